This design comes from an exercise in tuning for small area on the open sky130 flow, not from production work.
RTL that was checked went through simulation tests only; none was proved equivalent to the original.
The runs stand in the order in which they began. Some may have run side by side, so a run need not build on the results above it, and the first need not be the original design.
Not every run is shown, and edits may drop behaviour that the tests do not exercise.
For runs 1, 6, 15, 21 and 23, only the layout was checked, not whether the RTL still works.
The clock port is modelled as an ideal driver; clocking choices that lean on that would not hold on a real chip.
Power is estimated from default activity; no workload was simulated.

==> design/flow/run.sh <==
#!/bin/bash
# synth_recipe.tcl (not shown) runs the flow's synth.tcl, then flattens the netlist and writes it again
# the make line also repeats each setting of config.mk as NAME=value (left out here)
make -C /OpenROAD-flow-scripts/flow DESIGN_CONFIG=/design/flow/config.mk WORK_HOME=/design/flow/orfs CLKGATE_MAP_FILE= SYNTH_SCRIPT=/design/flow/synth_recipe.tcl finish
==> design/flow/config.mk <==
export PLATFORM = sky130hd
export DESIGN_NAME = twist_deframer
export DESIGN_NICKNAME = twist_deframer
export VERILOG_FILES = /design/flow/design.v
export SDC_FILE = /design/flow/constraint.sdc
export NUM_CORES = 4
export LEC_CHECK = 0
export CAP_MARGIN = 20
export CORE_MARGIN = 2
export CORE_UTILIZATION = 40
export SLEW_MARGIN = 20
==> design/flow/constraint.sdc <==
create_clock -name core_clock -period 8.0 [get_ports {clk}]
set_input_delay 1.6000 -clock core_clock [delete_from_list [all_inputs] [get_ports {clk}]]
set_output_delay 1.6000 -clock core_clock [all_outputs]
set_load 0.01 [all_outputs]
==> design/flow/design.v <==
module twist_deframer (
    input  wire        clk,
    input  wire        rst,           
    input  wire [3:0]  lane,          
    input  wire [1:0]  sym,           
    output reg         locked,
    output reg         pol_inv,
    output reg         oh_valid,
    output reg  [63:0] oh_word,
    output reg         oh_crc_ok,
    output reg         pl_valid,
    output reg  [39:0] pl_word,
    output reg         stuff_rm,
    output reg         rx_ovf
);
    localparam [30:0] FAW       = 31'h7125_B696;
    localparam [13:0] LAST_POS  = 14'd16383;
    localparam [14:0] N_CONTENT = 15'd16344;
    localparam [5:0]  MAX_RUN   = 6'd47;
    localparam [43:0] SEED_LOW  = 44'h5A5_A5A5_A5A5;
    localparam [1:0] S_HUNT   = 2'd0;
    localparam [1:0] S_VERIFY = 2'd1;
    localparam [1:0] S_LOCK   = 2'd2;
    wire        bit_in = sym[1];
    reg  [30:0] win;
    wire [30:0] win_next = {win[29:0], bit_in};
    wire [30:0] diff     = win_next ^ FAW;
    function [4:0] popcount31;
        input [30:0] v;
        integer n;
        reg [4:0] c;
        begin
            c = 5'd0;
            for (n = 0; n < 31; n = n + 1)
                c = c + {4'd0, v[n]};
            popcount31 = c;
        end
    endfunction
    wire [4:0] ndiff     = popcount31(diff);
    wire       faw_match = (ndiff <= 5'd3);
    wire       faw_inv   = (ndiff >= 5'd28);
    function [1:0] ungray;
        input [1:0] lvl;
        case (lvl)
            2'd0:    ungray = 2'b00;
            2'd1:    ungray = 2'b01;
            2'd2:    ungray = 2'b11;
            default: ungray = 2'b10;
        endcase
    endfunction
    reg [1:0]  state;
    reg        cand_pol;      
    reg [1:0]  nmatch;        
    reg [2:0]  nmiss;         
    reg [4:0]  ncrc_bad;      
    reg [13:0] fpos;          
    reg [1:0]  run_level;
    reg [5:0]  run_len;       
    reg [14:0] ci;            
    reg [8:0]  kcnt;          
    reg [62:0] oh_sr;         
    reg [7:0]  crc;           
    reg [57:0] scr;
    reg [37:0] wsr;           
    reg [4:0]  wsym;
    reg [9:0]  widx;
    reg [1:0]  just_q;        
    reg [4:0]  prev_fn;
    reg [2:0]  prev_ofs;
    reg [1:0]  prev_just;
    reg        prev_ovf;      
    wire [13:0] pos = (fpos == LAST_POS) ? 14'd0 : fpos + 14'd1;
    wire lock_match = cand_pol ? faw_inv : faw_match;
    wire in_body      = (state == S_LOCK) && (pos >= 14'd31) && (pos != LAST_POS);
    wire is_guard     = (state == S_LOCK) && (pos == LAST_POS);
    wire content_left = (ci < N_CONTENT);
    wire is_stuff     = in_body && (run_len == MAX_RUN) && content_left;
    wire is_content   = in_body && !is_stuff && content_left;
    wire is_oh        = is_content && (ci < 15'd64);
    wire is_oh_last   = is_content && (ci == 15'd63);
    wire is_payload   = is_content && (ci >= 15'd64);
    wire        oh_bit   = bit_in ^ cand_pol;
    wire [63:0] oh_full  = {oh_sr, oh_bit};
    wire        crc_fb   = crc[7] ^ oh_bit;
    wire [7:0]  crc_next = {crc[6:0], 1'b0} ^ (crc_fb ? 8'h07 : 8'h00);
    wire        crc_good = (crc == oh_full[7:0]);
    wire [4:0]  rx_fn    = oh_full[39:35];
    wire [2:0]  rx_ofs   = oh_full[34:32];
    wire [1:0]  rx_just  = (oh_full[27:26] == 2'd3) ? 2'd1 : oh_full[27:26];
    wire [4:0]  pr_fn    = (prev_fn == 5'd23) ? 5'd0 : prev_fn + 5'd1;
    wire [2:0]  pr_ofs   = prev_ofs + {2'd0, prev_ovf};
    wire [4:0]  use_fn   = crc_good ? rx_fn : pr_fn;
    wire [2:0]  use_ofs  = crc_good ? rx_ofs : pr_ofs;
    wire [1:0]  use_just = crc_good ? rx_just : prev_just;
    wire [1:0]  pbits_raw = ungray(sym) ^ {cand_pol, 1'b0};
    wire        sb1  = scr[57] ^ scr[38];
    wire [57:0] scr1 = {scr[56:0], sb1};
    wire        sb2  = scr1[57] ^ scr1[38];
    wire [57:0] scr2 = {scr1[56:0], sb2};
    wire [1:0]  dbits = pbits_raw ^ {sb1, sb2};
    wire [9:0]  n_data = 10'd814 - {8'd0, just_q};
    always @(posedge clk) begin
        if (rst) begin
            win       <= 31'd0;
            state     <= S_HUNT;
            cand_pol  <= 1'b0;
            nmatch    <= 2'd0;
            nmiss     <= 3'd0;
            ncrc_bad  <= 5'd0;
            fpos      <= 14'd0;
            run_level <= 2'd0;
            run_len   <= 6'd0;
            ci        <= 15'd0;
            kcnt      <= 9'd0;
            wsym      <= 5'd0;
            widx      <= 10'd0;
            just_q    <= 2'd0;
            prev_fn   <= 5'd0;
            prev_ofs  <= 3'd0;
            prev_just <= 2'd0;
            prev_ovf  <= 1'b0;
            locked    <= 1'b0;
            pol_inv   <= 1'b0;
            oh_valid  <= 1'b0;
            oh_word   <= 64'd0;
            oh_crc_ok <= 1'b0;
            pl_valid  <= 1'b0;
            pl_word   <= 40'd0;
            stuff_rm  <= 1'b0;
            rx_ovf    <= 1'b0;
        end else begin
            win      <= win_next;
            fpos     <= pos;
            oh_valid <= 1'b0;
            pl_valid <= 1'b0;
            stuff_rm <= is_stuff;
            rx_ovf   <= 1'b0;
            if (sym == run_level) begin
                if (run_len != 6'd63)
                    run_len <= run_len + 6'd1;
            end else begin
                run_level <= sym;
                run_len   <= 6'd1;
            end
            case (state)
                S_HUNT: begin
                    if (faw_match || faw_inv) begin
                        state    <= S_VERIFY;
                        cand_pol <= faw_inv;
                        nmatch   <= 2'd1;
                        fpos     <= 14'd30;
                    end
                end
                S_VERIFY: begin
                    if (pos == 14'd30) begin
                        if (lock_match) begin
                            if (nmatch == 2'd2) begin
                                state    <= S_LOCK;
                                nmiss    <= 3'd0;
                                ncrc_bad <= 5'd0;
                                locked   <= 1'b1;
                                pol_inv  <= cand_pol;
                            end
                            nmatch <= nmatch + 2'd1;
                        end else begin
                            state <= S_HUNT;
                        end
                    end
                end
                default: begin  
                    if (pos == 14'd30) begin
                        if (lock_match) begin
                            nmiss <= 3'd0;
                        end else if (nmiss == 3'd3) begin
                            state   <= S_HUNT;
                            locked  <= 1'b0;
                            pol_inv <= 1'b0;
                        end else begin
                            nmiss <= nmiss + 3'd1;
                        end
                    end
                end
            endcase
            if (state != S_HUNT && pos == 14'd30) begin
                ci   <= 15'd0;
                kcnt <= 9'd0;
                wsym <= 5'd0;
                widx <= 10'd0;
                crc  <= 8'h00;
            end
            if (is_stuff)
                kcnt <= kcnt + 9'd1;
            if (is_content)
                ci <= ci + 15'd1;
            if (is_oh) begin
                oh_sr <= oh_full[62:0];
                if (ci < 15'd56)
                    crc <= crc_next;
            end
            if (is_oh_last) begin
                oh_valid  <= 1'b1;
                oh_word   <= oh_full;
                oh_crc_ok <= crc_good;
                just_q    <= use_just;
                prev_fn   <= use_fn;
                prev_ofs  <= use_ofs;
                prev_just <= use_just;
                scr       <= {2'b10, use_ofs, use_fn, lane, SEED_LOW};
                if (crc_good) begin
                    ncrc_bad <= 5'd0;
                end else if (ncrc_bad == 5'd15) begin
                    state   <= S_HUNT;
                    locked  <= 1'b0;
                    pol_inv <= 1'b0;
                end else begin
                    ncrc_bad <= ncrc_bad + 5'd1;
                end
            end
            if (is_payload) begin
                scr <= scr2;
                if (wsym == 5'd19) begin
                    wsym <= 5'd0;
                    widx <= widx + 10'd1;
                    if (widx < n_data) begin
                        pl_valid <= 1'b1;
                        pl_word  <= {wsr, dbits};
                    end
                end else begin
                    wsym <= wsym + 5'd1;
                    wsr  <= {wsr[35:0], dbits};
                end
            end
            if (is_guard) begin
                prev_ovf <= (kcnt > 9'd8);
                rx_ovf   <= content_left;
            end
        end
    end
endmodule
==> flow_summary.toml, run 1 <==
[timing]
worst_slew_margin_rel = 0.360
fin_crit_sh = 0.921
timing.final.setup_violations = 0
worstMarginPinSlew_ps = 960
layout_min_cycle_time_ps = 7370
slew_viol_final = 0
fin_skew_ps = 13.0
report.final.hold_viol_count = 0
totalNegativeSetupSlack_ps = 0
min_setup_slack_post_route_ps = 630
setup_repair_after_global_routing_missed_its_margin = "false"
max_freq_mhz = 136

[finish]
number_of_inserted_diodes = 0
layout-drive-gt1-share = 0.0646
finalNetCount = 1669
final_cell_mix = "nand2_1, dfxtp_1, edfxtp_1, nor2_1, clkdlybuf4s50_1"
area.growth.synth_to_final_pct = 19.7
most_frequent_standard_cell_in_the_layout_excluding_fill_and_tap_cells = "nand2_1"

[critical_path]
cp-end-kind = "flip-flop"
worst_setup_path_start_kind = "input port"
path_class = "in2reg"
cp_required_ps = 8460
worst_r2r_path_depth = 21
critPathMaxFanout = 6
critical_path_arrival_ps = 7830
worst_path_max_stage_delay_ps = 580
critical-path-top-cell-by-count = "fa_1"
worst_path_max_delay_cell = "fa_1"
critical_path.cell_chain = "clkdlybuf4s50_1 > fa_1 > fa_1 > fa_1 > inv_1 > fa_1 > fa_1 > fa_1 > fa_1 > fa_1 > nand2b_1 > o2bb2ai_1 > a2111oi_0 > a31oi_1 > buf_4 > a21oi_1 > o21bai_1 > or3_1 > a21oi_1"

[synthesis]
post_synth_inst_count = 1492
syn-num-nets = 1552
seq_area_frac_synth = 0.599
synth-warning-count = 1
synthTopCellsByArea = "edfxtp_1, dfxtp_1, nand2_1, a21oi_1, mux2i_1"
post_synth_num_cell_types = 68
postSynth.asyncResetShare = 0
synth_enable_flop_cells = 167
synth_top_area_share = 0.315
yosys.area.top_type = "edfxtp_1"
synth_seq_cells = 393
synth.cell_area_um2 = 15900
avgSynthCellArea_um2 = 10.7
dominantRegCellSynth = "dfxtp_1"

[floorplan]
core_area_um2 = 39500
boundaryPins = 119
rows = 73
start_util = 0.403
die_y_um = 204
die_area_um2 = 41400
chipWidth_um = 204

[cts]
cts_buffers = 42
clkTransAtPathRegs_ps = 60
post_cts_resize_count = 0
cts_hold_buf = 0
post_cts_buffers = 0
clk_root_buffer_cell = "clkbuf_16"
clk_latency_ps = 540
clk_path_buf_depth = 3
clock_tree.htree_level_count = 2
clock_sinks = 393
tritoncts = "done"

[power]
post-layout-total-power_w = 0.00430
cellLeakagePower_nw = 6.95
ir_drop_v = 0.000120
power_density_over_the_cells_nw_per_um2 = 226

[place]
post-place-ws_ps = 124
post-dp-hpwl_um = 20600
placer_congestion_estimate = 0.819
io_buffer_count = 118

[drt]
drt.antenna.violating_nets = 0
detailedRoute.firstPassIterationCount = 5
wl_um = 32500
starting_drt_drc_count = 587
dr_total_vias = 10900
drt-vias-per-instance = 5.02
wl_per_cell_um = 15.0
post-route-drc-count = 0

[global_route]
grt_first_pass_wirelength_um = 54300
grt_antenna_before_repair = 0
largest_net_degree_at_the_start_of_global_routing = 78
overflow = 0
first_global_vias = 10700
grt_usage = 0.159

[status]
run_status = "finished clean"

[worst_hold_path]
min-delay-path-class = "reg2reg"
holdPathStages = 0

[job]
max_cap_violations = 0
power by group:
group          total, W  internal, W  switching (W)
Clock           0.00193      0.00116       0.000769
Sequential      0.00214      0.00210      0.0000404
Combinational  0.000227    0.0000913       0.000136
Total           0.00430      0.00336       0.000945
flip-flops by register name (all words and copies together) (netlist names), 9 cells and up:
signal,flops
oh_word,64
oh_sr,63
scr,58
pl_word,40
wsr,38
win,30
ci,15
fpos,14
widx,10
kcnt,9
cell type report:
cell class                 count  area [um^2]
fill                        3589        20500
timing repair buffer         136         1320
clock inverter                19          196
sequential                   393         9540
tap                          525          657
multi-input combinational    966         5900
clock buffer                  58         1180
inverter                      70          263
final timing paths:
check                           slack, ps                    end                start
worst min-delay path                  450    oh_sr[46]$_DFFE_PP_  oh_sr[45]$_DFFE_PP_
worst max register to register       1820  nmiss[0]$_SDFFE_PP0P_    win[0]$_SDFF_PP0_
worst min register to register        450    oh_sr[46]$_DFFE_PP_  oh_sr[45]$_DFFE_PP_
worst max-delay path                  630  nmiss[0]$_SDFFE_PP0P_               sym[1]
kinds of logic (layout without fill, tap and decap cells):
logic type,after synthesis,count (layout),synth area share
simple gates,595,595,0.176
flops,393,393,0.599
compound gates,225,225,0.0832
buf+inv,133,283,0.0338
mux,56,56,0.0354
fa+ha+maj,52,52,0.0517
xor+xnor,38,38,0.0209
critical path, delay by kind of cell:
family,cells,cell delay [ps]
AOI/OAI and AO/OA,6,1160
buffers and inverters,3,700
adders and majority gates,8,3800
and+or+nand+nor,2,560
through the flow:
stage	util	hold WS (ps)	area, um^2	std cells
2_1_floorplan	-	426	15900	1492
3_3_place_gp	0.447	429	17700	2090
3_5_place_dp	0.447	433	17700	2090
4_1_cts	0.482	447	19100	2167
5_1_grt	0.482	453	19100	2167
6_report	0.482	447	19100	2167
per-layer routing:
layer,part of all wire,vias to the layer above,track usage
met1,0.48,5246,0.221
met2,0.45,220,0.255
met4,0.019,0,0.0456
met3,0.043,41,0.0288
met5,0,-,0
li1,-,5379,-
cells in the mapped netlist (7+ instances only):
cell        n
xnor2_1    18
nand4_1     7
ha_1       29
o21ai_0    51
a22o_1      9
buf_2      16
nor2_1    135
dfxtp_1   226
a21oi_1   109
edfxtp_1  167
nor2b_1    19
nand2_1   233
inv_1      70
a31oi_1     7
fa_1       23
nand3_1    45
nand2b_1   37
mux2i_1    54
or3_1       9
nor4_1     10
xor2_1     20
and2_1     12
a21o_1      7
clkbuf_1   41
nor3_1     21
and3_1     37
==> run 2, diff against run 1 <==
==> design/flow/design.v (replaced) <==
module twist_deframer (
    input  wire        clk,
    input  wire        rst,           
    input  wire [3:0]  lane,          
    input  wire [1:0]  sym,           
    output reg         locked,
    output wire        pol_inv,
    output reg         oh_valid,
    output reg  [63:0] oh_word,
    output wire        oh_crc_ok,
    output reg         pl_valid,
    output reg  [39:0] pl_word,
    output reg         stuff_rm,
    output reg         rx_ovf
);
    localparam [30:0] FAW       = 31'h7125_B696;
    localparam [43:0] SEED_LOW  = 44'h5A5_A5A5_A5A5;
    wire        bit_in = sym[1];
    reg  [29:0] win;
    wire [30:0] diff   = {win, bit_in} ^ FAW;
    function [4:0] popcount31;
        input [30:0] v;
        integer n;
        reg [4:0] c;
        begin
            c = 5'd0;
            for (n = 0; n < 31; n = n + 1)
                c = c + {4'd0, v[n]};
            popcount31 = c;
        end
    endfunction
    wire [4:0] ndiff     = popcount31(diff);
    wire       faw_match = (ndiff <= 5'd3);
    wire       faw_inv   = (ndiff >= 5'd28);
    reg        verif;         
    reg        cand_pol;      
    reg [1:0]  cnt2;          
    reg [3:0]  ncrc_bad;      
    reg [13:0] fpos;          
    reg [1:0]  run_level;
    reg [5:0]  run_len;       
    reg        pay;           
    reg        first;         
    reg [5:0]  cnt;           
    reg [9:0]  widx;          
    reg [4:0]  prev_fn;
    reg [2:0]  prev_ofs;
    reg [1:0]  prev_just;
    reg        prev_ovf;
    assign pol_inv = locked & cand_pol;
    wire [13:0] pos     = fpos + 14'd1;
    wire        at_30   = (fpos == 14'd29);
    wire        at_last = (fpos == 14'd16382);
    wire        in_body = (fpos >= 14'd30) && (fpos < 14'd16382);
    wire lock_match = cand_pol ? faw_inv : faw_match;
    wire content_left = ~&(widx | ~10'd814);
    wire body_l       = locked && in_body && content_left;
    wire is_stuff     = body_l && (run_len == 6'd47);
    wire is_content   = body_l && (run_len != 6'd47);
    wire is_oh        = is_content && !pay;
    wire is_oh_last   = is_oh && (cnt == 6'd63);
    wire is_payload   = is_content && pay;
    wire is_guard     = locked && at_last;
    wire        oh_bit   = bit_in ^ cand_pol;
    wire [7:0]  crc      = pl_word[7:0];
    wire        crc_fb   = crc[7] ^ oh_bit;
    wire [7:0]  crc_next = {crc[6:0], 1'b0} ^ (crc_fb ? 8'h07 : 8'h00);
    wire        crc_good = (crc_next == 8'h00);
    assign oh_crc_ok = oh_valid & (crc == 8'h00);
    wire [4:0]  rx_fn    = oh_word[38:34];
    wire [2:0]  rx_ofs   = oh_word[33:31];
    wire [1:0]  rx_just  = (oh_word[26:25] == 2'd3) ? 2'd1 : oh_word[26:25];
    wire [4:0]  pr_fn    = (prev_fn == 5'd23) ? 5'd0 : prev_fn + 5'd1;
    wire [2:0]  pr_ofs   = prev_ofs + {2'd0, prev_ovf};
    wire [4:0]  use_fn   = crc_good ? rx_fn : pr_fn;
    wire [2:0]  use_ofs  = crc_good ? rx_ofs : pr_ofs;
    wire [1:0]  use_just = crc_good ? rx_just : prev_just;
    wire [1:0]  pbits_raw = {sym[1] ^ cand_pol, sym[1] ^ sym[0]};
    wire [57:0] seed = {2'b10, prev_ofs, prev_fn, pl_word[11:8], SEED_LOW};
    wire [57:0] scr  = first ? seed : oh_word[57:0];
    wire        sb1  = scr[57] ^ scr[38];
    wire        sb2  = scr[56] ^ scr[37];
    wire [1:0]  dbits = pbits_raw ^ {sb1, sb2};
    wire        word_end = (cnt == 6'd19);
    wire        deliver  = (widx < 10'd812) ||
                           (widx == 10'd812 && !prev_just[1]) ||
                           (widx == 10'd813 && prev_just == 2'd0);
    always @(posedge clk) begin
        if (rst) begin
            win       <= 30'd0;
            locked    <= 1'b0;
            verif     <= 1'b0;
            cand_pol  <= 1'b0;
            cnt2      <= 2'd0;
            ncrc_bad  <= 4'd0;
            fpos      <= 14'd0;
            run_level <= 2'd0;
            run_len   <= 6'd0;
            pay       <= 1'b0;
            first     <= 1'b0;
            cnt       <= 6'd0;
            widx      <= 10'd0;
            prev_fn   <= 5'd0;
            prev_ofs  <= 3'd0;
            prev_just <= 2'd0;
            prev_ovf  <= 1'b0;
            oh_valid  <= 1'b0;
            pl_valid  <= 1'b0;
            stuff_rm  <= 1'b0;
            rx_ovf    <= 1'b0;
        end else begin
            win      <= {win[28:0], bit_in};
            fpos     <= pos;
            oh_valid <= 1'b0;
            pl_valid <= 1'b0;
            stuff_rm <= is_stuff;
            rx_ovf   <= 1'b0;
            if (sym == run_level) begin
                if (run_len != 6'd63)
                    run_len <= run_len + 6'd1;
            end else begin
                run_level <= sym;
                run_len   <= 6'd1;
            end
            if (!locked && !verif) begin
                if (faw_match || faw_inv) begin
                    verif    <= 1'b1;
                    cand_pol <= faw_inv;
                    cnt2     <= 2'd1;
                    fpos     <= 14'd30;
                end
            end else if (verif) begin
                if (at_30) begin
                    if (lock_match) begin
                        if (cnt2 == 2'd2) begin
                            verif    <= 1'b0;
                            locked   <= 1'b1;
                            cnt2     <= 2'd0;
                            ncrc_bad <= 4'd0;
                        end else begin
                            cnt2 <= cnt2 + 2'd1;
                        end
                    end else begin
                        verif <= 1'b0;
                    end
                end
            end else begin  
                if (at_30) begin
                    if (lock_match)
                        cnt2 <= 2'd0;
                    else if (cnt2 == 2'd3)
                        locked <= 1'b0;
                    else
                        cnt2 <= cnt2 + 2'd1;
                end
            end
            if ((locked || verif) && at_30) begin
                pay          <= 1'b0;
                first        <= 1'b0;
                cnt          <= 6'd0;
                widx         <= 10'd0;
                pl_word[7:0] <= 8'h00;
            end
            if (is_oh) begin
                oh_word      <= {oh_word[62:0], oh_bit};
                pl_word[7:0] <= crc_next;
                cnt          <= cnt + 6'd1;
            end
            if (is_oh_last) begin
                oh_valid      <= 1'b1;
                pay           <= 1'b1;
                first         <= 1'b1;
                pl_word[11:8] <= lane;
                prev_fn       <= use_fn;
                prev_ofs      <= use_ofs;
                prev_just     <= use_just;
                if (crc_good) begin
                    ncrc_bad <= 4'd0;
                end else if (ncrc_bad == 4'd15) begin
                    locked <= 1'b0;
                end else begin
                    ncrc_bad <= ncrc_bad + 4'd1;
                end
            end
            if (is_payload) begin
                first         <= 1'b0;
                oh_word[57:0] <= {scr[55:0], sb1, sb2};
                pl_word       <= {pl_word[37:0], dbits};
                if (word_end) begin
                    cnt      <= 6'd0;
                    widx     <= widx + 10'd1;
                    pl_valid <= deliver;
                end else begin
                    cnt <= cnt + 6'd1;
                end
            end
            if (is_guard) begin
                prev_ovf <= content_left;
                rx_ovf   <= content_left;
            end
        end
    end
endmodule
==> flow_summary.toml, run 2 <==
[cts]
clock_sinks = 198
post_cts_resize_count = 0
clk_latency_ps = 440
clock_tree.htree_level_count = 4
clkTransAtPathRegs_ps = 80
cts_buffers = 17
cts_hold_buf = 0
clk_root_buffer_cell = "clkbuf_16"
post_cts_buffers = 0
clk_path_buf_depth = 2
tritoncts = "done"

[drt]
met2_length_um = 9140
dr_total_vias = 6681
detailed_routed_wire_length_on_met3_um = 803
drt.antenna.violating_nets = 0
drt-vias-per-instance = 4.96
starting_drt_drc_count = 468
detailedRoute.firstPassIterationCount = 5
wl_um = 20000
top_signal_layer_used = "met4"
wl_per_cell_um = 14.9
post-route-drc-count = 0
drt-met1-wl_um = 9800

[critical_path]
worst_setup_path_start_kind = "input port"
path_class = "in2reg"
critical_path_arrival_ps = 7580
cp_top_family = "adder cells"
cp_required_ps = 8300
critPathMaxFanout = 10
cp-end-kind = "flip-flop"
crit_buf_inv = 4
reg2reg_from = "win[10]$_SDFF_PP0_"
critical_path.cell_chain = "clkdlybuf4s50_1 > inv_1 > fa_1 > inv_1 > fa_1 > fa_1 > inv_1 > fa_1 > fa_1 > fa_1 > fa_1 > fa_1 > nand2b_1 > o22a_1 > a211oi_1 > o21ai_0 > nand2b_1 > nor2_1"
worst_path_max_stage_delay_ps = 540
critical-path-top-cell-by-count = "fa_1"
worst_path_max_delay_cell = "fa_1"
setup.worst_path.start = "sym[1]"

[power]
cellLeakagePower_nw = 4.13
post-layout-total-power_w = 0.00218
ir_drop_v = 0.000109
power_density_over_the_cells_nw_per_um2 = 191

[worst_hold_path]
holdCritStartpoint = "oh_word[60]$_DFFE_PP_"
min-delay-path-class = "reg2reg"

[status]
run_status = "finished clean"

[place]
post-dp-hpwl_um = 13500
place.detailed.instances = 1315
io_buffer_count = 118
placer_congestion_estimate = 0.826

[synthesis]
avgSynthCellArea_um2 = 10.2
synth_top_area_share = 0.334
post_synth_num_cell_types = 61
synthTopCellsByArea = "edfxtp_1, dfxtp_1, fa_1, o21ai_0, nor2_1"
dominantRegCellSynth = "edfxtp_1"
synth.cell_area_um2 = 9350
synth_commonest_cells = "nor2_1, edfxtp_1, dfxtp_1"
synth_seq_cells = 198
synth-warning-count = 1
yosys.area.top_type = "edfxtp_1"
post_synth_inst_count = 920
seq_area_frac_synth = 0.535
synth_enable_flop_cells = 104
postSynth.asyncResetShare = 0
syn-num-nets = 975
most_common_cell_in_the_synthesized_netlist = "nor2_1"

[job]
max_cap_violations = 0

[global_route]
grt_first_pass_wirelength_um = 33000
overflow = 0
first_global_vias = 6365
grt_usage = 0.169
largest_net_degree_at_the_start_of_global_routing = 122
grt_antenna_before_repair = 0

[timing]
report.final.hold_viol_count = 0
worst_slew_margin_rel = 0.427
finalHoldWorstSlack_ps = 449
totalNegativeSetupSlack_ps = 0
max_freq_mhz = 138
slew_viol_final = 0
timing.final.setup_violations = 0
setup_repair_after_global_routing_missed_its_margin = "false"
worstMarginPinSlew_ps = 858
layout_min_cycle_time_ps = 7270
fin_skew_ps = 15.0
fin_crit_sh = 0.909

[floorplan]
start_util = 0.411
core_area_um2 = 22800
boundaryPins = 119
rows = 55
chipWidth_um = 157
die_y_um = 157
die_area_um2 = 24600

[finish]
most_frequent_standard_cell_in_the_layout_excluding_fill_and_tap_cells = "clkdlybuf4s50_1"
final_cell_count_no_fill = 1346
layout-drive-gt1-share = 0.0600
finalNetCount = 1076
num-fill-cells = 2105
largest_registers = "oh_word (64), pl_word (40), win (30)"
largest_register_ffs = 64
final_cell_mix = "clkdlybuf4s50_1, nor2_1, edfxtp_1, dfxtp_1, nand2_1"
area.growth.synth_to_final_pct = 21.9
number_of_inserted_diodes = 0
register_with_the_most_flip_flops = "oh_word"
## run 2: layout make-up
| cell class | count | area, um^2 | share of cell area |
|---|---|---|---|
| clock buffers | 17 | 425 | 0.0373 |
| clock inverters | 14 | 140 | 0.0123 |
| inverters | 58 | 218 | 0.0191 |
| multi-input cells | 619 | 3970 | 0.349 |
| flip-flops and latches | 198 | 5010 | 0.439 |
| well taps | 313 | 392 | 0.0344 |
| repair buffers | 127 | 1240 | 0.109 |
## run 2: final timing paths
check                           depth (start not counted)               endpoint  slack [ps]
worst max-delay path                                   18    fpos[13]$_SDFF_PP0_         730
worst min-delay path                                    0  oh_word[61]$_DFFE_PP_         450
worst max register to register                         17    fpos[13]$_SDFF_PP0_        2070
worst min register to register                          0  oh_word[61]$_DFFE_PP_         450
## run 2: cell families after synthesis
group                      share of synthesized area
AOI/OAI and AO/OA                              0.102
xor gates and xnor gates                      0.0258
adders and majority gates                     0.0813
buffers and inverters                         0.0435
DFF                                            0.535
muxes                                         0.0285
and+or+nand+nor                                0.184
## run 2: layer usage
metal / GRT usage / vias up
li1: - / 3372
met4: 0.0467 / 0
met2: 0.260 / 121
met1: 0.238 / 3169
met5: 0 / -
met3: 0.0410 / 19
## run 2: metrics by stage
step	instance area, um^2	setup slack, ps	utilization
after global routing	11400	370	0.500
after floorplan	9350	735	-
after CTS	11400	731	0.500
after detailed placement	10800	291	0.475
after global placement	10800	341	0.475
final	11400	728	0.500
## run 2: worst register-to-register path, cell delays in order, from the launching register on
cell and delay (ps):
dfxtp_1 320, inv_1 60, fa_1 540, inv_1 70, fa_1 460, fa_1 510, inv_1 50, fa_1 470
fa_1 530, fa_1 430, fa_1 430, fa_1 400, nand2b_1 200, o22a_1 190, a211oi_1 340, o21ai_0 330
nand2b_1 380, nor2_1 90
## run 2: where the power goes
part / internal (W) / total (W) / switching, W
Combinational: 0.0000904 / 0.000212 / 0.000121
Sequential: 0.00108 / 0.00112 / 0.0000384
Clock: 0.000439 / 0.000847 / 0.000409
Total: 0.00161 / 0.00218 / 0.000569
==> run 3, diff against run 2 <==
--- a/design/flow/config.mk
+++ b/design/flow/config.mk
@@ -5,6 +5,7 @@
 export SDC_FILE = /design/flow/constraint.sdc
 export NUM_CORES = 4
 export LEC_CHECK = 0
+export ABC_AREA = 1
 export CAP_MARGIN = 20
 export CORE_MARGIN = 2
 export CORE_UTILIZATION = 40
==> flow_summary.toml, run 3 <==
[cts]
tritoncts = "done"
clock_sinks = 198
cts_buffers = 17
post_cts_resize_count = 0
clk_latency_ps = 440
clock_tree.htree_level_count = 4
clk_path_buf_depth = 2
clkTransAtPathRegs_ps = 70
clk_root_buffer_cell = "clkbuf_16"
cts_hold_buf = 0
post_cts_buffers = 0

[place]
io_buffer_count = 118
post-dp-hpwl_um = 14700
post-place-ws_ps = 411
placer_congestion_estimate = 0.851

[critical_path]
reg2reg_from = "win[10]$_SDFF_PP0_"
worst_r2r_path_depth = 23
critPathMaxFanout = 6
worst_setup_path_start_kind = "input port"
critical_path_arrival_ps = 7410
setup.worst_path.start = "sym[1]"
path_class = "in2reg"
crit-reg2reg-capture = "ncrc_bad[2]$_SDFF_PP0_"
endpoint = "ncrc_bad[2]$_SDFF_PP0_"
cp_required_ps = 8280
cp-end-kind = "flip-flop"
regToRegSetupSlack_ps = 2440

[synthesis]
post_synth_xor_area_fraction = 0.0223
yosys-mux-area-fraction = 0
synth_commonest_cells = "nand2_1, inv_1, nor2_1"
synth_top_area_share = 0.331
synth_compound_area_frac = 0.111
synth-warning-count = 1
synthTopCellsByArea = "edfxtp_1, dfxtp_1, nand2_1, inv_1, fa_1"
yosys.area.top_type = "edfxtp_1"
avgSynthCellArea_um2 = 9.28
post_synth_num_cell_types = 47
post_synth_inst_count = 1016
syn-num-nets = 1071
dominantRegCellSynth = "edfxtp_1"
seq_area_frac_synth = 0.531
synth_comb_area_leader = "simple AND/OR/NAND/NOR gates"
post_synth_and_or_nand_nor_area_fraction = 0.174
fraction_of_the_mapped_netlist_area_in_adder_cells = 0.0807
synth.cell_area_um2 = 9430
synth_enable_flop_cells = 104
synth_seq_cells = 198
postSynth.asyncResetShare = 0
most_common_cell_in_the_synthesized_netlist = "nand2_1"

[drt]
wl_per_cell_um = 14.6
wl_um = 21300
drt-vias-per-instance = 4.87
detailedRoute.firstPassIterationCount = 5
post-route-drc-count = 0
dr_total_vias = 7066
drt.antenna.violating_nets = 0
starting_drt_drc_count = 418

[global_route]
first_global_vias = 6896
grt_first_pass_wirelength_um = 35100
grt_usage = 0.180
overflow = 0
largest_net_degree_at_the_start_of_global_routing = 68
grt_antenna_before_repair = 0

[timing]
totalNegativeSetupSlack_ps = 0
report.final.hold_viol_count = 0
worstMarginPinSlew_ps = 946
min_setup_slack_post_route_ps = 877
timing.final.setup_violations = 0
setup_repair_after_global_routing_missed_its_margin = "false"
max_freq_mhz = 140
slew_viol_final = 0
layout_min_cycle_time_ps = 7120
worst_slew_margin_rel = 0.370
fin_skew_ps = 16.1
fin_crit_sh = 0.890

[finish]
number_of_inserted_diodes = 0
register_with_the_most_flip_flops = "oh_word"
final_cell_mix = "nand2_1, inv_1, clkdlybuf4s50_1, nor2_1, edfxtp_1"
num-fill-cells = 2231
layout-drive-gt1-share = 0.0521
largest_register_ffs = 64
most_frequent_standard_cell_in_the_layout_excluding_fill_and_tap_cells = "nand2_1"
largest_registers = "oh_word (64), pl_word (40), win (30)"
finalNetCount = 1175
area.growth.synth_to_final_pct = 21.3

[floorplan]
core_area_um2 = 23300
chipWidth_um = 158
die_area_um2 = 24800
die_y_um = 158
boundaryPins = 119
rows = 56
start_util = 0.404

[power]
ir_drop_v = 0.000149
cellLeakagePower_nw = 4.45
power_density_over_the_cells_nw_per_um2 = 192
post-layout-total-power_w = 0.00219

[job]
max_cap_violations = 0

[status]
run_status = "finished clean"

[worst_hold_path]
min-delay-path-class = "reg2reg"
run 3: cell types whose count changed after synthesis, moves of 16 or more:
cell      delta
nand2b_1    -28
nand2_1     +86
o21ai_1     +16
nand3_1     +28
mux2i_1     -21
inv_1       +89
run 3: power breakdown:
| group | switching [W] | internal, W | total (W) |
|---|---|---|---|
| clock | 0.000416 | 0.000475 | 0.000891 |
| sequential | 0.0000310 | 0.00108 | 0.00111 |
| combinational | 0.000121 | 0.0000693 | 0.000190 |
| total | 0.000568 | 0.00162 | 0.00219 |
run 3: through the flow:
stage	hold WS, ps	cell area, um^2	instances	utilization
after CTS	451	11400	1452	0.490
after global placement	433	10800	1420	0.464
after floorplan	416	9430	1016	-
after detailed placement	433	10800	1420	0.464
after global routing	464	11400	1452	0.490
final	449	11400	1452	0.490
run 3: kinds of logic after synthesis:
logic type               Yosys count
AND/OR/NAND/NOR                  380
flip-flops                       198
XOR/XNOR                          24
buffers and inverters            185
AO/OA/AOI/OAI                    182
adder cells (fa/ha/maj)           47
run 3: area by class of cell:
| type | count | area, um^2 | share of cell area |
|---|---|---|---|
| timing repair buffer | 123 | 1210 | 0.106 |
| clock buffer | 17 | 425 | 0.0372 |
| clock inverter | 15 | 176 | 0.0154 |
| multi-input combinational | 633 | 3670 | 0.320 |
| sequential | 198 | 5010 | 0.438 |
| tap | 319 | 399 | 0.0349 |
| inverter | 147 | 552 | 0.0482 |
run 3: per-layer routing:
layer  vias up  wire [um]  global-route usage
met5         -          0                   0
met1      3322       9940               0.237
met4         0        303              0.0506
met2       160       9800               0.292
li1       3560          -                   -
met3        24       1230              0.0485
run 3: worst min-delay path by stage:
| stage | startpoint | to | cells after the start |
|---|---|---|---|
| final | pl_word[15]$_DFFE_PP_ | pl_word[17]$_DFFE_PP_ | 0 |
| after detailed placement | pl_word[15]$_DFFE_PP_ | pl_word[17]$_DFFE_PP_ | 0 |
| after global routing | pl_word[24]$_DFFE_PP_ | pl_word[26]$_DFFE_PP_ | 0 |
| after global placement | pl_word[25]$_DFFE_PP_ | pl_word[27]$_DFFE_PP_ | 0 |
| after CTS | pl_word[15]$_DFFE_PP_ | pl_word[17]$_DFFE_PP_ | 0 |
| after floorplan | win[0]$_SDFF_PP0_ | win[1]$_SDFF_PP0_ | 2 |
run 3: worst max-delay path, stage by stage:
cell,delay [ps]
clkdlybuf4s50_1,620
inv_1,160
fa_1,550
inv_1,50
fa_1,470
fa_1,510
inv_1,50
fa_1,470
fa_1,530
fa_1,420
fa_1,400
fa_1,410
inv_1,90
nand2_1,50
nand2_1,70
nand3_1,70
nand2_1,100
nand4_1,190
nand2_1,160
nand2_1,140
nand2_1,110
nand2_1,60
nand2_1,60
a21oi_1,50
==> run 4, diff against run 3 <==
--- a/design/flow/config.mk
+++ b/design/flow/config.mk
@@ -5,8 +5,10 @@
 export SDC_FILE = /design/flow/constraint.sdc
 export NUM_CORES = 4
 export LEC_CHECK = 0
-export ABC_AREA = 1
 export CAP_MARGIN = 20
 export CORE_MARGIN = 2
 export CORE_UTILIZATION = 40
+export CTS_BUF_LIST = sky130_fd_sc_hd__clkbuf_8
+export CTS_CLUSTER_DIAMETER = 100
+export CTS_CLUSTER_SIZE = 20
 export SLEW_MARGIN = 20
==> flow_summary.toml, run 4 <==
[synthesis]
syn-num-nets = 975
post_synth_and_or_nand_nor_area_fraction = 0.184
avgSynthCellArea_um2 = 10.2
seq_area_frac_synth = 0.535
synth.cell_area_um2 = 9350
postSynth.asyncResetShare = 0
synthTopCellsByArea = "edfxtp_1, dfxtp_1, fa_1, o21ai_0, nor2_1"
synth-warning-count = 1
synth_seq_cells = 198
synth_compound_area_frac = 0.102
post_synth_num_cell_types = 61
dominantRegCellSynth = "edfxtp_1"
synth_commonest_cells = "nor2_1, edfxtp_1, dfxtp_1"
yosys-mux-area-fraction = 0.0285
synth_comb_area_leader = "simple AND/OR/NAND/NOR gates"
synth_top_area_share = 0.334
synth_enable_flop_cells = 104
yosys.area.top_type = "edfxtp_1"
fraction_of_the_mapped_netlist_area_in_adder_cells = 0.0813
most_common_cell_in_the_synthesized_netlist = "nor2_1"
post_synth_xor_area_fraction = 0.0258
post_synth_inst_count = 920

[place]
post-dp-hpwl_um = 13500
post-place-ws_ps = 291
placer_congestion_estimate = 0.826
io_buffer_count = 118

[timing]
max_freq_mhz = 138
setup_repair_after_global_routing_missed_its_margin = "false"
report.final.hold_viol_count = 0
slew_viol_final = 0
min_setup_slack_post_route_ps = 772
worst_slew_margin_rel = 0.426
fin_skew_ps = 21.3
fin_crit_sh = 0.903
layout_min_cycle_time_ps = 7230
totalNegativeSetupSlack_ps = 0
worstMarginPinSlew_ps = 860
timing.final.setup_violations = 0

[cts]
post_cts_buffers = 0
tritoncts = "done"
clock_sinks = 198
clk_path_buf_depth = 2
clock_tree.htree_level_count = 4
post_cts_resize_count = 0
cts_hold_buf = 0
clkTransAtPathRegs_ps = 110
clk_root_buffer_cell = "clkbuf_8"
clk_latency_ps = 470
cts_buffers = 17

[job]
max_cap_violations = 0

[power]
cellInternalPower_w = 0.00143
ir_drop_v = 0.0000919
combPwrFrac = 0.107
cellLeakagePower_nw = 4.04
netSwitchingPower_w = 0.000542
power_density_over_the_cells_nw_per_um2 = 176
share_clk_of_total_power = 0.324
power.share.switching = 0.275
power.share.sequential = 0.569
post-layout-total-power_w = 0.00197

[floorplan]
rows = 55
core_area_um2 = 22800
die_y_um = 157
boundaryPins = 119
chipWidth_um = 157
start_util = 0.411
die_area_um2 = 24600

[status]
run_status = "finished clean"

[critical_path]
critPathMaxFanout = 10
cp_required_ps = 8340
critical_path_arrival_ps = 7570
cp-end-kind = "flip-flop"
worst_setup_path_start_kind = "input port"
path_class = "in2reg"

[finish]
utilization = 0.492
num-fill-cells = 2124
multi_input_area_um2 = 3970
ff_latch_area_um2 = 5010
layout-drive-gt1-share = 0.0600
largest_register_ffs = 64
finalNetCount = 1076
register_with_the_most_flip_flops = "oh_word"
final_cell_mix = "clkdlybuf4s50_1, nor2_1, edfxtp_1, dfxtp_1, nand2_1"
most_frequent_standard_cell_in_the_layout_excluding_fill_and_tap_cells = "clkdlybuf4s50_1"
area.growth.synth_to_final_pct = 19.8
number_of_inserted_diodes = 0
largest_registers = "oh_word (64), pl_word (40), win (30)"

[global_route]
first_global_vias = 6366
grt_first_pass_wirelength_um = 32900
overflow = 0
largest_net_degree_at_the_start_of_global_routing = 122
grt_antenna_before_repair = 0
grt_usage = 0.169

[drt]
wl_um = 20000
detailedRoute.firstPassIterationCount = 5
post-route-drc-count = 0
drt.antenna.violating_nets = 0
drt-vias-per-instance = 4.98
starting_drt_drc_count = 428
wl_per_cell_um = 14.9
dr_total_vias = 6709

[worst_hold_path]
min-delay-path-class = "reg2reg"
==> run 4: changes by cell type after synthesis, sizes merged, moves of 7 or more <==
| cell | delta |
|---|---|
| a21oi | +11 |
| and3 | +10 |
| buf | -7 |
| clkbuf | +14 |
| inv | -89 |
| mux2i | +21 |
| nand2 | -91 |
| nand2b | +28 |
| nand3 | -30 |
| nand3b | +8 |
| nor2b | +7 |
| o211ai | -7 |
| o22ai | -9 |
| o31ai | -14 |
==> run 4: per-layer routing <==
layer	up-vias	track usage	wire length [um]
li1	3368	-	-
met1	3212	0.235	9720
met2	113	0.261	9210
met3	16	0.0416	824
met4	0	0.0481	284
met5	-	0	0
==> run 4: path summary, 6_finish.rpt <==
kind                              start               endpoint  slack [ps]  cells after the start
setup / recovery                 sym[1]    fpos[13]$_SDFF_PP0_         770                     18
hold / removal    oh_word[60]$_DFFE_PP_  oh_word[61]$_DFFE_PP_         450                      0
setup reg to reg     win[10]$_SDFF_PP0_    fpos[13]$_SDFF_PP0_        2070                     17
hold reg to reg   oh_word[60]$_DFFE_PP_  oh_word[61]$_DFFE_PP_         450                      0
==> run 4: cells by family (layout without fill, tap and decap cells) <==
kind of cell / count (synthesis) / in the layout
DFF: 198 / 198
buffers and inverters: 103 / 216
adders and majority gates: 47 / 47
AOI/OAI and AO/OA: 169 / 169
and+or+nand+nor: 351 / 351
muxes: 26 / 26
xor gates and xnor gates: 26 / 26
==> run 4: power groups by stage <==
stage	clock network (W)	logic, W	registers (W)
after floorplan	0	0.000177	0.00112
after global placement	0	0.000207	0.00114
after detailed placement	0	0.000212	0.00114
after CTS	0.000662	0.000213	0.00112
after global routing	0.000701	0.000244	0.00113
final	0.000638	0.000212	0.00112
==> run 4: metrics by stage <==
stage | hold WS [ps] | area [um^2] | std cells
CTS | 454 | 11200 | 1346
global placement | 430 | 10800 | 1315
finish | 452 | 11200 | 1346
detailed placement | 433 | 10800 | 1315
floorplan | 427 | 9350 | 920
global route | 466 | 11200 | 1346
==> run 4: layout make-up <==
class	count	area share
Sequential cell	198	0.447
Timing Repair Buffer	127	0.111
Clock buffer	17	0.0209
Inverter	58	0.0194
Tap cell	313	0.0349
Clock inverter	14	0.0125
Multi-Input combinational cell	619	0.355
==> run 4: critical path: stages <==
cell and delay (ps):
clkdlybuf4s50_1 480, inv_1 90, fa_1 540, inv_1 50, fa_1 470, fa_1 510
inv_1 50, fa_1 470, fa_1 530, fa_1 430, fa_1 430, fa_1 400
nand2b_1 210, o22a_1 190, a211oi_1 330, o21ai_0 330, nand2b_1 380, nor2_1 90
==> run 5, diff against run 4 <==
--- a/design/flow/config.mk
+++ b/design/flow/config.mk
@@ -8,7 +8,6 @@
 export CAP_MARGIN = 20
 export CORE_MARGIN = 2
 export CORE_UTILIZATION = 40
-export CTS_BUF_LIST = sky130_fd_sc_hd__clkbuf_8
 export CTS_CLUSTER_DIAMETER = 100
-export CTS_CLUSTER_SIZE = 20
+export CTS_CLUSTER_SIZE = 30
 export SLEW_MARGIN = 20
==> flow_summary.toml, run 5 <==
[status]
run_status = "finished clean"

[cts]
post_cts_resize_count = 0
cts_hold_buf = 0
clk_path_buf_depth = 2
clk_root_buffer_cell = "clkbuf_16"
clkTransAtPathRegs_ps = 80
clk_latency_ps = 440
tritoncts = "done"
clock_sinks = 198
clock_tree.htree_level_count = 4
cts_buffers = 17
post_cts_buffers = 0

[global_route]
first_global_vias = 6365
grt_antenna_before_repair = 0
largest_net_degree_at_the_start_of_global_routing = 122
grt_first_pass_wirelength_um = 33000
overflow = 0
grt_usage = 0.169

[timing]
report.final.hold_viol_count = 0
slew_viol_final = 0
totalNegativeSetupSlack_ps = 0
worstMarginPinSlew_ps = 858
timing.final.setup_violations = 0
max_freq_mhz = 138
fin_crit_sh = 0.909
finalHoldWorstSlack_ps = 449
worst_slew_margin_rel = 0.427
fin_skew_ps = 15.0
min_setup_slack_post_route_ps = 728
setup_repair_after_global_routing_missed_its_margin = "false"
layout_min_cycle_time_ps = 7270

[power]
cellLeakagePower_nw = 4.13
ir_drop_v = 0.000109
post-layout-total-power_w = 0.00218
power_density_over_the_cells_nw_per_um2 = 191

[worst_hold_path]
holdCritStartpoint = "oh_word[60]$_DFFE_PP_"
timing.hold.worst_endpoint = "oh_word[61]$_DFFE_PP_"
min-delay-path-class = "reg2reg"
holdPathStages = 0

[synthesis]
synth-warning-count = 1
synth_comb_area_leader = "simple AND/OR/NAND/NOR gates"
yosys-mux-area-fraction = 0.0285
synth_compound_area_frac = 0.102
synth_seq_cells = 198
dominantRegCellSynth = "edfxtp_1"
yosys.area.top_type = "edfxtp_1"
synth_top_area_share = 0.334
most_common_cell_in_the_synthesized_netlist = "nor2_1"
post_synth_and_or_nand_nor_area_fraction = 0.184
synthTopCellsByArea = "edfxtp_1, dfxtp_1, fa_1, o21ai_0, nor2_1"
fraction_of_the_mapped_netlist_area_in_adder_cells = 0.0813
syn-num-nets = 975
postSynth.asyncResetShare = 0
avgSynthCellArea_um2 = 10.2
post_synth_inst_count = 920
synth_commonest_cells = "nor2_1, edfxtp_1, dfxtp_1"
synth.cell_area_um2 = 9350
seq_area_frac_synth = 0.535
post_synth_xor_area_fraction = 0.0258
post_synth_num_cell_types = 61
synth_enable_flop_cells = 104

[drt]
wl_per_cell_um = 14.9
detailedRoute.firstPassIterationCount = 5
drt.antenna.violating_nets = 0
drt-vias-per-instance = 4.96
starting_drt_drc_count = 468
dr_total_vias = 6681
wl_um = 20000
post-route-drc-count = 0

[critical_path]
critical_path_arrival_ps = 7580
path_class = "in2reg"
worst_r2r_path_depth = 17
regToRegSetupSlack_ps = 2070
cp_required_ps = 8300
reg2reg_from = "win[10]$_SDFF_PP0_"
crit-reg2reg-capture = "fpos[13]$_SDFF_PP0_"
worst_setup_path_start_kind = "input port"
cp-end-kind = "flip-flop"
critPathMaxFanout = 10

[finish]
final_cell_mix = "clkdlybuf4s50_1, nor2_1, edfxtp_1, dfxtp_1, nand2_1"
largest_register_ffs = 64
area.growth.synth_to_final_pct = 21.9
finalNetCount = 1076
number_of_inserted_diodes = 0
most_frequent_standard_cell_in_the_layout_excluding_fill_and_tap_cells = "clkdlybuf4s50_1"
layout-drive-gt1-share = 0.0600
largest_registers = "oh_word (64), pl_word (40), win (30)"
register_with_the_most_flip_flops = "oh_word"

[floorplan]
die_y_um = 157
chipWidth_um = 157
core_area_um2 = 22800
boundaryPins = 119
start_util = 0.411
rows = 55
die_area_um2 = 24600

[place]
post-dp-hpwl_um = 13500
post-place-ws_ps = 291
placer_congestion_estimate = 0.826
io_buffer_count = 118

[job]
max_cap_violations = 0
run 5: power breakdown:
part | leakage, nW | internal [W] | switching, W | total, W
clock network | 0.276 | 0.000439 | 0.000409 | 0.000847
logic | 2.16 | 0.0000904 | 0.000121 | 0.000212
registers | 1.70 | 0.00108 | 0.0000384 | 0.00112
total | 4.13 | 0.00161 | 0.000569 | 0.00218
run 5: per-stage QoR:
stage | cells | util | cell area [um^2]
2_1_floorplan | 920 | - | 9350
3_3_place_gp | 1315 | 0.475 | 10800
3_5_place_dp | 1315 | 0.475 | 10800
4_1_cts | 1346 | 0.500 | 11400
5_1_grt | 1346 | 0.500 | 11400
6_report | 1346 | 0.500 | 11400
run 5: area by class of cell:
cell class / instances / area, um^2
inverters: 58 / 218
repair buffers: 127 / 1240
clock buffers: 17 / 425
flip-flops and latches: 198 / 5010
fillers: 2105 / 11400
multi-input cells: 619 / 3970
clock inverters: 14 / 140
well taps: 313 / 392
run 5: cell families after synthesis:
group / after synthesis
DFF: 198
AOI/OAI and AO/OA: 169
xor gates and xnor gates: 26
and+or+nand+nor: 351
buffers and inverters: 103
adders and majority gates: 47
muxes: 26
run 5: layer usage:
layer / GRT usage / share of wire / vias to the layer above
met4: 0.0467 / 0.015 / 0
met1: 0.238 / 0.49 / 3169
met3: 0.0410 / 0.040 / 19
met5: 0 / 0 / -
li1: - / - / 3372
met2: 0.260 / 0.46 / 121
run 5: worst max-delay path, stage by stage:
cell	delay, ps
clkdlybuf4s50_1	470
inv_1	90
fa_1	540
inv_1	50
fa_1	470
fa_1	510
inv_1	50
fa_1	470
fa_1	530
fa_1	430
fa_1	430
fa_1	400
nand2b_1	200
o22a_1	190
a211oi_1	340
o21ai_0	330
nand2b_1	380
nor2_1	90
run 5: worst max-delay path by stage:
stage	from	to	slack [ps]
2_1_floorplan	sym[1]	ncrc_bad[0]$_SDFF_PP0_	730
3_3_place_gp	sym[1]	fpos[9]$_SDFF_PP0_	340
3_5_place_dp	sym[1]	fpos[12]$_SDFF_PP0_	290
4_1_cts	sym[1]	fpos[12]$_SDFF_PP0_	730
5_1_grt	sym[1]	fpos[13]$_SDFF_PP0_	370
6_report	sym[1]	fpos[13]$_SDFF_PP0_	730
==> run 6, diff against run 5 <==
--- a/design/flow/design.v
+++ b/design/flow/design.v
@@ -7,9 +7,9 @@
     output wire        pol_inv,
     output reg         oh_valid,
     output reg  [63:0] oh_word,
-    output wire        oh_crc_ok,
+    output reg         oh_crc_ok,
     output reg         pl_valid,
-    output reg  [39:0] pl_word,
+    output wire [39:0] pl_word,
     output reg         stuff_rm,
     output reg         rx_ovf
 );
@@ -43,11 +43,13 @@
     reg        first;         
     reg [5:0]  cnt;           
     reg [9:0]  widx;          
+    reg [7:0]  crc;
     reg [4:0]  prev_fn;
     reg [2:0]  prev_ofs;
     reg [1:0]  prev_just;
     reg        prev_ovf;
     assign pol_inv = locked & cand_pol;
+    assign pl_word = oh_word[39:0];
     wire [13:0] pos     = fpos + 14'd1;
     wire        at_30   = (fpos == 14'd29);
     wire        at_last = (fpos == 14'd16382);
@@ -62,11 +64,10 @@
     wire is_payload   = is_content && pay;
     wire is_guard     = locked && at_last;
     wire        oh_bit   = bit_in ^ cand_pol;
-    wire [7:0]  crc      = pl_word[7:0];
     wire        crc_fb   = crc[7] ^ oh_bit;
     wire [7:0]  crc_next = {crc[6:0], 1'b0} ^ (crc_fb ? 8'h07 : 8'h00);
     wire        crc_good = (crc_next == 8'h00);
-    assign oh_crc_ok = oh_valid & (crc == 8'h00);
+    wire        crc_drop = !crc_good && (ncrc_bad == 4'd15);
     wire [4:0]  rx_fn    = oh_word[38:34];
     wire [2:0]  rx_ofs   = oh_word[33:31];
     wire [1:0]  rx_just  = (oh_word[26:25] == 2'd3) ? 2'd1 : oh_word[26:25];
@@ -76,40 +77,36 @@
     wire [2:0]  use_ofs  = crc_good ? rx_ofs : pr_ofs;
     wire [1:0]  use_just = crc_good ? rx_just : prev_just;
     wire [1:0]  pbits_raw = {sym[1] ^ cand_pol, sym[1] ^ sym[0]};
-    wire [57:0] seed = {2'b10, prev_ofs, prev_fn, pl_word[11:8], SEED_LOW};
-    wire [57:0] scr  = first ? seed : oh_word[57:0];
+    wire [57:0] seed = {2'b10, prev_ofs, prev_fn, crc[7:4], SEED_LOW};
+    wire [57:0] scr  = first ? seed : {oh_word[63:40], win, crc[3:0]};
     wire        sb1  = scr[57] ^ scr[38];
     wire        sb2  = scr[56] ^ scr[37];
+    wire [57:0] scr2 = {scr[55:0], sb1, sb2};
     wire [1:0]  dbits = pbits_raw ^ {sb1, sb2};
     wire        word_end = (cnt == 6'd19);
     wire        deliver  = (widx < 10'd812) ||
                            (widx == 10'd812 && !prev_just[1]) ||
                            (widx == 10'd813 && prev_just == 2'd0);
     always @(posedge clk) begin
+        if (!pay)
+            win <= {win[28:0], bit_in};
         if (rst) begin
             win       <= 30'd0;
             locked    <= 1'b0;
             verif     <= 1'b0;
-            cand_pol  <= 1'b0;
-            cnt2      <= 2'd0;
-            ncrc_bad  <= 4'd0;
-            fpos      <= 14'd0;
             run_level <= 2'd0;
             run_len   <= 6'd0;
             pay       <= 1'b0;
-            first     <= 1'b0;
-            cnt       <= 6'd0;
-            widx      <= 10'd0;
             prev_fn   <= 5'd0;
             prev_ofs  <= 3'd0;
             prev_just <= 2'd0;
             prev_ovf  <= 1'b0;
             oh_valid  <= 1'b0;
+            oh_crc_ok <= 1'b0;
             pl_valid  <= 1'b0;
             stuff_rm  <= 1'b0;
             rx_ovf    <= 1'b0;
         end else begin
-            win      <= {win[28:0], bit_in};
             fpos     <= pos;
             oh_valid <= 1'b0;
             pl_valid <= 1'b0;
@@ -154,38 +151,37 @@
                         cnt2 <= cnt2 + 2'd1;
                 end
             end
-            if ((locked || verif) && at_30) begin
-                pay          <= 1'b0;
-                first        <= 1'b0;
-                cnt          <= 6'd0;
-                widx         <= 10'd0;
-                pl_word[7:0] <= 8'h00;
+            if (at_30) begin
+                cnt  <= 6'd0;
+                widx <= 10'd0;
+                crc  <= 8'h00;
             end
             if (is_oh) begin
-                oh_word      <= {oh_word[62:0], oh_bit};
-                pl_word[7:0] <= crc_next;
-                cnt          <= cnt + 6'd1;
+                oh_word <= {oh_word[62:0], oh_bit};
+                crc     <= crc_next;
+                cnt     <= cnt + 6'd1;
             end
             if (is_oh_last) begin
-                oh_valid      <= 1'b1;
-                pay           <= 1'b1;
-                first         <= 1'b1;
-                pl_word[11:8] <= lane;
-                prev_fn       <= use_fn;
-                prev_ofs      <= use_ofs;
-                prev_just     <= use_just;
-                if (crc_good) begin
+                oh_valid  <= 1'b1;
+                oh_crc_ok <= crc_good;
+                pay       <= !crc_drop;
+                first     <= 1'b1;
+                crc[7:4]  <= lane;
+                prev_fn   <= use_fn;
+                prev_ofs  <= use_ofs;
+                prev_just <= use_just;
+                if (crc_good)
                     ncrc_bad <= 4'd0;
-                end else if (ncrc_bad == 4'd15) begin
+                else if (crc_drop)
                     locked <= 1'b0;
-                end else begin
+                else
                     ncrc_bad <= ncrc_bad + 4'd1;
-                end
             end
             if (is_payload) begin
-                first         <= 1'b0;
-                oh_word[57:0] <= {scr[55:0], sb1, sb2};
-                pl_word       <= {pl_word[37:0], dbits};
+                first   <= 1'b0;
+                oh_word <= {scr2[57:34], oh_word[37:0], dbits};
+                win     <= scr2[33:4];
+                crc[3:0] <= scr2[3:0];
                 if (word_end) begin
                     cnt      <= 6'd0;
                     widx     <= widx + 10'd1;
@@ -195,6 +191,7 @@
                 end
             end
             if (is_guard) begin
+                pay      <= 1'b0;
                 prev_ovf <= content_left;
                 rx_ovf   <= content_left;
             end
--- a/design/flow/config.mk
+++ b/design/flow/config.mk
@@ -8,6 +8,4 @@
 export CAP_MARGIN = 20
 export CORE_MARGIN = 2
 export CORE_UTILIZATION = 40
-export CTS_CLUSTER_DIAMETER = 100
-export CTS_CLUSTER_SIZE = 30
 export SLEW_MARGIN = 20
==> flow_summary.toml, run 6 <==
[floorplan]
core_area_um2 = 22800
start_util = 0.409
rows = 55
chipWidth_um = 157
die_y_um = 157
die_area_um2 = 24500
boundaryPins = 119

[global_route]
grt_first_pass_wirelength_um = 36400
largest_net_degree_at_the_start_of_global_routing = 81
grt_usage = 0.189
overflow = 0
grt_antenna_before_repair = 0
first_global_vias = 6701

[timing]
setup_repair_after_global_routing_missed_its_margin = "false"
totalNegativeSetupSlack_ps = 0
max_freq_mhz = 137
layout_min_cycle_time_ps = 7280
report.final.hold_viol_count = 0
fin_skew_ps = 11.4
finalHoldWorstSlack_ps = 460
worst_slew_margin_rel = 0.295
fin_crit_sh = 0.910
slew_viol_final = 0
worstMarginPinSlew_ps = 1050
timing.final.setup_violations = 0

[cts]
cts_hold_buf = 0
clk_root_buffer_cell = "clkbuf_16"
clock_tree.htree_level_count = 4
clk_path_buf_depth = 2
cts_buffers = 17
post_cts_buffers = 0
tritoncts = "done"
clkTransAtPathRegs_ps = 70
clock_sinks = 167
clk_latency_ps = 430
post_cts_resize_count = 0

[synthesis]
dominantRegCellSynth = "edfxtp_1"
syn-num-nets = 1033
synth_enable_flop_cells = 110
synth.cell_area_um2 = 9320
avgSynthCellArea_um2 = 9.53
postSynth.asyncResetShare = 0
synth-warning-count = 1
synth_top_area_share = 0.354
seq_area_frac_synth = 0.477
synthTopCellsByArea = "edfxtp_1, dfxtp_1, nand2_1, fa_1, buf_4"
post_synth_num_cell_types = 64
post_synth_inst_count = 978
yosys.area.top_type = "edfxtp_1"
synth_seq_cells = 167
synth_commonest_cells = "nand2_1, edfxtp_1, nor2_1"
most_common_cell_in_the_synthesized_netlist = "nand2_1"

[status]
run_status = "finished clean"

[worst_hold_path]
min-delay-path-class = "reg2reg"

[critical_path]
endpoint = "cnt2[1]$_SDFFCE_PP0P_"
critical_path_arrival_ps = 7400
worst_r2r_path_depth = 17
worst_setup_path_start_kind = "input port"
critPathMaxFanout = 3
setup.worst_path.start = "sym[1]"
path_class = "in2reg"
cp_required_ps = 8120
crit-reg2reg-capture = "cnt2[1]$_SDFFCE_PP0P_"
regToRegSetupSlack_ps = 1910
cp-end-kind = "flip-flop"
reg2reg_from = "win[10]$_SDFFE_PP0P_"

[drt]
post-route-drc-count = 0
starting_drt_drc_count = 555
drt-vias-per-instance = 5.21
detailedRoute.firstPassIterationCount = 5
dr_total_vias = 7122
wl_per_cell_um = 16.3
wl_um = 22300
drt.antenna.violating_nets = 0

[finish]
largest_registers = "oh_word (64), win (30), fpos (14)"
layout-drive-gt1-share = 0.0597
finalNetCount = 1097
number_of_inserted_diodes = 0
final_cell_mix = "nand2_1, clkdlybuf4s50_1, edfxtp_1, nor2_1, inv_1"
register_with_the_most_flip_flops = "oh_word"
largest_register_ffs = 64
most_frequent_standard_cell_in_the_layout_excluding_fill_and_tap_cells = "nand2_1"
area.growth.synth_to_final_pct = 18.6

[power]
post-layout-total-power_w = 0.00204
cellLeakagePower_nw = 4.09
ir_drop_v = 0.000125
power_density_over_the_cells_nw_per_um2 = 185

[job]
max_cap_violations = 0

[place]
post-dp-hpwl_um = 15100
placer_congestion_estimate = 0.829
io_buffer_count = 118
-- run 6: logic make-up after synthesis --
| logic type | count (synthesis) | synth area share |
|---|---|---|
| adder cells (fa/ha/maj) | 47 | 0.0816 |
| multiplexers | 22 | 0.0239 |
| XOR/XNOR | 30 | 0.0297 |
| AND/OR/NAND/NOR | 412 | 0.199 |
| buffers and inverters | 151 | 0.0803 |
| flip-flops | 167 | 0.477 |
| AO/OA/AOI/OAI | 149 | 0.109 |
-- run 6: cell type report --
| type | instances | area (um^2) |
|---|---|---|
| Fill cell | 2132 | 11700 |
| Sequential cell | 167 | 4440 |
| Multi-Input combinational cell | 660 | 4140 |
| Timing Repair Buffer | 130 | 1270 |
| Clock buffer | 18 | 429 |
| Tap cell | 313 | 392 |
| Inverter | 66 | 248 |
| Clock inverter | 14 | 134 |
-- run 6: routing by layer --
| metal | track usage | wire length [um] | up-vias |
|---|---|---|---|
| met2 | 0.297 | 10500 | 151 |
| met1 | 0.268 | 10700 | 3463 |
| met4 | 0.0489 | 335 | 0 |
| li1 | - | - | 3484 |
| met5 | 0 | 0 | - |
| met3 | 0.0352 | 804 | 24 |
-- run 6: stage by stage --
stage	cells	setup WS (ps)	utilization	area [um^2]
after detailed placement	1336	285	0.460	10500
after global routing	1368	394	0.485	11100
final	1368	723	0.485	11100
after CTS	1368	714	0.485	11100
after global placement	1336	359	0.460	10500
after floorplan	978	790	-	9320
-- run 6: how the worst min path moves through the flow --
stage | cells after the start | startpoint | slack (ps) | endpoint
2_1_floorplan | 2 | prev_just[1]$_SDFFE_PP0P_ | 430 | prev_just[1]$_SDFFE_PP0P_
3_3_place_gp | 2 | prev_just[0]$_SDFFE_PP0P_ | 450 | prev_just[0]$_SDFFE_PP0P_
3_5_place_dp | 2 | prev_just[0]$_SDFFE_PP0P_ | 460 | prev_just[0]$_SDFFE_PP0P_
4_1_cts | 2 | prev_just[0]$_SDFFE_PP0P_ | 470 | prev_just[0]$_SDFFE_PP0P_
5_1_grt | 2 | oh_crc_ok$_SDFFE_PP0P_ | 490 | oh_crc_ok$_SDFFE_PP0P_
6_report | 2 | prev_just[0]$_SDFFE_PP0P_ | 460 | prev_just[0]$_SDFFE_PP0P_
-- run 6: worst max-delay path: stages --
cell and delay [ps]:
clkdlybuf4s50_1 480, inv_1 80, fa_1 530, inv_1 50, fa_1 470, fa_1 520, inv_1 50, fa_1 470
fa_1 530, fa_1 420, fa_1 420, fa_1 400, nand2b_1 190, a21oi_1 200, xnor2_1 120, or3b_1 380
a31o_2 260, a21oi_1 210
-- run 6: power breakdown --
part	switching (W)	internal [W]	leakage, nW
clock	0.000383	0.000413	0.274
combinational	0.000124	0.000102	2.34
sequential	0.0000515	0.000968	1.48
==> run 7, diff against run 6 <==
--- a/design/flow/design.v
+++ b/design/flow/design.v
@@ -6,7 +6,7 @@
     output reg         locked,
     output wire        pol_inv,
     output reg         oh_valid,
-    output reg  [63:0] oh_word,
+    output wire [63:0] oh_word,
     output reg         oh_crc_ok,
     output reg         pl_valid,
     output wire [39:0] pl_word,
@@ -44,12 +44,24 @@
     reg [5:0]  cnt;           
     reg [9:0]  widx;          
     reg [7:0]  crc;
+    reg [28:0] s_od;          
+    reg [19:0] p_ev;          
+    reg [14:0] p_od;          
     reg [4:0]  prev_fn;
     reg [2:0]  prev_ofs;
     reg [1:0]  prev_just;
     reg        prev_ovf;
+    wire [28:0] s_ev = win[28:0];           
+    wire [19:0] p_odf = {crc[4:0], p_od};   
     assign pol_inv = locked & cand_pol;
-    assign pl_word = oh_word[39:0];
+    assign oh_word = {s_od, p_ev, p_od};
+    genvar gi;
+    generate
+        for (gi = 0; gi < 20; gi = gi + 1) begin : g_pl
+            assign pl_word[2*gi]   = p_ev[gi];
+            assign pl_word[2*gi+1] = p_odf[gi];
+        end
+    endgenerate
     wire [13:0] pos     = fpos + 14'd1;
     wire        at_30   = (fpos == 14'd29);
     wire        at_last = (fpos == 14'd16382);
@@ -68,21 +80,30 @@
     wire [7:0]  crc_next = {crc[6:0], 1'b0} ^ (crc_fb ? 8'h07 : 8'h00);
     wire        crc_good = (crc_next == 8'h00);
     wire        crc_drop = !crc_good && (ncrc_bad == 4'd15);
-    wire [4:0]  rx_fn    = oh_word[38:34];
-    wire [2:0]  rx_ofs   = oh_word[33:31];
-    wire [1:0]  rx_just  = (oh_word[26:25] == 2'd3) ? 2'd1 : oh_word[26:25];
+    wire [63:0] oh_full  = {oh_word[62:0], oh_bit};
+    wire [4:0]  rx_fn    = oh_full[39:35];
+    wire [2:0]  rx_ofs   = oh_full[34:32];
+    wire [1:0]  rx_just  = (oh_full[27:26] == 2'd3) ? 2'd1 : oh_full[27:26];
     wire [4:0]  pr_fn    = (prev_fn == 5'd23) ? 5'd0 : prev_fn + 5'd1;
     wire [2:0]  pr_ofs   = prev_ofs + {2'd0, prev_ovf};
     wire [4:0]  use_fn   = crc_good ? rx_fn : pr_fn;
     wire [2:0]  use_ofs  = crc_good ? rx_ofs : pr_ofs;
     wire [1:0]  use_just = crc_good ? rx_just : prev_just;
     wire [1:0]  pbits_raw = {sym[1] ^ cand_pol, sym[1] ^ sym[0]};
-    wire [57:0] seed = {2'b10, prev_ofs, prev_fn, crc[7:4], SEED_LOW};
-    wire [57:0] scr  = first ? seed : {oh_word[63:40], win, crc[3:0]};
-    wire        sb1  = scr[57] ^ scr[38];
-    wire        sb2  = scr[56] ^ scr[37];
-    wire [57:0] scr2 = {scr[55:0], sb1, sb2};
+    wire [57:0] seed  = {2'b10, prev_ofs, prev_fn, crc[3:0], SEED_LOW};
+    wire        sd1   = seed[57] ^ seed[38];
+    wire        sd2   = seed[56] ^ seed[37];
+    wire [57:0] seed2 = {seed[55:0], sd1, sd2};
+    wire        sb1   = first ? sd1 : s_od[28] ^ s_ev[19];
+    wire        sb2   = first ? sd2 : s_ev[28] ^ s_od[18];
     wire [1:0]  dbits = pbits_raw ^ {sb1, sb2};
+    wire [28:0] s_od_ld, s_ev_ld;
+    generate
+        for (gi = 0; gi < 29; gi = gi + 1) begin : g_sd
+            assign s_od_ld[gi] = seed2[2*gi+1];
+            assign s_ev_ld[gi] = seed2[2*gi];
+        end
+    endgenerate
     wire        word_end = (cnt == 6'd19);
     wire        deliver  = (widx < 10'd812) ||
                            (widx == 10'd812 && !prev_just[1]) ||
@@ -157,16 +178,16 @@
                 crc  <= 8'h00;
             end
             if (is_oh) begin
-                oh_word <= {oh_word[62:0], oh_bit};
-                crc     <= crc_next;
-                cnt     <= cnt + 6'd1;
+                {s_od, p_ev, p_od} <= oh_full;
+                crc <= crc_next;
+                cnt <= cnt + 6'd1;
             end
             if (is_oh_last) begin
                 oh_valid  <= 1'b1;
                 oh_crc_ok <= crc_good;
                 pay       <= !crc_drop;
                 first     <= 1'b1;
-                crc[7:4]  <= lane;
+                crc[3:0]  <= lane;
                 prev_fn   <= use_fn;
                 prev_ofs  <= use_ofs;
                 prev_just <= use_just;
@@ -178,10 +199,12 @@
                     ncrc_bad <= ncrc_bad + 4'd1;
             end
             if (is_payload) begin
-                first   <= 1'b0;
-                oh_word <= {scr2[57:34], oh_word[37:0], dbits};
-                win     <= scr2[33:4];
-                crc[3:0] <= scr2[3:0];
+                first    <= 1'b0;
+                s_od     <= first ? s_od_ld : {s_od[27:0], sb1};
+                win      <= {win[28], first ? s_ev_ld : {s_ev[27:0], sb2}};
+                p_ev     <= {p_ev[18:0], dbits[0]};
+                p_od     <= {p_od[13:0], dbits[1]};
+                crc[4:0] <= {crc[3:0], p_od[14]};
                 if (word_end) begin
                     cnt      <= 6'd0;
                     widx     <= widx + 10'd1;
==> flow_summary.toml, run 7 <==
[drt]
wl_um = 18400
detailedRoute.firstPassIterationCount = 5
wl_per_cell_um = 16.1
drt-vias-per-instance = 5.14
drt.antenna.violating_nets = 0
post-route-drc-count = 0
starting_drt_drc_count = 467
dr_total_vias = 5850

[place]
post-place-ws_ps = 117
io_buffer_count = 118
place.detailed.instances = 1106
post-dp-hpwl_um = 12800
placer_congestion_estimate = 0.800

[floorplan]
die_area_um2 = 22100
core_area_um2 = 20400
boundaryPins = 119
die_y_um = 149
rows = 52
chipWidth_um = 149
start_util = 0.411

[timing]
fin_skew_ps = 9.14
report.final.hold_viol_count = 0
timing.final.setup_violations = 0
slew_viol_final = 0
fin_crit_sh = 0.933
max_freq_mhz = 134
min_setup_slack_post_route_ps = 536
totalNegativeSetupSlack_ps = 0
worst_slew_margin_rel = 0.371
layout_min_cycle_time_ps = 7460
worstMarginPinSlew_ps = 944
setup_repair_after_global_routing_missed_its_margin = "false"

[finish]
area.growth.synth_to_final_pct = 20.1
most_frequent_standard_cell_in_the_layout_excluding_fill_and_tap_cells = "clkdlybuf4s50_1"
utilization = 0.494
multi_input_area_um2 = 3240
finalNetCount = 910
number_of_inserted_diodes = 0
ff_latch_area_um2 = 4440
largest_register_ffs = 30
register_with_the_most_flip_flops = "win"
largest_registers = "win (30), s_od (29), p_ev (20)"
num-fill-cells = 1896
final_cell_mix = "clkdlybuf4s50_1, edfxtp_1, nor2_1, nand2_1, inv_1"
layout-drive-gt1-share = 0.0611
final_cell_count_no_fill = 1138

[power]
share_clk_of_total_power = 0.396
netSwitchingPower_w = 0.000565
power.share.sequential = 0.500
cellInternalPower_w = 0.00147
ir_drop_v = 0.000145
power.share.switching = 0.277
power_density_over_the_cells_nw_per_um2 = 203
combPwrFrac = 0.104
cellLeakagePower_nw = 3.65
post-layout-total-power_w = 0.00204

[critical_path]
regToRegSetupSlack_ps = 1700
worst_r2r_path_depth = 18
cp-end-kind = "flip-flop"
cp_top_family = "adder cells"
crit_cells = 19
critical_path_arrival_ps = 7580
critical-path-top-cell-by-count = "fa_1"
setup.worst_path.start = "sym[1]"
worst_path_max_delay_cell = "fa_1"
path_class = "in2reg"
cp_required_ps = 8120
critPathMaxFanout = 9
worst_path_max_stage_delay_ps = 540
crit_buf_inv = 4
reg2reg_from = "win[19]$_SDFFE_PP0P_"
critical_path.cell_chain = "clkdlybuf4s50_1 > inv_1 > fa_1 > inv_1 > fa_1 > fa_1 > inv_1 > fa_1 > fa_1 > fa_1 > fa_1 > fa_1 > nand2b_1 > a21oi_1 > xor2_1 > and3_1 > a21o_1 > o221ai_1 > a21oi_1"
worst_setup_path_start_kind = "input port"

[synthesis]
dominantRegCellSynth = "edfxtp_1"
synth_enable_flop_cells = 110
synth_top_area_share = 0.394
post_synth_num_cell_types = 58
postSynth.asyncResetShare = 0
seq_area_frac_synth = 0.531
synth.cell_area_um2 = 8380
avgSynthCellArea_um2 = 10.7
syn-num-nets = 839
post_synth_inst_count = 784
synth_commonest_cells = "edfxtp_1, nor2_1, nand2_1"
synth-warning-count = 1
synthTopCellsByArea = "edfxtp_1, dfxtp_1, fa_1, buf_4, ha_1"
most_common_cell_in_the_synthesized_netlist = "edfxtp_1"
yosys.area.top_type = "edfxtp_1"
synth_seq_cells = 167

[worst_hold_path]
holdCritStartpoint = "win[3]$_SDFFE_PP0P_"
min-delay-path-class = "reg2reg"
holdPathStages = 2

[cts]
cts_hold_buf = 0
post_cts_buffers = 0
clkTransAtPathRegs_ps = 70
clk_path_buf_depth = 2
tritoncts = "done"
clock_tree.htree_level_count = 4
clk_latency_ps = 430
clock_sinks = 167
cts_buffers = 17
clk_root_buffer_cell = "clkbuf_16"
post_cts_resize_count = 0

[status]
run_status = "finished clean"

[global_route]
grt_first_pass_wirelength_um = 29300
grt_antenna_before_repair = 0
overflow = 0
largest_net_degree_at_the_start_of_global_routing = 45
first_global_vias = 5440
grt_usage = 0.170

[job]
max_cap_violations = 0
[run 7: cell families after synthesis]
| logic type | share of synthesized area |
|---|---|
| buffers and inverters | 0.0838 |
| DFF | 0.531 |
| AOI/OAI and AO/OA | 0.0980 |
| adders and majority gates | 0.0908 |
| xor gates and xnor gates | 0.0333 |
| muxes | 0.00851 |
| and+or+nand+nor | 0.155 |
[run 7: worst paths after layout]
check,end
worst max-delay path,cnt2[1]$_SDFFCE_PP0P_
worst min-delay path,win[3]$_SDFFE_PP0P_
worst max register to register,cnt2[1]$_SDFFCE_PP0P_
worst min register to register,win[3]$_SDFFE_PP0P_
[run 7: worst reg2reg max path, stage by stage (launching register included)]
cell	delay [ps]
dfxtp_1	460
inv_1	110
fa_1	510
inv_1	70
fa_1	460
fa_1	510
inv_1	50
fa_1	470
fa_1	550
fa_1	430
fa_1	420
fa_1	430
nand2b_1	160
a21oi_1	150
xor2_1	220
and3_1	240
a21o_1	320
o221ai_1	170
a21oi_1	260
[run 7: cell type report]
cell class | instances | share of cell area
sequential | 167 | 0.442
multi-input combinational | 484 | 0.322
timing repair buffer | 127 | 0.124
clock buffer | 17 | 0.0423
tap | 270 | 0.0336
inverter | 58 | 0.0216
clock inverter | 15 | 0.0153
[run 7: through the flow]
step	hold slack [ps]	area (um^2)
after floorplan	432	8380
after global placement	444	9480
after detailed placement	452	9480
after CTS	473	10100
after global routing	492	10100
final	476	10100
[run 7: power groups by stage]
stage	clock network, W	logic [W]	registers, W
6_report	0.000807	0.000212	0.00102
3_3_place_gp	0	0.000206	0.00104
5_1_grt	0.000858	0.000244	0.00103
4_1_cts	0.000820	0.000215	0.00102
3_5_place_dp	0	0.000212	0.00104
2_1_floorplan	0	0.000178	0.00102
[run 7: metal layers]
metal  GRT usage  part of all wire  routed length, um  vias to the layer above
li1            -                 -                  -                     2817
met1       0.244              0.48               8830                     2848
met2       0.260              0.45               8270                      164
met3      0.0356             0.055               1000                       21
met4      0.0548             0.014                257                        0
met5           0                 0                  0                        -
==> run 8, diff against run 7 <==
--- a/design/flow/config.mk
+++ b/design/flow/config.mk
@@ -8,4 +8,5 @@
 export CAP_MARGIN = 20
 export CORE_MARGIN = 2
 export CORE_UTILIZATION = 40
+export CTS_BUF_LIST = sky130_fd_sc_hd__clkbuf_8
 export SLEW_MARGIN = 20
==> flow_summary.toml, run 8 <==
[place]
io_buffer_count = 118
post-dp-hpwl_um = 12800
placement.cell_area_um2 = 9480
placer_congestion_estimate = 0.800
place.detailed.instances = 1106

[drt]
wl_um = 18000
drt-vias-per-instance = 5.06
detailedRoute.firstPassIterationCount = 6
wl_per_cell_um = 15.8
starting_drt_drc_count = 454
post-route-drc-count = 0
drt.antenna.violating_nets = 0
dr_total_vias = 5756

[timing]
fin_skew_ps = 14.3
finalHoldWorstSlack_ps = 468
timing.final.setup_violations = 0
report.final.hold_viol_count = 0
setup_repair_after_global_routing_missed_its_margin = "false"
layout_min_cycle_time_ps = 7390
worstMarginPinSlew_ps = 907
totalNegativeSetupSlack_ps = 0
slew_viol_final = 0
worst_slew_margin_rel = 0.396
max_freq_mhz = 135
fin_crit_sh = 0.924

[synthesis]
synth_enable_flop_cells = 110
synth_seq_cells = 167
avgSynthCellArea_um2 = 10.7
synthTopCellsByArea = "edfxtp_1, dfxtp_1, fa_1, buf_4, ha_1"
synth-warning-count = 1
postSynth.asyncResetShare = 0
synth_commonest_cells = "edfxtp_1, nor2_1, nand2_1"
dominantRegCellSynth = "edfxtp_1"
synth_top_area_share = 0.394
yosys.area.top_type = "edfxtp_1"
post_synth_num_cell_types = 58
post_synth_inst_count = 784
synth.cell_area_um2 = 8380
most_common_cell_in_the_synthesized_netlist = "edfxtp_1"
seq_area_frac_synth = 0.531
syn-num-nets = 839

[global_route]
grt_antenna_before_repair = 0
overflow = 0
grt_usage = 0.167
largest_net_degree_at_the_start_of_global_routing = 45
grt_first_pass_wirelength_um = 28700
first_global_vias = 5376

[finish]
largest_registers = "win (30), s_od (29), p_ev (20)"
register_with_the_most_flip_flops = "win"
final_cell_mix = "clkdlybuf4s50_1, edfxtp_1, nor2_1, nand2_1, inv_1"
number_of_inserted_diodes = 0
final_design_area_no_fill_um2 = 9870
largest_register_ffs = 30
finalNetCount = 910
layout-drive-gt1-share = 0.0611
area.growth.synth_to_final_pct = 17.8
utilization = 0.485
most_frequent_standard_cell_in_the_layout_excluding_fill_and_tap_cells = "clkdlybuf4s50_1"
final_cell_count_no_fill = 1138

[floorplan]
boundaryPins = 119
chipWidth_um = 149
rows = 52
core_area_um2 = 20400
start_util = 0.411
die_area_um2 = 22100
die_y_um = 149

[critical_path]
critical_path_arrival_ps = 7540
cp-end-kind = "flip-flop"
path_class = "in2reg"
cp_required_ps = 8150
critPathMaxFanout = 9
worst_setup_path_start_kind = "input port"

[worst_hold_path]
min-delay-path-class = "reg2reg"

[cts]
clk_latency_ps = 460
post_cts_resize_count = 0
clk_root_buffer_cell = "clkbuf_8"
tritoncts = "done"
clk_path_buf_depth = 2
clock_tree.htree_level_count = 4
cts_hold_buf = 0
post_cts_buffers = 0
clkTransAtPathRegs_ps = 90
cts_buffers = 17
clock_sinks = 167

[power]
ir_drop_v = 0.0000975
cellLeakagePower_nw = 3.57
power_density_over_the_cells_nw_per_um2 = 185

[status]
run_status = "finished clean"

[job]
max_cap_violations = 0
[run 8: cell families (layout without fill, tap and decap cells)]
kind of cell	count (synthesis)	after routing	synth area share
fa+ha+maj	47	47	0.0908
buf+inv	133	217	0.0838
flops	167	167	0.531
mux	7	7	0.00851
simple gates	271	271	0.155
compound gates	128	128	0.0980
xor+xnor	31	31	0.0333
[run 8: layout make-up]
cell class | instances | area, um^2
Fill cell | 1907 | 10500
Sequential cell | 167 | 4440
Multi-Input combinational cell | 484 | 3240
Timing Repair Buffer | 127 | 1240
Tap cell | 270 | 338
Clock buffer | 17 | 234
Inverter | 58 | 218
Clock inverter | 15 | 154
[run 8: power by group]
group / leakage, nW / switching [W] / total, W / internal, W
combinational: 1.90 / 0.000121 / 0.000210 / 0.0000889
sequential: 1.47 / 0.0000529 / 0.00102 / 0.000968
clock: 0.197 / 0.000363 / 0.000597 / 0.000234
total: 3.57 / 0.000537 / 0.00183 / 0.00129
[run 8: path summary, 6_finish.rpt]
check                          endpoint  cells past startpoint                 start  slack, ps
setup / recovery  cnt2[1]$_SDFFCE_PP0P_                     19                sym[1]        610
hold / removal     win[29]$_SDFFE_PP0P_                      2  win[29]$_SDFFE_PP0P_        470
hold reg to reg    win[29]$_SDFFE_PP0P_                      2  win[29]$_SDFFE_PP0P_        470
setup reg to reg  cnt2[1]$_SDFFCE_PP0P_                     18  win[19]$_SDFFE_PP0P_       1740
[run 8: worst max-delay path, stage by stage]
cell and delay [ps]:
clkdlybuf4s50_1 470, inv_1 70, fa_1 530, inv_1 50
fa_1 470, fa_1 510, inv_1 50, fa_1 470
fa_1 530, fa_1 420, fa_1 420, fa_1 420
nand2b_1 160, a21oi_1 150, xor2_1 220, and3_1 240
a21o_1 310, o221ai_1 170, a21oi_1 260
[run 8: metrics by stage]
step / setup slack, ps / total power, W
3_3_place_gp: 207 / 0.00125
6_report: 611 / 0.00183
3_5_place_dp: 117 / 0.00125
5_1_grt: 270 / 0.00192
2_1_floorplan: 633 / 0.00120
4_1_cts: 612 / 0.00184
[run 8: routing by layer]
metal,GRT usage,vias to the layer above,wire length (um)
met3,0.0374,12,1030
met4,0.0510,0,191
met5,0,-,0
met1,0.243,2775,8790
li1,-,2811,-
met2,0.248,158,8000
==> run 9, diff against run 8 <==
==> design/flow/flow/run.sh (new file) <==
#!/bin/bash
set -euo pipefail
export BUFFER_PORTS_ARGS="-buffer_cell sky130_fd_sc_hd__buf_1"
export CTS_ARGS="-sink_clustering_enable -repair_clock_nets -dont_use_dummy_load -buf_list sky130_fd_sc_hd__clkbuf_16 -sink_clustering_size 30 -sink_clustering_max_diameter 150"
bash standard.sh > flow_make.log 2>&1
==> design/flow/standard.sh (new file) <==
#!/bin/bash
# synth_recipe.tcl (not shown) runs the flow's synth.tcl, then flattens the netlist and writes it again
# the make line also repeats each setting of config.mk as NAME=value (left out here)
make -C /OpenROAD-flow-scripts/flow DESIGN_CONFIG=/design/flow/config.mk WORK_HOME=/design/flow/orfs CLKGATE_MAP_FILE= SYNTH_SCRIPT=/design/flow/synth_recipe.tcl "${@:-finish}"
==> design/flow/config.mk (replaced) <==
export PLATFORM = sky130hd
export DESIGN_NAME = twist_deframer
export DESIGN_NICKNAME = twist_deframer
export VERILOG_FILES = /design/flow/design.v
export SDC_FILE = /design/flow/constraint.sdc
export NUM_CORES = 4
export LEC_CHECK = 0
export CAP_MARGIN = 0
export CORE_MARGIN = 2
export CORE_UTILIZATION = 40
export SLEW_MARGIN = 0
removed: design/flow/run.sh
==> flow_summary.toml, run 9 <==
[synthesis]
dominantRegCellSynth = "edfxtp_1"
seq_area_frac_synth = 0.531
post_synth_inst_count = 784
synth-warning-count = 1
synth.cell_area_um2 = 8380
synth_commonest_cells = "edfxtp_1, nor2_1, nand2_1"
synth_enable_flop_cells = 110
synthTopCellsByArea = "edfxtp_1, dfxtp_1, fa_1, buf_4, ha_1"
synth_seq_cells = 167
avgSynthCellArea_um2 = 10.7
postSynth.asyncResetShare = 0
yosys.area.top_type = "edfxtp_1"
syn-num-nets = 839
most_common_cell_in_the_synthesized_netlist = "edfxtp_1"
post_synth_num_cell_types = 58
synth_top_area_share = 0.394

[timing]
report.final.hold_viol_count = 0
layout_min_cycle_time_ps = 7060
worst_slew_margin_rel = 0.425
setup_repair_after_global_routing_missed_its_margin = "false"
totalNegativeSetupSlack_ps = 0
worstMarginPinSlew_ps = 861
timing.final.setup_violations = 0
min_setup_slack_post_route_ps = 936
slew_viol_final = 0
fin_crit_sh = 0.883
fin_skew_ps = 21.4
max_freq_mhz = 142

[finish]
finalNetCount = 909
largest_register_ffs = 30
area.growth.synth_to_final_pct = 9.44
final_cell_mix = "buf_1, edfxtp_1, nor2_1, nand2_1, inv_1"
layout-drive-gt1-share = 0.0434
most_frequent_standard_cell_in_the_layout_excluding_fill_and_tap_cells = "buf_1"
largest_registers = "win (30), s_od (29), p_ev (20)"
number_of_inserted_diodes = 0
final_design_area_no_fill_um2 = 9170
register_with_the_most_flip_flops = "win"
final_cell_count_no_fill = 1122

[drt]
starting_drt_drc_count = 344
dr_total_vias = 5718
detailedRoute.firstPassIterationCount = 4
wl_um = 17500
post-route-drc-count = 0
wl_per_cell_um = 15.6
drt-vias-per-instance = 5.10
drt.antenna.violating_nets = 0

[floorplan]
chipWidth_um = 149
core_area_um2 = 20400
rows = 52
die_area_um2 = 22100
start_util = 0.411
die_y_um = 149
boundaryPins = 119

[job]
max_cap_violations = 0

[global_route]
overflow = 0
grt_antenna_before_repair = 0
largest_net_degree_at_the_start_of_global_routing = 58
grt_first_pass_wirelength_um = 28300
grt_usage = 0.164
first_global_vias = 5307

[critical_path]
worst_path_max_stage_delay_ps = 530
critical_path_arrival_ps = 7170
critical_path.cell_chain = "buf_1 > inv_1 > fa_1 > inv_1 > fa_1 > fa_1 > inv_1 > fa_1 > fa_1 > fa_1 > fa_1 > fa_1 > nand2b_1 > a21oi_1 > xor2_1 > and3_1 > a21o_1 > o221ai_1 > a21oi_1"
critPathMaxFanout = 9
critical-path-top-cell-by-count = "fa_1"
cp-end-kind = "flip-flop"
path_class = "in2reg"
cp_required_ps = 8100
worst_setup_path_start_kind = "input port"
worst_path_max_delay_cell = "fa_1"

[place]
post-place-ws_ps = 492
place.detailed.instances = 1105
io_buffer_count = 118
post-dp-hpwl_um = 12300
placer_congestion_estimate = 0.796
placement.cell_area_um2 = 8740

[cts]
post_cts_resize_count = 0
clock_tree.htree_level_count = 4
tritoncts = "done"
clkTransAtPathRegs_ps = 50
clock_sinks = 167
cts_buffers = 17
clk_path_buf_depth = 2
clk_root_buffer_cell = "clkbuf_16"
clk_latency_ps = 430
post_cts_buffers = 0
cts_hold_buf = 0

[power]
share_clk_of_total_power = 0.351
combPwrFrac = 0.110
power.share.switching = 0.249
cellInternalPower_w = 0.00143
ir_drop_v = 0.000103
netSwitchingPower_w = 0.000472
power_density_over_the_cells_nw_per_um2 = 207
cellLeakagePower_nw = 3.26
power.share.sequential = 0.539

[status]
run_status = "finished clean"

[worst_hold_path]
min-delay-path-class = "reg2reg"
[run 9: cell type report]
| cell class | instances | area (um^2) |
|---|---|---|
| timing repair buffer | 126 | 504 |
| clock buffer | 17 | 425 |
| multi-input combinational | 484 | 3240 |
| tap | 270 | 338 |
| fill | 1923 | 11200 |
| sequential | 167 | 4440 |
| inverter | 58 | 218 |
[run 9: routing by layer]
metal	track usage	part of all wire	wire [um]	up-vias
li1	-	-	-	2798
met1	0.237	0.50	8750	2748
met4	0.0371	0.0069	121	0
met5	0	0	0	-
met2	0.250	0.44	7790	165
met3	0.0414	0.050	871	7
[run 9: power groups by stage]
| stage | logic, W | clock network (W) | registers (W) |
|---|---|---|---|
| detailed placement | 0.000210 | 0 | 0.00104 |
| global route | 0.000242 | 0.000717 | 0.00103 |
| global placement | 0.000204 | 0 | 0.00104 |
| finish | 0.000208 | 0.000666 | 0.00102 |
| floorplan | 0.000178 | 0 | 0.00102 |
| CTS | 0.000211 | 0.000682 | 0.00102 |
[run 9: worst paths after layout]
path	start	to	slack (ps)	cells after the start
setup / recovery	sym[1]	cnt2[0]$_SDFFCE_PP1P_	940	19
setup reg to reg	win[19]$_SDFFE_PP0P_	cnt2[0]$_SDFFCE_PP1P_	1780	18
hold / removal	win[29]$_SDFFE_PP0P_	win[29]$_SDFFE_PP0P_	460	2
hold reg to reg	win[29]$_SDFFE_PP0P_	win[29]$_SDFFE_PP0P_	460	2
[run 9: critical path, delay by kind of cell]
family,cells,cell delay (ps)
adder cells (fa/ha/maj),8,3760
AND/OR/NAND/NOR,2,410
XOR/XNOR,1,240
buffers and inverters,4,270
AO/OA/AOI/OAI,4,890
[run 9: cell families (layout without fill, tap and decap cells)]
| group | count (synthesis) | after routing | synth area share |
|---|---|---|---|
| simple gates | 271 | 271 | 0.155 |
| compound gates | 128 | 128 | 0.0980 |
| xor+xnor | 31 | 31 | 0.0333 |
| flops | 167 | 167 | 0.531 |
| mux | 7 | 7 | 0.00851 |
| fa+ha+maj | 47 | 47 | 0.0908 |
| buf+inv | 133 | 201 | 0.0838 |
[run 9: through the flow]
step	power [W]	hold WS, ps	utilization
2_1_floorplan	0.00120	432	-
3_3_place_gp	0.00124	439	0.429
3_5_place_dp	0.00125	457	0.429
4_1_cts	0.00191	466	0.450
5_1_grt	0.00199	485	0.450
6_report	0.00190	461	0.450
==> run 10, diff against run 9 <==
==> design/flow/flow/run.sh (replaced) <==
#!/bin/bash
set -euo pipefail
export BUFFER_PORTS_ARGS="-buffer_cell sky130_fd_sc_hd__buf_1"
export CTS_ARGS="-sink_clustering_enable -repair_clock_nets -dont_use_dummy_load -buf_list sky130_fd_sc_hd__clkbuf_8"
bash standard.sh > flow_make.log 2>&1
--- a/design/flow/config.mk
+++ b/design/flow/config.mk
@@ -5,7 +5,7 @@
 export SDC_FILE = /design/flow/constraint.sdc
 export NUM_CORES = 4
 export LEC_CHECK = 0
-export CAP_MARGIN = 0
+export CAP_MARGIN = 20
 export CORE_MARGIN = 2
 export CORE_UTILIZATION = 40
-export SLEW_MARGIN = 0
+export SLEW_MARGIN = 20
==> flow_summary.toml, run 10 <==
[cts]
cts_hold_buf = 0
clkTransAtPathRegs_ps = 70
cts_buffers = 17
post_cts_buffers = 0
clk_latency_ps = 470
clk_root_buffer_cell = "clkbuf_8"
clk_path_buf_depth = 2
clock_tree.htree_level_count = 4
post_cts_resize_count = 0
tritoncts = "done"
clock_sinks = 167

[power]
power_density_over_the_cells_nw_per_um2 = 188
ir_drop_v = 0.0000839
post-layout-total-power_w = 0.00169
cellLeakagePower_nw = 3.17

[synthesis]
yosys.area.top_type = "edfxtp_1"
synth_commonest_cells = "edfxtp_1, nor2_1, nand2_1"
avgSynthCellArea_um2 = 10.7
post_synth_num_cell_types = 58
post_synth_inst_count = 784
synth_enable_flop_cells = 110
synth_top_area_share = 0.394
most_common_cell_in_the_synthesized_netlist = "edfxtp_1"
dominantRegCellSynth = "edfxtp_1"
seq_area_frac_synth = 0.531
syn-num-nets = 839
postSynth.asyncResetShare = 0
synth_seq_cells = 167
synthTopCellsByArea = "edfxtp_1, dfxtp_1, fa_1, buf_4, ha_1"
synth-warning-count = 1
synth.cell_area_um2 = 8380

[floorplan]
rows = 52
core_area_um2 = 20400
chipWidth_um = 149
die_area_um2 = 22100
start_util = 0.411
die_y_um = 149
boundaryPins = 119

[critical_path]
cp-end-kind = "flip-flop"
critPathMaxFanout = 9
worst_setup_path_start_kind = "input port"
critical_path_arrival_ps = 7180
cp_required_ps = 8130
path_class = "in2reg"

[place]
post-place-ws_ps = 492
post-dp-hpwl_um = 12300
placement.cell_area_um2 = 8740
placer_congestion_estimate = 0.796
io_buffer_count = 118

[finish]
register_with_the_most_flip_flops = "win"
final_design_area_no_fill_um2 = 8980
most_frequent_standard_cell_in_the_layout_excluding_fill_and_tap_cells = "buf_1"
largest_register_ffs = 30
layout-drive-gt1-share = 0.0434
num-fill-cells = 1951
number_of_inserted_diodes = 0
finalNetCount = 909
area.growth.synth_to_final_pct = 7.15
final_cell_mix = "buf_1, edfxtp_1, nor2_1, nand2_1, inv_1"
largest_registers = "win (30), s_od (29), p_ev (20)"

[timing]
setup_repair_after_global_routing_missed_its_margin = "false"
worst_slew_margin_rel = 0.428
timing.final.setup_violations = 0
max_freq_mhz = 142
report.final.hold_viol_count = 0
totalNegativeSetupSlack_ps = 0
layout_min_cycle_time_ps = 7050
min_setup_slack_post_route_ps = 946
worstMarginPinSlew_ps = 856
fin_skew_ps = 33.4
fin_crit_sh = 0.882
slew_viol_final = 0

[global_route]
largest_net_degree_at_the_start_of_global_routing = 58
grt_first_pass_wirelength_um = 28200
grt_usage = 0.163
first_global_vias = 5288
overflow = 0
grt_antenna_before_repair = 0

[drt]
dr_total_vias = 5730
starting_drt_drc_count = 397
drt-vias-per-instance = 5.11
met2_length_um = 7750
detailedRoute.firstPassIterationCount = 6
detailed_routed_wire_length_on_met3_um = 842
top_signal_layer_used = "met4"
post-route-drc-count = 0
wl_per_cell_um = 15.6
drt-met1-wl_um = 8760
drt.antenna.violating_nets = 0
wl_um = 17500

[worst_hold_path]
min-delay-path-class = "reg2reg"

[job]
max_cap_violations = 0

[status]
run_status = "finished clean"
-- run 10: cell counts after synthesis --
Identical to the previous run, type by type.
-- run 10: cells by family after synthesis --
group	Yosys count	share of synthesized area
buffers and inverters	133	0.0838
adders and majority gates	47	0.0908
muxes	7	0.00851
xor gates and xnor gates	31	0.0333
AOI/OAI and AO/OA	128	0.0980
and+or+nand+nor	271	0.155
DFF	167	0.531
-- run 10: critical path, stage by stage --
cell and delay (ps):
buf_1 100, inv_1 70, fa_1 530, inv_1 50
fa_1 470, fa_1 520, inv_1 50, fa_1 470
fa_1 530, fa_1 420, fa_1 420, fa_1 400
nand2b_1 160, a21oi_1 160, xor2_1 240, and3_1 250
a21o_1 310, o221ai_1 170, a21oi_1 260
-- run 10: final timing paths --
check	cells after the start	slack, ps	endpoint	start
min reg2reg	2	460	win[29]$_SDFFE_PP0P_	win[29]$_SDFFE_PP0P_
max	19	950	cnt2[0]$_SDFFCE_PP1P_	sym[1]
max reg2reg	18	1780	cnt2[0]$_SDFFCE_PP1P_	win[19]$_SDFFE_PP0P_
min	2	460	win[29]$_SDFFE_PP0P_	win[29]$_SDFFE_PP0P_
-- run 10: per-stage QoR --
| stage | std cells | utilization | hold slack, ps |
|---|---|---|---|
| finish | 1122 | 0.441 | 464 |
| global route | 1122 | 0.441 | 486 |
| CTS | 1122 | 0.441 | 468 |
| detailed placement | 1105 | 0.429 | 457 |
| global placement | 1105 | 0.429 | 439 |
| floorplan | 784 | - | 432 |
-- run 10: cell type report --
type	instances	area (um^2)	share of cell area
clock buffers	17	234	0.0261
inverters	58	218	0.0243
multi-input cells	484	3240	0.361
flip-flops and latches	167	4440	0.495
well taps	270	338	0.0376
repair buffers	126	504	0.0562
-- run 10: layer usage --
layer,track usage,vias up
li1,-,2792
met1,0.237,2772
met2,0.250,158
met3,0.0377,8
met4,0.0371,0
met5,0,-
-- run 10: where the power goes --
| part | internal (W) | switching [W] |
|---|---|---|
| Clock | 0.000188 | 0.000272 |
| Combinational | 0.0000868 | 0.000122 |
| Sequential | 0.000968 | 0.0000532 |
==> run 11, diff against run 10 <==
--- a/design/flow/config.mk
+++ b/design/flow/config.mk
@@ -7,5 +7,5 @@
 export LEC_CHECK = 0
 export CAP_MARGIN = 20
 export CORE_MARGIN = 2
-export CORE_UTILIZATION = 40
+export CORE_UTILIZATION = 70
 export SLEW_MARGIN = 20
==> flow_summary.toml, run 11 <==
[timing]
finalHoldWorstSlack_ps = 463
max_freq_mhz = 140
report.final.hold_viol_count = 0
layout_min_cycle_time_ps = 7140
slew_viol_final = 0
totalNegativeSetupSlack_ps = 0
fin_skew_ps = 21.6
worstMarginPinSlew_ps = 876
worst_slew_margin_rel = 0.414
timing.final.setup_violations = 0
setup_repair_after_global_routing_missed_its_margin = "false"
fin_crit_sh = 0.892

[place]
io_buffer_count = 118
placer_congestion_estimate = 0.867
post-dp-hpwl_um = 11600
place.detailed.instances = 977

[power]
cellLeakagePower_nw = 3.17
share_clk_of_total_power = 0.265
cellInternalPower_w = 0.00124
power.share.sequential = 0.610
power_density_over_the_cells_nw_per_um2 = 190
netSwitchingPower_w = 0.000433
ir_drop_v = 0.000238
combPwrFrac = 0.126
power.share.switching = 0.259

[floorplan]
core_area_um2 = 11600
start_util = 0.724
rows = 39
chipWidth_um = 113
boundaryPins = 119
die_area_um2 = 12900
die_y_um = 113

[cts]
post_cts_resize_count = 0
clk_latency_ps = 460
tritoncts = "done"
clk_root_buffer_cell = "clkbuf_8"
clk_path_buf_depth = 2
clock_sinks = 167
clock_tree.htree_level_count = 4
cts_hold_buf = 0
post_cts_buffers = 0
cts_buffers = 17
clkTransAtPathRegs_ps = 70

[synthesis]
post_synth_num_cell_types = 58
synth_enable_flop_cells = 110
dominantRegCellSynth = "edfxtp_1"
synthTopCellsByArea = "edfxtp_1, dfxtp_1, fa_1, buf_4, ha_1"
synth_seq_cells = 167
yosys.area.top_type = "edfxtp_1"
synth_commonest_cells = "edfxtp_1, nor2_1, nand2_1"
avgSynthCellArea_um2 = 10.7
synth.cell_area_um2 = 8380
post_synth_inst_count = 784
postSynth.asyncResetShare = 0
synth_top_area_share = 0.394
synth-warning-count = 1
syn-num-nets = 839
most_common_cell_in_the_synthesized_netlist = "edfxtp_1"
seq_area_frac_synth = 0.531

[status]
run_status = "finished clean"

[finish]
largest_register_ffs = 30
register_with_the_most_flip_flops = "win"
num-fill-cells = 815
layout-drive-gt1-share = 0.0423
utilization = 0.762
finalNetCount = 908
final_cell_mix = "buf_1, edfxtp_1, nor2_1, nand2_1, inv_1"
most_frequent_standard_cell_in_the_layout_excluding_fill_and_tap_cells = "buf_1"
final_cell_count_no_fill = 994
number_of_inserted_diodes = 0
area.growth.synth_to_final_pct = 5.17
largest_registers = "win (30), s_od (29), p_ev (20)"

[global_route]
first_global_vias = 5530
global_route.peak_usage_layer = "met2"
grt_util_met3 = 0.0770
grt_first_pass_wirelength_um = 26600
largest_net_degree_at_the_start_of_global_routing = 66
grt_usage = 0.264
overflow = 0
grtUsageMet2 = 0.433
grt_antenna_before_repair = 0
grt_use_met1 = 0.345

[critical_path]
worst_path_max_delay_cell = "fa_1"
path_class = "in2reg"
crit_buf_inv = 4
cp-end-kind = "flip-flop"
critical_path.cell_chain = "buf_1 > inv_1 > fa_1 > inv_1 > fa_1 > fa_1 > inv_1 > fa_1 > fa_1 > fa_1 > fa_1 > fa_1 > nand2b_1 > a21oi_1 > xor2_1 > and3_1 > a21o_1 > o221ai_1 > a21oi_1"
critPathMaxFanout = 9
critical-path-top-cell-by-count = "fa_1"
critical_path_arrival_ps = 7280
cp_top_family = "adder cells"
worst_path_max_stage_delay_ps = 540
worst_setup_path_start_kind = "input port"
cp_required_ps = 8140

[drt]
wl_per_cell_um = 16.4
starting_drt_drc_count = 484
detailedRoute.firstPassIterationCount = 5
drt-vias-per-instance = 5.85
dr_total_vias = 5819
drt.antenna.violating_nets = 0
post-route-drc-count = 0
wl_um = 16300

[job]
max_cap_violations = 0

[worst_hold_path]
min-delay-path-class = "reg2reg"
[run 11: cell families (layout without fill, tap and decap cells)]
group                    Yosys count  in the layout  share of synthesized area
AND/OR/NAND/NOR                  271            271                      0.155
XOR/XNOR                          31             31                     0.0333
flip-flops                       167            167                      0.531
AO/OA/AOI/OAI                    128            128                     0.0980
adder cells (fa/ha/maj)           47             47                     0.0908
buffers and inverters            133            200                     0.0838
multiplexers                       7              7                    0.00851
[run 11: final cells by class]
type | count | area [um^2] | share of cell area
Clock buffer | 17 | 234 | 0.0266
Inverter | 58 | 218 | 0.0247
Multi-Input combinational cell | 484 | 3240 | 0.368
Sequential cell | 167 | 4440 | 0.504
Tap cell | 143 | 179 | 0.0203
Timing Repair Buffer | 125 | 497 | 0.0564
[run 11: final timing paths]
| kind | slack, ps | endpoint | from | cells past startpoint |
|---|---|---|---|---|
| max | 860 | cnt2[0]$_SDFFCE_PP1P_ | sym[1] | 19 |
| min | 460 | win[29]$_SDFFE_PP0P_ | win[29]$_SDFFE_PP0P_ | 2 |
| max reg2reg | 1790 | cnt2[0]$_SDFFCE_PP1P_ | win[19]$_SDFFE_PP0P_ | 18 |
| min reg2reg | 460 | win[29]$_SDFFE_PP0P_ | win[29]$_SDFFE_PP0P_ | 2 |
[run 11: worst min-delay path, stage by stage, from the launching register on]
cell     delay, ps
dfxtp_1        310
nand2_1         50
a21oi_1         50
[run 11: stage by stage]
step / worst slack [ps] / area, um^2 / total power (W)
6_report: 860 / 8810 / 0.00168
5_1_grt: 616 / 8810 / 0.00175
4_1_cts: 877 / 8810 / 0.00168
3_5_place_dp: 388 / 8580 / 0.00125
3_3_place_gp: 544 / 8580 / 0.00123
2_1_floorplan: 633 / 8380 / 0.00120
[run 11: power groups by stage]
stage                     logic [W]  clock network [W]  registers [W]
after floorplan            0.000178                  0        0.00102
after global placement     0.000198                  0        0.00104
after detailed placement   0.000210                  0        0.00104
after CTS                  0.000211           0.000450        0.00102
after global routing       0.000242           0.000480        0.00103
final                      0.000211           0.000443        0.00102
[run 11: layer usage]
layer	part of all wire	wire, um
met3	0.067	1100
met5	0	0
met1	0.42	6920
met2	0.49	8090
met4	0.014	232
==> run 12, diff against run 11 <==
==> design/flow/flow/run.sh (replaced) <==
#!/bin/bash
set -euo pipefail
here=$(pwd)
export BUFFER_PORTS_ARGS="-buffer_cell sky130_fd_sc_hd__buf_1"
export CTS_ARGS="-sink_clustering_enable -repair_clock_nets -dont_use_dummy_load -root_buf sky130_fd_sc_hd__clkbuf_8 -buf_list sky130_fd_sc_hd__clkbuf_4"
export POST_CTS_TCL="$here/flow/post_cts.tcl"
export CLK_UPSIZE_SLEW=0.100
bash standard.sh > "$here/flow_make.log" 2>&1
==> design/flow/flow/post_cts.tcl (new file) <==
# After clock tree synthesis: the leaf clock buffers are clkbuf_4; upsize to
# clkbuf_8 those whose output slew is above CLK_UPSIZE_SLEW (ns), then
# legalize the placement again.
estimate_parasitics -placement
set nup 0
foreach inst [get_cells clkbuf_*] {
  if {[get_property $inst ref_name] ne "sky130_fd_sc_hd__clkbuf_4"} { continue }
  set s [get_property [get_pins [get_name $inst]/X] slew_max]
  if {$s > $::env(CLK_UPSIZE_SLEW)} {
    replace_cell $inst sky130_fd_sc_hd__clkbuf_8
    incr nup
  }
}
puts "post_cts: upsized $nup clock buffers"
if {$nup > 0} {
  detailed_placement
  estimate_parasitics -placement
}
==> flow_summary.toml, run 12 <==
[status]
run_status = "finished clean"

[finish]
ff_latch_area_um2 = 4440
area.growth.synth_to_final_pct = 4.79
num-fill-cells = 819
finalNetCount = 908
largest_registers = "win (30), s_od (29), p_ev (20)"
final_cell_mix = "buf_1, edfxtp_1, nor2_1, nand2_1, inv_1"
register_with_the_most_flip_flops = "win"
most_frequent_standard_cell_in_the_layout_excluding_fill_and_tap_cells = "buf_1"
layout-drive-gt1-share = 0.0423
final_cell_count_no_fill = 994
number_of_inserted_diodes = 0
final_design_area_no_fill_um2 = 8780
largest_register_ffs = 30
multi_input_area_um2 = 3240

[critical_path]
endpoint = "cnt2[0]$_SDFFCE_PP1P_"
critical-path-top-cell-by-count = "fa_1"
critPathMaxFanout = 9
path_class = "in2reg"
crit-reg2reg-capture = "cnt2[0]$_SDFFCE_PP1P_"
worst_setup_path_start_kind = "input port"
regToRegSetupSlack_ps = 1800
critical_path.cell_chain = "buf_1 > inv_1 > fa_1 > inv_1 > fa_1 > fa_1 > inv_1 > fa_1 > fa_1 > fa_1 > fa_1 > fa_1 > nand2b_1 > a21oi_1 > xor2_1 > and3_1 > a21o_1 > o221ai_1 > a21oi_1"
reg2reg_from = "win[19]$_SDFFE_PP0P_"
worst_path_max_delay_cell = "fa_1"
cp_top_family = "adder cells"
cp-end-kind = "flip-flop"
critical_path_arrival_ps = 7280
crit_buf_inv = 4
setup.worst_path.start = "sym[1]"
worst_path_max_stage_delay_ps = 540
crit_cells = 19
worst_r2r_path_depth = 18
cp_required_ps = 8130

[global_route]
grtUsageMet2 = 0.437
grt_antenna_before_repair = 0
grt_usage = 0.263
first_global_vias = 5526
grt_util_met3 = 0.0659
largest_net_degree_at_the_start_of_global_routing = 66
global_route.peak_usage_layer = "met2"
grt_first_pass_wirelength_um = 26600
overflow = 0
grt_use_met1 = 0.349

[power]
power_density_over_the_cells_nw_per_um2 = 187
power.share.switching = 0.260
power.share.sequential = 0.621
cellLeakagePower_nw = 3.15
post-layout-total-power_w = 0.00164
combPwrFrac = 0.128
share_clk_of_total_power = 0.252
cellInternalPower_w = 0.00122
ir_drop_v = 0.000240
netSwitchingPower_w = 0.000428

[cts]
clock_sinks = 167
clkTransAtPathRegs_ps = 70
tritoncts = "done"
clk_latency_ps = 470

[timing]
worst_slew_margin_rel = 0.422
setup_repair_after_global_routing_missed_its_margin = "false"
totalNegativeSetupSlack_ps = 0
fin_crit_sh = 0.894
layout_min_cycle_time_ps = 7150
min_setup_slack_post_route_ps = 845
report.final.hold_viol_count = 0
fin_skew_ps = 34.9
worstMarginPinSlew_ps = 865
slew_viol_final = 0
timing.final.setup_violations = 0
max_freq_mhz = 140

[drt]
drt.antenna.violating_nets = 0
dr_total_vias = 5872
wl_per_cell_um = 16.4
detailedRoute.firstPassIterationCount = 5
post-route-drc-count = 0
wl_um = 16300
drt-vias-per-instance = 5.91
starting_drt_drc_count = 496

[floorplan]
rows = 39
die_area_um2 = 12900
core_area_um2 = 11600
chipWidth_um = 113
die_y_um = 113
boundaryPins = 119
start_util = 0.724

[place]
placer_congestion_estimate = 0.867
post-dp-hpwl_um = 11600
placement.cell_area_um2 = 8580
place.detailed.instances = 977
post-place-ws_ps = 388
io_buffer_count = 118

[synthesis]
avgSynthCellArea_um2 = 10.7
post_synth_inst_count = 784
post_synth_num_cell_types = 58
synth_top_area_share = 0.394
synthTopCellsByArea = "edfxtp_1, dfxtp_1, fa_1, buf_4, ha_1"
synth-warning-count = 1
synth.cell_area_um2 = 8380
synth_enable_flop_cells = 110
postSynth.asyncResetShare = 0
seq_area_frac_synth = 0.531
syn-num-nets = 839
synth_commonest_cells = "edfxtp_1, nor2_1, nand2_1"
yosys.area.top_type = "edfxtp_1"
synth_seq_cells = 167
dominantRegCellSynth = "edfxtp_1"
most_common_cell_in_the_synthesized_netlist = "edfxtp_1"

[job]
max_cap_violations = 0

[worst_hold_path]
min-delay-path-class = "reg2reg"
## run 12: cell types whose count changed in the layout (fill, tap and decap cells not counted)
cell      delta
clkbuf_4     +5
clkbuf_8     -5
## run 12: worst reg2reg max path, stage by stage, from the launching register on
cell and delay, ps:
dfxtp_1 420, inv_1 80, fa_1 480, inv_1 70, fa_1 460, fa_1 510, inv_1 50, fa_1 470
fa_1 530, fa_1 420, fa_1 410, fa_1 410, nand2b_1 170, a21oi_1 150, xor2_1 240, and3_1 250
a21o_1 310, o221ai_1 180, a21oi_1 260
## run 12: power by group through the flow
stage	combinational, W	clock (W)	sequential, W
2_1_floorplan	0.000178	0	0.00102
6_report	0.000210	0.000414	0.00102
3_5_place_dp	0.000210	0	0.00104
5_1_grt	0.000242	0.000446	0.00103
3_3_place_gp	0.000198	0	0.00104
## run 12: how the worst min path moves through the flow
| stage | end | start | slack [ps] | cells past startpoint |
|---|---|---|---|---|
| after floorplan | win[29]$_SDFFE_PP0P_ | win[29]$_SDFFE_PP0P_ | 430 | 2 |
| after global routing | p_od[2]$_DFFE_PP_ | p_od[1]$_DFFE_PP_ | 490 | 0 |
| final | win[29]$_SDFFE_PP0P_ | win[29]$_SDFFE_PP0P_ | 460 | 2 |
| after global placement | win[29]$_SDFFE_PP0P_ | win[29]$_SDFFE_PP0P_ | 440 | 2 |
| after detailed placement | p_od[8]$_DFFE_PP_ | p_od[7]$_DFFE_PP_ | 450 | 0 |
## run 12: cell families after synthesis
group,after synthesis,synth area share
buffers and inverters,133,0.0838
AND/OR/NAND/NOR,271,0.155
AO/OA/AOI/OAI,128,0.0980
flip-flops,167,0.531
adder cells (fa/ha/maj),47,0.0908
XOR/XNOR,31,0.0333
multiplexers,7,0.00851
## run 12: final cells by class
class,count,share of cell area
sequential,167,0.506
tap,143,0.0204
inverter,58,0.0248
clock buffer,17,0.0231
timing repair buffer,125,0.0566
multi-input combinational,484,0.369
## run 12: per-stage QoR
| stage | hold WS (ps) | utilization |
|---|---|---|
| floorplan | 432 | - |
| global placement | 443 | 0.742 |
| detailed placement | 454 | 0.742 |
| global route | 488 | 0.759 |
| finish | 459 | 0.759 |
## run 12: layer usage
layer | up-vias | share of wire
li1 | 2795 | -
met1 | 2823 | 0.43
met2 | 219 | 0.49
met3 | 35 | 0.061
met4 | 0 | 0.016
met5 | - | 0
==> run 13, diff against run 12 <==
==> design/flow/flow/run.sh (replaced) <==
#!/bin/bash
set -euo pipefail
here=$(pwd)
export BUFFER_PORTS_ARGS="-buffer_cell sky130_fd_sc_hd__buf_1"
export CTS_ARGS="-sink_clustering_enable -repair_clock_nets -dont_use_dummy_load -root_buf sky130_fd_sc_hd__clkbuf_8 -buf_list sky130_fd_sc_hd__clkbuf_4"
export POST_CTS_TCL="$here/flow/post_cts.tcl"
export CLK_UPSIZE_SLEW=0.115
bash standard.sh > "$here/flow_make.log" 2>&1
==> flow_summary.toml, run 13 <==
[floorplan]
die_area_um2 = 12900
core_area_um2 = 11600
chipWidth_um = 113
rows = 39
die_y_um = 113
boundaryPins = 119
start_util = 0.724

[global_route]
largest_net_degree_at_the_start_of_global_routing = 66
grt_usage = 0.263
grt_antenna_before_repair = 0
grtUsageMet2 = 0.434
global_route.peak_usage_layer = "met2"
grt_util_met3 = 0.0691
grt_use_met1 = 0.350
overflow = 0
first_global_vias = 5512
grt_first_pass_wirelength_um = 26600

[critical_path]
setup.worst_path.start = "sym[1]"
crit-reg2reg-capture = "cnt2[0]$_SDFFCE_PP1P_"
regToRegSetupSlack_ps = 1770
cp-end-kind = "flip-flop"
critical_path.cell_chain = "buf_1 > inv_1 > fa_1 > inv_1 > fa_1 > fa_1 > inv_1 > fa_1 > fa_1 > fa_1 > fa_1 > fa_1 > nand2b_1 > a21oi_1 > xor2_1 > and3_1 > a21o_1 > o221ai_1 > a21oi_1"
cp_top_family = "adder cells"
worst_path_max_stage_delay_ps = 540
cp_required_ps = 8160
crit_buf_inv = 4
worst_r2r_path_depth = 18
path_class = "in2reg"
reg2reg_from = "win[2]$_SDFFE_PP0P_"
worst_path_max_delay_cell = "fa_1"
critPathMaxFanout = 9
critical_path_arrival_ps = 7310
worst_setup_path_start_kind = "input port"
critical-path-top-cell-by-count = "fa_1"

[timing]
worst_slew_margin_rel = 0.423
totalNegativeSetupSlack_ps = 0
max_freq_mhz = 140
fin_crit_sh = 0.894
worstMarginPinSlew_ps = 864
timing.final.setup_violations = 0
layout_min_cycle_time_ps = 7150
setup_repair_after_global_routing_missed_its_margin = "false"
report.final.hold_viol_count = 0
slew_viol_final = 0
fin_skew_ps = 38.3
finalHoldWorstSlack_ps = 461

[synthesis]
synth-warning-count = 1
yosys.area.top_type = "edfxtp_1"
synth_top_area_share = 0.394
synth_seq_cells = 167
synthTopCellsByArea = "edfxtp_1, dfxtp_1, fa_1, buf_4, ha_1"
most_common_cell_in_the_synthesized_netlist = "edfxtp_1"
syn-num-nets = 839
post_synth_inst_count = 784
synth_enable_flop_cells = 110
avgSynthCellArea_um2 = 10.7
dominantRegCellSynth = "edfxtp_1"
synth_commonest_cells = "edfxtp_1, nor2_1, nand2_1"
seq_area_frac_synth = 0.531
post_synth_num_cell_types = 58
postSynth.asyncResetShare = 0
synth.cell_area_um2 = 8380

[finish]
final_cell_mix = "buf_1, edfxtp_1, nor2_1, nand2_1, inv_1"
num-fill-cells = 826
most_frequent_standard_cell_in_the_layout_excluding_fill_and_tap_cells = "buf_1"
final_cell_count_no_fill = 994
register_with_the_most_flip_flops = "win"
largest_registers = "win (30), s_od (29), p_ev (20)"
area.growth.synth_to_final_pct = 4.27
layout-drive-gt1-share = 0.0423
final_design_area_no_fill_um2 = 8730
number_of_inserted_diodes = 0
finalNetCount = 908
largest_register_ffs = 30

[drt]
post-route-drc-count = 0
drt-vias-per-instance = 5.90
wl_per_cell_um = 16.4
starting_drt_drc_count = 530
drt.antenna.violating_nets = 0
wl_um = 16300
dr_total_vias = 5869
detailedRoute.firstPassIterationCount = 6

[power]
ir_drop_v = 0.000213
cellLeakagePower_nw = 3.13
power_density_over_the_cells_nw_per_um2 = 184

[place]
placement.cell_area_um2 = 8580
place.detailed.instances = 977
post-dp-hpwl_um = 11600
io_buffer_count = 118
placer_congestion_estimate = 0.867

[cts]
clock_sinks = 167
clk_latency_ps = 460
tritoncts = "done"
clkTransAtPathRegs_ps = 110

[worst_hold_path]
holdCritStartpoint = "p_ev[0]$_DFFE_PP_"
min-delay-path-class = "reg2reg"
holdPathStages = 0
timing.hold.worst_endpoint = "p_ev[1]$_DFFE_PP_"

[job]
max_cap_violations = 0

[status]
run_status = "finished clean"
-- run 13: power breakdown --
part           internal (W)  switching, W
combinational     0.0000869      0.000124
clock              0.000125      0.000248
sequential         0.000968     0.0000524
-- run 13: logic make-up (layout without fill, tap and decap cells) --
logic type / Yosys count / after routing / share of synthesized area
AOI/OAI and AO/OA: 128 / 128 / 0.0980
buffers and inverters: 133 / 200 / 0.0838
adders and majority gates: 47 / 47 / 0.0908
muxes: 7 / 7 / 0.00851
xor gates and xnor gates: 31 / 31 / 0.0333
and+or+nand+nor: 271 / 271 / 0.155
DFF: 167 / 167 / 0.531
-- run 13: routing by layer --
layer | routed length [um] | vias up | part of all wire
met5 | 0 | - | 0
li1 | - | 2797 | -
met2 | 8050 | 215 | 0.49
met1 | 7000 | 2833 | 0.43
met4 | 217 | 0 | 0.013
met3 | 1050 | 24 | 0.064
-- run 13: worst max path at each step --
stage,endpoint,slack [ps],cells past startpoint
after floorplan,cnt2[0]$_SDFFCE_PP1P_,630,20
after global placement,cnt2[1]$_SDFFCE_PP0P_,540,19
after detailed placement,cnt2[1]$_SDFFCE_PP0P_,390,19
after global routing,cnt2[0]$_SDFFCE_PP1P_,630,19
final,cnt2[0]$_SDFFCE_PP1P_,850,19
-- run 13: per-stage QoR --
step	total power [W]	worst slack (ps)	util
after floorplan	0.00120	633	-
after global placement	0.00123	544	0.742
after detailed placement	0.00125	388	0.742
after global routing	0.00168	631	0.755
final	0.00160	848	0.755
-- run 13: final cells by class --
type | instances | area (um^2) | area share
flip-flops and latches | 167 | 4440 | 0.509
inverters | 58 | 218 | 0.0249
multi-input cells | 484 | 3240 | 0.371
repair buffers | 125 | 497 | 0.0569
well taps | 143 | 179 | 0.0205
clock buffers | 17 | 159 | 0.0182
==> run 14, diff against run 13 <==
==> design/flow/flow/run.sh (replaced) <==
#!/bin/bash
# The standard layout (standard.sh) with these changes:
#  - synthesis: the standard flow's own synthesis script, except that ABC maps the
#    logic with flow/area.abc (area-oriented) instead of ORFS's speed
#    script. Flip-flops are mapped before ABC, so the registers are the
#    standard synthesis's.
#  - buf_1 port buffers;
#  - a clock tree without dummy loads, clkbuf_8 at the root and clkbuf_4
#    leaves; leaves with a high slew are upsized after CTS
#    (flow/post_cts.tcl).
# The make output goes to flow_make.log here; ORFS's per-step logs, one per
# tool run, are under orfs/logs.
set -euo pipefail
here=$(pwd)

awk -v abc="$here/flow/area.abc" '
  /^[ \t]*log_cmd abc \{\*\}\$abc_args[ \t]*$/ {
    print "  set abc_args [lreplace $abc_args 1 1 " abc "]"; n++ }
  { print }
  END { if (n != 1) exit 1 }' "$FLOW_HOME/scripts/synth.tcl" > "$here/my_synth_core.tcl"
awk -v core="$here/my_synth_core.tcl" '
  $0 == "source $::env(SCRIPTS_DIR)/synth.tcl" { print "source " core; n++; next }
  { print }
  END { if (n != 1) exit 1 }' "$here/synth_recipe.tcl" > "$here/my_synth.tcl"
sed -e "s#SYNTH_SCRIPT=[^ ]*#SYNTH_SCRIPT=$here/my_synth.tcl#" "$here/standard.sh" > "$here/my_standard.sh"
grep -q "SYNTH_SCRIPT=$here/my_synth.tcl" "$here/my_standard.sh"

export BUFFER_PORTS_ARGS="-buffer_cell sky130_fd_sc_hd__buf_1"
export CTS_ARGS="-sink_clustering_enable -repair_clock_nets -dont_use_dummy_load -root_buf sky130_fd_sc_hd__clkbuf_8 -buf_list sky130_fd_sc_hd__clkbuf_4"
export POST_CTS_TCL="$here/flow/post_cts.tcl"
export CLK_UPSIZE_SLEW=0.115
bash "$here/my_standard.sh" > "$here/flow_make.log" 2>&1
==> design/flow/flow/area.abc (new file) <==
&get -n
&st
&syn3
&dch
&nf -R 1000
&st
&syn3
&dch
&nf -R 1000
&st
&syn3
&dch
&nf -R 1000
&st
&syn3
&dch
&nf -R 1000
&put
==> flow_summary.toml, run 14 <==
[status]
run_status = "finished clean"

[synthesis]
synthTopCellsByArea = "edfxtp_1, dfxtp_1, fa_1, buf_4, ha_1"
dominantRegCellSynth = "edfxtp_1"
post_synth_num_cell_types = 43
syn-num-nets = 773
post_synth_and_or_nand_nor_area_fraction = 0.143
seq_area_frac_synth = 0.557
synth_compound_area_frac = 0.0977
post_synth_xor_area_fraction = 0.0362
synth_top_area_share = 0.414
avgSynthCellArea_um2 = 11.1
synth-warning-count = 1
synth_seq_cells = 167
yosys.area.top_type = "edfxtp_1"
synth_enable_flop_cells = 110
synth_comb_area_leader = "simple AND/OR/NAND/NOR gates"
post_synth_inst_count = 718
yosys-mux-area-fraction = 0.00267
fraction_of_the_mapped_netlist_area_in_adder_cells = 0.0954
synth.cell_area_um2 = 7980
postSynth.asyncResetShare = 0
most_common_cell_in_the_synthesized_netlist = "edfxtp_1"
synth_commonest_cells = "edfxtp_1, nand2_1, nor2_1"

[critical_path]
critPathMaxFanout = 6
cp_required_ps = 8190
cp-end-kind = "flip-flop"
reg2reg_from = "win[19]$_SDFFE_PP0P_"
critical_path_arrival_ps = 7620
path_class = "in2reg"
setup.worst_path.start = "sym[1]"
regToRegSetupSlack_ps = 1630
worst_setup_path_start_kind = "input port"

[job]
max_cap_violations = 0

[finish]
register_with_the_most_flip_flops = "win"
multi_input_area_um2 = 3010
num-fill-cells = 744
finalNetCount = 876
final_design_area_no_fill_um2 = 8550
area.growth.synth_to_final_pct = 7.15
final_cell_mix = "buf_1, edfxtp_1, nand2_1, clkinv_1, nor2_1"
largest_register_ffs = 30
layout-drive-gt1-share = 0.0330
largest_registers = "win (30), s_od (29), p_ev (20)"
number_of_inserted_diodes = 0
ff_latch_area_um2 = 4440
most_frequent_standard_cell_in_the_layout_excluding_fill_and_tap_cells = "buf_1"

[floorplan]
die_y_um = 111
boundaryPins = 119
start_util = 0.726
rows = 38
core_area_um2 = 11000
die_area_um2 = 12300
chipWidth_um = 111

[timing]
min_setup_slack_post_route_ps = 579
max_freq_mhz = 135
worstMarginPinSlew_ps = 1060
setup_repair_after_global_routing_missed_its_margin = "false"
totalNegativeSetupSlack_ps = 0
fin_crit_sh = 0.928
slew_viol_final = 0
layout_min_cycle_time_ps = 7420
report.final.hold_viol_count = 0
fin_skew_ps = 31.5
worst_slew_margin_rel = 0.284
timing.final.setup_violations = 0

[global_route]
largest_net_degree_at_the_start_of_global_routing = 65
grt_first_pass_wirelength_um = 27300
overflow = 0
grt_antenna_before_repair = 0
grt_usage = 0.280
first_global_vias = 5535

[power]
cellLeakagePower_nw = 2.92
power_density_over_the_cells_nw_per_um2 = 187
ir_drop_v = 0.000164
post-layout-total-power_w = 0.00160

[place]
post-place-ws_ps = 137
post-dp-hpwl_um = 11800
placer_congestion_estimate = 0.890
io_buffer_count = 118
placement.cell_area_um2 = 8350

[drt]
drt.antenna.violating_nets = 0
starting_drt_drc_count = 663
dr_total_vias = 5736
drt-vias-per-instance = 5.98
detailedRoute.firstPassIterationCount = 5
wl_um = 16300
post-route-drc-count = 0
wl_per_cell_um = 17.0

[worst_hold_path]
min-delay-path-class = "reg2reg"
holdCritStartpoint = "prev_just[0]$_SDFFE_PP0P_"

[cts]
tritoncts = "done"
clkTransAtPathRegs_ps = 110
clk_latency_ps = 450
clock_sinks = 167
==> run 14: worst paths after layout <==
path,endpoint,cells after the start
worst min register to register,prev_just[0]$_SDFFE_PP0P_,2
worst max-delay path,cnt2[0]$_SDFFCE_PP1P_,21
worst max register to register,cnt2[0]$_SDFFCE_PP1P_,20
worst min-delay path,prev_just[0]$_SDFFE_PP0P_,2
==> run 14: cell type report <==
| cell class | instances | share of cell area |
|---|---|---|
| Sequential cell | 167 | 0.520 |
| Multi-Input combinational cell | 447 | 0.352 |
| Timing Repair Buffer | 124 | 0.0596 |
| Inverter | 64 | 0.0281 |
| Tap cell | 140 | 0.0205 |
| Clock buffer | 17 | 0.0201 |
==> run 14: logic make-up after synthesis <==
family,count (synthesis)
simple gates,241
flops,167
compound gates,124
buf+inv,104
fa+ha+maj,47
xor+xnor,33
mux,2
==> run 14: power by group <==
part	total [W]	switching, W	leakage, nW	internal [W]
registers	0.00102	0.0000479	1.48	0.000968
clock network	0.000385	0.000249	0.0963	0.000136
logic	0.000197	0.000116	1.35	0.0000811
==> run 14: per-layer routing <==
layer  GRT usage  share of wire
met5           0              0
met4      0.0808          0.016
met3      0.0722          0.072
met2       0.459           0.49
met1       0.372           0.43
==> run 14: metrics by stage <==
step,utilization,hold slack [ps],std cells
floorplan,-,420,718
global placement,0.760,444,941
detailed placement,0.760,448,941
global route,0.778,484,959
finish,0.778,465,959
==> run 14: worst max-delay path, stage by stage <==
cell	delay, ps
buf_1	210
clkinv_1	190
fa_1	570
clkinv_1	90
fa_1	480
fa_1	520
clkinv_1	80
fa_1	480
fa_1	530
fa_1	420
fa_1	420
fa_1	420
clkinv_1	60
a21o_1	100
a21oi_1	70
xnor2_1	160
or3_1	170
clkinv_1	80
o21ai_0	580
nor2_1	140
o22a_1	240
==> run 15, diff against run 14 <==
--- a/design/flow/design.v
+++ b/design/flow/design.v
@@ -62,17 +62,20 @@
             assign pl_word[2*gi+1] = p_odf[gi];
         end
     endgenerate
-    wire [13:0] pos     = fpos + 14'd1;
-    wire        at_30   = (fpos == 14'd29);
-    wire        at_last = (fpos == 14'd16382);
-    wire        in_body = (fpos >= 14'd30) && (fpos < 14'd16382);
+    wire        fz13    = (fpos[12:0] == 13'd0);
+    wire [13:0] pos     = {fpos[12:0], fpos[13] ^ fpos[4] ^ fpos[2] ^ fpos[0] ^ fz13};
+    wire        at_30   = fz13 && !fpos[13];
+    wire        at_lm1  = (fpos == 14'd3857);
+    reg         at_last;      
+    reg         in_body;      
     wire lock_match = cand_pol ? faw_inv : faw_match;
-    wire content_left = ~&(widx | ~10'd814);
+    wire content_left = (widx != 10'd972);
     wire body_l       = locked && in_body && content_left;
     wire is_stuff     = body_l && (run_len == 6'd47);
     wire is_content   = body_l && (run_len != 6'd47);
     wire is_oh        = is_content && !pay;
-    wire is_oh_last   = is_oh && (cnt == 6'd63);
+    wire [5:0] cnt_inc = {cnt[4:0], cnt[5] ^ cnt[4] ^ (cnt[4:0] == 5'd0)};
+    wire is_oh_last   = is_oh && (cnt == 6'd32);
     wire is_payload   = is_content && pay;
     wire is_guard     = locked && at_last;
     wire        oh_bit   = bit_in ^ cand_pol;
@@ -104,10 +107,9 @@
             assign s_ev_ld[gi] = seed2[2*gi];
         end
     endgenerate
-    wire        word_end = (cnt == 6'd19);
-    wire        deliver  = (widx < 10'd812) ||
-                           (widx == 10'd812 && !prev_just[1]) ||
-                           (widx == 10'd813 && prev_just == 2'd0);
+    wire        word_end = (cnt == 6'd15);
+    wire        deliver  = !((widx == 10'd998 && prev_just != 2'd0) ||
+                             (widx == 10'd1011 && prev_just[1]));
     always @(posedge clk) begin
         if (!pay)
             win <= {win[28:0], bit_in};
@@ -129,6 +131,8 @@
             rx_ovf    <= 1'b0;
         end else begin
             fpos     <= pos;
+            at_last  <= at_lm1;
+            in_body  <= at_30 || (in_body && !at_lm1);
             oh_valid <= 1'b0;
             pl_valid <= 1'b0;
             stuff_rm <= is_stuff;
@@ -145,7 +149,7 @@
                     verif    <= 1'b1;
                     cand_pol <= faw_inv;
                     cnt2     <= 2'd1;
-                    fpos     <= 14'd30;
+                    fpos     <= 14'd1;
                 end
             end else if (verif) begin
                 if (at_30) begin
@@ -174,13 +178,13 @@
             end
             if (at_30) begin
                 cnt  <= 6'd0;
-                widx <= 10'd0;
+                widx <= 10'd1;
                 crc  <= 8'h00;
             end
             if (is_oh) begin
                 {s_od, p_ev, p_od} <= oh_full;
                 crc <= crc_next;
-                cnt <= cnt + 6'd1;
+                cnt <= cnt_inc;
             end
             if (is_oh_last) begin
                 oh_valid  <= 1'b1;
@@ -207,10 +211,10 @@
                 crc[4:0] <= {crc[3:0], p_od[14]};
                 if (word_end) begin
                     cnt      <= 6'd0;
-                    widx     <= widx + 10'd1;
+                    widx     <= {widx[8:0], widx[9] ^ widx[6]};
                     pl_valid <= deliver;
                 end else begin
-                    cnt <= cnt + 6'd1;
+                    cnt <= cnt_inc;
                 end
             end
             if (is_guard) begin
==> flow_summary.toml, run 15 <==
[floorplan]
die_y_um = 109
start_util = 0.714
rows = 38
boundaryPins = 119
die_area_um2 = 11900
core_area_um2 = 10800
chipWidth_um = 109

[finish]
most_frequent_standard_cell_in_the_layout_excluding_fill_and_tap_cells = "buf_1"
ff_latch_area_um2 = 4500
largest_register_ffs = 30
finalNetCount = 803
final_cell_mix = "buf_1, edfxtp_1, clkinv_1, dfxtp_1, nand2_1"
multi_input_area_um2 = 2710
register_with_the_most_flip_flops = "win"
area.growth.synth_to_final_pct = 7.34
largest_registers = "win (30), s_od (29), p_ev (20)"
number_of_inserted_diodes = 0
num-fill-cells = 715
layout-drive-gt1-share = 0.0373

[global_route]
grt_first_pass_wirelength_um = 23900
grt_usage = 0.268
global_route.peak_usage_layer = "met2"
grtUsageMet2 = 0.432
first_global_vias = 4902
grt_use_met1 = 0.360
grt_util_met3 = 0.0652
grt_antenna_before_repair = 0
largest_net_degree_at_the_start_of_global_routing = 66
overflow = 0

[synthesis]
synth_seq_cells = 169
synth_enable_flop_cells = 112
synth-warning-count = 1
most_common_cell_in_the_synthesized_netlist = "edfxtp_1"
yosys.area.top_type = "edfxtp_1"
avgSynthCellArea_um2 = 11.9
post_synth_inst_count = 649
synth_commonest_cells = "edfxtp_1, clkinv_1, dfxtp_1"
dominantRegCellSynth = "edfxtp_1"
synth_top_area_share = 0.436
seq_area_frac_synth = 0.584
postSynth.asyncResetShare = 0
post_synth_num_cell_types = 42
synth.cell_area_um2 = 7710
syn-num-nets = 699
synthTopCellsByArea = "edfxtp_1, dfxtp_1, fa_1, buf_4, ha_1"

[timing]
finalHoldWorstSlack_ps = 423
worstMarginPinSlew_ps = 997
max_freq_mhz = 136
setup_repair_after_global_routing_missed_its_margin = "false"
fin_crit_sh = 0.917
report.final.hold_viol_count = 0
totalNegativeSetupSlack_ps = 0
timing.final.setup_violations = 0
layout_min_cycle_time_ps = 7340
worst_slew_margin_rel = 0.335
slew_viol_final = 0
fin_skew_ps = 35.3

[critical_path]
cp-end-kind = "flip-flop"
crit_buf_inv = 5
worst_path_max_delay_cell = "fa_1"
path_class = "in2reg"
worst_setup_path_start_kind = "input port"
critPathMaxFanout = 6
setup.worst_path.start = "sym[1]"
cp_top_family = "adder cells"
cp_required_ps = 8270
critical_path_arrival_ps = 7610
critical-path-top-cell-by-count = "fa_1"
worst_path_max_stage_delay_ps = 570
reg2reg_from = "win[19]$_SDFFE_PP0P_"
critical_path.cell_chain = "buf_1 > clkinv_1 > fa_1 > clkinv_1 > fa_1 > fa_1 > clkinv_1 > fa_1 > fa_1 > fa_1 > fa_1 > fa_1 > clkinv_1 > a21o_1 > a21oi_1 > xnor2_1 > and3_1 > mux2_1 > and4_1 > nor2_1 > nand2_1 > o21ai_0"

[drt]
starting_drt_drc_count = 347
post-route-drc-count = 0
detailedRoute.firstPassIterationCount = 5
drt.antenna.violating_nets = 0
wl_um = 15300
wl_per_cell_um = 17.2
drt-vias-per-instance = 5.79
dr_total_vias = 5162

[power]
ir_drop_v = 0.000199
share_clk_of_total_power = 0.247
cellLeakagePower_nw = 2.82
power.share.switching = 0.241
power_density_over_the_cells_nw_per_um2 = 189
cellInternalPower_w = 0.00119
netSwitchingPower_w = 0.000378
power.share.sequential = 0.643
combPwrFrac = 0.110

[cts]
tritoncts = "done"
clkTransAtPathRegs_ps = 110
clk_latency_ps = 450
clock_sinks = 169

[status]
run_status = "finished clean"

[place]
io_buffer_count = 118
placer_congestion_estimate = 0.886
post-dp-hpwl_um = 11000

[worst_hold_path]
min-delay-path-class = "reg2reg"
holdCritStartpoint = "at_last$_DFFE_PN_"

[job]
max_cap_violations = 0
[run 15: cell type report]
type / count / share of cell area
clock buffer: 17 / 0.0207
timing repair buffer: 125 / 0.0600
sequential: 169 / 0.544
multi-input combinational: 383 / 0.328
tap: 140 / 0.0212
inverter: 57 / 0.0259
[run 15: stage by stage]
| stage | instance area [um^2] | worst slack (ps) | utilization | total power [W] | std cells |
|---|---|---|---|---|---|
| floorplan | 7710 | 595 | - | 0.00115 | 649 |
| finish | 8270 | 662 | 0.767 | 0.00157 | 891 |
| global placement | 8100 | 447 | 0.750 | 0.00118 | 874 |
| global route | 8270 | 404 | 0.767 | 0.00163 | 891 |
| detailed placement | 8100 | 227 | 0.750 | 0.00120 | 874 |
[run 15: worst paths after layout]
check / to / slack (ps) / cells after the start
hold reg to reg: pay$_SDFFE_PP0P_ / 420 / 1
setup / recovery: ncrc_bad[3]$_DFFE_PN_ / 660 / 22
hold / removal: pay$_SDFFE_PP0P_ / 420 / 1
setup reg to reg: ncrc_bad[3]$_DFFE_PN_ / 1770 / 21
[run 15: power by group through the flow]
stage	Clock, W	Combinational, W	Sequential (W)
6_report	0.000388	0.000172	0.00101
3_5_place_dp	0	0.000171	0.00103
3_3_place_gp	0	0.000159	0.00102
5_1_grt	0.000422	0.000196	0.00101
2_1_floorplan	0	0.000131	0.00102
[run 15: per-layer routing]
layer | vias to the layer above | share of wire | routed length [um]
met3 | 20 | 0.060 | 928
met2 | 176 | 0.49 | 7530
met1 | 2515 | 0.44 | 6680
met4 | 0 | 0.013 | 201
li1 | 2451 | - | -
met5 | - | 0 | 0
[run 15: cells by family (layout without fill, tap and decap cells)]
family                   Yosys count  after routing  synth area share
adder cells (fa/ha/maj)           42             42            0.0906
flip-flops                       169            169             0.584
AO/OA/AOI/OAI                    101            101            0.0854
multiplexers                      10             10            0.0143
AND/OR/NAND/NOR                  205            205             0.130
XOR/XNOR                          25             25            0.0284
buffers and inverters             97            199            0.0667
[run 15: worst register-to-register path: stages, from the launching register on]
cell and delay, ps:
dfxtp_1 420, clkinv_1 140, fa_1 500, clkinv_1 70, fa_1 460, fa_1 520, clkinv_1 80, fa_1 480
fa_1 530, fa_1 430, fa_1 420, fa_1 420, clkinv_1 60, a21o_1 100, a21oi_1 70, xnor2_1 150
and3_1 200, mux2_1 380, and4_1 240, nor2_1 200, nand2_1 90, o21ai_0 100
==> run 16, diff against run 15 <==
--- a/design/flow/design.v
+++ b/design/flow/design.v
@@ -71,8 +71,9 @@
     wire lock_match = cand_pol ? faw_inv : faw_match;
     wire content_left = (widx != 10'd972);
     wire body_l       = locked && in_body && content_left;
-    wire is_stuff     = body_l && (run_len == 6'd47);
-    wire is_content   = body_l && (run_len != 6'd47);
+    wire run_47       = (run_len == 6'd51);
+    wire is_stuff     = body_l && run_47;
+    wire is_content   = body_l && !run_47;
     wire is_oh        = is_content && !pay;
     wire [5:0] cnt_inc = {cnt[4:0], cnt[5] ^ cnt[4] ^ (cnt[4:0] == 5'd0)};
     wire is_oh_last   = is_oh && (cnt == 6'd32);
@@ -82,7 +83,7 @@
     wire        crc_fb   = crc[7] ^ oh_bit;
     wire [7:0]  crc_next = {crc[6:0], 1'b0} ^ (crc_fb ? 8'h07 : 8'h00);
     wire        crc_good = (crc_next == 8'h00);
-    wire        crc_drop = !crc_good && (ncrc_bad == 4'd15);
+    wire        crc_drop = !crc_good && (ncrc_bad == 4'd8);
     wire [63:0] oh_full  = {oh_word[62:0], oh_bit};
     wire [4:0]  rx_fn    = oh_full[39:35];
     wire [2:0]  rx_ofs   = oh_full[34:32];
@@ -118,7 +119,7 @@
             locked    <= 1'b0;
             verif     <= 1'b0;
             run_level <= 2'd0;
-            run_len   <= 6'd0;
+            run_len   <= 6'd32;
             pay       <= 1'b0;
             prev_fn   <= 5'd0;
             prev_ofs  <= 3'd0;
@@ -138,8 +139,8 @@
             stuff_rm <= is_stuff;
             rx_ovf   <= 1'b0;
             if (sym == run_level) begin
-                if (run_len != 6'd63)
-                    run_len <= run_len + 6'd1;
+                if (run_len != 6'd38)
+                    run_len <= {run_len[4:0], run_len[5] ^ run_len[4]};
             end else begin
                 run_level <= sym;
                 run_len   <= 6'd1;
@@ -200,7 +201,7 @@
                 else if (crc_drop)
                     locked <= 1'b0;
                 else
-                    ncrc_bad <= ncrc_bad + 4'd1;
+                    ncrc_bad <= {ncrc_bad[2:0], ncrc_bad[3] ^ ncrc_bad[2] ^ (ncrc_bad[2:0] == 3'd0)};
             end
             if (is_payload) begin
                 first    <= 1'b0;
==> flow_summary.toml, run 16 <==
[status]
run_status = "finished clean"

[global_route]
largest_net_degree_at_the_start_of_global_routing = 56
overflow = 0
grt_first_pass_wirelength_um = 23500
grt_usage = 0.264
first_global_vias = 4811
grt_antenna_before_repair = 0

[place]
placer_congestion_estimate = 0.864
placement.cell_area_um2 = 8050
post-dp-hpwl_um = 10700
io_buffer_count = 118

[timing]
report.final.hold_viol_count = 0
slew_viol_final = 0
max_freq_mhz = 135
fin_skew_ps = 36.3
fin_crit_sh = 0.923
worstMarginPinSlew_ps = 922
timing.final.setup_violations = 0
layout_min_cycle_time_ps = 7380
worst_slew_margin_rel = 0.385
setup_repair_after_global_routing_missed_its_margin = "false"
totalNegativeSetupSlack_ps = 0

[synthesis]
synth.cell_area_um2 = 7660
synth_top_area_share = 0.439
synth_commonest_cells = "edfxtp_1, clkinv_1, dfxtp_1"
most_common_cell_in_the_synthesized_netlist = "edfxtp_1"
synth_enable_flop_cells = 112
seq_area_frac_synth = 0.588
synth_seq_cells = 169
yosys.area.top_type = "edfxtp_1"
post_synth_inst_count = 638
post_synth_num_cell_types = 41
synth-warning-count = 1
syn-num-nets = 687
postSynth.asyncResetShare = 0
synthTopCellsByArea = "edfxtp_1, dfxtp_1, fa_1, buf_4, and2_0"
dominantRegCellSynth = "edfxtp_1"
avgSynthCellArea_um2 = 12.0

[floorplan]
chipWidth_um = 109
core_area_um2 = 10700
start_util = 0.713
die_y_um = 109
die_area_um2 = 11800
rows = 38
boundaryPins = 119

[drt]
drt-vias-per-instance = 5.75
wl_um = 14600
starting_drt_drc_count = 329
dr_total_vias = 5053
post-route-drc-count = 0
wl_per_cell_um = 16.6
drt.antenna.violating_nets = 0
detailedRoute.firstPassIterationCount = 6

[finish]
final_design_area_no_fill_um2 = 8210
most_frequent_standard_cell_in_the_layout_excluding_fill_and_tap_cells = "buf_1"
finalNetCount = 790
area.growth.synth_to_final_pct = 7.15
final_cell_mix = "buf_1, edfxtp_1, clkinv_1, dfxtp_1, nor2_1"
layout-drive-gt1-share = 0.0379
largest_register_ffs = 30
register_with_the_most_flip_flops = "win"
largest_registers = "win (30), s_od (29), p_ev (20)"
number_of_inserted_diodes = 0

[critical_path]
critical_path_arrival_ps = 7590
crit-reg2reg-capture = "ncrc_bad[0]$_DFFE_PN_"
regToRegSetupSlack_ps = 1670
cp_required_ps = 8200
reg2reg_from = "win[19]$_SDFFE_PP0P_"
worst_setup_path_start_kind = "input port"
path_class = "in2reg"
worst_r2r_path_depth = 20
cp-end-kind = "flip-flop"
critPathMaxFanout = 6

[power]
netSwitchingPower_w = 0.000364
combPwrFrac = 0.111
ir_drop_v = 0.000150
cellInternalPower_w = 0.00118
power.share.switching = 0.236
power_density_over_the_cells_nw_per_um2 = 188
power.share.sequential = 0.651
share_clk_of_total_power = 0.238
cellLeakagePower_nw = 2.79

[cts]
clock_sinks = 169
tritoncts = "done"
clk_latency_ps = 440
clkTransAtPathRegs_ps = 110

[worst_hold_path]
holdCritStartpoint = "p_ev[3]$_DFFE_PP_"
min-delay-path-class = "reg2reg"
timing.hold.worst_endpoint = "p_ev[4]$_DFFE_PP_"
holdPathStages = 0

[job]
max_cap_violations = 0
==> run 16: cell types whose count changed in the layout (fill, tap and decap cells not counted), sizes merged, moves of 2 or more <==
cell / delta
and3: -4
and4: +2
a22oi: +2
and2: +5
nand3: -7
nor2: +3
nand2: -9
o31ai: +2
a22o: +4
o22ai: -2
o21ai: -7
clkinv: +2
==> run 16: worst max-delay path by stage <==
stage                start                     to  slack (ps)  cells past startpoint
finish              sym[1]  ncrc_bad[0]$_DFFE_PN_         620                     21
detailed placement  sym[1]  ncrc_bad[0]$_DFFE_PN_         140                     21
floorplan           sym[1]  cnt2[0]$_SDFFCE_PP1P_         620                     19
global placement    sym[1]  ncrc_bad[0]$_DFFE_PN_         330                     21
global route        sym[1]  ncrc_bad[0]$_DFFE_PN_         270                     21
==> run 16: final cells by class <==
type                       count  area [um^2]
clock buffer                  17          159
timing repair buffer         124          489
inverter                      59          221
sequential                   169         4500
tap                          140          175
fill                         731         2530
multi-input combinational    370         2660
==> run 16: worst max-delay path: stages <==
cell	delay [ps]
buf_1	190
clkinv_1	210
fa_1	570
clkinv_1	70
fa_1	470
fa_1	530
clkinv_1	90
fa_1	490
fa_1	540
fa_1	430
fa_1	420
fa_1	420
clkinv_1	70
a21o_1	100
a21oi_1	70
xnor2_1	180
and3_1	220
mux2_1	240
and4_1	290
o32ai_1	110
a22o_1	270
==> run 16: layer usage <==
layer  vias to the layer above  global-route usage  part of all wire
met5                         -                   0                 0
met4                         0              0.0934             0.015
met3                        20              0.0556             0.062
met2                       166               0.423              0.48
met1                      2459               0.364              0.44
li1                       2408                   -                 -
==> run 16: logic make-up (layout without fill, tap and decap cells) <==
logic type,Yosys count,after routing,share of synthesized area
simple gates,197,197,0.128
mux,10,10,0.0144
xor+xnor,23,23,0.0263
buf+inv,99,200,0.0681
fa+ha+maj,41,41,0.0895
flops,169,169,0.588
compound gates,99,99,0.0857
==> run 16: stage by stage <==
step	setup slack [ps]	total power [W]	utilization	cells	hold slack (ps)
6_report	619	0.00154	0.764	879	454
5_1_grt	265	0.00161	0.764	879	475
3_5_place_dp	138	0.00120	0.749	862	434
3_3_place_gp	328	0.00118	0.749	862	431
2_1_floorplan	624	0.00114	-	638	418
==> run 16: power groups by stage <==
stage	registers, W	clock network (W)	logic (W)
after global placement	0.00102	0	0.000161
after floorplan	0.00101	0	0.000130
after detailed placement	0.00102	0	0.000172
final	0.00100	0.000366	0.000172
after global routing	0.00101	0.000402	0.000198
==> run 17, diff against run 16 <==
--- a/design/flow/config.mk
+++ b/design/flow/config.mk
@@ -5,7 +5,7 @@
 export SDC_FILE = /design/flow/constraint.sdc
 export NUM_CORES = 4
 export LEC_CHECK = 0
-export CAP_MARGIN = 20
+export CAP_MARGIN = 0
 export CORE_MARGIN = 2
 export CORE_UTILIZATION = 70
-export SLEW_MARGIN = 20
+export SLEW_MARGIN = 0
==> flow_summary.toml, run 17 <==
[synthesis]
seq_area_frac_synth = 0.588
fraction_of_the_mapped_netlist_area_in_adder_cells = 0.0895
post_synth_xor_area_fraction = 0.0263
postSynth.asyncResetShare = 0
dominantRegCellSynth = "edfxtp_1"
most_common_cell_in_the_synthesized_netlist = "edfxtp_1"
synthTopCellsByArea = "edfxtp_1, dfxtp_1, fa_1, buf_4, and2_0"
post_synth_inst_count = 638
post_synth_and_or_nand_nor_area_fraction = 0.128
synth-warning-count = 1
synth_commonest_cells = "edfxtp_1, clkinv_1, dfxtp_1"
synth_comb_area_leader = "simple AND/OR/NAND/NOR gates"
syn-num-nets = 687
synth_enable_flop_cells = 112
yosys-mux-area-fraction = 0.0144
synth.cell_area_um2 = 7660
yosys.area.top_type = "edfxtp_1"
synth_compound_area_frac = 0.0857
avgSynthCellArea_um2 = 12.0
synth_seq_cells = 169
synth_top_area_share = 0.439
post_synth_num_cell_types = 41

[finish]
finalNetCount = 790
most_frequent_standard_cell_in_the_layout_excluding_fill_and_tap_cells = "buf_1"
final_cell_mix = "buf_1, edfxtp_1, clkinv_1, dfxtp_1, nor2_1"
register_with_the_most_flip_flops = "win"
largest_registers = "win (30), s_od (29), p_ev (20)"
largest_register_ffs = 30
num-fill-cells = 741
area.growth.synth_to_final_pct = 6.87
final_design_area_no_fill_um2 = 8190
layout-drive-gt1-share = 0.0365
number_of_inserted_diodes = 0

[drt]
dr_total_vias = 5060
wl_um = 14700
post-route-drc-count = 0
detailedRoute.firstPassIterationCount = 5
starting_drt_drc_count = 332
drt.antenna.violating_nets = 0
drt-vias-per-instance = 5.76
wl_per_cell_um = 16.7

[place]
placement.cell_area_um2 = 8050
io_buffer_count = 118
post-dp-hpwl_um = 10700
placer_congestion_estimate = 0.864

[power]
cellLeakagePower_nw = 2.77
power.share.sequential = 0.653
power_density_over_the_cells_nw_per_um2 = 188
combPwrFrac = 0.112
share_clk_of_total_power = 0.235
ir_drop_v = 0.000169
post-layout-total-power_w = 0.00154
netSwitchingPower_w = 0.000370
power.share.switching = 0.240
cellInternalPower_w = 0.00117

[timing]
fin_skew_ps = 35.7
slew_viol_final = 0
timing.final.setup_violations = 0
max_freq_mhz = 135
worstMarginPinSlew_ps = 1230
setup_repair_after_global_routing_missed_its_margin = "false"
fin_crit_sh = 0.923
totalNegativeSetupSlack_ps = 0
layout_min_cycle_time_ps = 7390
worst_slew_margin_rel = 0.174
report.final.hold_viol_count = 0

[critical_path]
critical_path_arrival_ps = 7600
cp-end-kind = "flip-flop"
path_class = "in2reg"
regToRegSetupSlack_ps = 1600
critPathMaxFanout = 6
cp_required_ps = 8210
worst_setup_path_start_kind = "input port"

[status]
run_status = "finished clean"

[global_route]
grt_antenna_before_repair = 0
overflow = 0
largest_net_degree_at_the_start_of_global_routing = 56
grt_usage = 0.266
first_global_vias = 4767
grt_first_pass_wirelength_um = 23300

[floorplan]
core_area_um2 = 10700
chipWidth_um = 109
boundaryPins = 119
rows = 38
start_util = 0.713
die_area_um2 = 11800
die_y_um = 109

[cts]
clkTransAtPathRegs_ps = 100
clock_sinks = 169
clk_latency_ps = 460
tritoncts = "done"

[job]
max_cap_violations = 0

[worst_hold_path]
min-delay-path-class = "reg2reg"
[run 17: cell counts after synthesis]
No cell type changed its count.
[run 17: final cells by class]
| class | count | area, um^2 | share of cell area |
|---|---|---|---|
| clock buffers | 17 | 146 | 0.0179 |
| repair buffers | 124 | 489 | 0.0597 |
| flip-flops and latches | 169 | 4500 | 0.550 |
| well taps | 140 | 175 | 0.0214 |
| inverters | 59 | 221 | 0.0270 |
| multi-input cells | 370 | 2660 | 0.324 |
[run 17: power by group through the flow]
stage	registers [W]	logic (W)	clock network, W
after floorplan	0.00101	0.000130	0
after detailed placement	0.00102	0.000172	0
after global routing	0.00101	0.000198	0.000394
after global placement	0.00102	0.000161	0
final	0.00100	0.000172	0.000361
[run 17: worst max-delay path, cell delays in order]
cell and delay, ps:
buf_1 190, clkinv_1 210, fa_1 570, clkinv_1 70
fa_1 480, fa_1 540, clkinv_1 100, fa_1 490
fa_1 540, fa_1 430, fa_1 420, fa_1 420
clkinv_1 70, a21o_1 100, a21oi_1 70, xnor2_1 140
nor3_1 220, mux2_1 260, and4_1 300, o32ai_1 110
a22o_1 270
[run 17: cell families (layout without fill, tap and decap cells)]
group	Yosys count	after routing
flip-flops	169	169
AND/OR/NAND/NOR	197	197
adder cells (fa/ha/maj)	41	41
multiplexers	10	10
buffers and inverters	99	200
XOR/XNOR	23	23
AO/OA/AOI/OAI	99	99
[run 17: layer usage]
metal | vias to the layer above | global-route usage | wire, um
met5 | - | 0 | 0
met4 | 0 | 0.0998 | 325
met1 | 2447 | 0.357 | 6330
met2 | 178 | 0.417 | 7040
met3 | 32 | 0.0771 | 1020
li1 | 2403 | - | -
[run 17: path summary, 6_finish.rpt]
kind	startpoint	endpoint	cells past startpoint
max	sym[1]	ncrc_bad[0]$_DFFE_PN_	21
min	run_len[2]$_SDFFE_PP0N_	run_len[3]$_SDFFE_PP0N_	2
max reg2reg	win[19]$_SDFFE_PP0P_	ncrc_bad[0]$_DFFE_PN_	20
min reg2reg	run_len[2]$_SDFFE_PP0N_	run_len[3]$_SDFFE_PP0N_	2
[run 17: through the flow]
step	utilization	setup slack [ps]	instances	hold WS, ps
after floorplan	-	624	638	418
after global placement	0.749	328	862	431
after detailed placement	0.749	131	862	438
after global routing	0.762	255	879	493
final	0.762	613	879	463
==> run 18, diff against run 17 <==
--- a/design/flow/config.mk
+++ b/design/flow/config.mk
@@ -5,7 +5,8 @@
 export SDC_FILE = /design/flow/constraint.sdc
 export NUM_CORES = 4
 export LEC_CHECK = 0
-export CAP_MARGIN = 0
+export CAP_MARGIN = 20
 export CORE_MARGIN = 2
 export CORE_UTILIZATION = 70
-export SLEW_MARGIN = 0
+export GPL_TIMING_DRIVEN = 0
+export SLEW_MARGIN = 20
==> flow_summary.toml, run 18 <==
[status]
run_status = "finished clean"

[timing]
fin_skew_ps = 41.2
fin_crit_sh = 0.947
layout_min_cycle_time_ps = 7580
finalHoldWorstSlack_ps = 453
timing.final.setup_violations = 0
totalNegativeSetupSlack_ps = 0
slew_viol_final = 0
setup_repair_after_global_routing_missed_its_margin = "false"
worstMarginPinSlew_ps = 858
min_setup_slack_post_route_ps = 422
max_freq_mhz = 132
report.final.hold_viol_count = 0
worst_slew_margin_rel = 0.428

[finish]
register_with_the_most_flip_flops = "win"
num-fill-cells = 662
area.growth.synth_to_final_pct = 11.5
layout-drive-gt1-share = 0.0887
number_of_inserted_diodes = 0
final_cell_mix = "buf_1, edfxtp_1, clkinv_1, dfxtp_1, nor2_1"
largest_registers = "win (30), s_od (29), p_ev (20)"
finalNetCount = 829
most_frequent_standard_cell_in_the_layout_excluding_fill_and_tap_cells = "buf_1"
largest_register_ffs = 30

[power]
power_density_over_the_cells_nw_per_um2 = 181
ir_drop_v = 0.000170
post-layout-total-power_w = 0.00154
cellLeakagePower_nw = 2.98

[cts]
clock_sinks = 169
clk_latency_ps = 460
tritoncts = "done"
clkTransAtPathRegs_ps = 100

[critical_path]
cp-end-kind = "flip-flop"
reg2reg_from = "win[19]$_SDFFE_PP0P_"
worst_path_max_delay_cell = "o21ai_1"
worst_setup_path_start_kind = "input port"
setup.worst_path.start = "sym[1]"
cp_required_ps = 8200
critical_path_arrival_ps = 7780
critical-path-top-cell-by-count = "fa_1"
path_class = "in2reg"
regToRegSetupSlack_ps = 1580
worst_r2r_path_depth = 19
endpoint = "cnt2[0]$_SDFFCE_PP1P_"
crit-reg2reg-capture = "cnt2[0]$_SDFFCE_PP1P_"
worst_path_max_stage_delay_ps = 660
critical_path.cell_chain = "buf_1 > clkinv_1 > fa_1 > clkinv_1 > fa_1 > fa_1 > clkinv_1 > fa_1 > fa_1 > fa_1 > fa_1 > fa_1 > clkinv_1 > a21o_1 > a21oi_1 > xnor2_1 > and3_1 > o21ai_1 > nor2_1 > o22a_1"
critPathMaxFanout = 16

[synthesis]
synth-warning-count = 1
post_synth_xor_area_fraction = 0.0263
post_synth_num_cell_types = 41
fraction_of_the_mapped_netlist_area_in_adder_cells = 0.0895
synth_compound_area_frac = 0.0857
avgSynthCellArea_um2 = 12.0
dominantRegCellSynth = "edfxtp_1"
synth_seq_cells = 169
postSynth.asyncResetShare = 0
synth.cell_area_um2 = 7660
most_common_cell_in_the_synthesized_netlist = "edfxtp_1"
post_synth_and_or_nand_nor_area_fraction = 0.128
syn-num-nets = 687
seq_area_frac_synth = 0.588
synth_top_area_share = 0.439
synth_enable_flop_cells = 112
yosys.area.top_type = "edfxtp_1"
synth_comb_area_leader = "simple AND/OR/NAND/NOR gates"
synthTopCellsByArea = "edfxtp_1, dfxtp_1, fa_1, buf_4, and2_0"
synth_commonest_cells = "edfxtp_1, clkinv_1, dfxtp_1"
yosys-mux-area-fraction = 0.0144
post_synth_inst_count = 638

[drt]
dr_total_vias = 5215
drt.antenna.violating_nets = 0
post-route-drc-count = 0
wl_um = 15000
wl_per_cell_um = 16.3
detailedRoute.firstPassIterationCount = 5
starting_drt_drc_count = 298
drt-vias-per-instance = 5.68

[place]
post-place-ws_ps = -88.0
post-dp-hpwl_um = 11100
placer_congestion_estimate = 0.900
io_buffer_count = 118

[floorplan]
start_util = 0.713
chipWidth_um = 109
rows = 38
core_area_um2 = 10700
die_y_um = 109
die_area_um2 = 11800
boundaryPins = 119

[worst_hold_path]
min-delay-path-class = "reg2reg"
holdCritStartpoint = "run_len[2]$_SDFFE_PP0N_"

[global_route]
grt_first_pass_wirelength_um = 23500
grt_usage = 0.267
grt_antenna_before_repair = 0
largest_net_degree_at_the_start_of_global_routing = 37
first_global_vias = 4831
overflow = 0

[job]
max_cap_violations = 0
[run 18: worst max-delay path, delay by kind of cell]
kind | cells | cell delay, ps
adder cells (fa/ha/maj) | 8 | 3950
AND/OR/NAND/NOR | 2 | 320
XOR/XNOR | 1 | 130
AO/OA/AOI/OAI | 4 | 1060
buffers and inverters | 5 | 720
[run 18: layout make-up]
type	instances	area [um^2]	share of cell area
clock buffers	17	159	0.0186
multi-input cells	370	2660	0.311
plain buffers	40	300	0.0351
well taps	140	175	0.0205
repair buffers	123	522	0.0611
inverters	59	223	0.0261
flip-flops and latches	169	4500	0.527
[run 18: logic make-up after synthesis]
kind of cell / after synthesis
buf+inv: 99
simple gates: 197
compound gates: 99
mux: 10
flops: 169
xor+xnor: 23
fa+ha+maj: 41
[run 18: power by group]
part	internal, W	switching (W)
registers	0.000975	0.0000308
logic	0.0000750	0.0000915
clock network	0.000125	0.000247
[run 18: stage by stage]
step | utilization | instances | instance area [um^2]
after floorplan | - | 638 | 7660
after global placement | 0.771 | 896 | 8280
after detailed placement | 0.780 | 901 | 8380
after global routing | 0.795 | 918 | 8540
final | 0.795 | 918 | 8540
[run 18: layer usage]
metal,routed length (um),vias up,global-route usage,share of wire
met5,0,-,0,0
met4,282,0,0.0989,0.019
met3,965,25,0.0628,0.064
met2,7210,191,0.420,0.48
met1,6510,2527,0.366,0.43
li1,-,2472,-,-
[run 18: how the worst min path moves through the flow]
stage / endpoint / slack (ps) / depth (start not counted)
floorplan: run_len[3]$_SDFFE_PP0N_ / 420 / 2
global placement: run_len[3]$_SDFFE_PP0N_ / 420 / 2
detailed placement: run_len[3]$_SDFFE_PP0N_ / 440 / 2
global route: p_od[5]$_DFFE_PP_ / 460 / 0
finish: run_len[3]$_SDFFE_PP0N_ / 450 / 2
==> run 19, diff against run 18 <==
--- a/design/flow/design.v
+++ b/design/flow/design.v
@@ -18,18 +18,59 @@
     wire        bit_in = sym[1];
     reg  [29:0] win;
     wire [30:0] diff   = {win, bit_in} ^ FAW;
-    function [4:0] popcount31;
-        input [30:0] v;
-        integer n;
-        reg [4:0] c;
-        begin
-            c = 5'd0;
-            for (n = 0; n < 31; n = n + 1)
-                c = c + {4'd0, v[n]};
-            popcount31 = c;
-        end
-    endfunction
-    wire [4:0] ndiff     = popcount31(diff);
+    wire pc_s0, pc_c0;
+    assign {pc_c0, pc_s0} = diff[0] + diff[1] + diff[2];
+    wire pc_s1, pc_c1;
+    assign {pc_c1, pc_s1} = diff[3] + diff[4] + diff[5];
+    wire pc_s2, pc_c2;
+    assign {pc_c2, pc_s2} = diff[6] + diff[7] + diff[8];
+    wire pc_s3, pc_c3;
+    assign {pc_c3, pc_s3} = diff[9] + diff[10] + diff[11];
+    wire pc_s4, pc_c4;
+    assign {pc_c4, pc_s4} = diff[12] + diff[13] + diff[14];
+    wire pc_s5, pc_c5;
+    assign {pc_c5, pc_s5} = diff[15] + diff[16] + diff[17];
+    wire pc_s6, pc_c6;
+    assign {pc_c6, pc_s6} = diff[18] + diff[19] + diff[20];
+    wire pc_s7, pc_c7;
+    assign {pc_c7, pc_s7} = diff[21] + diff[22] + diff[23];
+    wire pc_s8, pc_c8;
+    assign {pc_c8, pc_s8} = diff[24] + diff[25] + diff[26];
+    wire pc_s9, pc_c9;
+    assign {pc_c9, pc_s9} = diff[27] + diff[28] + diff[29];
+    wire pc_s10, pc_c10;
+    assign {pc_c10, pc_s10} = diff[30] + pc_s0 + pc_s1;
+    wire pc_s11, pc_c11;
+    assign {pc_c11, pc_s11} = pc_s2 + pc_s3 + pc_s4;
+    wire pc_s12, pc_c12;
+    assign {pc_c12, pc_s12} = pc_s5 + pc_s6 + pc_s7;
+    wire pc_s13, pc_c13;
+    assign {pc_c13, pc_s13} = pc_s8 + pc_s9 + pc_s10;
+    wire pc_s14, pc_c14;
+    assign {pc_c14, pc_s14} = pc_s11 + pc_s12 + pc_s13;
+    wire pc_s15, pc_c15;
+    assign {pc_c15, pc_s15} = pc_c0 + pc_c1 + pc_c2;
+    wire pc_s16, pc_c16;
+    assign {pc_c16, pc_s16} = pc_c3 + pc_c4 + pc_c5;
+    wire pc_s17, pc_c17;
+    assign {pc_c17, pc_s17} = pc_c6 + pc_c7 + pc_c8;
+    wire pc_s18, pc_c18;
+    assign {pc_c18, pc_s18} = pc_c9 + pc_c10 + pc_c11;
+    wire pc_s19, pc_c19;
+    assign {pc_c19, pc_s19} = pc_c12 + pc_c13 + pc_c14;
+    wire pc_s20, pc_c20;
+    assign {pc_c20, pc_s20} = pc_s15 + pc_s16 + pc_s17;
+    wire pc_s21, pc_c21;
+    assign {pc_c21, pc_s21} = pc_s18 + pc_s19 + pc_s20;
+    wire pc_s22, pc_c22;
+    assign {pc_c22, pc_s22} = pc_c15 + pc_c16 + pc_c17;
+    wire pc_s23, pc_c23;
+    assign {pc_c23, pc_s23} = pc_c18 + pc_c19 + pc_c20;
+    wire pc_s24, pc_c24;
+    assign {pc_c24, pc_s24} = pc_c21 + pc_s22 + pc_s23;
+    wire pc_s25, pc_c25;
+    assign {pc_c25, pc_s25} = pc_c22 + pc_c23 + pc_c24;
+    wire [4:0] ndiff = {pc_c25, pc_s25, pc_s24, pc_s21, pc_s14};
     wire       faw_match = (ndiff <= 5'd3);
     wire       faw_inv   = (ndiff >= 5'd28);
     reg        verif;         
--- a/design/flow/config.mk
+++ b/design/flow/config.mk
@@ -8,5 +8,4 @@
 export CAP_MARGIN = 20
 export CORE_MARGIN = 2
 export CORE_UTILIZATION = 70
-export GPL_TIMING_DRIVEN = 0
 export SLEW_MARGIN = 20
==> flow_summary.toml, run 19 <==
[synthesis]
synth_seq_cells = 169
seq_area_frac_synth = 0.600
yosys.area.top_type = "edfxtp_1"
synth_enable_flop_cells = 112
post_synth_num_cell_types = 42
synth_commonest_cells = "edfxtp_1, nor2_1, dfxtp_1"
postSynth.asyncResetShare = 0
synth-warning-count = 1
avgSynthCellArea_um2 = 12.2
dominantRegCellSynth = "edfxtp_1"
synthTopCellsByArea = "edfxtp_1, dfxtp_1, fa_1, buf_4, nor2_1"
synth.cell_area_um2 = 7510
post_synth_inst_count = 614
synth_top_area_share = 0.448
most_common_cell_in_the_synthesized_netlist = "edfxtp_1"
syn-num-nets = 659

[critical_path]
path_class = "in2reg"
worst_r2r_path_depth = 18
setup.worst_path.start = "sym[1]"
worst_setup_path_start_kind = "input port"
critPathMaxFanout = 4
cp_required_ps = 8160
worst_path_max_stage_delay_ps = 590
cp-end-kind = "flip-flop"
reg2reg_from = "win[3]$_SDFFE_PP0P_"
worst_path_max_delay_cell = "fa_1"
regToRegSetupSlack_ps = 2110
critical_path_arrival_ps = 7160
critical-path-top-cell-by-count = "fa_1"
critical_path.cell_chain = "buf_1 > clkinv_1 > fa_1 > fa_1 > fa_1 > fa_1 > fa_1 > fa_1 > clkinv_1 > fa_1 > fa_1 > nor3_1 > nor2_1 > a21o_1 > nor3_1 > nor2_1 > o21ai_0 > o21ai_0"

[floorplan]
die_area_um2 = 11600
die_y_um = 108
boundaryPins = 119
start_util = 0.724
core_area_um2 = 10400
chipWidth_um = 108
rows = 37

[place]
io_buffer_count = 118
placer_congestion_estimate = 0.866
post-dp-hpwl_um = 10500

[drt]
wl_um = 14900
wl_per_cell_um = 17.5
detailed_routed_wire_length_on_met3_um = 1090
drt-met1-wl_um = 6140
dr_total_vias = 4973
drt-vias-per-instance = 5.83
starting_drt_drc_count = 371
post-route-drc-count = 0
drt.antenna.violating_nets = 0
detailedRoute.firstPassIterationCount = 5
met2_length_um = 7430
top_signal_layer_used = "met4"

[status]
run_status = "finished clean"

[finish]
most_frequent_standard_cell_in_the_layout_excluding_fill_and_tap_cells = "buf_1"
num-fill-cells = 698
largest_register_ffs = 30
multi_input_area_um2 = 2590
layout-drive-gt1-share = 0.0404
finalNetCount = 764
area.growth.synth_to_final_pct = 7.47
largest_registers = "win (30), s_od (29), p_ev (20)"
final_cell_mix = "buf_1, edfxtp_1, nor2_1, dfxtp_1, nand2_1"
number_of_inserted_diodes = 0
register_with_the_most_flip_flops = "win"
ff_latch_area_um2 = 4500

[timing]
max_freq_mhz = 143
slew_viol_final = 0
worstMarginPinSlew_ps = 812
setup_repair_after_global_routing_missed_its_margin = "false"
layout_min_cycle_time_ps = 7000
report.final.hold_viol_count = 0
totalNegativeSetupSlack_ps = 0
worst_slew_margin_rel = 0.459
fin_crit_sh = 0.875
timing.final.setup_violations = 0
finalHoldWorstSlack_ps = 453
fin_skew_ps = 31.5

[global_route]
first_global_vias = 4773
overflow = 0
grt_usage = 0.270
grt_antenna_before_repair = 0
largest_net_degree_at_the_start_of_global_routing = 65
grt_first_pass_wirelength_um = 23700

[cts]
clk_latency_ps = 440
clkTransAtPathRegs_ps = 110
tritoncts = "done"
clock_sinks = 169

[job]
max_cap_violations = 0

[worst_hold_path]
holdCritStartpoint = "p_ev[8]$_DFFE_PP_"
holdPathStages = 0
min-delay-path-class = "reg2reg"

[power]
cellLeakagePower_nw = 2.77
ir_drop_v = 0.000156
power_density_over_the_cells_nw_per_um2 = 191
-- run 19: layer usage --
layer | GRT usage | up-vias
li1 | - | 2333
met1 | 0.367 | 2411
met2 | 0.436 | 211
met3 | 0.0623 | 18
met4 | 0.0888 | 0
met5 | 0 | -
-- run 19: logic make-up (layout without fill, tap and decap cells) --
logic type / Yosys count / in the layout / synth area share
mux: 8 / 8 / 0.0118
fa+ha+maj: 37 / 37 / 0.0877
simple gates: 206 / 206 / 0.133
xor+xnor: 17 / 17 / 0.0198
flops: 169 / 169 / 0.600
buf+inv: 76 / 179 / 0.0580
compound gates: 101 / 101 / 0.0900
-- run 19: final timing paths --
path | endpoint
worst max-delay path | ncrc_bad[0]$_DFFE_PN_
worst min-delay path | p_ev[9]$_DFFE_PP_
worst max register to register | ncrc_bad[0]$_DFFE_PN_
worst min register to register | p_ev[9]$_DFFE_PP_
-- run 19: layout make-up --
cell class | instances | area share
well taps | 136 | 0.0211
inverters | 36 | 0.0167
repair buffers | 126 | 0.0625
clock buffers | 17 | 0.0205
flip-flops and latches | 169 | 0.558
multi-input cells | 369 | 0.321
-- run 19: worst max-delay path: cells and delay by family --
kind | cells | cell delay [ps]
AND/OR/NAND/NOR | 4 | 790
AO/OA/AOI/OAI | 3 | 450
adder cells (fa/ha/maj) | 8 | 3790
buffers and inverters | 3 | 520
-- run 19: stage by stage --
stage	setup WS (ps)	total power (W)	cells	cell area, um^2	utilization
global route	683	0.00160	853	8070	0.778
global placement	749	0.00117	835	7890	0.760
finish	997	0.00154	853	8070	0.778
detailed placement	541	0.00118	835	7890	0.760
floorplan	1090	0.00113	614	7510	-
-- run 19: power breakdown --
group          leakage (nW)  internal (W)  total [W]  switching (W)
clock                0.0937      0.000131   0.000375       0.000244
sequential             1.50      0.000976    0.00101      0.0000328
combinational          1.18     0.0000683   0.000154      0.0000861
==> run 20, diff against run 19 <==
--- a/design/flow/design.v
+++ b/design/flow/design.v
@@ -155,6 +155,9 @@
     always @(posedge clk) begin
         if (!pay)
             win <= {win[28:0], bit_in};
+        fpos    <= pos;
+        at_last <= at_lm1;
+        in_body <= at_30 || (in_body && !at_lm1);
         if (rst) begin
             win       <= 30'd0;
             locked    <= 1'b0;
@@ -172,9 +175,6 @@
             stuff_rm  <= 1'b0;
             rx_ovf    <= 1'b0;
         end else begin
-            fpos     <= pos;
-            at_last  <= at_lm1;
-            in_body  <= at_30 || (in_body && !at_lm1);
             oh_valid <= 1'b0;
             pl_valid <= 1'b0;
             stuff_rm <= is_stuff;
==> flow_summary.toml, run 20 <==
[synthesis]
synth_commonest_cells = "edfxtp_1, dfxtp_1, nor2_1"
synth_compound_area_frac = 0.0890
post_synth_num_cell_types = 41
seq_area_frac_synth = 0.591
synth_seq_cells = 169
synth-warning-count = 1
post_synth_xor_area_fraction = 0.0215
synth_enable_flop_cells = 96
post_synth_and_or_nand_nor_area_fraction = 0.137
synth_comb_area_leader = "simple AND/OR/NAND/NOR gates"
yosys.area.top_type = "edfxtp_1"
synth.cell_area_um2 = 7350
yosys-mux-area-fraction = 0.0123
avgSynthCellArea_um2 = 12.1
postSynth.asyncResetShare = 0
synth_top_area_share = 0.392
post_synth_inst_count = 609
synthTopCellsByArea = "edfxtp_1, dfxtp_1, fa_1, buf_4, nor2_1"
dominantRegCellSynth = "edfxtp_1"
fraction_of_the_mapped_netlist_area_in_adder_cells = 0.0895
most_common_cell_in_the_synthesized_netlist = "edfxtp_1"
syn-num-nets = 654

[timing]
timing.final.setup_violations = 0
report.final.hold_viol_count = 0
worstMarginPinSlew_ps = 1030
layout_min_cycle_time_ps = 6840
totalNegativeSetupSlack_ps = 0
fin_crit_sh = 0.855
min_setup_slack_post_route_ps = 1160
setup_repair_after_global_routing_missed_its_margin = "false"
slew_viol_final = 0
worst_slew_margin_rel = 0.312
finalHoldWorstSlack_ps = 438
fin_skew_ps = 36.7
max_freq_mhz = 146

[floorplan]
start_util = 0.715
rows = 37
die_y_um = 106
core_area_um2 = 10300
boundaryPins = 119
chipWidth_um = 106
die_area_um2 = 11300

[drt]
drt-vias-per-instance = 5.74
detailedRoute.firstPassIterationCount = 5
starting_drt_drc_count = 299
dr_total_vias = 4857
wl_um = 14200
wl_per_cell_um = 16.8
post-route-drc-count = 0
drt.antenna.violating_nets = 0

[global_route]
first_global_vias = 4687
largest_net_degree_at_the_start_of_global_routing = 65
grt_first_pass_wirelength_um = 22700
overflow = 0
grt_antenna_before_repair = 0
grt_usage = 0.265

[power]
ir_drop_v = 0.000193
power_density_over_the_cells_nw_per_um2 = 193
cellLeakagePower_nw = 2.73

[critical_path]
cp_required_ps = 8200
critPathMaxFanout = 6
path_class = "in2reg"
cp-end-kind = "flip-flop"
critical-path-top-cell-by-count = "fa_1"
critical_path_arrival_ps = 7040
critical_path.cell_chain = "buf_1 > clkinv_1 > fa_1 > fa_1 > fa_1 > fa_1 > fa_1 > fa_1 > clkinv_1 > fa_1 > fa_1 > and3_1 > mux2_1 > nand3_1 > nor2_1 > nor2_1 > o21ai_0 > o21ai_0"
worst_path_max_stage_delay_ps = 590
crit_buf_inv = 3
cp_top_family = "adder cells"
worst_setup_path_start_kind = "input port"
worst_path_max_delay_cell = "fa_1"

[finish]
layout-drive-gt1-share = 0.0380
ff_latch_area_um2 = 4340
largest_registers = "win (30), s_od (29), p_ev (20)"
utilization = 0.768
finalNetCount = 757
area.growth.synth_to_final_pct = 7.34
final_cell_mix = "buf_1, edfxtp_1, dfxtp_1, nor2_1, nand2_1"
number_of_inserted_diodes = 0
final_cell_count_no_fill = 846
most_frequent_standard_cell_in_the_layout_excluding_fill_and_tap_cells = "buf_1"
largest_register_ffs = 30
num-fill-cells = 705
register_with_the_most_flip_flops = "win"
multi_input_area_um2 = 2590

[worst_hold_path]
min-delay-path-class = "reg2reg"

[place]
place.detailed.instances = 829
io_buffer_count = 118
post-place-ws_ps = 690
placer_congestion_estimate = 0.845
post-dp-hpwl_um = 10000

[cts]
tritoncts = "done"
clock_sinks = 169
clkTransAtPathRegs_ps = 110
clk_latency_ps = 440

[status]
run_status = "finished clean"

[job]
max_cap_violations = 0
## run 20: cell types whose count changed in the layout (fill, tap and decap cells not counted), moves of 2 or more
| cell | change |
|---|---|
| dfxtp_1 | +16 |
| edfxtp_1 | -16 |
| nand2_1 | -8 |
| nand4b_1 | +3 |
| a21oi_1 | -2 |
| and2_0 | +2 |
| and3_1 | -2 |
| buf_4 | -2 |
| nand2b_1 | +2 |
| o21ai_0 | -2 |
| o22ai_1 | -2 |
## run 20: per-stage QoR
step | area, um^2 | power [W]
2_1_floorplan | 7350 | 0.00113
3_3_place_gp | 7720 | 0.00116
3_5_place_dp | 7720 | 0.00117
5_1_grt | 7890 | 0.00159
6_report | 7890 | 0.00152
## run 20: logic make-up (layout without fill, tap and decap cells)
kind of cell,count (synthesis),after routing
flip-flops,169,169
adder cells (fa/ha/maj),37,37
AND/OR/NAND/NOR,204,204
buffers and inverters,77,178
multiplexers,8,8
XOR/XNOR,18,18
AO/OA/AOI/OAI,96,96
## run 20: cell type report
type | count | area share
multi-input cells | 363 | 0.328
flip-flops and latches | 169 | 0.551
inverters | 37 | 0.0176
clock buffers | 17 | 0.0201
repair buffers | 124 | 0.0620
well taps | 136 | 0.0216
## run 20: final timing paths
check | from | cells past startpoint | endpoint | slack [ps]
worst min register to register | fpos[5]$_DFF_P_ | 1 | fpos[6]$_DFF_P_ | 440
worst min-delay path | fpos[5]$_DFF_P_ | 1 | fpos[6]$_DFF_P_ | 440
worst max-delay path | sym[1] | 18 | ncrc_bad[0]$_DFFE_PN_ | 1160
worst max register to register | win[3]$_SDFFE_PP0P_ | 18 | ncrc_bad[0]$_DFFE_PN_ | 2270
## run 20: metal layers
metal  track usage  routed length [um]  part of all wire  vias to the layer above
met5             0                   0                 0                        -
met4         0.113                 280             0.020                        0
met3        0.0570                 778             0.055                       22
met2         0.432                7000              0.49                      158
met1         0.347                6170              0.43                     2374
li1              -                   -                 -                     2303
## run 20: power by group
group	total [W]	internal (W)	switching [W]	leakage, nW
clock network	0.000369	0.000125	0.000244	0.0912
registers	0.00100	0.000963	0.0000396	1.47
logic	0.000149	0.0000705	0.0000783	1.17
total	0.00152	0.00116	0.000362	2.73
==> run 21, diff against run 20 <==
--- a/design/flow/design.v
+++ b/design/flow/design.v
@@ -82,7 +82,7 @@
     reg [5:0]  run_len;       
     reg        pay;           
     reg        first;         
-    reg [5:0]  cnt;           
+    reg [4:0]  cnt;           
     reg [9:0]  widx;          
     reg [7:0]  crc;
     reg [28:0] s_od;          
@@ -116,8 +116,9 @@
     wire is_stuff     = body_l && run_47;
     wire is_content   = body_l && !run_47;
     wire is_oh        = is_content && !pay;
-    wire [5:0] cnt_inc = {cnt[4:0], cnt[5] ^ cnt[4] ^ (cnt[4:0] == 5'd0)};
-    wire is_oh_last   = is_oh && (cnt == 6'd32);
+    wire [4:0] cnt_inc = {cnt[3:0], cnt[4] ^ cnt[2]};
+    wire [9:0] widx_inc = {widx[8:0], widx[9] ^ widx[6]};
+    wire is_oh_last   = is_oh && (widx == 10'd941);
     wire is_payload   = is_content && pay;
     wire is_guard     = locked && at_last;
     wire        oh_bit   = bit_in ^ cand_pol;
@@ -149,7 +150,7 @@
             assign s_ev_ld[gi] = seed2[2*gi];
         end
     endgenerate
-    wire        word_end = (cnt == 6'd15);
+    wire        word_end = (cnt == 5'd6);
     wire        deliver  = !((widx == 10'd998 && prev_just != 2'd0) ||
                              (widx == 10'd1011 && prev_just[1]));
     always @(posedge clk) begin
@@ -219,18 +220,19 @@
                 end
             end
             if (at_30) begin
-                cnt  <= 6'd0;
+                cnt  <= 5'd1;
                 widx <= 10'd1;
                 crc  <= 8'h00;
             end
             if (is_oh) begin
                 {s_od, p_ev, p_od} <= oh_full;
-                crc <= crc_next;
-                cnt <= cnt_inc;
+                crc  <= crc_next;
+                widx <= widx_inc;
             end
             if (is_oh_last) begin
                 oh_valid  <= 1'b1;
                 oh_crc_ok <= crc_good;
+                widx      <= 10'd1;
                 pay       <= !crc_drop;
                 first     <= 1'b1;
                 crc[3:0]  <= lane;
@@ -252,8 +254,8 @@
                 p_od     <= {p_od[13:0], dbits[1]};
                 crc[4:0] <= {crc[3:0], p_od[14]};
                 if (word_end) begin
-                    cnt      <= 6'd0;
-                    widx     <= {widx[8:0], widx[9] ^ widx[6]};
+                    cnt      <= 5'd1;
+                    widx     <= widx_inc;
                     pl_valid <= deliver;
                 end else begin
                     cnt <= cnt_inc;
==> flow_summary.toml, run 21 <==
[drt]
post-route-drc-count = 0
wl_um = 14400
wl_per_cell_um = 17.5
drt-vias-per-instance = 5.86
detailedRoute.firstPassIterationCount = 5
starting_drt_drc_count = 332
drt.antenna.violating_nets = 0
dr_total_vias = 4842

[place]
io_buffer_count = 118
post-dp-hpwl_um = 10200
placer_congestion_estimate = 0.877

[cts]
clk_latency_ps = 440
tritoncts = "done"
clock_sinks = 168
clkTransAtPathRegs_ps = 110

[synthesis]
seq_area_frac_synth = 0.592
synth_enable_flop_cells = 95
dominantRegCellSynth = "edfxtp_1"
post_synth_inst_count = 591
postSynth.asyncResetShare = 0
yosys.area.top_type = "edfxtp_1"
synth.cell_area_um2 = 7290
post_synth_num_cell_types = 45
synth-warning-count = 1
avgSynthCellArea_um2 = 12.3
synth_commonest_cells = "edfxtp_1, dfxtp_1, nor2_1"
synth_top_area_share = 0.391
synthTopCellsByArea = "edfxtp_1, dfxtp_1, fa_1, buf_4, and2_0"
syn-num-nets = 634
most_common_cell_in_the_synthesized_netlist = "edfxtp_1"
synth_seq_cells = 168

[finish]
area.growth.synth_to_final_pct = 7.03
num-fill-cells = 710
ff_latch_area_um2 = 4310
layout-drive-gt1-share = 0.0348
final_cell_mix = "buf_1, edfxtp_1, dfxtp_1, nor2_1, clkinv_1"
number_of_inserted_diodes = 0
largest_registers = "win (30), s_od (29), p_ev (20)"
register_with_the_most_flip_flops = "win"
largest_register_ffs = 30
most_frequent_standard_cell_in_the_layout_excluding_fill_and_tap_cells = "buf_1"
multi_input_area_um2 = 2550
finalNetCount = 735

[critical_path]
endpoint = "ncrc_bad[0]$_DFFE_PN_"
worst_r2r_path_depth = 17
reg2reg_from = "win[3]$_SDFFE_PP0P_"
critical_path_arrival_ps = 7150
regToRegSetupSlack_ps = 2150
worst_setup_path_start_kind = "input port"
path_class = "in2reg"
setup.worst_path.start = "sym[1]"
critPathMaxFanout = 6
cp_required_ps = 8240
cp-end-kind = "flip-flop"
crit-reg2reg-capture = "ncrc_bad[0]$_DFFE_PN_"

[floorplan]
die_area_um2 = 11300
boundaryPins = 119
chipWidth_um = 106
core_area_um2 = 10200
die_y_um = 106
rows = 37
start_util = 0.713

[timing]
layout_min_cycle_time_ps = 6910
max_freq_mhz = 145
fin_crit_sh = 0.864
totalNegativeSetupSlack_ps = 0
worst_slew_margin_rel = 0.305
worstMarginPinSlew_ps = 1030
slew_viol_final = 0
report.final.hold_viol_count = 0
fin_skew_ps = 34.1
setup_repair_after_global_routing_missed_its_margin = "false"
timing.final.setup_violations = 0

[power]
ir_drop_v = 0.000231
power.share.switching = 0.242
cellLeakagePower_nw = 2.68
power_density_over_the_cells_nw_per_um2 = 195
cellInternalPower_w = 0.00116
netSwitchingPower_w = 0.000370
share_clk_of_total_power = 0.243
combPwrFrac = 0.104
post-layout-total-power_w = 0.00153
power.share.sequential = 0.654

[global_route]
grt_first_pass_wirelength_um = 23000
largest_net_degree_at_the_start_of_global_routing = 65
overflow = 0
grt_antenna_before_repair = 0
first_global_vias = 4646
grt_usage = 0.267

[status]
run_status = "finished clean"

[worst_hold_path]
min-delay-path-class = "reg2reg"

[job]
max_cap_violations = 0
==> run 21: logic make-up after synthesis <==
logic type	Yosys count	share of synthesized area
DFF	168	0.592
and+or+nand+nor	182	0.127
buffers and inverters	76	0.0597
adders and majority gates	35	0.0868
muxes	9	0.0136
xor gates and xnor gates	18	0.0216
AOI/OAI and AO/OA	103	0.100
==> run 21: how the worst min path moves through the flow <==
stage | cells after the start | end | slack, ps | startpoint
3_5_place_dp | 2 | run_len[3]$_SDFFE_PP0P_ | 440 | run_len[2]$_SDFFE_PP0P_
2_1_floorplan | 2 | run_len[3]$_SDFFE_PP0P_ | 420 | run_len[2]$_SDFFE_PP0P_
5_1_grt | 0 | p_od[12]$_DFFE_PP_ | 460 | p_od[11]$_DFFE_PP_
6_report | 0 | p_od[12]$_DFFE_PP_ | 440 | p_od[11]$_DFFE_PP_
3_3_place_gp | 2 | run_len[3]$_SDFFE_PP0P_ | 430 | run_len[2]$_SDFFE_PP0P_
==> run 21: power by group through the flow <==
| stage | sequential, W | combinational (W) | clock [W] |
|---|---|---|---|
| floorplan | 0.00100 | 0.000121 | 0 |
| finish | 0.000998 | 0.000158 | 0.000370 |
| global placement | 0.00101 | 0.000146 | 0 |
| global route | 0.00100 | 0.000177 | 0.000415 |
| detailed placement | 0.00102 | 0.000158 | 0 |
==> run 21: routing by layer <==
metal | global-route usage | part of all wire | routed length [um]
met1 | 0.371 | 0.42 | 6060
met3 | 0.0662 | 0.074 | 1070
met5 | 0 | 0 | 0
met4 | 0.108 | 0.020 | 282
met2 | 0.411 | 0.49 | 7020
==> run 21: per-stage QoR <==
stage          std cells  setup slack [ps]   util  area [um^2]  hold WS (ps)
2_1_floorplan        591              1130      -         7290           418
3_3_place_gp         809               874  0.747         7640           431
3_5_place_dp         809               718  0.747         7640           437
5_1_grt              826               799  0.763         7810           463
6_report             826              1090  0.763         7810           442
==> run 21: final cells by class <==
| class | instances | area share |
|---|---|---|
| Sequential cell | 168 | 0.553 |
| Timing Repair Buffer | 122 | 0.0607 |
| Clock buffer | 17 | 0.0204 |
| Tap cell | 136 | 0.0218 |
| Multi-Input combinational cell | 347 | 0.327 |
| Inverter | 36 | 0.0173 |
==> run 21: critical path, stage by stage <==
cell      delay, ps
buf_1           230
clkinv_1        220
fa_1            590
fa_1            440
fa_1            500
fa_1            430
fa_1            410
fa_1            510
clkinv_1         80
fa_1            420
fa_1            480
and3_1          220
mux2i_1         440
nor2_1          150
a21oi_1         210
o21ai_0         120
o21ai_0         100
==> run 22, diff against run 21 <==
--- a/design/flow/design.v
+++ b/design/flow/design.v
@@ -84,7 +84,7 @@
     reg        first;         
     reg [4:0]  cnt;           
     reg [9:0]  widx;          
-    reg [7:0]  crc;
+    reg [4:0]  crcl;          
     reg [28:0] s_od;          
     reg [19:0] p_ev;          
     reg [14:0] p_od;          
@@ -93,7 +93,8 @@
     reg [1:0]  prev_just;
     reg        prev_ovf;
     wire [28:0] s_ev = win[28:0];           
-    wire [19:0] p_odf = {crc[4:0], p_od};   
+    wire [7:0]  crc   = {cnt[2:0], crcl};
+    wire [19:0] p_odf = {crcl, p_od};       
     assign pol_inv = locked & cand_pol;
     assign oh_word = {s_od, p_ev, p_od};
     genvar gi;
@@ -220,14 +221,15 @@
                 end
             end
             if (at_30) begin
-                cnt  <= 5'd1;
+                cnt  <= 5'd0;
                 widx <= 10'd1;
-                crc  <= 8'h00;
+                crcl <= 5'd0;
             end
             if (is_oh) begin
                 {s_od, p_ev, p_od} <= oh_full;
-                crc  <= crc_next;
-                widx <= widx_inc;
+                crcl     <= crc_next[4:0];
+                cnt[2:0] <= crc_next[7:5];
+                widx     <= widx_inc;
             end
             if (is_oh_last) begin
                 oh_valid  <= 1'b1;
@@ -235,7 +237,8 @@
                 widx      <= 10'd1;
                 pay       <= !crc_drop;
                 first     <= 1'b1;
-                crc[3:0]  <= lane;
+                crcl[3:0] <= lane;
+                cnt       <= 5'd1;
                 prev_fn   <= use_fn;
                 prev_ofs  <= use_ofs;
                 prev_just <= use_just;
@@ -252,7 +255,7 @@
                 win      <= {win[28], first ? s_ev_ld : {s_ev[27:0], sb2}};
                 p_ev     <= {p_ev[18:0], dbits[0]};
                 p_od     <= {p_od[13:0], dbits[1]};
-                crc[4:0] <= {crc[3:0], p_od[14]};
+                crcl     <= {crcl[3:0], p_od[14]};
                 if (word_end) begin
                     cnt      <= 5'd1;
                     widx     <= widx_inc;
==> flow_summary.toml, run 22 <==
[critical_path]
critPathMaxFanout = 5
worst_path_max_stage_delay_ps = 570
cp_required_ps = 8310
path_class = "in2reg"
critical-path-top-cell-by-count = "fa_1"
cp_top_family = "adder cells"
reg2reg_from = "win[3]$_SDFFE_PP0P_"
regToRegSetupSlack_ps = 1960
worst_r2r_path_depth = 17
critical_path_arrival_ps = 7430
crit_buf_inv = 3
crit_cells = 17
critical_path.cell_chain = "buf_1 > clkinv_1 > fa_1 > fa_1 > fa_1 > fa_1 > fa_1 > fa_1 > clkinv_1 > fa_1 > fa_1 > and3_1 > mux2_1 > and3_1 > and2_0 > nor3_1 > a22o_1"
crit-reg2reg-capture = "ncrc_bad[2]$_DFFE_PN_"
worst_path_max_delay_cell = "fa_1"
worst_setup_path_start_kind = "input port"
cp-end-kind = "flip-flop"

[global_route]
grt_first_pass_wirelength_um = 23100
first_global_vias = 4640
grt_usage = 0.273
largest_net_degree_at_the_start_of_global_routing = 65
grt_antenna_before_repair = 0
overflow = 0

[power]
cellLeakagePower_nw = 2.66
ir_drop_v = 0.000193
power_density_over_the_cells_nw_per_um2 = 194

[cts]
tritoncts = "done"
clock_sinks = 165
clk_latency_ps = 450
clkTransAtPathRegs_ps = 110

[drt]
drt.antenna.violating_nets = 0
post-route-drc-count = 0
drt-vias-per-instance = 5.82
wl_per_cell_um = 17.2
starting_drt_drc_count = 280
dr_total_vias = 4813
detailedRoute.firstPassIterationCount = 5
wl_um = 14200

[floorplan]
core_area_um2 = 10100
die_y_um = 105
chipWidth_um = 105
die_area_um2 = 11100
start_util = 0.709
boundaryPins = 119
rows = 37

[timing]
totalNegativeSetupSlack_ps = 0
report.final.hold_viol_count = 0
fin_skew_ps = 37.0
worstMarginPinSlew_ps = 1080
fin_crit_sh = 0.890
max_freq_mhz = 141
worst_slew_margin_rel = 0.277
slew_viol_final = 0
timing.final.setup_violations = 0
layout_min_cycle_time_ps = 7120
setup_repair_after_global_routing_missed_its_margin = "false"

[synthesis]
synthTopCellsByArea = "edfxtp_1, dfxtp_1, fa_1, buf_4, nor2_1"
postSynth.asyncResetShare = 0
synth_commonest_cells = "edfxtp_1, dfxtp_1, nor2_1"
post_synth_inst_count = 587
dominantRegCellSynth = "edfxtp_1"
syn-num-nets = 630
most_common_cell_in_the_synthesized_netlist = "edfxtp_1"
post_synth_num_cell_types = 48
yosys.area.top_type = "edfxtp_1"
synth_seq_cells = 165
seq_area_frac_synth = 0.587
synth-warning-count = 1
synth_top_area_share = 0.384
synth.cell_area_um2 = 7190
synth_enable_flop_cells = 92
avgSynthCellArea_um2 = 12.3

[finish]
most_frequent_standard_cell_in_the_layout_excluding_fill_and_tap_cells = "buf_1"
finalNetCount = 736
num-fill-cells = 692
number_of_inserted_diodes = 0
area.growth.synth_to_final_pct = 7.74
final_cell_mix = "buf_1, edfxtp_1, dfxtp_1, nor2_1, clkinv_1"
layout-drive-gt1-share = 0.0347
final_design_area_no_fill_um2 = 7750
largest_registers = "win (30), s_od (29), p_ev (20)"
register_with_the_most_flip_flops = "win"
largest_register_ffs = 30

[worst_hold_path]
holdCritStartpoint = "p_ev[4]$_DFFE_PP_"
holdPathStages = 0
timing.hold.worst_endpoint = "p_ev[5]$_DFFE_PP_"
min-delay-path-class = "reg2reg"

[place]
io_buffer_count = 118
placement.cell_area_um2 = 7580
post-dp-hpwl_um = 9920
placer_congestion_estimate = 0.908

[job]
max_cap_violations = 0

[status]
run_status = "finished clean"
## run 22: cell count changes after synthesis, moves of 2 or more
cell      previous run  this run
o22ai_1              8         6
nand3_1              9         7
nor4b_1              0         2
o31ai_1              0         2
nor3_1              15        13
o21ai_0             17        15
nor4_1               5         1
edfxtp_1            95        92
nor2_1              54        65
buf_4               40        35
a221oi_1             1         3
clkinv_1            36        34
a211oi_1             8        11
## run 22: worst max path at each step
stage | slack, ps | from | endpoint
floorplan | 1060 | sym[1] | cnt2[0]$_SDFFCE_PP1P_
global placement | 680 | sym[1] | ncrc_bad[2]$_DFFE_PN_
detailed placement | 450 | sym[1] | ncrc_bad[3]$_DFFE_PN_
global route | 640 | sym[1] | ncrc_bad[2]$_DFFE_PN_
finish | 880 | sym[1] | ncrc_bad[2]$_DFFE_PN_
## run 22: per-stage QoR
stage          total power [W]  hold slack [ps]  instances   util  setup slack, ps
6_report               0.00150              446        827  0.764              883
3_3_place_gp           0.00113              429        810  0.748              684
2_1_floorplan          0.00110              418        587      -             1060
3_5_place_dp           0.00115              448        810  0.748              447
5_1_grt                0.00157              472        827  0.764              636
## run 22: worst reg2reg max path, delay by kind of cell (launching register included)
kind / cells / cell delay [ps]
fa+ha+maj: 8 / 3800
simple gates: 4 / 930
flops: 1 / 370
mux: 1 / 370
buf+inv: 3 / 260
compound gates: 1 / 180
## run 22: where the power goes
group / leakage, nW / switching, W / internal (W)
Sequential: 1.43 / 0.0000380 / 0.000939
Combinational: 1.14 / 0.0000791 / 0.0000718
Clock: 0.0937 / 0.000244 / 0.000131
## run 22: routing by layer
layer  up-vias  global-route usage  share of wire
met5         -                   0              0
met4         0              0.0990          0.016
met3        21              0.0705          0.059
met2       167               0.408           0.48
met1      2362               0.392           0.45
li1       2263                   -              -
## run 22: kinds of logic (layout without fill, tap and decap cells)
| kind of cell | count (synthesis) | after routing | share of synthesized area |
|---|---|---|---|
| muxes | 10 | 10 | 0.0153 |
| buffers and inverters | 69 | 173 | 0.0543 |
| adders and majority gates | 35 | 35 | 0.0880 |
| DFF | 165 | 165 | 0.587 |
| and+or+nand+nor | 187 | 187 | 0.130 |
| AOI/OAI and AO/OA | 104 | 104 | 0.104 |
| xor gates and xnor gates | 17 | 17 | 0.0207 |
## run 22: layout make-up
type,count,area (um^2),share of cell area
sequential,165,4220,0.545
multi-input combinational,353,2590,0.334
timing repair buffer,122,474,0.0612
tap,136,170,0.0220
clock buffer,17,165,0.0213
inverter,34,128,0.0165
==> run 23, diff against run 22 <==
--- a/design/flow/design.v
+++ b/design/flow/design.v
@@ -76,14 +76,24 @@
     reg        verif;         
     reg        cand_pol;      
     reg [1:0]  cnt2;          
-    reg [3:0]  ncrc_bad;      
-    reg [13:0] fpos;          
+    reg [3:0]  ncrc_bad_q;      
+    localparam [3:0] NCRC_BAD_M = 4'd10;
+    wire [3:0] ncrc_bad = ncrc_bad_q ^ NCRC_BAD_M;
+    reg [13:0]  fpos_q;          
+    localparam [13:0] FPOS_M = 14'd10922;
+    wire [13:0] fpos = fpos_q ^ FPOS_M;
     reg [1:0]  run_level;
-    reg [5:0]  run_len;       
+    reg [5:0]  run_len_q;       
+    localparam [5:0] RUN_LEN_M = 6'd42;
+    wire [5:0] run_len = run_len_q ^ RUN_LEN_M;
     reg        pay;           
     reg        first;         
-    reg [4:0]  cnt;           
-    reg [9:0]  widx;          
+    reg [4:0]  cnt_q;           
+    localparam [4:0] CNT_M = 5'd21;
+    wire [4:0] cnt = cnt_q ^ CNT_M;
+    reg [9:0]  widx_q;          
+    localparam [9:0] WIDX_M = 10'd341;
+    wire [9:0] widx = widx_q ^ WIDX_M;
     reg [4:0]  crcl;          
     reg [28:0] s_od;          
     reg [19:0] p_ev;          
@@ -157,7 +167,7 @@
     always @(posedge clk) begin
         if (!pay)
             win <= {win[28:0], bit_in};
-        fpos    <= pos;
+        fpos_q    <= (pos) ^ FPOS_M;
         at_last <= at_lm1;
         in_body <= at_30 || (in_body && !at_lm1);
         if (rst) begin
@@ -165,7 +175,7 @@
             locked    <= 1'b0;
             verif     <= 1'b0;
             run_level <= 2'd0;
-            run_len   <= 6'd32;
+            run_len_q   <= (6'd32) ^ RUN_LEN_M;
             pay       <= 1'b0;
             prev_fn   <= 5'd0;
             prev_ofs  <= 3'd0;
@@ -183,17 +193,17 @@
             rx_ovf   <= 1'b0;
             if (sym == run_level) begin
                 if (run_len != 6'd38)
-                    run_len <= {run_len[4:0], run_len[5] ^ run_len[4]};
+                    run_len_q <= ({run_len[4:0], run_len[5] ^ run_len[4]}) ^ RUN_LEN_M;
             end else begin
                 run_level <= sym;
-                run_len   <= 6'd1;
+                run_len_q   <= (6'd1) ^ RUN_LEN_M;
             end
             if (!locked && !verif) begin
                 if (faw_match || faw_inv) begin
                     verif    <= 1'b1;
                     cand_pol <= faw_inv;
                     cnt2     <= 2'd1;
-                    fpos     <= 14'd1;
+                    fpos_q     <= (14'd1) ^ FPOS_M;
                 end
             end else if (verif) begin
                 if (at_30) begin
@@ -202,7 +212,7 @@
                             verif    <= 1'b0;
                             locked   <= 1'b1;
                             cnt2     <= 2'd0;
-                            ncrc_bad <= 4'd0;
+                            ncrc_bad_q <= (4'd0) ^ NCRC_BAD_M;
                         end else begin
                             cnt2 <= cnt2 + 2'd1;
                         end
@@ -221,33 +231,33 @@
                 end
             end
             if (at_30) begin
-                cnt  <= 5'd0;
-                widx <= 10'd1;
+                cnt_q  <= (5'd0) ^ CNT_M;
+                widx_q <= (10'd1) ^ WIDX_M;
                 crcl <= 5'd0;
             end
             if (is_oh) begin
                 {s_od, p_ev, p_od} <= oh_full;
                 crcl     <= crc_next[4:0];
-                cnt[2:0] <= crc_next[7:5];
-                widx     <= widx_inc;
+                cnt_q[2:0] <= (crc_next[7:5]) ^ CNT_M[2:0];
+                widx_q     <= (widx_inc) ^ WIDX_M;
             end
             if (is_oh_last) begin
                 oh_valid  <= 1'b1;
                 oh_crc_ok <= crc_good;
-                widx      <= 10'd1;
+                widx_q      <= (10'd1) ^ WIDX_M;
                 pay       <= !crc_drop;
                 first     <= 1'b1;
                 crcl[3:0] <= lane;
-                cnt       <= 5'd1;
+                cnt_q       <= (5'd1) ^ CNT_M;
                 prev_fn   <= use_fn;
                 prev_ofs  <= use_ofs;
                 prev_just <= use_just;
                 if (crc_good)
-                    ncrc_bad <= 4'd0;
+                    ncrc_bad_q <= (4'd0) ^ NCRC_BAD_M;
                 else if (crc_drop)
                     locked <= 1'b0;
                 else
-                    ncrc_bad <= {ncrc_bad[2:0], ncrc_bad[3] ^ ncrc_bad[2] ^ (ncrc_bad[2:0] == 3'd0)};
+                    ncrc_bad_q <= ({ncrc_bad[2:0], ncrc_bad[3] ^ ncrc_bad[2] ^ (ncrc_bad[2:0] == 3'd0)}) ^ NCRC_BAD_M;
             end
             if (is_payload) begin
                 first    <= 1'b0;
@@ -257,11 +267,11 @@
                 p_od     <= {p_od[13:0], dbits[1]};
                 crcl     <= {crcl[3:0], p_od[14]};
                 if (word_end) begin
-                    cnt      <= 5'd1;
-                    widx     <= widx_inc;
+                    cnt_q      <= (5'd1) ^ CNT_M;
+                    widx_q     <= (widx_inc) ^ WIDX_M;
                     pl_valid <= deliver;
                 end else begin
-                    cnt <= cnt_inc;
+                    cnt_q <= (cnt_inc) ^ CNT_M;
                 end
             end
             if (is_guard) begin
==> flow_summary.toml, run 23 <==
[power]
combPwrFrac = 0.104
netSwitchingPower_w = 0.000366
power.share.switching = 0.244
share_clk_of_total_power = 0.239
power_density_over_the_cells_nw_per_um2 = 195
cellLeakagePower_nw = 2.66
cellInternalPower_w = 0.00113
power.share.sequential = 0.657
ir_drop_v = 0.000276

[drt]
drt.antenna.violating_nets = 0
detailedRoute.firstPassIterationCount = 7
post-route-drc-count = 0
wl_per_cell_um = 17.2
wl_um = 14500
dr_total_vias = 4940
drt-vias-per-instance = 5.87
starting_drt_drc_count = 395

[timing]
slew_viol_final = 0
max_freq_mhz = 143
timing.final.setup_violations = 0
setup_repair_after_global_routing_missed_its_margin = "false"
totalNegativeSetupSlack_ps = 0
finalHoldWorstSlack_ps = 382
layout_min_cycle_time_ps = 6990
fin_skew_ps = 35.5
fin_crit_sh = 0.874
worstMarginPinSlew_ps = 1020
report.final.hold_viol_count = 0
worst_slew_margin_rel = 0.319

[critical_path]
critPathMaxFanout = 9
critical_path.cell_chain = "buf_1 > clkinv_1 > fa_1 > fa_1 > fa_1 > fa_1 > fa_1 > fa_1 > clkinv_1 > fa_1 > fa_1 > nor3_1 > nor2_1 > or4_1 > a21oi_1"
crit_buf_inv = 3
cp_top_family = "adder cells"
worst_setup_path_start_kind = "input port"
cp_required_ps = 8110
critical-path-top-cell-by-count = "fa_1"
path_class = "in2reg"
worst_path_max_stage_delay_ps = 590
critical_path_arrival_ps = 7100
cp-end-kind = "flip-flop"
worst_path_max_delay_cell = "fa_1"

[floorplan]
core_area_um2 = 9820
rows = 36
boundaryPins = 119
start_util = 0.727
chipWidth_um = 105
die_area_um2 = 11000
die_y_um = 105

[place]
post-dp-hpwl_um = 10100
placement.cell_area_um2 = 7520
placer_congestion_estimate = 0.854
io_buffer_count = 118

[finish]
utilization = 0.784
finalNetCount = 753
layout-drive-gt1-share = 0.0339
final_cell_mix = "buf_1, edfxtp_1, dfxtp_1, nor2_1, nand2_1"
register_with_the_most_flip_flops = "win"
largest_registers = "win (30), s_od (29), p_ev (20)"
number_of_inserted_diodes = 0
most_frequent_standard_cell_in_the_layout_excluding_fill_and_tap_cells = "buf_1"
num-fill-cells = 666
area.growth.synth_to_final_pct = 7.84
final_design_area_no_fill_um2 = 7690
largest_register_ffs = 30

[synthesis]
synth_seq_cells = 165
syn-num-nets = 646
synth_enable_flop_cells = 92
synth_top_area_share = 0.387
synth-warning-count = 1
yosys.area.top_type = "edfxtp_1"
avgSynthCellArea_um2 = 11.8
dominantRegCellSynth = "edfxtp_1"
synth_commonest_cells = "edfxtp_1, dfxtp_1, nor2_1"
synth.cell_area_um2 = 7130
synthTopCellsByArea = "edfxtp_1, dfxtp_1, fa_1, nor2_1, buf_4"
post_synth_inst_count = 603
postSynth.asyncResetShare = 0
post_synth_num_cell_types = 42
seq_area_frac_synth = 0.592
most_common_cell_in_the_synthesized_netlist = "edfxtp_1"

[global_route]
grt_antenna_before_repair = 0
grt_first_pass_wirelength_um = 23600
overflow = 0
largest_net_degree_at_the_start_of_global_routing = 65
first_global_vias = 4815
grt_usage = 0.275

[job]
max_cap_violations = 0

[cts]
tritoncts = "done"
clkTransAtPathRegs_ps = 100
clock_sinks = 165
clk_latency_ps = 430

[status]
run_status = "finished clean"

[worst_hold_path]
min-delay-path-class = "reg2reg"
## run 23: cell count changes after synthesis, moves of 3 or more
| cell | delta |
|---|---|
| a22oi_1 | -3 |
| a21oi_1 | +14 |
| nand3b_1 | -3 |
| o21ai_0 | +11 |
| and2_0 | -17 |
| a22o_1 | -11 |
| nor2_1 | +8 |
| nand2_1 | +18 |
| clkinv_1 | +5 |
| nor3_1 | -3 |
## run 23: final timing paths
| path | start | endpoint | slack [ps] | cells past startpoint |
|---|---|---|---|---|
| setup / recovery | sym[1] | cnt2[0]$_SDFFCE_PP1P_ | 1010 | 15 |
| hold / removal | fpos_q[12]$_DFF_P_ | fpos_q[13]$_DFF_P_ | 380 | 1 |
| setup reg to reg | win[3]$_SDFFE_PP0P_ | cnt2[0]$_SDFFCE_PP1P_ | 2070 | 15 |
| hold reg to reg | fpos_q[12]$_DFF_P_ | fpos_q[13]$_DFF_P_ | 380 | 1 |
## run 23: layer usage
metal / part of all wire / track usage / vias to the layer above
met3: 0.067 / 0.0661 / 21
li1: - / - / 2294
met5: 0 / 0 / -
met1: 0.41 / 0.371 / 2422
met2: 0.51 / 0.451 / 203
met4: 0.012 / 0.0743 / 0
## run 23: area by class of cell
class	instances	area [um^2]	area share
sequential	165	4220	0.549
multi-input combinational	364	2510	0.326
timing repair buffer	123	489	0.0636
tap	133	166	0.0216
clock buffer	17	159	0.0207
inverter	39	146	0.0190
## run 23: power groups by stage
stage,Clock [W],Combinational [W],Sequential (W)
finish,0.000359,0.000156,0.000986
global route,0.000400,0.000178,0.000993
detailed placement,0,0.000154,0.00100
global placement,0,0.000143,0.000999
floorplan,0,0.000119,0.000991
## run 23: worst register-to-register path, stage by stage, from the launching register on
cell and delay [ps]:
dfxtp_1 370, clkinv_1 90, fa_1 490, clkinv_1 90, fa_1 530, fa_1 450, fa_1 430, fa_1 410
fa_1 500, clkinv_1 90, fa_1 420, fa_1 490, nor3_1 290, nor2_1 70, or4_1 590, a21oi_1 310
## run 23: kinds of logic (layout without fill, tap and decap cells)
| group | Yosys count | after routing | share of synthesized area |
|---|---|---|---|
| compound gates | 114 | 114 | 0.104 |
| xor+xnor | 18 | 18 | 0.0221 |
| fa+ha+maj | 35 | 35 | 0.0887 |
| buf+inv | 74 | 179 | 0.0573 |
| flops | 165 | 165 | 0.592 |
| mux | 6 | 6 | 0.00947 |
| simple gates | 191 | 191 | 0.127 |
## run 23: through the flow
stage	std cells	worst slack, ps	total power (W)
after global placement	823	737	0.00114
after global routing	841	814	0.00157
after floorplan	603	1220	0.00111
after detailed placement	823	615	0.00116
final	841	1010	0.00150
==> run 24, diff against run 23 <==
--- a/design/flow/design.v
+++ b/design/flow/design.v
@@ -76,24 +76,24 @@
     reg        verif;         
     reg        cand_pol;      
     reg [1:0]  cnt2;          
-    reg [3:0]  ncrc_bad_q;      
-    localparam [3:0] NCRC_BAD_M = 4'd10;
-    wire [3:0] ncrc_bad = ncrc_bad_q ^ NCRC_BAD_M;
-    reg [13:0]  fpos_q;          
-    localparam [13:0] FPOS_M = 14'd10922;
-    wire [13:0] fpos = fpos_q ^ FPOS_M;
     reg [1:0]  run_level;
-    reg [5:0]  run_len_q;       
-    localparam [5:0] RUN_LEN_M = 6'd42;
-    wire [5:0] run_len = run_len_q ^ RUN_LEN_M;
     reg        pay;           
     reg        first;         
-    reg [4:0]  cnt_q;           
-    localparam [4:0] CNT_M = 5'd21;
-    wire [4:0] cnt = cnt_q ^ CNT_M;
-    reg [9:0]  widx_q;          
-    localparam [9:0] WIDX_M = 10'd341;
-    wire [9:0] widx = widx_q ^ WIDX_M;
+    localparam [3:0]  NCRC_BAD_M = 4'd10;
+    localparam [13:0] FPOS_M     = 14'd10922;
+    localparam [5:0]  RUN_LEN_M  = 6'd42;
+    localparam [4:0]  CNT_M      = 5'd21;
+    localparam [9:0]  WIDX_M     = 10'd341;
+    reg  [3:0]  ncrc_bad_q;   
+    reg  [13:0] fpos_q;       
+    reg  [5:0]  run_len_q;    
+    reg  [4:0]  cnt_q;        
+    reg  [9:0]  widx_q;       
+    wire [3:0]  ncrc_bad = ncrc_bad_q ^ NCRC_BAD_M;
+    wire [13:0] fpos     = fpos_q ^ FPOS_M;
+    wire [5:0]  run_len  = run_len_q ^ RUN_LEN_M;
+    wire [4:0]  cnt      = cnt_q ^ CNT_M;
+    wire [9:0]  widx     = widx_q ^ WIDX_M;
     reg [4:0]  crcl;          
     reg [28:0] s_od;          
     reg [19:0] p_ev;          
==> flow_summary.toml, run 24 <==
[status]
run_status = "finished clean"

[cts]
clk_latency_ps = 430
tritoncts = "done"
clock_sinks = 165
clkTransAtPathRegs_ps = 110

[finish]
layout-drive-gt1-share = 0.0339
most_frequent_standard_cell_in_the_layout_excluding_fill_and_tap_cells = "buf_1"
register_with_the_most_flip_flops = "win"
final_design_area_no_fill_um2 = 7660
utilization = 0.780
number_of_inserted_diodes = 0
area.growth.synth_to_final_pct = 7.40
finalNetCount = 752
largest_register_ffs = 30
final_cell_mix = "buf_1, edfxtp_1, dfxtp_1, nor2_1, nand2_1"
largest_registers = "win (30), s_od (29), p_ev (20)"

[synthesis]
dominantRegCellSynth = "edfxtp_1"
synth_compound_area_frac = 0.104
syn-num-nets = 646
postSynth.asyncResetShare = 0
yosys-mux-area-fraction = 0.00947
avgSynthCellArea_um2 = 11.8
post_synth_xor_area_fraction = 0.0221
seq_area_frac_synth = 0.592
synth_comb_area_leader = "simple AND/OR/NAND/NOR gates"
synth_seq_cells = 165
most_common_cell_in_the_synthesized_netlist = "edfxtp_1"
synth_top_area_share = 0.387
synth_enable_flop_cells = 92
synth-warning-count = 1
post_synth_inst_count = 603
synth_commonest_cells = "edfxtp_1, dfxtp_1, nor2_1"
yosys.area.top_type = "edfxtp_1"
post_synth_num_cell_types = 42
synth.cell_area_um2 = 7130
fraction_of_the_mapped_netlist_area_in_adder_cells = 0.0887
synthTopCellsByArea = "edfxtp_1, dfxtp_1, fa_1, nor2_1, buf_4"
post_synth_and_or_nand_nor_area_fraction = 0.127

[drt]
wl_um = 14500
drt-vias-per-instance = 5.85
post-route-drc-count = 0
wl_per_cell_um = 17.3
detailedRoute.firstPassIterationCount = 6
dr_total_vias = 4911
drt.antenna.violating_nets = 0
starting_drt_drc_count = 379

[worst_hold_path]
min-delay-path-class = "reg2reg"
holdPathStages = 1

[power]
cellLeakagePower_nw = 2.64
ir_drop_v = 0.000201
power.share.switching = 0.246
post-layout-total-power_w = 0.00148
netSwitchingPower_w = 0.000366
power_density_over_the_cells_nw_per_um2 = 194
cellInternalPower_w = 0.00112
combPwrFrac = 0.104
share_clk_of_total_power = 0.232
power.share.sequential = 0.664

[timing]
finalHoldWorstSlack_ps = 401
layout_min_cycle_time_ps = 6940
fin_crit_sh = 0.868
slew_viol_final = 0
setup_repair_after_global_routing_missed_its_margin = "false"
timing.final.setup_violations = 0
fin_skew_ps = 27.7
totalNegativeSetupSlack_ps = 0
report.final.hold_viol_count = 0
worstMarginPinSlew_ps = 1030
worst_slew_margin_rel = 0.312
max_freq_mhz = 144

[critical_path]
critical_path_arrival_ps = 7070
critical-path-top-cell-by-count = "fa_1"
worst_setup_path_start_kind = "input port"
cp-end-kind = "flip-flop"
critical_path.cell_chain = "buf_1 > clkinv_1 > fa_1 > fa_1 > fa_1 > fa_1 > fa_1 > fa_1 > clkinv_1 > fa_1 > fa_1 > nor3_1 > nor2_1 > or4_1 > a21oi_1"
cp_required_ps = 8120
worst_path_max_stage_delay_ps = 590
path_class = "in2reg"
critPathMaxFanout = 9
worst_r2r_path_depth = 15
worst_path_max_delay_cell = "fa_1"

[place]
io_buffer_count = 118
placer_congestion_estimate = 0.853
placement.cell_area_um2 = 7520
post-dp-hpwl_um = 10200

[floorplan]
boundaryPins = 119
die_y_um = 105
start_util = 0.727
rows = 36
core_area_um2 = 9820
chipWidth_um = 105
die_area_um2 = 11000

[global_route]
grt_usage = 0.281
grt_antenna_before_repair = 0
largest_net_degree_at_the_start_of_global_routing = 65
first_global_vias = 4854
grt_first_pass_wirelength_um = 24000
overflow = 0

[job]
max_cap_violations = 0
run 24: worst paths after layout:
check,start,to,slack [ps]
worst max-delay path,sym[1],cnt2[0]$_SDFFCE_PP1P_,1060
worst min-delay path,fpos_q[6]$_DFF_P_,fpos_q[7]$_DFF_P_,400
worst max register to register,win[3]$_SDFFE_PP0P_,cnt2[0]$_SDFFCE_PP1P_,2100
worst min register to register,fpos_q[6]$_DFF_P_,fpos_q[7]$_DFF_P_,400
run 24: critical path, delay by kind of cell:
kind	cells	cell delay [ps]
fa+ha+maj	8	3820
simple gates	3	910
compound gates	1	280
buf+inv	3	470
run 24: metrics by stage:
stage	instances	setup slack, ps
6_report	840	1060
5_1_grt	840	821
3_5_place_dp	823	614
3_3_place_gp	823	737
2_1_floorplan	603	1220
run 24: routing by layer:
metal  routed length [um]  part of all wire  GRT usage
met5                    0                 0          0
met4                  272             0.019     0.0895
met3                  943             0.065     0.0736
met2                 7290              0.50      0.461
met1                 6010              0.41      0.369
run 24: logic make-up after synthesis:
kind of cell / count (synthesis)
XOR/XNOR: 18
AO/OA/AOI/OAI: 114
buffers and inverters: 74
multiplexers: 6
AND/OR/NAND/NOR: 191
flip-flops: 165
adder cells (fa/ha/maj): 35
run 24: cell type report:
type | instances | area (um^2)
clock buffers | 17 | 140
multi-input cells | 364 | 2510
well taps | 133 | 166
flip-flops and latches | 165 | 4220
repair buffers | 122 | 474
fillers | 672 | 2160
inverters | 39 | 146
run 24: power groups by stage:
stage	clock, W	sequential (W)	combinational [W]
after detailed placement	0	0.00100	0.000153
after floorplan	0	0.000991	0.000119
final	0.000344	0.000986	0.000154
after global routing	0.000383	0.000993	0.000179
after global placement	0	0.000999	0.000143
==> run 25, diff against run 24 <==
--- a/design/flow/design.v
+++ b/design/flow/design.v
@@ -75,20 +75,22 @@
     wire       faw_inv   = (ndiff >= 5'd28);
     reg        verif;         
     reg        cand_pol;      
-    reg [1:0]  cnt2;          
     reg [1:0]  run_level;
     reg        pay;           
     reg        first;         
+    localparam [1:0]  CNT2_M     = 2'd2;
     localparam [3:0]  NCRC_BAD_M = 4'd10;
     localparam [13:0] FPOS_M     = 14'd10922;
     localparam [5:0]  RUN_LEN_M  = 6'd42;
     localparam [4:0]  CNT_M      = 5'd21;
     localparam [9:0]  WIDX_M     = 10'd341;
+    reg  [1:0]  cnt2_q;       
     reg  [3:0]  ncrc_bad_q;   
     reg  [13:0] fpos_q;       
     reg  [5:0]  run_len_q;    
     reg  [4:0]  cnt_q;        
     reg  [9:0]  widx_q;       
+    wire [1:0]  cnt2     = cnt2_q ^ CNT2_M;
     wire [3:0]  ncrc_bad = ncrc_bad_q ^ NCRC_BAD_M;
     wire [13:0] fpos     = fpos_q ^ FPOS_M;
     wire [5:0]  run_len  = run_len_q ^ RUN_LEN_M;
@@ -202,7 +204,7 @@
                 if (faw_match || faw_inv) begin
                     verif    <= 1'b1;
                     cand_pol <= faw_inv;
-                    cnt2     <= 2'd1;
+                    cnt2_q     <= (2'd1) ^ CNT2_M;
                     fpos_q     <= (14'd1) ^ FPOS_M;
                 end
             end else if (verif) begin
@@ -211,10 +213,10 @@
                         if (cnt2 == 2'd2) begin
                             verif    <= 1'b0;
                             locked   <= 1'b1;
-                            cnt2     <= 2'd0;
+                            cnt2_q     <= (2'd0) ^ CNT2_M;
                             ncrc_bad_q <= (4'd0) ^ NCRC_BAD_M;
                         end else begin
-                            cnt2 <= cnt2 + 2'd1;
+                            cnt2_q <= (cnt2 + 2'd1) ^ CNT2_M;
                         end
                     end else begin
                         verif <= 1'b0;
@@ -223,11 +225,11 @@
             end else begin  
                 if (at_30) begin
                     if (lock_match)
-                        cnt2 <= 2'd0;
+                        cnt2_q <= (2'd0) ^ CNT2_M;
                     else if (cnt2 == 2'd3)
                         locked <= 1'b0;
                     else
-                        cnt2 <= cnt2 + 2'd1;
+                        cnt2_q <= (cnt2 + 2'd1) ^ CNT2_M;
                 end
             end
             if (at_30) begin
==> flow_summary.toml, run 25 <==
[critical_path]
critPathMaxFanout = 11
critical-path-top-cell-by-count = "fa_1"
critical_path.cell_chain = "buf_1 > clkinv_1 > fa_1 > fa_1 > fa_1 > fa_1 > fa_1 > fa_1 > clkinv_1 > fa_1 > fa_1 > nor3_1 > nor2_1 > or4_1 > a21oi_1"
cp_required_ps = 8130
worst_path_max_delay_cell = "or4_1"
path_class = "in2reg"
worst_path_max_stage_delay_ps = 620
crit_cells = 15
worst_setup_path_start_kind = "input port"
cp-end-kind = "flip-flop"
critical_path_arrival_ps = 7180
worst_r2r_path_depth = 15
cp_top_family = "adder cells"
crit_buf_inv = 3

[floorplan]
die_y_um = 105
boundaryPins = 119
start_util = 0.724
die_area_um2 = 11000
core_area_um2 = 9820
rows = 36
chipWidth_um = 105

[synthesis]
post_synth_inst_count = 598
synth-warning-count = 1
most_common_cell_in_the_synthesized_netlist = "edfxtp_1"
yosys.area.top_type = "edfxtp_1"
synth_top_area_share = 0.388
syn-num-nets = 641
synth_seq_cells = 165
avgSynthCellArea_um2 = 11.9
synth_commonest_cells = "edfxtp_1, dfxtp_1, nor2_1"
postSynth.asyncResetShare = 0
dominantRegCellSynth = "edfxtp_1"
post_synth_num_cell_types = 41
synth_enable_flop_cells = 92
synth.cell_area_um2 = 7110
seq_area_frac_synth = 0.594
synthTopCellsByArea = "edfxtp_1, dfxtp_1, fa_1, buf_4, nor2_1"

[place]
placement.cell_area_um2 = 7500
placer_congestion_estimate = 0.856
post-dp-hpwl_um = 10100
io_buffer_count = 118
post-place-ws_ps = 480

[job]
max_cap_violations = 0

[timing]
totalNegativeSetupSlack_ps = 0
worstMarginPinSlew_ps = 1020
max_freq_mhz = 142
slew_viol_final = 0
fin_crit_sh = 0.881
layout_min_cycle_time_ps = 7050
fin_skew_ps = 38.1
setup_repair_after_global_routing_missed_its_margin = "false"
timing.final.setup_violations = 0
worst_slew_margin_rel = 0.316
report.final.hold_viol_count = 0
min_setup_slack_post_route_ps = 952
finalHoldWorstSlack_ps = 388

[power]
post-layout-total-power_w = 0.00150
cellLeakagePower_nw = 2.65
power_density_over_the_cells_nw_per_um2 = 196
ir_drop_v = 0.000167

[drt]
starting_drt_drc_count = 448
drt-vias-per-instance = 5.87
dr_total_vias = 4902
drt.antenna.violating_nets = 0
wl_um = 14500
post-route-drc-count = 0
detailedRoute.firstPassIterationCount = 5
wl_per_cell_um = 17.4

[global_route]
largest_net_degree_at_the_start_of_global_routing = 52
first_global_vias = 4820
grt_usage = 0.277
grt_antenna_before_repair = 0
grt_first_pass_wirelength_um = 23800
overflow = 0

[finish]
final_cell_mix = "buf_1, edfxtp_1, dfxtp_1, nor2_1, nand2_1"
most_frequent_standard_cell_in_the_layout_excluding_fill_and_tap_cells = "buf_1"
largest_register_ffs = 30
register_with_the_most_flip_flops = "win"
layout-drive-gt1-share = 0.0356
area.growth.synth_to_final_pct = 7.86
finalNetCount = 747
final_design_area_no_fill_um2 = 7670
number_of_inserted_diodes = 0
largest_registers = "win (30), s_od (29), p_ev (20)"

[cts]
clkTransAtPathRegs_ps = 100
clock_sinks = 165
clk_latency_ps = 450
tritoncts = "done"

[worst_hold_path]
holdPathStages = 1
min-delay-path-class = "reg2reg"

[status]
run_status = "finished clean"
[run 25: stage by stage]
step                      std cells  utilization
after floorplan                 598            -
after global placement          818        0.764
after detailed placement        818        0.764
after global routing            835        0.781
final                           835        0.781
[run 25: metal layers]
| layer | GRT usage | part of all wire |
|---|---|---|
| met1 | 0.373 | 0.41 |
| met2 | 0.445 | 0.50 |
| met3 | 0.0661 | 0.069 |
| met4 | 0.0952 | 0.016 |
| met5 | 0 | 0 |
[run 25: power by group]
group	internal, W	total (W)	switching, W	leakage (nW)
logic	0.0000633	0.000149	0.0000862	1.13
registers	0.000939	0.000981	0.0000419	1.43
clock network	0.000131	0.000369	0.000239	0.0937
[run 25: final cells by class]
type / count / area, um^2
Tap cell: 133 / 166
Multi-Input combinational cell: 360 / 2500
Inverter: 38 / 143
Sequential cell: 165 / 4220
Clock buffer: 17 / 165
Fill cell: 664 / 2150
Timing Repair Buffer: 122 / 474
[run 25: worst paths after layout]
path / start / end / slack [ps]
setup / recovery: sym[1] / cnt2_q[0]$_SDFFCE_PP1P_ / 950
setup reg to reg: win[3]$_SDFFE_PP0P_ / cnt2_q[0]$_SDFFCE_PP1P_ / 2130
hold reg to reg: fpos_q[5]$_DFF_P_ / fpos_q[6]$_DFF_P_ / 390
hold / removal: fpos_q[5]$_DFF_P_ / fpos_q[6]$_DFF_P_ / 390
[run 25: worst register-to-register path: cells and delay by family (launching register included)]
kind            cells  cell delay [ps]
fa+ha+maj           8             3710
simple gates        3              950
flops               1              360
compound gates      1              300
buf+inv             3              260
[run 25: kinds of logic after synthesis]
family          after synthesis  synth area share
fa+ha+maj                    35            0.0890
simple gates                187             0.125
buf+inv                      73            0.0570
flops                       165             0.594
mux                           7            0.0111
xor+xnor                     15            0.0185
compound gates              116             0.105

afterwards: timing with drivers on the ports:
How much do the figures lean on ideal ports? The routed layouts below were timed once more, with nothing changed but the port constraints. Step 1 sets driving cells, clkbuf_16 on the clock port and buf_2 on the other inputs (assumed; they add their load-dependent delay and slew). Step 2 also shifts input and output timing later by t, the mid clock arrival at the registers, as if the neighbouring blocks saw the same clock. Slacks: ideal / step 1 / step 2; pairs: ideal / step 1.
run | t (ns) | setup slack, ns | worst setup path at the end | cell pins on the clock port's net
run 1 | 0.583 | 0.630 / 0.658 / 0.075 | input to register | 1
run 2 | 0.477 | 0.728 / 0.748 / 0.270 | input to register | 1
run 3 | 0.479 | 0.877 / 0.895 / 0.416 | input to register | 1
run 4 | 0.504 | 0.772 / 0.786 / 0.283 | input to register | 1
run 5 | 0.477 | 0.728 / 0.748 / 0.270 | input to register | 1
run 6 | 0.473 | 0.723 / 0.735 / 0.263 | input to register | 1
run 7 | 0.473 | 0.536 / 0.554 / 0.081 | input to register | 1
run 8 | 0.494 | 0.611 / 0.625 / 0.131 | input to register | 1
run 9 | 0.462 | 0.936 / 0.955 / 0.493 | input to register | 1
run 10 | 0.486 | 0.946 / 0.961 / 0.475 | input to register | 1
run 11 | 0.488 | 0.860 / 0.869 / 0.380 | input to register | 1
run 12 | 0.486 | 0.845 / 0.853 / 0.368 | input to register | 1
run 13 | 0.476 | 0.848 / 0.856 / 0.380 | input to register | 1
run 14 | 0.478 | 0.579 / 0.594 / 0.116 | input to register | 1
run 15 | 0.469 | 0.662 / 0.661 / 0.192 | input to register | 1
run 16 | 0.456 | 0.619 / 0.605 / 0.150 | input to register | 1
run 17 | 0.478 | 0.613 / 0.592 / 0.114 | input to register | 1
run 18 | 0.470 | 0.422 / 0.433 / -0.037 | input to register | 1
run 19 | 0.458 | 0.997 / 1.007 / 0.549 | input to register | 1
run 20 | 0.457 | 1.163 / 1.172 / 0.715 | input to register | 1
run 21 | 0.455 | 1.088 / 1.101 / 0.647 | input to register | 1
run 22 | 0.461 | 0.883 / 0.896 / 0.435 | input to register | 1
run 23 | 0.444 | 1.010 / 1.023 / 0.579 | input to register | 1
run 24 | 0.450 | 1.055 / 1.069 / 0.619 | input to register | 1
run 25 | 0.462 | 0.952 / 0.963 / 0.501 | input to register | 1
With both steps, setup timing fails in run 18, where it was met with ideal ports. For run 1, which loses most, drivers alone change the setup slack by +0.028 ns; drivers and shift together by -0.555 ns.
